Context: an optimization exercise on an open-source flow, tuned for small area, a short achievable clock period and few clock cycles. The choices shown serve that exercise and are no tape-out recipe.
RTL that was checked went through simulation tests only; none was proved equivalent to the original.
Order is by start time. A run may have started before the one above it ended, and the first run may already hold edits.
Some runs may be left out. An edit can pass the tests and still lose a function that they never use.
The RTL of runs 2 to 8, 10, 11, 16, 17, 22 and 23 was laid out without a check of its function.
No activity file was given, so power comes from the tool's default toggle rates.

==> flow/design.v <==
module flush_cvt_core (
    input  wire [95:0] acc,
    input  wire [1:0]  tag,
    input  wire [7:0]  level,
    input  wire [3:0]  fmt,
    input  wire        sr,
    input  wire [31:0] rnd,
    output reg  [31:0] data,
    output reg         overflow
);
    localparam [1:0] PINF = 2'd1, NINF = 2'd2, NAN = 2'd3;
    reg               is_int, is_fp, known;
    reg  [5:0]        width;        
    reg  [4:0]        pm1;          
    reg  signed [9:0] emin, emax;
    reg  [23:0]       top_mant;     
    reg  [31:0]       enc_pinf, enc_ninf, enc_nan;
    reg               ovf_pinf, ovf_nan;
    always @* begin
        is_int = 1'b0; is_fp = 1'b0; known = 1'b1;
        width = 6'd0; pm1 = 5'd0; emin = 10'sd0; emax = 10'sd0; top_mant = 24'd0;
        enc_pinf = 32'd0; enc_ninf = 32'd0; enc_nan = 32'd0;
        ovf_pinf = 1'b1; ovf_nan = 1'b1;
        case (fmt)
            4'h0: begin is_int = 1'b1; width = 6'd4;
                        enc_pinf = 32'h7; enc_ninf = 32'h8; end
            4'h1: begin is_int = 1'b1; width = 6'd8;
                        enc_pinf = 32'h7F; enc_ninf = 32'h80; end
            4'h2: begin is_int = 1'b1; width = 6'd32;
                        enc_pinf = 32'h7FFF_FFFF; enc_ninf = 32'h8000_0000; end
            4'h3: begin is_fp = 1'b1; width = 6'd8; pm1 = 5'd3; emin = -10'sd6; emax = 10'sd8;
                        top_mant = 24'd14;
                        enc_pinf = 32'h7E; enc_ninf = 32'hFE; enc_nan = 32'h7F; ovf_nan = 1'b0; end
            4'h4: begin is_fp = 1'b1; width = 6'd8; pm1 = 5'd2; emin = -10'sd14; emax = 10'sd15;
                        top_mant = 24'd7;
                        enc_pinf = 32'h7C; enc_ninf = 32'hFC; enc_nan = 32'h7E;
                        ovf_pinf = 1'b0; ovf_nan = 1'b0; end
            4'h5: begin is_fp = 1'b1; width = 6'd6; pm1 = 5'd3; emin = 10'sd0; emax = 10'sd2;
                        top_mant = 24'd15;
                        enc_pinf = 32'h1F; enc_ninf = 32'h3F; enc_nan = 32'h0; end
            4'h6: begin is_fp = 1'b1; width = 6'd6; pm1 = 5'd2; emin = -10'sd2; emax = 10'sd4;
                        top_mant = 24'd7;
                        enc_pinf = 32'h1F; enc_ninf = 32'h3F; enc_nan = 32'h0; end
            4'hD: begin is_fp = 1'b1; width = 6'd16; pm1 = 5'd10; emin = -10'sd14; emax = 10'sd15;
                        top_mant = 24'h7FF;
                        enc_pinf = 32'h7C00; enc_ninf = 32'hFC00; enc_nan = 32'h7E00;
                        ovf_pinf = 1'b0; ovf_nan = 1'b0; end
            4'hE: begin is_fp = 1'b1; width = 6'd16; pm1 = 5'd7; emin = -10'sd126; emax = 10'sd127;
                        top_mant = 24'hFF;
                        enc_pinf = 32'h7F80; enc_ninf = 32'hFF80; enc_nan = 32'h7FC0;
                        ovf_pinf = 1'b0; ovf_nan = 1'b0; end
            4'hF: begin is_fp = 1'b1; width = 6'd32; pm1 = 5'd23; emin = -10'sd126; emax = 10'sd127;
                        top_mant = 24'hFF_FFFF;
                        enc_pinf = 32'h7F80_0000; enc_ninf = 32'hFF80_0000; enc_nan = 32'h7FC0_0000;
                        ovf_pinf = 1'b0; ovf_nan = 1'b0; end
            default: known = 1'b0;
        endcase
    end
    wire        neg = acc[95];
    wire [95:0] mag = neg ? (96'd0 - acc) : acc;
    reg  [6:0]  msb;
    integer     i;
    always @* begin
        msb = 7'd0;
        for (i = 0; i < 96; i = i + 1)
            if (mag[i]) msb = i[6:0];
    end
    wire signed [9:0] lvl    = {{2{level[7]}}, level};
    wire signed [9:0] e_true = $signed({3'd0, msb}) + lvl - 10'sd48;    
    wire signed [9:0] e      = (is_fp && e_true < emin) ? emin : e_true;
    wire signed [10:0] k = is_fp ? ({e[9], e} - $signed({6'd0, pm1}) - {lvl[9], lvl} + 11'sd48)
                                 : (11'sd48 - {lvl[9], lvl});
    wire signed [11:0] sh_s = {k[10], k} + 12'sd80;
    wire [7:0]   sh   = (sh_s > 12'sd255) ? 8'd255 : sh_s[7:0];    
    wire [207:0] wide = {mag, 112'd0};
    wire [207:0] q    = wide >> sh;
    wire [207:0] lost = wide & ~({208{1'b1}} << sh);
    wire [175:0] n_full = q[207:32];
    wire [31:0]  frac   = q[31:0];
    wire         sticky = (lost != 208'd0);
    wire         up_rne = frac[31] && ((frac[30:0] != 31'd0) || sticky || n_full[0]);
    wire [32:0]  f_sum  = {1'b0, frac} + {1'b0, rnd};
    wire         up_sr  = f_sum[32];
    wire         up     = sr ? up_sr : up_rne;
    wire         n_big  = (n_full[175:34] != 142'd0);
    wire [34:0]  n_rnd  = {1'b0, n_full[33:0]} + {34'd0, up};
    reg  [24:0]       fm;       
    reg  signed [9:0] fe;       
    reg  [31:0]       fenc;
    reg               fovf;
    reg  [7:0]        bexp;
    reg  signed [9:0] bexp_w;
    reg  [32:0]       ilim;
    reg  [32:0]       imag;
    reg  [31:0]       ienc;
    reg               iovf;
    reg  [31:0]       wmask;
    always @* begin
        wmask = (width == 6'd32) ? 32'hFFFF_FFFF : ((32'd1 << width) - 32'd1);
        fm   = n_rnd[24:0];
        fe   = e;
        fovf = 1'b0;
        if (fm == (25'd1 << (pm1 + 5'd1))) begin
            fm = fm >> 1;               
            fe = fe + 10'sd1;
        end
        if (fe > emax || (fe == emax && fm > {1'b0, top_mant})) begin
            fm   = {1'b0, top_mant};
            fe   = emax;
            fovf = 1'b1;
        end
        bexp_w = fe - emin + 10'sd1;
        if (fm < (25'd1 << pm1))
            bexp = 8'd0;                 
        else
            bexp = bexp_w[7:0];
        fenc = ({24'd0, bexp} << pm1) | ({7'd0, fm} & ((32'd1 << pm1) - 32'd1));
        fenc = fenc | ({31'd0, neg} << (width - 6'd1));
        ilim = (33'd1 << (width - 6'd1)) - (neg ? 33'd0 : 33'd1);
        iovf = 1'b0;
        imag = n_rnd[32:0];
        if (n_big || n_rnd[34:33] != 2'd0 || n_rnd[32:0] > ilim) begin
            imag = ilim;
            iovf = 1'b1;
        end
        ienc = (neg ? (32'd0 - imag[31:0]) : imag[31:0]) & wmask;
        data     = 32'd0;
        overflow = 1'b0;
        if (!known) begin
            data     = 32'd0;
            overflow = 1'b0;
        end else if (tag == PINF) begin
            data     = enc_pinf;
            overflow = ovf_pinf;
        end else if (tag == NINF) begin
            data     = enc_ninf;
            overflow = ovf_pinf;
        end else if (tag == NAN) begin
            data     = enc_nan;
            overflow = ovf_nan;
        end else if (mag == 96'd0) begin
            data     = 32'd0;
        end else if (is_int) begin
            data     = ienc;
            overflow = iovf;
        end else begin
            data     = fenc;
            overflow = fovf;
        end
    end
endmodule
module flush_cvt (
    input  wire        clk,
    input  wire        rst,
    input  wire        in_valid,
    output wire        in_ready,
    input  wire [95:0] in_acc,
    input  wire [1:0]  in_tag,
    input  wire [7:0]  in_level,
    input  wire [3:0]  in_fmt,
    input  wire        in_sr,
    input  wire [31:0] in_rand,
    output reg         out_valid,
    output reg  [31:0] out_data,
    output reg         out_overflow
);
    wire [31:0] data;
    wire        overflow;
    flush_cvt_core u_core (
        .acc      (in_acc),
        .tag      (in_tag),
        .level    (in_level),
        .fmt      (in_fmt),
        .sr       (in_sr),
        .rnd      (in_rand),
        .data     (data),
        .overflow (overflow)
    );
    assign in_ready = 1'b1;
    always @(posedge clk) begin
        if (rst) begin
            out_valid    <= 1'b0;
            out_data     <= 32'd0;
            out_overflow <= 1'b0;
        end else begin
            out_valid <= in_valid;
            if (in_valid) begin
                out_data     <= data;
                out_overflow <= overflow;
            end
        end
    end
endmodule
==> flow/run.sh <==
#!/bin/bash
# synth_recipe.tcl (not shown) runs the flow's synth.tcl, then flattens the netlist and writes it again
# the make line also repeats each setting of config.mk as NAME=value (left out here)
make -C /OpenROAD-flow-scripts/flow DESIGN_CONFIG=/design/flow/config.mk WORK_HOME=/design/flow/orfs CLKGATE_MAP_FILE= SYNTH_SCRIPT=/design/flow/synth_recipe.tcl finish
==> flow/config.mk <==
export PLATFORM = sky130hd
export DESIGN_NAME = flush_cvt
export DESIGN_NICKNAME = flush_cvt
export VERILOG_FILES = /design/flow/design.v
export SDC_FILE = /design/flow/constraint.sdc
export NUM_CORES = 4
export LEC_CHECK = 0
export CAP_MARGIN = 20
export CORE_MARGIN = 2
export CORE_UTILIZATION = 35
export PLACE_DENSITY = 0.5
export SLEW_MARGIN = 20
==> flow/constraint.sdc <==
create_clock -name core_clock -period 34.0 [get_ports {clk}]
set_input_delay 6.8000 -clock core_clock [delete_from_list [all_inputs] [get_ports {clk}]]
set_output_delay 6.8000 -clock core_clock [all_outputs]
set_load 0.01 [all_outputs]
==> summary.md, run 1 <==
| Metric | Value |
|---|---|
| Status | `no timing/DRC/antenna violations` |
| CTS root buf | `clkbuf_16` |
| Die extent in x | `314 um` |
| Initial antenna violation count | `23` |
| Peak Freq | `0.0304 GHz` |
| Top cells by area, synth | `ha_1 7.1%, o21ai_0 6.2%, nand2_1 6.2%` |
| TNS Setup | `0 ns` |
| Period utilization | `96.7%` |
| Core Area | `0.0950 mm2` |
| Total grt overflow | `0` |
| Per-cell routed wire length | `40.3 um` |
| Pre-CTS WS | `0.287 ns` |
| Final Hold Viols | `0` |
| Clock slew at reported path FFs | `0.06 ns` |
| Critical path peak fanout | `37` |
| Crit start category | `input port` |
| Hold Path End | `out_data[12]` |
| Post-synth EDFFs | `0` |
| CP Capture Type | `register` |
| Mapped Area | `0.0336 mm2` |
| Critical path's most frequent cell | `o21ai_0` |
| Syn_area_per_cell | `6.32 um2` |
| Worst Tran Pin Value | `1.32 ns` |
| Drt first pass iters | `10` |
| Share of cells above drive strength 1 | `12.1%` |
| Number of remaining DRC errors | `0` |
| Via-to-Cell Ratio | `7.69` |
| Synth unique cells | `124` |
| Endpoints failing setup | `0` |
| Buffer depth of the longest clock path | `2` |
| Reg2reg end | `out_data[3]` |
| Skew final | `0 ns` |
| Largest net degree at the start of global routing | `75` |
| Via count | `52,000` |
| Period minus WS final | `32.89 ns` |
| Main flop type after synthesis | `dfxtp_1` |
| # Max-Cap Violations | `0` |
| Fill count | `10,400` |
| Nets | `5,830` |
| Min-Delay Path Depth | `2` |
| Final Max Tran Viols | `0` |
| Worst reg2reg setup slack | `32.32 ns` |
| Max-slew headroom at the worst pin | `11.3%` |
| TritonCTS Buffers | `5` |
| R2R depth | `4` |
| Commonest non-fill, non-tap cell in the layout | `nand2_1` |
| Critical path type | `input port to register` |
| Vias in the first global route | `47,200` |
| Critical Path AT | `33.06 ns` |
| Fin cells | `6,765` |
| Post-DP HPWL | `214 mm` |
| Sink Count | `34` |
| Slowest cell on the critical path | `o211ai_1` |
| Die H | `314 um` |
| Sequential-to-total area share from yosys stat | `2.03%` |
| GPL Wtd Cong | `1.21` |
| CP peak stage delay | `0.98 ns` |
| Clock latency (worst-skew pair) | `0.28 ns` |
| Yosys warns | `2` |
| Die area | `0.0984 mm2` |
| # port buffers | `179` |
| Mapped Cells | `5,312` |
| Top Ports | `181` |
| Inst Count DP | `6,716` |
| Detail Route Antenna Nets | `0` |
| Fin worst setup slack | `1.11 ns` |
| TritonCTS clock tree | `done` |
| CTS H-tree depth | `2` |
| Most frequent cells in the layout | `542 x nand2_1, 536 x nor2_1, 411 x o21ai_0, 407 x a21oi_1, 347 x buf_4` |
| First-pass GRT wire length | `370 mm` |
| Worst hold path class | `register to register` |
| Row cnt | `113` |
| DRT iter0 DRCs | `9,817` |
| Synth-to-Final Area Change | `16.7%` |
| Initial Util | `35.3%` |
| Seq cells post-synth | `34` |
| WL final | `273 mm` |
| R2R Path Start | `out_data[3]` |
| Largest area contributor in the netlist | `ha_1` |
| Fraction of registers with async set/reset | `0%` |
| Post-synth top area share | `7.12%` |
| HP Start | `out_data[12]` |
| Tot GR Track Use | `52.0%` |
| Worst Path Required | `34.17 ns` |
-- how the worst max path moves through the flow --
stage | startpoint | end | slack [ns] | cells past startpoint
global placement | in_acc[3] | out_data[3] | 0.38 | 126
CTS | in_acc[1] | out_data[3] | 0.48 | 128
detailed placement | in_acc[1] | out_data[3] | 0.29 | 128
floorplan | in_acc[0] | out_data[17] | 3.03 | 141
finish | in_acc[5] | out_data[4] | 1.11 | 120
global route | in_acc[5] | out_data[4] | -0.17 | 132
-- routing by layer --
metal | global-route usage [%] | up-vias | share of wire (%)
li1 | - | 20900 | -
met1 | 63.3 | 24500 | 36
met2 | 75.0 | 5131 | 39
met3 | 18.0 | 1495 | 14
met4 | 39.1 | 18 | 10
met5 | 0 | - | 0.047
-- critical path, delay by kind of cell --
kind            cells  cell delay (ns)
mux                 6             1.59
compound gates     64            12.55
simple gates       22             4.65
buf+inv            12             2.70
xor+xnor            4             0.91
fa+ha+maj          12             3.75
-- cell usage after synthesis (25+ instances only) --
| cell type | count |
|---|---|
| ha_1 | 191 |
| or4_1 | 59 |
| clkbuf_1 | 237 |
| nand4_1 | 132 |
| and3_1 | 51 |
| o21ai_0 | 418 |
| or2_2 | 29 |
| nor2_1 | 549 |
| a31oi_1 | 77 |
| a221oi_1 | 50 |
| o21a_1 | 38 |
| o211ai_1 | 69 |
| a2111oi_0 | 28 |
| nor2b_1 | 53 |
| o221ai_1 | 40 |
| a21oi_1 | 413 |
| and2_1 | 40 |
| a32oi_1 | 26 |
| inv_1 | 122 |
| mux2_2 | 47 |
| a21o_1 | 43 |
| nor4_1 | 91 |
| buf_1 | 40 |
| o2111ai_1 | 25 |
| nand2_1 | 553 |
| dfxtp_1 | 34 |
| nand3_1 | 177 |
| mux2i_1 | 137 |
| a211o_1 | 31 |
| o22ai_1 | 143 |
| nor3_1 | 196 |
| a211oi_1 | 102 |
| o32ai_1 | 33 |
| buf_2 | 87 |
| or3_1 | 56 |
| a22oi_1 | 59 |
| nand2b_1 | 65 |
| o31ai_1 | 64 |
| xor2_1 | 95 |
| o41ai_1 | 25 |
| xnor2_1 | 125 |
-- what timing repair did --
| item | in CTS | in global routing |
|---|---|---|
| hold buffers | 0 | 0 |
| setup buffers | 0 | 20 |
| endpoints found under the setup margin | 0 | 32 |
| resized for setup | 0 | 126 |
-- cell families after synthesis --
group                      Yosys count  share of synthesized area, %
and+or+nand+nor                   2168                          32.1
buffers and inverters              521                          6.55
adders and majority gates          200                          7.66
other                                1                        0.0112
DFF                                 34                          2.03
AOI/OAI and AO/OA                 1973                          39.6
muxes                              191                          6.13
xor gates and xnor gates           224                          5.93
-- metrics by stage --
step	area, um2	hold slack, ns	util (%)
floorplan	33600	0.480	-
global placement	38100	0.442	40.1
detailed placement	38100	0.451	40.1
CTS	38300	0.464	40.3
global route	39100	0.501	41.2
finish	39200	0.462	41.2
-- sequential cells by signal, summed over array words and instances, names as in the netlist --
register,cells
out_data,32
out_overflow,1
out_valid,1
-- cell type report --
| cell class | instances | area, um2 | area share (%) |
|---|---|---|---|
| Antenna cell | 16 | 40.0 | 0.102 |
| Multi-Input combinational cell | 4766 | 31400 | 80.3 |
| Sequential cell | 34 | 681 | 1.74 |
| Clock buffer | 7 | 133 | 0.339 |
| Tap cell | 1265 | 1580 | 4.04 |
| Timing Repair Buffer | 548 | 4810 | 12.3 |
| Inverter | 129 | 484 | 1.24 |
Testbench counts, summed over its fixed seeds: cycles 16,008.
Power of run 1 is not shown: default switching activity piles up to over one toggle a cycle in this logic, so the estimate is an artifact.
==> run 2, diff against run 1 <==
==> flow/design.v (replaced) <==
module flush_cvt_penc #(parameter LG = 7, parameter MSB = 1) (
    input  wire [(1<<LG)-1:0] v,
    output wire [LG-1:0]      pos,
    output wire               any
);
    genvar l, i;
    generate
        for (l = 1; l <= LG; l = l + 1) begin : lv
            wire [(1<<(LG-l))-1:0]   vv;
            wire [(1<<(LG-l))*l-1:0] pp;
            for (i = 0; i < (1 << (LG - l)); i = i + 1) begin : nd
                if (l == 1) begin : leaf
                    assign vv[i] = v[2*i+1] | v[2*i];
                    assign pp[i] = MSB ? v[2*i+1] : ~v[2*i];
                end else begin : node
                    wire vh = lv[l-1].vv[2*i+1];
                    wire vl = lv[l-1].vv[2*i];
                    wire [l-2:0] ph = lv[l-1].pp[(2*i+1)*(l-1) +: (l-1)];
                    wire [l-2:0] pl = lv[l-1].pp[(2*i)*(l-1) +: (l-1)];
                    assign vv[i] = vh | vl;
                    if (MSB) begin : hi
                        assign pp[i*l +: l] = vh ? {1'b1, ph} : {1'b0, pl};
                    end else begin : lo
                        assign pp[i*l +: l] = vl ? {1'b0, pl} : {1'b1, ph};
                    end
                end
            end
        end
    endgenerate
    assign pos = lv[LG].pp;
    assign any = lv[LG].vv[0];
endmodule
module flush_cvt_fmt (
    input  wire [3:0]        fmt,
    output reg               is_int,
    output reg               known,
    output reg  [4:0]        pm1,       
    output reg  signed [7:0] emin,
    output reg  [7:0]        ebmax,     
    output reg  [2:0]        wsel       
);
    always @* begin
        is_int = 1'b0; known = 1'b1; pm1 = 5'd0; emin = 8'sd0; ebmax = 8'd0; wsel = 3'd0;
        case (fmt)
            4'h0: begin is_int = 1'b1; wsel = 3'd0; end
            4'h1: begin is_int = 1'b1; wsel = 3'd2; end
            4'h2: begin is_int = 1'b1; wsel = 3'd4; end
            4'h3: begin pm1 = 5'd3;  emin = -8'sd6;   ebmax = 8'd15;  wsel = 3'd2; end
            4'h4: begin pm1 = 5'd2;  emin = -8'sd14;  ebmax = 8'd30;  wsel = 3'd2; end
            4'h5: begin pm1 = 5'd3;  emin = 8'sd0;    ebmax = 8'd3;   wsel = 3'd1; end
            4'h6: begin pm1 = 5'd2;  emin = -8'sd2;   ebmax = 8'd7;   wsel = 3'd1; end
            4'hD: begin pm1 = 5'd10; emin = -8'sd14;  ebmax = 8'd30;  wsel = 3'd3; end
            4'hE: begin pm1 = 5'd7;  emin = -8'sd126; ebmax = 8'd254; wsel = 3'd3; end
            4'hF: begin pm1 = 5'd23; emin = -8'sd126; ebmax = 8'd254; wsel = 3'd4; end
            default: known = 1'b0;
        endcase
    end
endmodule
module flush_cvt_s1 (
    input  wire [95:0] acc,
    input  wire [7:0]  level,
    input  wire [3:0]  fmt,
    output wire [63:0] win,        
    output wire        neg,
    output wire        zero,       
    output wire        sticky,     
    output wire        hix,        
    output wire [8:0]  zexp        
);
    wire               is_int, known;
    wire [4:0]         pm1;
    wire signed [7:0]  emin;
    wire [7:0]         ebmax;
    wire [2:0]         wsel;
    flush_cvt_fmt u_fmt (.fmt(fmt), .is_int(is_int), .known(known), .pm1(pm1),
                         .emin(emin), .ebmax(ebmax), .wsel(wsel));
    assign neg = acc[95];
    wire [95:0] x = acc ^ {96{neg}};
    wire [6:0] q;
    wire       nz;
    flush_cvt_penc #(.LG(7), .MSB(1)) u_lead (.v({32'd0, x[94:0], neg}), .pos(q), .any(nz));
    assign zero = ~nz;
    wire [6:0] tz;
    flush_cvt_penc #(.LG(7), .MSB(0)) u_trail (.v({32'd0, acc}), .pos(tz), .any());
    wire signed [9:0] lvl  = {{2{level[7]}}, level};
    wire signed [9:0] qs   = {3'd0, q};
    wire signed [9:0] pms  = {5'd0, pm1};
    wire signed [9:0] ems  = {{2{emin[7]}}, emin};
    wire signed [9:0] ex     = qs + lvl - 10'sd49;
    wire              normal = (ex >= ems);
    wire signed [9:0] j_int  = 10'sd16 - lvl;
    wire signed [9:0] j_norm = qs - 10'sd33 - pms;
    wire signed [9:0] j_sub  = 10'sd16 - lvl + ems - pms;
    wire signed [9:0] j      = is_int ? j_int : (normal ? j_norm : j_sub);
    wire signed [9:0] jc     = (j < -10'sd64) ? -10'sd64 : (j > 10'sd96) ? 10'sd96 : j;
    wire [7:0]        s      = jc[7:0] + 8'd64;        
    wire [318:0] t0 = {159'd0, x, {64{neg}}};
    wire [190:0] t7 = s[7] ? t0[128 +: 191] : t0[0 +: 191];
    wire [126:0] t6 = s[6] ? t7[64 +: 127]  : t7[0 +: 127];
    wire [94:0]  t5 = s[5] ? t6[32 +: 95]   : t6[0 +: 95];
    wire [78:0]  t4 = s[4] ? t5[16 +: 79]   : t5[0 +: 79];
    wire [70:0]  t3 = s[3] ? t4[8 +: 71]    : t4[0 +: 71];
    wire [66:0]  t2 = s[2] ? t3[4 +: 67]    : t3[0 +: 67];
    wire [64:0]  t1 = s[1] ? t2[2 +: 65]    : t2[0 +: 65];
    assign win      = s[0] ? t1[1 +: 64]    : t1[0 +: 64];
    assign sticky = nz & (jc > $signed({3'd0, tz}));
    assign hix    = (ex >= 10'sd32);
    wire signed [9:0] zb = ex - ems + 10'sd1;
    assign zexp = normal ? zb[8:0] : 9'd0;
endmodule
module flush_cvt_s2 (
    input  wire [63:0] win,
    input  wire        neg,
    input  wire        zero,
    input  wire        sticky,
    input  wire        hix,
    input  wire [8:0]  zexp,
    input  wire [1:0]  tag,
    input  wire [3:0]  fmt,
    input  wire        sr,
    input  wire [31:0] rnd,
    output reg  [31:0] data,
    output reg         overflow
);
    localparam [1:0] PINF = 2'd1, NINF = 2'd2, NAN = 2'd3;
    wire               is_int, known;
    wire [4:0]         pm1;
    wire signed [7:0]  emin;
    wire [7:0]         ebmax;
    wire [2:0]         wsel;
    flush_cvt_fmt u_fmt (.fmt(fmt), .is_int(is_int), .known(known), .pm1(pm1),
                         .emin(emin), .ebmax(ebmax), .wsel(wsel));
    wire [31:0] n = win[63:32];
    wire [31:0] f = win[31:0];
    wire        c = neg & ~sticky;          
    wire [32:0] fs     = {1'b0, f} + {1'b0, rnd} + {32'd0, c};
    wire        inc_sr = fs[32];
    wire        f_lo1  = &f[30:0];
    wire        f_lo0  = ~|f[30:0];
    wire        inc_rn = c ? (f[31] | (f_lo1 & n[0]))
                           : (f[31] & (~f_lo0 | sticky | n[0]));
    wire        inc    = sr ? inc_sr : inc_rn;
    reg  [31:0] enc_pinf, enc_ninf, enc_nan, maxenc, signbit, wmask;
    reg         ovf_pinf, ovf_nan;
    always @* begin
        enc_pinf = 32'd0; enc_ninf = 32'd0; enc_nan = 32'd0; maxenc = 32'd0; signbit = 32'd0;
        ovf_pinf = 1'b1; ovf_nan = 1'b1;
        case (fmt)
            4'h0: begin enc_pinf = 32'h7; enc_ninf = 32'h8; end
            4'h1: begin enc_pinf = 32'h7F; enc_ninf = 32'h80; end
            4'h2: begin enc_pinf = 32'h7FFF_FFFF; enc_ninf = 32'h8000_0000; end
            4'h3: begin enc_pinf = 32'h7E; enc_ninf = 32'hFE; enc_nan = 32'h7F; ovf_nan = 1'b0;
                        maxenc = 32'h7E; signbit = 32'h80; end
            4'h4: begin enc_pinf = 32'h7C; enc_ninf = 32'hFC; enc_nan = 32'h7E;
                        ovf_pinf = 1'b0; ovf_nan = 1'b0; maxenc = 32'h7B; signbit = 32'h80; end
            4'h5: begin enc_pinf = 32'h1F; enc_ninf = 32'h3F; maxenc = 32'h1F; signbit = 32'h20; end
            4'h6: begin enc_pinf = 32'h1F; enc_ninf = 32'h3F; maxenc = 32'h1F; signbit = 32'h20; end
            4'hD: begin enc_pinf = 32'h7C00; enc_ninf = 32'hFC00; enc_nan = 32'h7E00;
                        ovf_pinf = 1'b0; ovf_nan = 1'b0; maxenc = 32'h7BFF; signbit = 32'h8000; end
            4'hE: begin enc_pinf = 32'h7F80; enc_ninf = 32'hFF80; enc_nan = 32'h7FC0;
                        ovf_pinf = 1'b0; ovf_nan = 1'b0; maxenc = 32'h7F7F; signbit = 32'h8000; end
            4'hF: begin enc_pinf = 32'h7F80_0000; enc_ninf = 32'hFF80_0000; enc_nan = 32'h7FC0_0000;
                        ovf_pinf = 1'b0; ovf_nan = 1'b0; maxenc = 32'h7F7F_FFFF; signbit = 32'h8000_0000; end
            default: ;
        endcase
        case (wsel)
            3'd0:    wmask = 32'h0000_000F;
            3'd1:    wmask = 32'h0000_003F;
            3'd2:    wmask = 32'h0000_00FF;
            3'd3:    wmask = 32'h0000_FFFF;
            default: wmask = 32'hFFFF_FFFF;
        endcase
    end
    wire [31:0] mmask = ~(32'hFFFF_FFFF << pm1);
    wire [31:0] mant  = n & mmask;
    wire [31:0] zenc  = ({23'd0, zexp} << pm1) | mant;
    wire        e_top = (zexp == {1'b0, ebmax});
    wire        m_one = (mant == mmask);
    wire        m_big = (fmt == 4'h3) && (mant[2:0] == 3'b111);    
    wire        m_max = (fmt == 4'h3) ? (mant[2:0] == 3'b110) : m_one;
    wire        fovf  = (zexp > {1'b0, ebmax}) | (e_top & (m_big | (m_max & inc)));
    reg  [2:0]  iw;           
    always @* begin
        case (fmt)
            4'h0:    iw = 3'b001;
            4'h1:    iw = 3'b010;
            default: iw = 3'b100;
        endcase
    end
    wire up_p  = iw[0] ? (|n[31:3])  : iw[1] ? (|n[31:7])  : n[31];    
    wire up_n  = iw[0] ? (|n[31:4])  : iw[1] ? (|n[31:8])  : 1'b0;     
    wire top_n = iw[0] ? n[3]        : iw[1] ? n[7]        : n[31];    
    wire lo1   = iw[0] ? (&n[2:0])   : iw[1] ? (&n[6:0])   : (&n[30:0]);
    wire lo0   = iw[0] ? ~(|n[2:0])  : iw[1] ? ~(|n[6:0])  : ~(|n[30:0]);
    wire iovf  = hix | (neg ? (up_n | (top_n & (~lo0 | inc)))
                            : (up_p | (lo1 & inc)));
    wire [31:0] add_a = is_int ? (n ^ {32{neg}}) : zenc;
    wire        add_c = is_int ? (inc ^ neg) : inc;
    wire [31:0] sum   = add_a + {31'd0, add_c};
    always @* begin
        data     = 32'd0;
        overflow = 1'b0;
        if (!known) begin
            data     = 32'd0;
            overflow = 1'b0;
        end else if (tag == PINF) begin
            data     = enc_pinf;
            overflow = ovf_pinf;
        end else if (tag == NINF) begin
            data     = enc_ninf;
            overflow = ovf_pinf;
        end else if (tag == NAN) begin
            data     = enc_nan;
            overflow = ovf_nan;
        end else if (zero) begin
            data     = 32'd0;
        end else if (is_int) begin
            data     = iovf ? (neg ? enc_ninf : enc_pinf) : (sum & wmask);
            overflow = iovf;
        end else begin
            data     = (fovf ? maxenc : sum) | (neg ? signbit : 32'd0);
            overflow = fovf;
        end
    end
endmodule
module flush_cvt_core (
    input  wire [95:0] acc,
    input  wire [1:0]  tag,
    input  wire [7:0]  level,
    input  wire [3:0]  fmt,
    input  wire        sr,
    input  wire [31:0] rnd,
    output wire [31:0] data,
    output wire        overflow
);
    wire [63:0] win;
    wire        neg, zero, sticky, hix;
    wire [8:0]  zexp;
    flush_cvt_s1 u_s1 (.acc(acc), .level(level), .fmt(fmt), .win(win), .neg(neg),
                       .zero(zero), .sticky(sticky), .hix(hix), .zexp(zexp));
    flush_cvt_s2 u_s2 (.win(win), .neg(neg), .zero(zero), .sticky(sticky), .hix(hix),
                       .zexp(zexp), .tag(tag), .fmt(fmt), .sr(sr), .rnd(rnd),
                       .data(data), .overflow(overflow));
endmodule
module flush_cvt (
    input  wire        clk,
    input  wire        rst,
    input  wire        in_valid,
    output wire        in_ready,
    input  wire [95:0] in_acc,
    input  wire [1:0]  in_tag,
    input  wire [7:0]  in_level,
    input  wire [3:0]  in_fmt,
    input  wire        in_sr,
    input  wire [31:0] in_rand,
    output reg         out_valid,
    output reg  [31:0] out_data,
    output reg         out_overflow
);
    assign in_ready = 1'b1;
    reg        v1;
    reg [95:0] acc1;
    reg [1:0]  tag1;
    reg [7:0]  level1;
    reg [3:0]  fmt1;
    reg        sr1;
    reg [31:0] rnd1;
    always @(posedge clk) begin
        if (rst) v1 <= 1'b0;
        else     v1 <= in_valid;
        acc1   <= in_acc;
        tag1   <= in_tag;
        level1 <= in_level;
        fmt1   <= in_fmt;
        sr1    <= in_sr;
        rnd1   <= in_rand;
    end
    wire [63:0] win;
    wire        neg, zero, sticky, hix;
    wire [8:0]  zexp;
    flush_cvt_s1 u_s1 (.acc(acc1), .level(level1), .fmt(fmt1), .win(win), .neg(neg),
                       .zero(zero), .sticky(sticky), .hix(hix), .zexp(zexp));
    reg        v2;
    reg [63:0] win2;
    reg        neg2, zero2, sticky2, hix2;
    reg [8:0]  zexp2;
    reg [1:0]  tag2;
    reg [3:0]  fmt2;
    reg        sr2;
    reg [31:0] rnd2;
    always @(posedge clk) begin
        if (rst) v2 <= 1'b0;
        else     v2 <= v1;
        win2    <= win;
        neg2    <= neg;
        zero2   <= zero;
        sticky2 <= sticky;
        hix2    <= hix;
        zexp2   <= zexp;
        tag2    <= tag1;
        fmt2    <= fmt1;
        sr2     <= sr1;
        rnd2    <= rnd1;
    end
    wire [31:0] data;
    wire        overflow;
    flush_cvt_s2 u_s2 (.win(win2), .neg(neg2), .zero(zero2), .sticky(sticky2), .hix(hix2),
                       .zexp(zexp2), .tag(tag2), .fmt(fmt2), .sr(sr2), .rnd(rnd2),
                       .data(data), .overflow(overflow));
    always @(posedge clk) begin
        if (rst) out_valid <= 1'b0;
        else     out_valid <= v2;
        out_data     <= data;
        out_overflow <= overflow;
    end
endmodule
==> run 2 against run 1 <==
Register-to-register slack worse by 11 ns. Sequential share of layout area up 21 points. Hold slack worse by 0.14 ns. First-iteration DRC count fell by 64%. Utilization is 1.0 points lower. Maximum frequency grew to 2.6 times the previous value. Critical path depth down 81.
==> summary.md, run 2 <==
| Metric | Value |
|---|---|
| Status | `no timing/DRC/antenna violations` |
| Largest net degree at the start of global routing | `90` |
| Most frequent cells in the layout | `341 x dfxtp_1, 308 x nor2_1, 300 x a21oi_1, 285 x nand2_1, 230 x o21ai_0` |
| Largest area contributor in the netlist | `dfxtp_1` |
| Final Max Tran Viols | `0` |
| CTS root buf | `clkbuf_16` |
| Commonest non-fill, non-tap cell in the layout | `dfxtp_1` |
| Critical path peak fanout | `89` |
| XOR/XNOR Fraction of Synth Area | `4.10%` |
| # port buffers | `179` |
| Final Hold Viols | `0` |
| Synth unique cells | `113` |
| Vias in the first global route | `26,600` |
| Mapped Cells | `3,563` |
| Syn_area_per_cell | `7.55 um2` |
| CP peak stage delay | `1.01 ns` |
| P_sw | `1.14 mW` |
| Worst Path Required | `34.43 ns` |
| Clock latency (worst-skew pair) | `0.62 ns` |
| Clock slew at reported path FFs | `0.06 ns` |
| Switching Share | `48.5%` |
| Post-DP HPWL | `87.0 mm` |
| Peak Freq | `0.0798 GHz` |
| Setup Fix Bufs, Post-CTS | `0` |
| Worst Path Buf+Inv | `8` |
| Simple-Gate Fraction of Synth Area | `19.8%` |
| Critical path type | `register to register` |
| RSZ-0062 raised after global routing | `false` |
| Via count | `28,500` |
| Commonest cells post-synth | `343 x dfxtp_1, 308 x nor2_1, 301 x a21oi_1, 287 x nand2_1, 230 x o21ai_0` |
| Total grt overflow | `0` |
| Number of antenna diodes | `0` |
| Endpoints failing setup | `0` |
| Slowest cell on the critical path | `dfxtp_4` |
| Clk pwr share | `20.6%` |
| Inst Count DP | `4,517` |
| Pre-CTS WS | `21.86 ns` |
| Sequential-to-total area share from yosys stat | `25.5%` |
| Max-slew headroom at the worst pin | `25.9%` |
| Die area | `0.0791 mm2` |
| Top Ports | `181` |
| Buffer depth of the longest clock path | `3` |
| Post-synth EDFFs | `0` |
| Initial Util | `35.4%` |
| Via-to-Cell Ratio | `6.21` |
| Detail Route Antenna Nets | `0` |
| Synth-to-Final Area Change | `13.5%` |
| CTS H-tree depth | `2` |
| Count leader, synth | `dfxtp_1` |
| Compound-Gate Fraction of Synth Area | `32.0%` |
| Main combinational cell family by area after synthesis | `compound AO/OA/AOI/OAI gates` |
| Multiplexer share of the synthesized area | `5.92%` |
| Crit start category | `register` |
| Per-cell routed wire length | `25.2 um` |
| Yosys warns | `3` |
| Core Area | `0.0761 mm2` |
| Gates resized, CTS repair | `0` |
| Largest regs | `acc1 (96), win2 (64)` |
| Row cnt | `101` |
| Fin worst setup slack | `21.46 ns` |
| Period utilization | `36.9%` |
| Sink Count | `343` |
| Sequential Power Share | `25.2%` |
| WL final | `116 mm` |
| Leakage | `11.7 nW` |
| Hold slack | `0.322 ns` |
| Main flop type after synthesis | `dfxtp_1` |
| Delay-heaviest family, CP | `compound AO/OA/AOI/OAI gates` |
| Max reg flops | `96` |
| Comb pwr share | `54.2%` |
| Period minus WS final | `12.54 ns` |
| Initial antenna violation count | `1` |
| Fraction of registers with async set/reset | `0%` |
| Number of remaining DRC errors | `0` |
| Post-synth top area share | `25.5%` |
| # Max-Cap Violations | `0` |
| Worst Tran Pin Value | `1.11 ns` |
| Nets | `3,793` |
| TritonCTS clock tree | `done` |
| Skew final | `0.0475 ns` |
| Worst VDD drop | `39.9 uV` |
| TritonCTS Buffers | `42` |
| Mapped Area | `0.0269 mm2` |
| Adder-cell area share of the yosys netlist | `5.74%` |
| Drt first pass iters | `7` |
| Internal Power | `1.21 mW` |
| Total Power | `2.34 mW` |
| Reg with most FFs | `acc1` |
| Seq cells post-synth | `343` |
| Hold buffer count at CTS | `0` |
| DRT iter0 DRCs | `3,557` |
| Critical Path AT | `12.97 ns` |
| Die H | `281 um` |
| First-pass GRT wire length | `172 mm` |
| Tot GR Track Use | `28.3%` |
| Fin cells | `4,595` |
| Die extent in x | `281 um` |
| Fill count | `8,076` |
| Power density over the cells | `76.7 mW/mm2` |
| Worst hold path class | `register to register` |
| TNS Setup | `0 ns` |
| GPL Wtd Cong | `0.991` |
| Share of cells above drive strength 1 | `6.23%` |
| Top cells by area, synth | `dfxtp_1 26%, a21oi_1 5.6%, ha_1 4.9%` |
| CP Capture Type | `register` |
-- run 2: cell types whose count changed after synthesis, sizes merged, moves of 60 or more --
cell    delta
dfxtp    +309
nand2    -269
nor2     -242
o21ai    -168
a21oi    -112
nand4     -88
ha        -86
nor3      -86
o22ai     -65
xnor2     -65
nor4      -61
a211oi    -60
-- run 2: per-layer routing --
| layer | share of wire [%] | global-route usage, % |
|---|---|---|
| met5 | 0 | 0 |
| met2 | 44 | 44.3 |
| met1 | 42 | 37.4 |
| met3 | 7.7 | 4.31 |
| met4 | 5.8 | 15.2 |
-- run 2: final timing paths --
kind	from	cells past startpoint	slack (ns)	to
max	acc1[95]	39	21.46	win2[5]
min	rnd1[5]	0	0.32	rnd2[5]
max reg2reg	acc1[95]	39	21.46	win2[5]
min reg2reg	rnd1[5]	0	0.32	rnd2[5]
-- run 2: metrics by stage --
stage	utilization [%]	cell area, um2
final	40.2	30600
after global routing	40.2	30600
after CTS	40.2	30600
after detailed placement	38.2	29000
after global placement	38.2	29000
after floorplan	-	26900
-- run 2: area by class of cell --
| type | count | area, um2 | share of cell area [%] |
|---|---|---|---|
| repair buffers | 225 | 2140 | 6.99 |
| inverters | 130 | 500 | 1.64 |
| multi-input cells | 2789 | 18200 | 59.7 |
| flip-flops and latches | 343 | 6870 | 22.5 |
| clock buffers | 57 | 1210 | 3.95 |
| well taps | 1030 | 1290 | 4.22 |
| clock inverters | 21 | 312 | 1.02 |
-- run 2: power groups by stage --
stage	Combinational, mW	Sequential, mW	Clock (mW)
after floorplan	0.888	0.527	0
after global placement	1.23	0.597	0
after detailed placement	1.23	0.596	0
after CTS	1.23	0.587	0.501
after global routing	1.37	0.596	0.515
final	1.27	0.591	0.484
-- run 2: cell families after synthesis --
family | after synthesis
AOI/OAI and AO/OA | 1269
and+or+nand+nor | 1120
buffers and inverters | 431
DFF | 343
muxes | 156
xor gates and xnor gates | 126
adders and majority gates | 117
other | 1
==> run 3, diff against run 2 <==
--- a/flow/config.mk
+++ b/flow/config.mk
@@ -7,6 +7,6 @@
 export LEC_CHECK = 0
-export CAP_MARGIN = 20
+export CAP_MARGIN = 40
 export CORE_MARGIN = 2
-export CORE_UTILIZATION = 35
-export PLACE_DENSITY = 0.5
-export SLEW_MARGIN = 20
+export CORE_UTILIZATION = 55
+export PLACE_DENSITY = 0.7
+export SLEW_MARGIN = 60
==> run 3 against run 2 <==
Still clean. Cell count fell by 9.0%. Die area fell by 36%. Combinational power rose by 5%. Count of clock-buffer cells in the layout fell by 10. Hold slack improved by 0.0030 ns. Sequential power barely moved. Area after synthesis did not move. Wire length fell by 0.79%. Critical endpoint is now win2[10]. Largest cell class unchanged.
==> summary.md, run 3 <==
| Metric | Value |
|---|---|
| Post-synth EDFFs | `0` |
| Commonest cells post-synth | `343 x dfxtp_1, 308 x nor2_1, 301 x a21oi_1, 287 x nand2_1, 230 x o21ai_0` |
| Grt met3 use | `10.9%` |
| Count leader, synth | `dfxtp_1` |
| Peak Freq | `0.0838 GHz` |
| Gates resized, CTS repair | `0` |
| Commonest non-fill, non-tap cell in the layout | `dfxtp_1` |
| Mapped Cells | `3,563` |
| Via-to-Cell Ratio | `7.28` |
| Vias in the first global route | `28,100` |
| Die area | `0.0507 mm2` |
| Row cnt | `81` |
| Number of remaining DRC errors | `0` |
| Clock latency (worst-skew pair) | `0.59 ns` |
| Post-DP HPWL | `85.5 mm` |
| Worst reg2reg setup slack | `22.07 ns` |
| Total grt overflow | `0` |
| TritonCTS clock tree | `done` |
| Yosys warns | `3` |
| Largest area contributor in the netlist | `dfxtp_1` |
| Final Hold Viols | `0` |
| Hold buffer count at CTS | `0` |
| Nets | `3,797` |
| Period utilization | `35.1%` |
| WL final | `115 mm` |
| R2R depth | `45` |
| Post-synth top area share | `25.5%` |
| Area after DPL | `0.0289 mm2` |
| Die extent in x | `225 um` |
| Period minus WS final | `11.93 ns` |
| Critical Path AT | `12.37 ns` |
| Worst Path Required | `34.44 ns` |
| Drt first pass iters | `9` |
| First-pass GRT wire length | `170 mm` |
| Critical path peak fanout | `42` |
| Max-slew headroom at the worst pin | `52.2%` |
| Clock slew at reported path FFs | `0.06 ns` |
| Crit start category | `register` |
| Per-cell routed wire length | `27.4 um` |
| Synth-to-Final Area Change | `12.8%` |
| Share of cells above drive strength 1 | `8.54%` |
| Setup Fix Bufs, Post-CTS | `0` |
| Largest net degree at the start of global routing | `82` |
| TNS Setup | `0 ns` |
| # Max-Cap Violations | `0` |
| Status | `no timing/DRC/antenna violations` |
| Syn_area_per_cell | `7.55 um2` |
| CP peak stage delay | `0.85 ns` |
| Max reg flops | `96` |
| CTS H-tree depth | `2` |
| Mapped Area | `0.0269 mm2` |
| Largest regs | `acc1 (96), win2 (64)` |
| Met2 usage | `65.7%` |
| Core Area | `0.0486 mm2` |
| Reg with most FFs | `acc1` |
| Final instance area | `0.0304 mm2` |
| Min-Delay Path Depth | `0` |
| Buffer depth of the longest clock path | `3` |
| CP Capture Type | `register` |
| CTS root buf | `clkbuf_16` |
| Initial antenna violation count | `4` |
| Fraction of registers with async set/reset | `0%` |
| Via count | `30,400` |
| Met1 usage | `54.8%` |
| Most frequent cells in the layout | `319 x dfxtp_1, 295 x nor2_1, 294 x a21oi_1, 285 x nand2_1, 216 x o21ai_0` |
| Top cells by area, synth | `dfxtp_1 26%, a21oi_1 5.6%, ha_1 4.9%` |
| Sink Count | `343` |
| Power density over the cells | `76.7 mW/mm2` |
| Worst hold path class | `register to register` |
| Critical path type | `register to register` |
| GPL Wtd Cong | `1.10` |
| DRT iter0 DRCs | `4,719` |
| Leakage | `11.8 nW` |
| Worst Tran Pin Value | `0.709 ns` |
| Main flop type after synthesis | `dfxtp_1` |
| Initial Util | `55.3%` |
| Detail Route Antenna Nets | `0` |
| # port buffers | `179` |
| Worst VDD drop | `44.5 uV` |
| Top Ports | `181` |
| Endpoints failing setup | `0` |
| Critical path's most frequent cell | `a21oi_1` |
| TritonCTS Buffers | `36` |
| Tot GR Track Use | `43.7%` |
| Final Max Tran Viols | `0` |
| Die H | `225 um` |
| Synth unique cells | `113` |
| Skew final | `0.0352 ns` |
| Slowest cell on the critical path | `or4_2` |
| Seq cells post-synth | `343` |
| RSZ-0062 raised after global routing | `false` |
| Sequential-to-total area share from yosys stat | `25.5%` |
| GRT busiest layer | `met2` |
| Fill count | `4,320` |
run 3: cell types whose count changed in the layout (fill, tap and decap cells not counted), sizes merged:
cell    change
diode       +2
buf         +7
bufinv      -2
inv         -5
clkbuf      -7
run 3: final timing paths:
| path | start | to |
|---|---|---|
| setup / recovery | acc1[95] | win2[10] |
| hold / removal | tag1[0] | tag2[0] |
| setup reg to reg | acc1[95] | win2[10] |
| hold reg to reg | tag1[0] | tag2[0] |
run 3: stage by stage:
stage | util [%] | power, mW | setup WS [ns] | cells | hold WS (ns)
3_5_place_dp | 59.5 | 1.83 | 22.59 | 4115 | 0.312
5_1_grt | 62.4 | 2.42 | 21.73 | 4180 | 0.325
2_1_floorplan | - | 1.42 | 24.15 | 3563 | 0.310
4_1_cts | 62.0 | 2.24 | 22.56 | 4176 | 0.326
6_report | 62.4 | 2.33 | 22.07 | 4182 | 0.325
3_3_place_gp | 58.5 | 1.79 | 22.02 | 4099 | 0.311
run 3: critical path: cells and delay by family, from the launching register on:
kind / cells / cell delay [ns]
compound gates: 17 / 3.78
flops: 1 / 0.53
simple gates: 8 / 2.19
fa+ha+maj: 5 / 1.75
xor+xnor: 1 / 0.22
mux: 2 / 0.40
buf+inv: 12 / 2.83
run 3: area by class of cell:
class | count | area (um2) | area share [%]
Multi-Input combinational cell | 2789 | 18700 | 61.4
Sequential cell | 343 | 6900 | 22.7
Timing Repair Buffer | 235 | 2300 | 7.58
Clock buffer | 47 | 1000 | 3.30
Tap cell | 622 | 778 | 2.56
Inverter | 130 | 509 | 1.68
Clock inverter | 14 | 214 | 0.705
Antenna cell | 2 | 5.00 | 0.0165
run 3: routing by layer:
layer  vias up  wire [um]
li1      13300          -
met1     14100      43000
met2      2454      48300
met3       577      13900
met4         4       9480
met5         -         50
run 3: power by group:
part	total [mW]	internal [mW]	switching, mW
Clock	0.406	0.234	0.172
Combinational	1.33	0.460	0.872
Sequential	0.592	0.475	0.117
Total	2.33	1.17	1.16
run 3: kinds of logic after synthesis:
group | count (synthesis) | synth area share (%)
AO/OA/AOI/OAI | 1269 | 32.0
XOR/XNOR | 126 | 4.10
adder cells (fa/ha/maj) | 117 | 5.74
buffers and inverters | 431 | 6.89
flip-flops | 343 | 25.5
multiplexers | 156 | 5.92
other | 1 | 0.0139
AND/OR/NAND/NOR | 1120 | 19.8
==> run 4, diff against run 3 <==
--- a/flow/design.v
+++ b/flow/design.v
@@ -58,2 +58,56 @@
 endmodule
+module flush_cvt_cout (
+    input  wire [31:0] a,
+    input  wire [31:0] b,
+    input  wire        ci,
+    output wire        co
+);
+    wire [31:0] g0 = (a & b) | {31'd0, (a[0] | b[0]) & ci};
+    wire [31:0] p0 = a | b;
+    genvar l, i;
+    generate
+        for (l = 1; l <= 5; l = l + 1) begin : lv
+            wire [(32>>l)-1:0] g, p;
+            for (i = 0; i < (32 >> l); i = i + 1) begin : nd
+                if (l == 1) begin : leaf
+                    assign g[i] = g0[2*i+1] | (p0[2*i+1] & g0[2*i]);
+                    assign p[i] = p0[2*i+1] & p0[2*i];
+                end else begin : node
+                    assign g[i] = lv[l-1].g[2*i+1] | (lv[l-1].p[2*i+1] & lv[l-1].g[2*i]);
+                    assign p[i] = lv[l-1].p[2*i+1] & lv[l-1].p[2*i];
+                end
+            end
+        end
+    endgenerate
+    assign co = lv[5].g[0];
+endmodule
+module flush_cvt_inc (
+    input  wire [31:0] a,
+    input  wire        ci,
+    output wire [31:0] s
+);
+    wire [32:0] t0 = {a, ci};            
+    genvar l, i;
+    generate
+        for (l = 0; l < 6; l = l + 1) begin : lv
+            wire [32:0] pa;              
+            for (i = 0; i < 33; i = i + 1) begin : nd
+                if (l == 0) begin : first
+                    if (i % 2 == 1) begin : odd
+                        assign pa[i] = t0[i] & t0[i-1];
+                    end else begin : even
+                        assign pa[i] = t0[i];
+                    end
+                end else begin : rest
+                    if ((i >> l) % 2 == 1) begin : hi
+                        assign pa[i] = lv[l-1].pa[i] & lv[l-1].pa[((i >> l) << l) - 1];
+                    end else begin : keep
+                        assign pa[i] = lv[l-1].pa[i];
+                    end
+                end
+            end
+        end
+    endgenerate
+    assign s = a ^ lv[5].pa[31:0];
+endmodule
 module flush_cvt_s1 (
@@ -77,6 +131,6 @@
     assign neg = acc[95];
-    wire [95:0] x = acc ^ {96{neg}};
     wire [6:0] q;
     wire       nz;
-    flush_cvt_penc #(.LG(7), .MSB(1)) u_lead (.v({32'd0, x[94:0], neg}), .pos(q), .any(nz));
+    wire [95:0] dv = {acc[95:1] ^ acc[94:0], acc[0]};
+    flush_cvt_penc #(.LG(7), .MSB(1)) u_lead (.v({32'd0, dv}), .pos(q), .any(nz));
     assign zero = ~nz;
@@ -88,11 +142,12 @@
     wire signed [9:0] ems  = {{2{emin[7]}}, emin};
-    wire signed [9:0] ex     = qs + lvl - 10'sd49;
-    wire              normal = (ex >= ems);
-    wire signed [9:0] j_int  = 10'sd16 - lvl;
-    wire signed [9:0] j_norm = qs - 10'sd33 - pms;
-    wire signed [9:0] j_sub  = 10'sd16 - lvl + ems - pms;
-    wire signed [9:0] j      = is_int ? j_int : (normal ? j_norm : j_sub);
-    wire signed [9:0] jc     = (j < -10'sd64) ? -10'sd64 : (j > 10'sd96) ? 10'sd96 : j;
-    wire [7:0]        s      = jc[7:0] + 8'd64;        
-    wire [318:0] t0 = {159'd0, x, {64{neg}}};
+    wire signed [9:0] nthr   = 10'sd49 + ems - lvl;
+    wire              normal = (qs >= nthr);
+    wire signed [9:0] s_int  = 10'sd80 - lvl;
+    wire signed [9:0] s_sub  = 10'sd80 - lvl + ems - pms;
+    wire signed [9:0] s_ls   = is_int ? s_int : s_sub;
+    wire [7:0]        s_lc   = (s_ls < 10'sd0) ? 8'd0 : (s_ls > 10'sd160) ? 8'd160 : s_ls[7:0];
+    wire [7:0]        k_fmt  = 8'd31 - {3'd0, pm1};
+    wire [7:0]        s_nrm  = {1'b0, q} + k_fmt;
+    wire [7:0]        s      = (is_int | ~normal) ? s_lc : s_nrm;
+    wire [318:0] t0 = {{159{neg}}, acc, 64'd0};
     wire [190:0] t7 = s[7] ? t0[128 +: 191] : t0[0 +: 191];
@@ -105,5 +160,5 @@
     assign win      = s[0] ? t1[1 +: 64]    : t1[0 +: 64];
-    assign sticky = nz & (jc > $signed({3'd0, tz}));
-    assign hix    = (ex >= 10'sd32);
-    wire signed [9:0] zb = ex - ems + 10'sd1;
+    assign sticky = nz & (s > ({1'b0, tz} + 8'd64));
+    assign hix    = (qs + lvl >= 10'sd81);
+    wire signed [9:0] zb = qs + lvl - 10'sd48 - ems;
     assign zexp = normal ? zb[8:0] : 9'd0;
@@ -132,7 +187,8 @@
                          .emin(emin), .ebmax(ebmax), .wsel(wsel));
-    wire [31:0] n = win[63:32];
-    wire [31:0] f = win[31:0];
+    wire [63:0] xw = win ^ {64{neg}};       
+    wire [31:0] n = xw[63:32];
+    wire [31:0] f = xw[31:0];
     wire        c = neg & ~sticky;          
-    wire [32:0] fs     = {1'b0, f} + {1'b0, rnd} + {32'd0, c};
-    wire        inc_sr = fs[32];
+    wire        inc_sr;
+    flush_cvt_cout u_cout (.a(f), .b(rnd), .ci(c), .co(inc_sr));
     wire        f_lo1  = &f[30:0];
@@ -196,5 +252,6 @@
                             : (up_p | (lo1 & inc)));
-    wire [31:0] add_a = is_int ? (n ^ {32{neg}}) : zenc;
+    wire [31:0] add_a = is_int ? win[63:32] : zenc;
     wire        add_c = is_int ? (inc ^ neg) : inc;
-    wire [31:0] sum   = add_a + {31'd0, add_c};
+    wire [31:0] sum;
+    flush_cvt_inc u_inc (.a(add_a), .ci(add_c), .s(sum));
     always @* begin
==> flow/flow/run.sh (new file) <==
#!/bin/bash
# Standard layout, unchanged.
bash standard.sh > standard.log 2>&1
==> flow/standard.sh (new file) <==
#!/bin/bash
# synth_recipe.tcl (not shown) runs the flow's synth.tcl, then flattens the netlist and writes it again
# the make line also repeats each setting of config.mk as NAME=value (left out here)
make -C /OpenROAD-flow-scripts/flow DESIGN_CONFIG=/design/flow/config.mk WORK_HOME=/design/flow/orfs CLKGATE_MAP_FILE= SYNTH_SCRIPT=/design/flow/synth_recipe.tcl "${@:-finish}"
--- a/flow/config.mk
+++ b/flow/config.mk
@@ -7,6 +7,6 @@
 export LEC_CHECK = 0
-export CAP_MARGIN = 40
+export CAP_MARGIN = 20
 export CORE_MARGIN = 2
-export CORE_UTILIZATION = 55
-export PLACE_DENSITY = 0.7
-export SLEW_MARGIN = 60
+export CORE_UTILIZATION = 35
+export PLACE_DENSITY = 0.5
+export SLEW_MARGIN = 20
removed: flow/run.sh
==> run 4 against run 3 <==
Sequential power is 4.9% higher. Still clean. Combinational power grew 35%. Sequential cell count is the same. Via count up 1.3%. Critical path depth fell by 20. Final area up 7.1%. Hold slack worse by 0.00054 ns.
==> summary.md, run 4 <==
| Metric | Value |
|---|---|
| Status | `no timing/DRC/antenna violations` |
| Endpoints failing setup | `0` |
| Main flop type after synthesis | `dfxtp_1` |
| Fraction of registers with async set/reset | `0%` |
| Fin worst setup slack | `23.52 ns` |
| Period minus WS final | `10.48 ns` |
| Core Area | `0.0804 mm2` |
| Sequential-to-total area share from yosys stat | `24.2%` |
| Area after DPL | `0.0310 mm2` |
| Max-slew headroom at the worst pin | `20.0%` |
| Gates resized, CTS repair | `0` |
| Yosys warns | `3` |
| Share of cells above drive strength 1 | `7.41%` |
| Final Max Tran Viols | `0` |
| Number of remaining DRC errors | `0` |
| Syn_area_per_cell | `7.70 um2` |
| Largest area contributor in the netlist | `dfxtp_1` |
| Die extent in x | `289 um` |
| # port buffers | `179` |
| Top cells by area, synth | `dfxtp_1 24%, ha_1 5.9%, mux2i_1 5.6%` |
| Clock slew at reported path FFs | `0.06 ns` |
| Die H | `289 um` |
| TritonCTS clock tree | `done` |
| Total grt overflow | `0` |
| Crit start category | `register` |
| Skew final | `0.0337 ns` |
| Count leader, synth | `dfxtp_1` |
| Fill count | `8,446` |
| RSZ-0062 raised after global routing | `false` |
| Peak Freq | `0.0954 GHz` |
| Die area | `0.0834 mm2` |
| Period utilization | `30.8%` |
| Worst VDD drop | `37.8 uV` |
| Final Hold Viols | `0` |
| Post-synth top area share | `24.2%` |
| Clock latency (worst-skew pair) | `0.63 ns` |
| TNS Setup | `0 ns` |
| TritonCTS Buffers | `44` |
| Drt first pass iters | `9` |
| First-pass GRT wire length | `207 mm` |
| Commonest non-fill, non-tap cell in the layout | `dfxtp_1` |
| Via count | `30,800` |
| Commonest cells post-synth | `343 x dfxtp_1, 302 x nor2_1, 294 x nand2_1, 255 x inv_1, 226 x o21ai_0` |
| Synth unique cells | `116` |
| Hold buffer count at CTS | `0` |
| # Max-Cap Violations | `0` |
| Total Power | `2.91 mW` |
| Largest regs | `acc1 (96), win2 (64)` |
| Post-DP HPWL | `111 mm` |
| Mapped Area | `0.0284 mm2` |
| Initial Util | `35.3%` |
| CTS H-tree depth | `2` |
| Vias in the first global route | `29,300` |
| Power density over the cells | `89.6 mW/mm2` |
| Worst hold path class | `register to register` |
| Critical path peak fanout | `64` |
| Seq cells post-synth | `343` |
| Synth-to-Final Area Change | `14.6%` |
| Final instance area | `0.0325 mm2` |
| Largest net degree at the start of global routing | `93` |
| Setup Fix Bufs, Post-CTS | `0` |
| Worst Tran Pin Value | `1.20 ns` |
| Critical Path AT | `10.93 ns` |
| Post-synth EDFFs | `0` |
| WL final | `144 mm` |
| Mapped Cells | `3,686` |
| Initial antenna violation count | `2` |
| Critical path type | `register to register` |
| Top Ports | `181` |
| Pre-CTS WS | `24.08 ns` |
| Tot GR Track Use | `33.6%` |
| Detail Route Antenna Nets | `0` |
| Max reg flops | `96` |
| Sink Count | `343` |
| Leakage | `13.1 nW` |
| CTS root buf | `clkbuf_16` |
| Buffer depth of the longest clock path | `3` |
| Worst Path Required | `34.45 ns` |
| CP Capture Type | `register` |
| Most frequent cells in the layout | `340 x dfxtp_1, 301 x nor2_1, 294 x nand2_1, 253 x inv_1, 226 x o21ai_0` |
| DRT iter0 DRCs | `3,646` |
| Nets | `4,032` |
| Per-cell routed wire length | `29.7 um` |
| GPL Wtd Cong | `1.05` |
| Row cnt | `104` |
| Via-to-Cell Ratio | `6.37` |
| Reg with most FFs | `acc1` |
-- run 4: metal layers --
layer / wire (um) / vias to the layer above / global-route usage (%)
met5: 0 / - / 0
met4: 11900 / 0 / 22.4
met3: 12500 / 462 / 5.88
met2: 61700 / 1863 / 52.1
met1: 57700 / 14600 / 42.7
li1: - / 13900 / -
-- run 4: per-stage QoR --
stage	hold slack, ns	instances	utilization [%]
floorplan	0.310	3686	-
global placement	0.311	4755	38.5
detailed placement	0.312	4755	38.5
CTS	0.326	4835	40.4
global route	0.331	4838	40.4
finish	0.325	4840	40.4
-- run 4: area by class of cell --
cell class	count	area [um2]	area share [%]
Multi-Input combinational cell	2850	19500	60.0
Clock inverter	19	246	0.758
Tap cell	1060	1330	4.08
Timing Repair Buffer	241	2270	6.98
Inverter	263	990	3.04
Sequential cell	343	6870	21.1
Antenna cell	3	7.51	0.0231
Clock buffer	61	1280	3.93
-- run 4: worst max-delay path, cell delays in order, from the launching register on --
cell	delay, ns
dfxtp_1	0.31
buf_4	0.36
clkinv_1	0.80
ha_1	0.64
nor4b_1	0.52
nand4_1	0.28
a211oi_4	0.69
o21ai_0	0.46
nand3_1	0.38
ha_1	0.23
o21ai_0	0.07
o21ai_0	0.17
a21oi_1	0.13
or4_1	0.62
a2bb2oi_2	0.70
a21oi_4	0.02
buf_4	0.34
inv_2	0.10
buf_4	0.66
mux2i_1	1.00
a211oi_1	0.34
mux2_2	0.39
nor2_1	0.11
o22ai_1	0.14
a222oi_1	0.57
mux2i_1	0.14
-- run 4: path summary, 6_finish.rpt --
path,startpoint,to,slack (ns),cells past startpoint
worst min-delay path,rnd1[5],rnd2[5],0.32,0
worst max-delay path,acc1[95],win2[36],23.52,25
worst max register to register,acc1[95],win2[36],23.52,25
worst min register to register,rnd1[5],rnd2[5],0.32,0
-- run 4: where the power goes --
group	leakage [nW]	internal [mW]	switching, mW
Sequential	2.88	0.477	0.144
Clock	0.753	0.295	0.196
Combinational	9.47	0.603	1.20
-- run 4: logic make-up (layout without fill, tap and decap cells) --
family,Yosys count,count (layout),synth area share (%)
adders and majority gates,146,146,6.65
other,1,4,0.0132
buffers and inverters,493,584,7.24
muxes,203,203,7.62
xor gates and xnor gates,113,113,3.51
AOI/OAI and AO/OA,1293,1293,32.1
DFF,343,343,24.2
and+or+nand+nor,1094,1094,18.7
==> run 5, diff against run 4 <==
--- a/flow/design.v
+++ b/flow/design.v
@@ -136,6 +136,3 @@
     assign zero = ~nz;
-    wire [6:0] tz;
-    flush_cvt_penc #(.LG(7), .MSB(0)) u_trail (.v({32'd0, acc}), .pos(tz), .any());
     wire signed [9:0] lvl  = {{2{level[7]}}, level};
-    wire signed [9:0] qs   = {3'd0, q};
     wire signed [9:0] pms  = {5'd0, pm1};
@@ -143,9 +140,13 @@
     wire signed [9:0] nthr   = 10'sd49 + ems - lvl;
-    wire              normal = (qs >= nthr);
-    wire signed [9:0] s_int  = 10'sd80 - lvl;
-    wire signed [9:0] s_sub  = 10'sd80 - lvl + ems - pms;
-    wire signed [9:0] s_ls   = is_int ? s_int : s_sub;
+    wire              nt_le0 = nthr[9] | (nthr == 10'sd0);
+    wire              nt_big = ~nthr[9] & (nthr > 10'sd127);
+    wire              normal = nt_le0 | (~nt_big & (q >= nthr[6:0]));
+    wire signed [9:0] hthr   = 10'sd81 - lvl;
+    wire              ht_le0 = hthr[9] | (hthr == 10'sd0);
+    wire              ht_big = ~hthr[9] & (hthr > 10'sd127);
+    assign hix = ht_le0 | (~ht_big & (q >= hthr[6:0]));
+    wire signed [9:0] s_ls   = is_int ? (10'sd80 - lvl) : (10'sd80 - lvl + ems - pms);
     wire [7:0]        s_lc   = (s_ls < 10'sd0) ? 8'd0 : (s_ls > 10'sd160) ? 8'd160 : s_ls[7:0];
-    wire [7:0]        k_fmt  = 8'd31 - {3'd0, pm1};
-    wire [7:0]        s_nrm  = {1'b0, q} + k_fmt;
+    wire [6:0]        k_fmt  = 7'd31 - {2'd0, pm1};
+    wire [7:0]        s_nrm  = {1'b0, q} + {1'b0, k_fmt};
     wire [7:0]        s      = (is_int | ~normal) ? s_lc : s_nrm;
@@ -160,5 +161,13 @@
     assign win      = s[0] ? t1[1 +: 64]    : t1[0 +: 64];
-    assign sticky = nz & (s > ({1'b0, tz} + 8'd64));
-    assign hix    = (qs + lvl >= 10'sd81);
-    wire signed [9:0] zb = qs + lvl - 10'sd48 - ems;
+    wire d7 = s[7] & (|acc[63:0]);
+    wire d6 = s[6] & (|t7[63:0]);
+    wire d5 = s[5] & (|t6[31:0]);
+    wire d4 = s[4] & (|t5[15:0]);
+    wire d3 = s[3] & (|t4[7:0]);
+    wire d2 = s[2] & (|t3[3:0]);
+    wire d1 = s[1] & (|t2[1:0]);
+    wire d0 = s[0] & t1[0];
+    assign sticky = d7 | d6 | d5 | d4 | d3 | d2 | d1 | d0;
+    wire signed [9:0] zoff = lvl - 10'sd48 - ems;
+    wire signed [9:0] zb   = {3'd0, q} + zoff;
     assign zexp = normal ? zb[8:0] : 9'd0;
==> flow/run.sh (new file) <==
#!/bin/bash
# synth_recipe.tcl (not shown) runs the flow's synth.tcl, then flattens the netlist and writes it again
# the make line also repeats each setting of config.mk as NAME=value (left out here)
make -C /OpenROAD-flow-scripts/flow DESIGN_CONFIG=/design/flow/config.mk WORK_HOME=/design/flow/orfs CLKGATE_MAP_FILE= SYNTH_SCRIPT=/design/flow/synth_recipe.tcl finish
removed: flow/flow/run.sh
removed: flow/standard.sh
==> run 5 against run 4 <==
Register-to-register slack better by 1.3 ns. Final area down 5.6%. Clock skew grew 0.0070 ns. Utilization down 0.15 points. Still clean. Highest routed layer is now met5. Sequential cell count unchanged. Die area is 4.6% lower. Cell count down 7.0%. First-iteration DRC count down 4.4%. Power is 4.2% lower. Worst setup slack better by 1.3 ns.
==> summary.md, run 5 <==
| Metric | Value |
|---|---|
| Status | `no timing/DRC/antenna violations` |
| Hold buffer count at CTS | `0` |
| Worst Tran Pin Value | `1.14 ns` |
| Buffer depth of the longest clock path | `3` |
| Critical Path AT | `9.69 ns` |
| Initial Util | `35.5%` |
| Detail Route Antenna Nets | `0` |
| Sequential-to-total area share from yosys stat | `25.4%` |
| Number of antenna diodes | `0` |
| Nets | `3,721` |
| Critical path peak fanout | `49` |
| Reg with most FFs | `acc1` |
| Area after DPL | `0.0293 mm2` |
| # Max-Cap Violations | `0` |
| Peak Freq | `0.109 GHz` |
| RSZ-0062 raised after global routing | `false` |
| Die extent in x | `282 um` |
| Synth-to-Final Area Change | `13.4%` |
| Post-synth top area share | `25.4%` |
| Total grt overflow | `0` |
| Internal Power | `1.34 mW` |
| Per-cell routed wire length | `28.5 um` |
| CTS root buf | `clkbuf_16` |
| Tot GR Track Use | `31.4%` |
| Slowest cell on the critical path | `dfxtp_1` |
| Clk pwr share | `16.0%` |
| Max reg flops | `96` |
| DRT iter0 DRCs | `3,486` |
| Die area | `0.0796 mm2` |
| Setup Fix Bufs, Post-CTS | `0` |
| WL final | `128 mm` |
| Worst VDD drop | `38.1 uV` |
| CP Capture Type | `register` |
| Seq cells post-synth | `343` |
| Critical path type | `register to register` |
| Sequential Power Share | `21.8%` |
| Syn_area_per_cell | `7.85 um2` |
| First-pass GRT wire length | `187 mm` |
| P_sw | `1.45 mW` |
| Commonest cells post-synth | `343 x dfxtp_1, 273 x o21ai_0, 262 x a21oi_1, 241 x nand2_1, 211 x nor2_1` |
| Period utilization | `27.1%` |
| Final instance area | `0.0307 mm2` |
| Share of cells above drive strength 1 | `7.83%` |
| Power density over the cells | `90.9 mW/mm2` |
| Post-synth EDFFs | `0` |
| CTS H-tree depth | `2` |
| Hold slack | `0.325 ns` |
| Top cells by area, synth | `dfxtp_1 25%, ha_1 5.4%, o21ai_0 5.0%` |
| Post-DP HPWL | `97.3 mm` |
| # port buffers | `179` |
| Mapped Cells | `3,447` |
| TritonCTS clock tree | `done` |
| Mapped Area | `0.0271 mm2` |
| Yosys warns | `3` |
| TritonCTS Buffers | `41` |
| Fraction of registers with async set/reset | `0%` |
| Count leader, synth | `dfxtp_1` |
| Final Hold Viols | `0` |
| Most frequent cells in the layout | `340 x dfxtp_1, 271 x o21ai_0, 261 x a21oi_1, 239 x nand2_1, 211 x nor2_1` |
| Period minus WS final | `9.21 ns` |
| Endpoints failing setup | `0` |
| Comb pwr share | `62.2%` |
| CP Cell Sequence | `inv_1 -> ha_1 -> nor4_1 -> nand4_1 -> o211ai_4 -> a31oi_1 -> nor4_1 -> inv_1 -> ha_1 -> a21o_1 -> a31o_1 -> a221o_1 -> a311o_1 -> o221a_2 -> nand2_2 -> buf_4 -> nand2_1 -> buf_4 -> or3_1 -> a31oi_1 -> o221ai_1 -> a221oi_2 -> a21oi_1 -> mux2_2` |
| Crit start category | `register` |
| Final Max Tran Viols | `0` |
| Main flop type after synthesis | `dfxtp_1` |
| Switching Share | `51.9%` |
| Largest net degree at the start of global routing | `70` |
| Clock slew at reported path FFs | `0.06 ns` |
| GPL Wtd Cong | `1.03` |
| Gates resized, CTS repair | `0` |
| Commonest non-fill, non-tap cell in the layout | `dfxtp_1` |
| Top Ports | `181` |
| Pre-CTS WS | `25.13 ns` |
| Clock latency (worst-skew pair) | `0.60 ns` |
| Total Power | `2.79 mW` |
| Number of remaining DRC errors | `0` |
| Worst hold path class | `register to register` |
| CP peak stage delay | `0.75 ns` |
| Max-slew headroom at the worst pin | `24.0%` |
| Largest area contributor in the netlist | `dfxtp_1` |
| Via-to-Cell Ratio | `6.41` |
| Initial antenna violation count | `2` |
| Via count | `28,900` |
| Row cnt | `101` |
| Skew final | `0.0407 ns` |
| Core Area | `0.0762 mm2` |
| Drt first pass iters | `5` |
| Synth unique cells | `124` |
| Largest regs | `acc1 (96), win2 (64)` |
| Die H | `282 um` |
| Leakage | `12.0 nW` |
| Fin worst setup slack | `24.79 ns` |
| Worst Path Required | `34.47 ns` |
| Vias in the first global route | `27,300` |
| TNS Setup | `0 ns` |
| Sink Count | `343` |
-- run 5: worst paths after layout --
kind / end / cells after the start / from / slack [ns]
min reg2reg: tag2[1] / 0 / tag1[1] / 0.32
min: tag2[1] / 0 / tag1[1] / 0.32
max reg2reg: win2[62] / 24 / acc1[36] / 24.79
max: win2[62] / 24 / acc1[36] / 24.79
-- run 5: power by group through the flow --
stage | combinational, mW | clock (mW) | sequential (mW)
final | 1.74 | 0.446 | 0.607
after global routing | 1.84 | 0.475 | 0.614
after CTS | 1.68 | 0.463 | 0.602
after detailed placement | 1.67 | 0 | 0.611
after global placement | 1.67 | 0 | 0.610
after floorplan | 1.18 | 0 | 0.532
-- run 5: critical path: cells and delay by family, from the launching register on --
kind                       cells  cell delay, ns
AOI/OAI and AO/OA             11            3.26
and+or+nand+nor                6            2.62
buffers and inverters          4            1.38
DFF                            1            0.75
adders and majority gates      2            0.73
muxes                          1            0.29
-- run 5: final cells by class --
class | count | area, um2
flip-flops and latches | 343 | 6870
clock buffers | 52 | 1140
multi-input cells | 2623 | 18200
well taps | 1030 | 1290
repair buffers | 228 | 2160
clock inverters | 19 | 216
inverters | 207 | 777
fillers | 7809 | 45500
-- run 5: metrics by stage --
step | instances | utilization, %
2_1_floorplan | 3447 | -
3_3_place_gp | 4431 | 38.5
3_5_place_dp | 4431 | 38.5
4_1_cts | 4502 | 40.3
5_1_grt | 4502 | 40.3
6_report | 4502 | 40.3
-- run 5: routing by layer --
layer / share of wire [%] / vias to the layer above / global-route usage (%)
li1: - / 13000 / -
met1: 43 / 14000 / 42.5
met2: 44 / 1517 / 48.3
met3: 7.9 / 314 / 5.15
met4: 5.5 / 2 / 15.6
met5: 0.010 / - / 0
-- run 5: cells by family after synthesis --
group / Yosys count / share of synthesized area (%)
buffers and inverters: 481 / 7.59
xor gates and xnor gates: 97 / 3.17
muxes: 164 / 6.87
and+or+nand+nor: 900 / 16.6
adders and majority gates: 134 / 6.55
other: 1 / 0.0139
DFF: 343 / 25.4
AOI/OAI and AO/OA: 1327 / 33.9
==> run 6, diff against run 5 <==
==> flow/flow/run.sh (new file) <==
#!/bin/bash
# Standard layout, with timing repair aiming for slack above the given margin.
set -euo pipefail
bash standard.sh finish SETUP_SLACK_MARGIN=25.5 > make.log 2>&1
==> flow/standard.sh (new file) <==
#!/bin/bash
# synth_recipe.tcl (not shown) runs the flow's synth.tcl, then flattens the netlist and writes it again
# the make line also repeats each setting of config.mk as NAME=value (left out here)
make -C /OpenROAD-flow-scripts/flow DESIGN_CONFIG=/design/flow/config.mk WORK_HOME=/design/flow/orfs CLKGATE_MAP_FILE= SYNTH_SCRIPT=/design/flow/synth_recipe.tcl "${@:-finish}"
removed: flow/run.sh
==> run 6 against run 5 <==
Synthesized cell count unchanged. Critical path depth decreased by 23. Clock power hardly changed. Utilization rose by 0.19 points. Register-to-register slack better by 1.0 ns. Sequential power about the same. Non-clock buffer count increased by 1. Area after synthesis is the same.
==> summary.md, run 6 <==
| Metric | Value |
|---|---|
| Status | `no timing/DRC/antenna violations` |
| Worst Tran Pin Value | `1.12 ns` |
| Clock latency (worst-skew pair) | `0.60 ns` |
| Most frequent cells in the layout | `339 x dfxtp_1, 269 x o21ai_0, 261 x a21oi_1, 238 x nand2_1, 211 x nor2_1` |
| Number of remaining DRC errors | `0` |
| Initial antenna violation count | `2` |
| Critical Path AT | `1.44 ns` |
| Yosys warns | `3` |
| Fin worst setup slack | `25.76 ns` |
| Max reg flops | `96` |
| Commonest non-fill, non-tap cell in the layout | `dfxtp_1` |
| Worst Setup SP | `out_data[30]` |
| Worst VDD drop | `38.0 uV` |
| Power density over the cells | `90.8 mW/mm2` |
| Reg with most FFs | `acc1` |
| Leakage | `12.0 nW` |
| TritonCTS Buffers | `41` |
| Max-slew headroom at the worst pin | `25.0%` |
| Fin util | `40.5%` |
| Largest area contributor in the netlist | `dfxtp_1` |
| Largest net degree at the start of global routing | `70` |
| Final Max Tran Viols | `0` |
| Sequential-to-total area share from yosys stat | `25.4%` |
| R2R Path Start | `acc1[91]` |
| Vias in the first global route | `27,300` |
| Per-cell routed wire length | `28.6 um` |
| Peak Freq | `0.121 GHz` |
| Detail Route Antenna Nets | `0` |
| Crit start category | `register` |
| Main flop type after synthesis | `dfxtp_1` |
| Buffer depth of the longest clock path | `3` |
| # Max-Cap Violations | `0` |
| Post-DP HPWL | `97.3 mm` |
| Worst hold path class | `register to register` |
| Die extent in x | `282 um` |
| Mapped Cells | `3,447` |
| Top cells by area, synth | `dfxtp_1 25%, ha_1 5.4%, o21ai_0 5.0%` |
| Core Area | `0.0762 mm2` |
| Seq cells post-synth | `343` |
| Commonest cells post-synth | `343 x dfxtp_1, 273 x o21ai_0, 262 x a21oi_1, 241 x nand2_1, 211 x nor2_1` |
| Critical path type | `register to primary output` |
| Die H | `282 um` |
| TritonCTS clock tree | `done` |
| RSZ-0062 raised after global routing | `false` |
| Share of cells above drive strength 1 | `8.18%` |
| GPL Wtd Cong | `1.03` |
| Hold slack | `0.325 ns` |
| CP Capture Type | `primary output` |
| Via count | `28,900` |
| Total grt overflow | `0` |
| Hold buffer count at CTS | `0` |
| Via-to-Cell Ratio | `6.41` |
| CP peak stage delay | `0.53 ns` |
| CTS H-tree depth | `2` |
| Count leader, synth | `dfxtp_1` |
| Largest regs | `acc1 (96), win2 (64)` |
| Row cnt | `101` |
| Mapped Area | `0.0271 mm2` |
| Period utilization | `24.2%` |
| Initial Util | `35.5%` |
| Slowest cell on the critical path | `clkdlybuf4s50_1` |
| Fin cells | `4,504` |
| Period minus WS final | `8.24 ns` |
| Skew final | `0.0356 ns` |
| Sink Count | `343` |
| Tot GR Track Use | `31.4%` |
| Endpoints failing setup | `0` |
| Die area | `0.0796 mm2` |
| HP Start | `tag1[1]` |
| Pre-CTS WS | `25.13 ns` |
| DRT iter0 DRCs | `3,467` |
| Inst Count DP | `4,431` |
| Critical path peak fanout | `1` |
| # port buffers | `179` |
| Drt first pass iters | `8` |
| Delay-heaviest family, CP | `buffers and inverters` |
| First-pass GRT wire length | `188 mm` |
| TNS Setup | `0 ns` |
| Synth unique cells | `124` |
| Synth-to-Final Area Change | `13.9%` |
| Fill count | `7,789` |
| Post-synth top area share | `25.4%` |
| Fraction of registers with async set/reset | `0%` |
| Syn_area_per_cell | `7.85 um2` |
| WL final | `129 mm` |
| Clock slew at reported path FFs | `0.06 ns` |
| Final Hold Viols | `0` |
| CP Cell Sequence | `clkdlybuf4s50_1` |
| Worst Path Required | `27.20 ns` |
| Post-synth EDFFs | `0` |
| Nets | `3,723` |
| Worst reg2reg setup slack | `25.81 ns` |
| CTS root buf | `clkbuf_16` |
| Worst Path Buf+Inv | `1` |
| Top Ports | `181` |
| Number of antenna diodes | `0` |
## run 6: cell counts after synthesis
Identical to the previous run, type by type.
## run 6: final cells by class
| type | count | area [um2] | share of cell area (%) |
|---|---|---|---|
| multi-input cells | 2624 | 18300 | 59.5 |
| flip-flops and latches | 343 | 6870 | 22.3 |
| well taps | 1030 | 1290 | 4.18 |
| inverters | 207 | 777 | 2.52 |
| clock inverters | 19 | 216 | 0.702 |
| repair buffers | 229 | 2200 | 7.13 |
| clock buffers | 52 | 1140 | 3.69 |
## run 6: where the power goes
part | leakage, nW | switching [mW] | internal (mW)
Combinational | 8.44 | 1.14 | 0.611
Clock | 0.665 | 0.185 | 0.261
Sequential | 2.88 | 0.131 | 0.476
## run 6: per-stage QoR
| step | total power, mW | instance area (um2) |
|---|---|---|
| floorplan | 1.71 | 27100 |
| global placement | 2.28 | 29300 |
| detailed placement | 2.28 | 29300 |
| CTS | 2.74 | 30700 |
| global route | 2.94 | 30800 |
| finish | 2.80 | 30800 |
## run 6: logic make-up after synthesis
family | count (synthesis) | share of synthesized area, %
XOR/XNOR | 97 | 3.17
adder cells (fa/ha/maj) | 134 | 6.55
AND/OR/NAND/NOR | 900 | 16.6
AO/OA/AOI/OAI | 1327 | 33.9
buffers and inverters | 481 | 7.59
flip-flops | 343 | 25.4
multiplexers | 164 | 6.87
other | 1 | 0.0139
## run 6: worst paths after layout
path / end / cells after the start
worst max-delay path: out_data[30] / 1
worst min-delay path: tag2[1] / 0
worst max register to register: win2[53] / 24
worst min register to register: tag2[1] / 0
## run 6: layer usage
| metal | GRT usage (%) | part of all wire (%) |
|---|---|---|
| met1 | 42.5 | 43 |
| met2 | 48.2 | 43 |
| met3 | 5.24 | 8.3 |
| met4 | 15.6 | 5.5 |
| met5 | 0 | 0.010 |
## run 6: repair_timing
action	in CTS	in global routing
setup buffers	0	1
endpoints found under the setup margin	62	65
resized for setup	8	20
gates cloned	0	1
pin swaps	0	3
==> run 7, diff against run 6 <==
==> flow/flow/run.sh (replaced) <==
#!/bin/bash
# Standard layout with two changes:
#  - synthesis maps with flow/area.abc (ABC's &nf mapper) instead of ORFS's
#    ABC script; everything else in synthesis is synth_recipe.tcl unchanged;
#  - timing repair aims for slack above the given margin.
set -euo pipefail
HERE=$(pwd)
export MY_ABC_SCRIPT=$HERE/flow/area.abc
export FLOW_SYNTH_TCL=$HERE/synth_recipe.tcl
bash standard.sh finish SYNTH_SCRIPT=$HERE/flow/synth.tcl SETUP_SLACK_MARGIN=25.5 > make.log 2>&1
==> flow/flow/area.abc (new file) <==
strash
&get -n
&fraig -x
&put
scorr
dc2
strash
&get -n
&dch -f
&nf
&put
==> flow/flow/synth.tcl (new file) <==
# synth_recipe.tcl, with the liberty mapping done by our ABC script.
proc abc {args} {
  set i [lsearch -exact $args -script]
  if {$i >= 0} { set args [lreplace $args $i [expr {$i + 1}]] }
  set j [lsearch -exact $args -D]
  if {$j >= 0} { set args [lreplace $args $j [expr {$j + 1}]] }
  yosys abc -script $::env(MY_ABC_SCRIPT) {*}$args
}
source $::env(FLOW_SYNTH_TCL)
==> run 7 against run 6 <==
Maximum frequency hardly changed. Synthesized cell count is 23% lower. Wire length is 32% lower. Count of clock-buffer cells in the layout is 3 higher. First-iteration DRC count is 46% lower. Area after synthesis is 17% lower. Register-to-register slack better by 0.30 ns. Still clean on timing, DRC and antenna. Hold slack hardly changed. Via count is 26% lower. Clock skew is 0.0019 ns lower.
==> summary.md, run 7 <==
| Metric | Value |
|---|---|
| DRT iter0 DRCs | `1,870` |
| Row cnt | `92` |
| Buffer depth of the longest clock path | `3` |
| Worst hold path class | `register to register` |
| WL final | `87.1 mm` |
| Clock slew at reported path FFs | `0.06 ns` |
| Min-Delay Path Depth | `0` |
| Final Hold Viols | `0` |
| Commonest cells post-synth | `347 x mux2i_1, 343 x dfxtp_1, 277 x a21oi_1, 222 x nor2_1, 189 x clkinv_1` |
| Via count | `21,500` |
| CP Cell Sequence | `clkdlybuf4s50_1` |
| Worst Tran Pin Value | `1.11 ns` |
| First-pass GRT wire length | `131 mm` |
| Top cells by area, synth | `dfxtp_1 31%, mux2i_1 15%, ha_1 6.5%` |
| Comb pwr share | `59.0%` |
| R2R Path Start | `acc1[39]` |
| Mapped Cells | `2,647` |
| Tot GR Track Use | `25.5%` |
| Leakage | `11.3 nW` |
| Top Ports | `181` |
| Setup crit end | `out_data[8]` |
| Largest regs | `acc1 (96), win2 (64)` |
| CP Depth | `1` |
| CP peak stage delay | `0.54 ns` |
| Final instance area | `0.0274 mm2` |
| Crit start category | `register` |
| Period minus WS final | `8.24 ns` |
| Die extent in x | `257 um` |
| Seq cells post-synth | `343` |
| Most frequent cells in the layout | `347 x mux2i_1, 330 x dfxtp_1, 275 x a21oi_1, 219 x nor2_1, 179 x clkdlybuf4s50_1` |
| HP Start | `rnd1[13]` |
| Fin worst setup slack | `25.76 ns` |
| Pre-CTS WS | `25.38 ns` |
| Area after DPL | `0.0259 mm2` |
| Post-synth EDFFs | `0` |
| Switching Share | `47.7%` |
| Max-slew headroom at the worst pin | `25.8%` |
| TritonCTS clock tree | `done` |
| Worst Setup SP | `out_data[8]` |
| Number of antenna diodes | `0` |
| Sink Count | `343` |
| Fin util | `43.3%` |
| Initial Util | `35.5%` |
| Total Power | `2.42 mW` |
| Post-DP HPWL | `68.7 mm` |
| Reg with most FFs | `acc1` |
| # port buffers | `179` |
| Vias in the first global route | `20,800` |
| Die H | `257 um` |
| P_sw | `1.15 mW` |
| Initial antenna violation count | `0` |
| Delay-heaviest family, CP | `buffers and inverters` |
| Sequential Power Share | `22.5%` |
| Inst Count DP | `3,705` |
| Peak Freq | `0.121 GHz` |
| Worst reg2reg setup slack | `26.11 ns` |
| Power density over the cells | `88.1 mW/mm2` |
| Core Area | `0.0633 mm2` |
| RSZ-0062 raised after global routing | `true` |
| Synth-to-Final Area Change | `22.1%` |
| Share of cells above drive strength 1 | `6.06%` |
| CTS root buf | `clkbuf_16` |
| CP Capture Type | `primary output` |
| R2R depth | `32` |
| Endpoints failing setup | `0` |
| GPL Wtd Cong | `0.983` |
| TritonCTS Buffers | `40` |
| Status | `no timing/DRC/antenna violations` |
| # Max-Cap Violations | `0` |
| Nets | `3,182` |
| Total grt overflow | `0` |
| Worst Path Required | `27.20 ns` |
| Clock latency (worst-skew pair) | `0.58 ns` |
| Largest net degree at the start of global routing | `101` |
| Internal Power | `1.26 mW` |
| Reg2reg end | `win2[7]` |
| Mapped Area | `0.0225 mm2` |
| Via-to-Cell Ratio | `5.68` |
| Clk pwr share | `18.5%` |
| Yosys warns | `3` |
| Die area | `0.0663 mm2` |
| Count leader, synth | `mux2i_1` |
| Critical Path AT | `1.44 ns` |
| Detail Route Antenna Nets | `0` |
| Max reg flops | `96` |
| Number of remaining DRC errors | `0` |
| Critical path peak fanout | `1` |
| Critical path type | `register to primary output` |
| Syn_area_per_cell | `8.49 um2` |
| Final Max Tran Viols | `0` |
| CTS H-tree depth | `2` |
| Period utilization | `24.2%` |
| Slowest cell on the critical path | `clkdlybuf4s50_1` |
| Skew final | `0.0337 ns` |
| Synth unique cells | `70` |
| Sequential-to-total area share from yosys stat | `30.6%` |
| Per-cell routed wire length | `23.0 um` |
| Commonest non-fill, non-tap cell in the layout | `mux2i_1` |
| Largest area contributor in the netlist | `dfxtp_1` |
| Worst Path Buf+Inv | `1` |
| Drt first pass iters | `6` |
| Fraction of registers with async set/reset | `0%` |
| Post-synth top area share | `30.6%` |
| TNS Setup | `0 ns` |
| Hold slack | `0.325 ns` |
| Main flop type after synthesis | `dfxtp_1` |
| Worst VDD drop | `54.9 uV` |
| Fin cells | `3,781` |
[run 7: cell types whose count changed in the layout (fill, tap and decap cells not counted), sizes merged, moves of 21 or more]
cell / before / now
inv: 208 / 5
mux2: 44 / 16
and3: 33 / 9
a31oi: 53 / 17
o22ai: 94 / 36
mux2i: 107 / 347
o211ai: 85 / 14
xnor2: 37 / 69
clkinv: 13 / 193
nor4: 49 / 28
o21ai: 289 / 150
nand3: 74 / 47
nand2: 242 / 166
a221oi: 56 / 12
[run 7: worst min path at each step]
stage	endpoint	slack (ns)
2_1_floorplan	rnd2[0]	0.31
3_3_place_gp	rnd2[10]	0.31
6_report	rnd2[13]	0.32
5_1_grt	tag2[0]	0.33
3_5_place_dp	rnd2[6]	0.31
4_1_cts	rnd2[10]	0.33
[run 7: logic make-up (layout without fill, tap and decap cells)]
family	after synthesis	count (layout)	share of synthesized area, %
adders and majority gates	131	131	7.76
xor gates and xnor gates	145	145	5.65
buffers and inverters	190	475	3.19
muxes	368	368	16.8
AOI/OAI and AO/OA	760	760	21.1
other	1	1	0.0167
and+or+nand+nor	709	712	15.0
DFF	343	343	30.6
[run 7: timing repair]
action	in CTS	in global routing
pin swaps	0	1
setup endpoints to repair	17	67
resized for setup	3	29
cloned	0	3
hold buffers	0	0
setup buffers	0	0
[run 7: power by group through the flow]
| stage | combinational (mW) | sequential, mW | clock (mW) |
|---|---|---|---|
| 2_1_floorplan | 0.977 | 0.529 | 0 |
| 3_3_place_gp | 1.39 | 0.553 | 0 |
| 3_5_place_dp | 1.38 | 0.552 | 0 |
| 4_1_cts | 1.39 | 0.544 | 0.460 |
| 5_1_grt | 1.54 | 0.550 | 0.477 |
| 6_report | 1.43 | 0.544 | 0.447 |
[run 7: cell type report]
| cell class | instances | area [um2] |
|---|---|---|
| multi-input combinational | 2117 | 15300 |
| clock buffer | 55 | 1140 |
| tap | 846 | 1060 |
| fill | 6339 | 35900 |
| sequential | 343 | 6890 |
| clock inverter | 17 | 240 |
| timing repair buffer | 214 | 2090 |
| inverter | 189 | 723 |
[run 7: layer usage]
| layer | up-vias | global-route usage (%) | share of wire [%] |
|---|---|---|---|
| met2 | 806 | 39.4 | 44 |
| met1 | 10300 | 37.0 | 47 |
| met4 | 0 | 6.28 | 2.4 |
| met5 | - | 0 | 0 |
| li1 | 10300 | - | - |
| met3 | 105 | 3.69 | 6.2 |
==> run 8, diff against run 7 <==
--- a/flow/design.v
+++ b/flow/design.v
@@ -34,25 +34,24 @@
     input  wire [3:0]        fmt,
-    output reg               is_int,
-    output reg               known,
-    output reg  [4:0]        pm1,       
-    output reg  signed [7:0] emin,
-    output reg  [7:0]        ebmax,     
-    output reg  [2:0]        wsel       
+    output wire [9:0]        oh,        
+    output wire              is_int,
+    output wire              known,
+    output wire [4:0]        pm1,       
+    output wire signed [7:0] emin
 );
-    always @* begin
-        is_int = 1'b0; known = 1'b1; pm1 = 5'd0; emin = 8'sd0; ebmax = 8'd0; wsel = 3'd0;
-        case (fmt)
-            4'h0: begin is_int = 1'b1; wsel = 3'd0; end
-            4'h1: begin is_int = 1'b1; wsel = 3'd2; end
-            4'h2: begin is_int = 1'b1; wsel = 3'd4; end
-            4'h3: begin pm1 = 5'd3;  emin = -8'sd6;   ebmax = 8'd15;  wsel = 3'd2; end
-            4'h4: begin pm1 = 5'd2;  emin = -8'sd14;  ebmax = 8'd30;  wsel = 3'd2; end
-            4'h5: begin pm1 = 5'd3;  emin = 8'sd0;    ebmax = 8'd3;   wsel = 3'd1; end
-            4'h6: begin pm1 = 5'd2;  emin = -8'sd2;   ebmax = 8'd7;   wsel = 3'd1; end
-            4'hD: begin pm1 = 5'd10; emin = -8'sd14;  ebmax = 8'd30;  wsel = 3'd3; end
-            4'hE: begin pm1 = 5'd7;  emin = -8'sd126; ebmax = 8'd254; wsel = 3'd3; end
-            4'hF: begin pm1 = 5'd23; emin = -8'sd126; ebmax = 8'd254; wsel = 3'd4; end
-            default: known = 1'b0;
-        endcase
-    end
+    assign oh[0] = (fmt == 4'h0);
+    assign oh[1] = (fmt == 4'h1);
+    assign oh[2] = (fmt == 4'h2);
+    assign oh[3] = (fmt == 4'h3);
+    assign oh[4] = (fmt == 4'h4);
+    assign oh[5] = (fmt == 4'h5);
+    assign oh[6] = (fmt == 4'h6);
+    assign oh[7] = (fmt == 4'hD);
+    assign oh[8] = (fmt == 4'hE);
+    assign oh[9] = (fmt == 4'hF);
+    assign is_int = oh[0] | oh[1] | oh[2];
+    assign known  = |oh;
+    assign pm1  = ({5{oh[3] | oh[5]}} & 5'd3)  | ({5{oh[4] | oh[6]}} & 5'd2)
+                | ({5{oh[7]}} & 5'd10) | ({5{oh[8]}} & 5'd7) | ({5{oh[9]}} & 5'd23);
+    assign emin = ({8{oh[3]}} & -8'sd6) | ({8{oh[4] | oh[7]}} & -8'sd14)
+                | ({8{oh[6]}} & -8'sd2) | ({8{oh[8] | oh[9]}} & -8'sd126);
 endmodule
@@ -123,2 +122,3 @@
 );
+    wire [9:0]         oh;
     wire               is_int, known;
@@ -126,6 +126,4 @@
     wire signed [7:0]  emin;
-    wire [7:0]         ebmax;
-    wire [2:0]         wsel;
-    flush_cvt_fmt u_fmt (.fmt(fmt), .is_int(is_int), .known(known), .pm1(pm1),
-                         .emin(emin), .ebmax(ebmax), .wsel(wsel));
+    flush_cvt_fmt u_fmt (.fmt(fmt), .oh(oh), .is_int(is_int), .known(known), .pm1(pm1),
+                         .emin(emin));
     assign neg = acc[95];
@@ -136,18 +134,12 @@
     assign zero = ~nz;
-    wire signed [9:0] lvl  = {{2{level[7]}}, level};
-    wire signed [9:0] pms  = {5'd0, pm1};
-    wire signed [9:0] ems  = {{2{emin[7]}}, emin};
-    wire signed [9:0] nthr   = 10'sd49 + ems - lvl;
-    wire              nt_le0 = nthr[9] | (nthr == 10'sd0);
-    wire              nt_big = ~nthr[9] & (nthr > 10'sd127);
-    wire              normal = nt_le0 | (~nt_big & (q >= nthr[6:0]));
-    wire signed [9:0] hthr   = 10'sd81 - lvl;
-    wire              ht_le0 = hthr[9] | (hthr == 10'sd0);
-    wire              ht_big = ~hthr[9] & (hthr > 10'sd127);
-    assign hix = ht_le0 | (~ht_big & (q >= hthr[6:0]));
-    wire signed [9:0] s_ls   = is_int ? (10'sd80 - lvl) : (10'sd80 - lvl + ems - pms);
-    wire [7:0]        s_lc   = (s_ls < 10'sd0) ? 8'd0 : (s_ls > 10'sd160) ? 8'd160 : s_ls[7:0];
-    wire [6:0]        k_fmt  = 7'd31 - {2'd0, pm1};
-    wire [7:0]        s_nrm  = {1'b0, q} + {1'b0, k_fmt};
-    wire [7:0]        s      = (is_int | ~normal) ? s_lc : s_nrm;
+    wire signed [9:0] t    = 10'sd80 - {{2{level[7]}}, level};              
+    wire signed [9:0] c_sb = {{2{emin[7]}}, emin} - {5'd0, pm1};           
+    wire signed [9:0] c_zb = 10'sd32 - {{2{emin[7]}}, emin};                
+    wire signed [9:0] s_ls = is_int ? t : (t + c_sb);
+    wire [7:0]        s_lc = s_ls[9] ? 8'd0 : (s_ls > 10'sd160) ? 8'd160 : s_ls[7:0];
+    wire [7:0]        s_nrm = {1'b0, q} + (8'd31 - {3'd0, pm1});
+    wire signed [9:0] zb   = {3'd0, q} + (c_zb - t);
+    wire              normal = ~zb[9] & (zb != 10'sd0);
+    wire [7:0]        s    = (is_int | ~normal) ? s_lc : s_nrm;
+    assign hix = ($signed({3'd0, q}) > t);
     wire [318:0] t0 = {{159{neg}}, acc, 64'd0};
@@ -170,4 +162,2 @@
     assign sticky = d7 | d6 | d5 | d4 | d3 | d2 | d1 | d0;
-    wire signed [9:0] zoff = lvl - 10'sd48 - ems;
-    wire signed [9:0] zb   = {3'd0, q} + zoff;
     assign zexp = normal ? zb[8:0] : 9'd0;
@@ -185,6 +175,6 @@
     input  wire [31:0] rnd,
-    output reg  [31:0] data,
-    output reg         overflow
+    output wire [31:0] data,
+    output wire        overflow
 );
-    localparam [1:0] PINF = 2'd1, NINF = 2'd2, NAN = 2'd3;
+    wire [9:0]         oh;
     wire               is_int, known;
@@ -192,6 +182,6 @@
     wire signed [7:0]  emin;
-    wire [7:0]         ebmax;
-    wire [2:0]         wsel;
-    flush_cvt_fmt u_fmt (.fmt(fmt), .is_int(is_int), .known(known), .pm1(pm1),
-                         .emin(emin), .ebmax(ebmax), .wsel(wsel));
+    flush_cvt_fmt u_fmt (.fmt(fmt), .oh(oh), .is_int(is_int), .known(known), .pm1(pm1),
+                         .emin(emin));
+    wire i4 = oh[0], i8 = oh[1], i32 = oh[2], e43 = oh[3], e52 = oh[4], e23 = oh[5],
+         e32 = oh[6], h16 = oh[7], b16 = oh[8], s32 = oh[9];
     wire [63:0] xw = win ^ {64{neg}};       
@@ -207,56 +197,34 @@
     wire        inc    = sr ? inc_sr : inc_rn;
-    reg  [31:0] enc_pinf, enc_ninf, enc_nan, maxenc, signbit, wmask;
-    reg         ovf_pinf, ovf_nan;
-    always @* begin
-        enc_pinf = 32'd0; enc_ninf = 32'd0; enc_nan = 32'd0; maxenc = 32'd0; signbit = 32'd0;
-        ovf_pinf = 1'b1; ovf_nan = 1'b1;
-        case (fmt)
-            4'h0: begin enc_pinf = 32'h7; enc_ninf = 32'h8; end
-            4'h1: begin enc_pinf = 32'h7F; enc_ninf = 32'h80; end
-            4'h2: begin enc_pinf = 32'h7FFF_FFFF; enc_ninf = 32'h8000_0000; end
-            4'h3: begin enc_pinf = 32'h7E; enc_ninf = 32'hFE; enc_nan = 32'h7F; ovf_nan = 1'b0;
-                        maxenc = 32'h7E; signbit = 32'h80; end
-            4'h4: begin enc_pinf = 32'h7C; enc_ninf = 32'hFC; enc_nan = 32'h7E;
-                        ovf_pinf = 1'b0; ovf_nan = 1'b0; maxenc = 32'h7B; signbit = 32'h80; end
-            4'h5: begin enc_pinf = 32'h1F; enc_ninf = 32'h3F; maxenc = 32'h1F; signbit = 32'h20; end
-            4'h6: begin enc_pinf = 32'h1F; enc_ninf = 32'h3F; maxenc = 32'h1F; signbit = 32'h20; end
-            4'hD: begin enc_pinf = 32'h7C00; enc_ninf = 32'hFC00; enc_nan = 32'h7E00;
-                        ovf_pinf = 1'b0; ovf_nan = 1'b0; maxenc = 32'h7BFF; signbit = 32'h8000; end
-            4'hE: begin enc_pinf = 32'h7F80; enc_ninf = 32'hFF80; enc_nan = 32'h7FC0;
-                        ovf_pinf = 1'b0; ovf_nan = 1'b0; maxenc = 32'h7F7F; signbit = 32'h8000; end
-            4'hF: begin enc_pinf = 32'h7F80_0000; enc_ninf = 32'hFF80_0000; enc_nan = 32'h7FC0_0000;
-                        ovf_pinf = 1'b0; ovf_nan = 1'b0; maxenc = 32'h7F7F_FFFF; signbit = 32'h8000_0000; end
-            default: ;
-        endcase
-        case (wsel)
-            3'd0:    wmask = 32'h0000_000F;
-            3'd1:    wmask = 32'h0000_003F;
-            3'd2:    wmask = 32'h0000_00FF;
-            3'd3:    wmask = 32'h0000_FFFF;
-            default: wmask = 32'hFFFF_FFFF;
-        endcase
-    end
-    wire [31:0] mmask = ~(32'hFFFF_FFFF << pm1);
-    wire [31:0] mant  = n & mmask;
-    wire [31:0] zenc  = ({23'd0, zexp} << pm1) | mant;
-    wire        e_top = (zexp == {1'b0, ebmax});
-    wire        m_one = (mant == mmask);
-    wire        m_big = (fmt == 4'h3) && (mant[2:0] == 3'b111);    
-    wire        m_max = (fmt == 4'h3) ? (mant[2:0] == 3'b110) : m_one;
-    wire        fovf  = (zexp > {1'b0, ebmax}) | (e_top & (m_big | (m_max & inc)));
-    reg  [2:0]  iw;           
-    always @* begin
-        case (fmt)
-            4'h0:    iw = 3'b001;
-            4'h1:    iw = 3'b010;
-            default: iw = 3'b100;
-        endcase
-    end
-    wire up_p  = iw[0] ? (|n[31:3])  : iw[1] ? (|n[31:7])  : n[31];    
-    wire up_n  = iw[0] ? (|n[31:4])  : iw[1] ? (|n[31:8])  : 1'b0;     
-    wire top_n = iw[0] ? n[3]        : iw[1] ? n[7]        : n[31];    
-    wire lo1   = iw[0] ? (&n[2:0])   : iw[1] ? (&n[6:0])   : (&n[30:0]);
-    wire lo0   = iw[0] ? ~(|n[2:0])  : iw[1] ? ~(|n[6:0])  : ~(|n[30:0]);
+    wire [31:0] zenc = ({32{e43 | e23}} & {25'd0, zexp[3:0], n[2:0]})
+                     | ({32{e52 | e32}} & {25'd0, zexp[4:0], n[1:0]})
+                     | ({32{h16}}       & {17'd0, zexp[4:0], n[9:0]})
+                     | ({32{b16}}       & {17'd0, zexp[7:0], n[6:0]})
+                     | ({32{s32}}       & {1'd0,  zexp[7:0], n[22:0]});
+    wire ones2  = &n[1:0];
+    wire ones3  = &n[2:0];
+    wire ones7  = &n[6:0];
+    wire ones10 = &n[9:0];
+    wire ones23 = &n[22:0];
+    wire e_gt   = (e23 & (zexp > 9'd3))  | (e32 & (zexp > 9'd7))  | (e43 & (zexp > 9'd15))
+                | ((e52 | h16) & (zexp > 9'd30)) | ((b16 | s32) & (zexp > 9'd254));
+    wire e_eq   = (e23 & (zexp == 9'd3)) | (e32 & (zexp == 9'd7)) | (e43 & (zexp == 9'd15))
+                | ((e52 | h16) & (zexp == 9'd30)) | ((b16 | s32) & (zexp == 9'd254));
+    wire m_max  = (e43 & (n[2:0] == 3'b110)) | ((e52 | e32) & ones2) | (e23 & ones3)
+                | (h16 & ones10) | (b16 & ones7) | (s32 & ones23);
+    wire m_big  = e43 & ones3;               
+    wire fovf   = e_gt | (e_eq & (m_big | (m_max & inc)));
+    wire [31:0] maxenc = ({32{e43}} & 32'h7E) | ({32{e52}} & 32'h7B) | ({32{e23 | e32}} & 32'h1F)
+                       | ({32{h16}} & 32'h7BFF) | ({32{b16}} & 32'h7F7F) | ({32{s32}} & 32'h7F7F_FFFF);
+    wire [31:0] signbit = ({32{e43 | e52}} & 32'h80) | ({32{e23 | e32}} & 32'h20)
+                        | ({32{h16 | b16}} & 32'h8000) | ({32{s32}} & 32'h8000_0000);
+    wire up_p  = i4 ? (|n[31:3])  : i8 ? (|n[31:7])  : n[31];    
+    wire up_n  = i4 ? (|n[31:4])  : i8 ? (|n[31:8])  : 1'b0;     
+    wire top_n = i4 ? n[3]        : i8 ? n[7]        : n[31];    
+    wire lo1   = i4 ? ones3       : i8 ? ones7       : (&n[30:0]);
+    wire lo0   = i4 ? ~(|n[2:0])  : i8 ? ~(|n[6:0])  : ~(|n[30:0]);
     wire iovf  = hix | (neg ? (up_n | (top_n & (~lo0 | inc)))
                             : (up_p | (lo1 & inc)));
+    wire [31:0] imax = ({32{i4}} & 32'h7) | ({32{i8}} & 32'h7F) | ({32{i32}} & 32'h7FFF_FFFF);
+    wire [31:0] imin = ({32{i4}} & 32'h8) | ({32{i8}} & 32'h80) | ({32{i32}} & 32'h8000_0000);
+    wire [31:0] wmask = ({32{i4}} & 32'hF) | ({32{i8}} & 32'hFF) | {32{i32}};
     wire [31:0] add_a = is_int ? win[63:32] : zenc;
@@ -265,27 +233,17 @@
     flush_cvt_inc u_inc (.a(add_a), .ci(add_c), .s(sum));
-    always @* begin
-        data     = 32'd0;
-        overflow = 1'b0;
-        if (!known) begin
-            data     = 32'd0;
-            overflow = 1'b0;
-        end else if (tag == PINF) begin
-            data     = enc_pinf;
-            overflow = ovf_pinf;
-        end else if (tag == NINF) begin
-            data     = enc_ninf;
-            overflow = ovf_pinf;
-        end else if (tag == NAN) begin
-            data     = enc_nan;
-            overflow = ovf_nan;
-        end else if (zero) begin
-            data     = 32'd0;
-        end else if (is_int) begin
-            data     = iovf ? (neg ? enc_ninf : enc_pinf) : (sum & wmask);
-            overflow = iovf;
-        end else begin
-            data     = (fovf ? maxenc : sum) | (neg ? signbit : 32'd0);
-            overflow = fovf;
-        end
-    end
+    wire t_pinf = (tag == 2'd1), t_ninf = (tag == 2'd2), t_nan = (tag == 2'd3);
+    wire [31:0] fp_inf = ({32{e43}} & 32'h7E) | ({32{e52}} & 32'h7C) | ({32{e23 | e32}} & 32'h1F)
+                       | ({32{h16}} & 32'h7C00) | ({32{b16}} & 32'h7F80) | ({32{s32}} & 32'h7F80_0000);
+    wire [31:0] fp_nan = ({32{e43}} & 32'h7F) | ({32{e52}} & 32'h7E)
+                       | ({32{h16}} & 32'h7E00) | ({32{b16}} & 32'h7FC0) | ({32{s32}} & 32'h7FC0_0000);
+    wire [31:0] d_spec = t_nan ? fp_nan
+                       : is_int ? (t_pinf ? imax : imin)
+                       : (fp_inf | (t_ninf ? signbit : 32'd0));
+    wire        o_spec = is_int | e23 | e32 | (e43 & ~t_nan);
+    wire [31:0] d_int = iovf ? (neg ? imin : imax) : (sum & wmask);
+    wire [31:0] d_fp  = (fovf ? maxenc : sum) | (neg ? signbit : 32'd0);
+    wire        spec  = t_pinf | t_ninf | t_nan;
+    assign data     = (~known | (~spec & zero)) ? 32'd0
+                    : spec ? d_spec : is_int ? d_int : d_fp;
+    assign overflow = known & (spec ? o_spec : (~zero & (is_int ? iovf : fovf)));
 endmodule
==> flow/flow/run.sh (replaced) <==
#!/bin/bash
# Standard layout (standard.sh, the standard flow's own ORFS run) with these changes:
#  - synthesis maps with flow/area.abc (ABC's &nf mapper) instead of ORFS's
#    ABC script; the rest of synthesis is synth_recipe.tcl unchanged, so the
#    registers and their names are those of the standard synthesis;
#  - ports are buffered with buf_1 cells instead of clkdlybuf4s50_1;
#  - timing repair aims for setup slack above SETUP_SLACK_MARGIN.
# make's output goes to make.log here; ORFS keeps each step's log under
# orfs/logs/.
set -euo pipefail
HERE=$(pwd)
export MY_ABC_SCRIPT=$HERE/flow/area.abc
export FLOW_SYNTH_TCL=$HERE/synth_recipe.tcl
bash standard.sh finish SYNTH_SCRIPT=$HERE/flow/synth.tcl \
  SETUP_SLACK_MARGIN=25.8 \
  "BUFFER_PORTS_ARGS=-buffer_cell sky130_fd_sc_hd__buf_1" > make.log 2>&1
--- a/flow/config.mk
+++ b/flow/config.mk
@@ -9,4 +9,4 @@
 export CORE_MARGIN = 2
-export CORE_UTILIZATION = 35
-export PLACE_DENSITY = 0.5
+export CORE_UTILIZATION = 60
+export PLACE_DENSITY = 0.75
 export SLEW_MARGIN = 20
==> run 8 against run 7 <==
Still clean. Critical path depth is 33 higher. Cell count shrank 22%. Combinational power fell by 5%. Clock power is 28% lower. Critical endpoint is now win2[7].
==> summary.md, run 8 <==
| Metric | Value |
|---|---|
| Mapped Cells | `2,256` |
| TritonCTS clock tree | `done` |
| Top cells by area, synth | `dfxtp_1 31%, mux2i_1 19%, a21oi_1 6.5%` |
| Most frequent cells in the layout | `336 x mux2i_1, 291 x dfxtp_1, 220 x a21oi_1, 179 x buf_1, 165 x o21ai_0` |
| Synth-to-Final Area Change | `18.3%` |
| GPL Wtd Cong | `1.03` |
| Commonest non-fill, non-tap cell in the layout | `mux2i_1` |
| Mapped Area | `0.0190 mm2` |
| Clock latency (worst-skew pair) | `0.58 ns` |
| Leakage | `9.32 nW` |
| Tot GR Track Use | `37.6%` |
| Worst hold path class | `register to register` |
| CP Depth | `34` |
| Share of cells above drive strength 1 | `8.79%` |
| Worst Tran Pin Value | `1.08 ns` |
| Period minus WS final | `7.95 ns` |
| Synth unique cells | `67` |
| Buffer depth of the longest clock path | `3` |
| Fill count | `2,447` |
| Clock slew at reported path FFs | `0.06 ns` |
| Syn_area_per_cell | `8.44 um2` |
| CTS H-tree depth | `1` |
| Max reg flops | `96` |
| CTS root buf | `clkbuf_16` |
| Delay-heaviest family, CP | `simple AND/OR/NAND/NOR gates` |
| Endpoints failing setup | `0` |
| Drt first pass iters | `6` |
| Die area | `0.0332 mm2` |
| RSZ-0062 raised after global routing | `false` |
| TritonCTS Buffers | `29` |
| Total grt overflow | `0` |
| Number of antenna diodes | `0` |
| Critical path type | `register to register` |
| Reg with most FFs | `acc1` |
| Via-to-Cell Ratio | `6.53` |
| Row cnt | `65` |
| Fraction of registers with async set/reset | `0%` |
| Number of remaining DRC errors | `0` |
| R2R depth | `34` |
| Multi-input gate area | `0.0134 mm2` |
| Crit start category | `register` |
| Largest regs | `acc1 (96), win2 (64)` |
| Initial Util | `60.7%` |
| Reg area | `0.00591 mm2` |
| Commonest cells post-synth | `355 x mux2i_1, 295 x dfxtp_1, 248 x a21oi_1, 182 x o21ai_0, 168 x nor2_1` |
| Worst Path Buf+Inv | `3` |
| Min-Delay Path Depth | `0` |
| Die extent in x | `182 um` |
| Sink Count | `295` |
| Top Ports | `181` |
| Core Area | `0.0314 mm2` |
| Skew final | `0.0138 ns` |
| Max-slew headroom at the worst pin | `27.6%` |
| Power density over the cells | `95.3 mW/mm2` |
| Count leader, synth | `mux2i_1` |
| CP Capture Type | `register` |
| Detail Route Antenna Nets | `0` |
| Final Hold Viols | `0` |
| Status | `no timing/DRC/antenna violations` |
| Hold buffer count at CTS | `0` |
| Critical path's most frequent cell | `mux2i_1` |
| TNS Setup | `0 ns` |
| Final Max Tran Viols | `0` |
| DRT iter0 DRCs | `2,341` |
| Post-synth top area share | `31.0%` |
| Largest net degree at the start of global routing | `80` |
| Post-synth EDFFs | `0` |
| Critical path peak fanout | `26` |
| Sequential-to-total area share from yosys stat | `31.0%` |
| Slowest cell on the critical path | `dfxtp_1` |
| Die H | `182 um` |
| Post-DP HPWL | `47.5 mm` |
| HP Start | `rnd1[5]` |
| Main flop type after synthesis | `dfxtp_1` |
| Initial antenna violation count | `1` |
| Period utilization | `23.4%` |
| Hold slack | `0.326 ns` |
| # port buffers | `179` |
| Per-cell routed wire length | `22.2 um` |
| Via count | `19,300` |
| R2R Path Start | `acc1[83]` |
| Nets | `2,755` |
| Final instance area | `0.0225 mm2` |
| Worst Setup SP | `acc1[83]` |
| First-pass GRT wire length | `99.8 mm` |
| Vias in the first global route | `18,400` |
| Largest area contributor in the netlist | `dfxtp_1` |
| Peak Freq | `0.126 GHz` |
| Worst VDD drop | `55.2 uV` |
| CP peak stage delay | `0.51 ns` |
| Critical Path AT | `8.43 ns` |
| # Max-Cap Violations | `0` |
| Seq cells post-synth | `295` |
| Worst Path Required | `34.48 ns` |
| WL final | `65.4 mm` |
| Area after DPL | `0.0206 mm2` |
| Yosys warns | `1` |
[run 8: cell count changes in the layout (fill, tap and decap cells not counted), moves of 26 or more]
cell             previous run  this run
buf_1                       0       179
clkdlybuf4s50_1           179         0
clkinv_1                  177       115
nor2_1                    219       162
a21oi_1                   275       220
dfxtp_1                   330       291
ha_1                      109        73
nand2_1                   164       138
[run 8: cells by family after synthesis]
logic type / count (synthesis) / share of synthesized area [%]
mux: 355 / 18.7
buf+inv: 120 / 2.38
compound gates: 649 / 20.3
fa+ha+maj: 82 / 5.66
flops: 295 / 31.0
xor+xnor: 130 / 5.98
other cells: 1 / 0.0197
simple gates: 624 / 16.0
[run 8: stage by stage]
step / util, % / setup slack [ns] / cells / power (mW)
finish: 71.8 / 26.05 / 2950 / 2.15
global route: 71.8 / 25.76 / 2950 / 2.26
CTS: 70.0 / 25.81 / 2927 / 2.06
detailed placement: 65.7 / 23.72 / 2858 / 1.68
global placement: 65.7 / 24.04 / 2858 / 1.65
floorplan: - / 24.84 / 2257 / 1.35
[run 8: final timing paths]
kind                            endpoint  slack (ns)
worst max register to register   win2[7]       26.05
worst max-delay path             win2[7]       26.05
worst min-delay path             rnd2[5]        0.33
worst min register to register   rnd2[5]        0.33
[run 8: final cells by class]
class / instances / area share, %
Multi-Input combinational cell: 1846 / 59.5
Clock inverter: 12 / 0.644
Sequential cell: 295 / 26.3
Clock buffer: 40 / 3.58
Timing Repair Buffer: 236 / 5.76
Inverter: 119 / 2.01
Tap cell: 402 / 2.23
[run 8: per-layer routing]
| metal | track usage (%) | part of all wire [%] | vias up |
|---|---|---|---|
| li1 | - | - | 8944 |
| met1 | 49.3 | 42 | 9017 |
| met2 | 59.7 | 44 | 1076 |
| met3 | 6.05 | 8.1 | 222 |
| met4 | 19.9 | 6.2 | 2 |
| met5 | 0 | 0.024 | - |
[run 8: power breakdown]
part	leakage, nW	internal [mW]	switching (mW)	total, mW
Sequential	2.47	0.412	0.0546	0.467
Clock	0.466	0.188	0.135	0.323
Combinational	6.38	0.498	0.860	1.36
[run 8: what timing repair did]
item                                    4_1_cts  5_1_grt
resized for setup                            37       88
pin swaps                                     5       13
cloned                                        6        2
endpoints found under the setup margin       69       70
setup buffers                                11       21
==> run 9, diff against run 8 <==
--- a/flow/design.v
+++ b/flow/design.v
@@ -134,12 +134,18 @@
     assign zero = ~nz;
-    wire signed [9:0] t    = 10'sd80 - {{2{level[7]}}, level};              
-    wire signed [9:0] c_sb = {{2{emin[7]}}, emin} - {5'd0, pm1};           
-    wire signed [9:0] c_zb = 10'sd32 - {{2{emin[7]}}, emin};                
-    wire signed [9:0] s_ls = is_int ? t : (t + c_sb);
-    wire [7:0]        s_lc = s_ls[9] ? 8'd0 : (s_ls > 10'sd160) ? 8'd160 : s_ls[7:0];
-    wire [7:0]        s_nrm = {1'b0, q} + (8'd31 - {3'd0, pm1});
-    wire signed [9:0] zb   = {3'd0, q} + (c_zb - t);
-    wire              normal = ~zb[9] & (zb != 10'sd0);
-    wire [7:0]        s    = (is_int | ~normal) ? s_lc : s_nrm;
-    assign hix = ($signed({3'd0, q}) > t);
+    wire signed [9:0] lvl  = {{2{level[7]}}, level};
+    wire signed [9:0] pms  = {5'd0, pm1};
+    wire signed [9:0] ems  = {{2{emin[7]}}, emin};
+    wire signed [9:0] nthr   = 10'sd49 + ems - lvl;
+    wire              nt_le0 = nthr[9] | (nthr == 10'sd0);
+    wire              nt_big = ~nthr[9] & (nthr > 10'sd127);
+    wire              normal = nt_le0 | (~nt_big & (q >= nthr[6:0]));
+    wire signed [9:0] hthr   = 10'sd81 - lvl;
+    wire              ht_le0 = hthr[9] | (hthr == 10'sd0);
+    wire              ht_big = ~hthr[9] & (hthr > 10'sd127);
+    assign hix = ht_le0 | (~ht_big & (q >= hthr[6:0]));
+    wire signed [9:0] s_ls   = is_int ? (10'sd80 - lvl) : (10'sd80 - lvl + ems - pms);
+    wire [7:0]        s_lc   = (s_ls < 10'sd0) ? 8'd0 : (s_ls > 10'sd160) ? 8'd160 : s_ls[7:0];
+    wire [6:0]        k_fmt  = 7'd31 - {2'd0, pm1};
+    wire [7:0]        s_nrm  = {1'b0, q} + {1'b0, k_fmt};
+    wire [7:0]        s      = (is_int | ~normal) ? s_lc : s_nrm;
     wire [318:0] t0 = {{159{neg}}, acc, 64'd0};
@@ -162,2 +168,4 @@
     assign sticky = d7 | d6 | d5 | d4 | d3 | d2 | d1 | d0;
+    wire signed [9:0] zoff = lvl - 10'sd48 - ems;
+    wire signed [9:0] zb   = {3'd0, q} + zoff;
     assign zexp = normal ? zb[8:0] : 9'd0;
==> run 9 against run 8 <==
Still clean on timing, DRC and antenna. Utilization fell by 1.5 points. Synthesized cell count rose by 2.9%. Sequential cell count did not move. Area after synthesis rose by 5.1%. Sequential share of layout area fell by 0.52 points. Critical endpoint is now win2[10]. Largest power group unchanged.
==> summary.md, run 9 <==
| Metric | Value |
|---|---|
| Top Ports | `181` |
| CP Capture Type | `register` |
| Die extent in x | `187 um` |
| Synth unique cells | `68` |
| TNS Setup | `0 ns` |
| Top cells by area, synth | `dfxtp_1 29%, mux2i_1 16%, ha_1 6.4%` |
| Via-to-Cell Ratio | `6.76` |
| CTS root buf | `clkbuf_16` |
| TritonCTS Buffers | `30` |
| Most frequent cells in the layout | `314 x mux2i_1, 294 x dfxtp_1, 241 x a21oi_1, 179 x buf_1, 150 x clkinv_1` |
| Vias in the first global route | `19,600` |
| Grt met3 use | `6.24%` |
| Slowest cell on the critical path | `a21oi_1` |
| Post-synth EDFFs | `0` |
| Seq cells post-synth | `295` |
| Share of cells above drive strength 1 | `5.09%` |
| Met2 usage | `66.4%` |
| # port buffers | `179` |
| Final Hold Viols | `0` |
| Max-slew headroom at the worst pin | `19.6%` |
| Clock slew at reported path FFs | `0.07 ns` |
| Post-DP HPWL | `54.8 mm` |
| Clock latency (worst-skew pair) | `0.62 ns` |
| Leakage | `9.79 nW` |
| Detail Route Antenna Nets | `0` |
| Max reg flops | `96` |
| Fill count | `2,509` |
| Die H | `187 um` |
| Period minus WS final | `8.10 ns` |
| Worst VDD drop | `73.8 uV` |
| RSZ-0062 raised after global routing | `false` |
| Post-synth top area share | `29.5%` |
| Total grt overflow | `0` |
| GRT busiest layer | `met2` |
| Met1 usage | `49.7%` |
| Critical path peak fanout | `42` |
| Multi-input gate area | `0.0139 mm2` |
| Count leader, synth | `mux2i_1` |
| Fin util | `70.2%` |
| Via count | `20,500` |
| Initial antenna violation count | `1` |
| Core Area | `0.0327 mm2` |
| Sink Count | `295` |
| Syn_area_per_cell | `8.62 um2` |
| Power density over the cells | `96.1 mW/mm2` |
| Commonest cells post-synth | `321 x mux2i_1, 295 x dfxtp_1, 247 x a21oi_1, 152 x clkinv_1, 148 x o21ai_0` |
| Row cnt | `66` |
| Commonest non-fill, non-tap cell in the layout | `mux2i_1` |
| Peak Freq | `0.123 GHz` |
| Critical path's most frequent cell | `mux2i_1` |
| Fraction of registers with async set/reset | `0%` |
| First-pass GRT wire length | `112 mm` |
| Worst Tran Pin Value | `1.20 ns` |
| Number of antenna diodes | `0` |
| Status | `no timing/DRC/antenna violations` |
| Critical path type | `register to register` |
| Drt first pass iters | `6` |
| Worst hold path class | `register to register` |
| Nets | `2,831` |
| Final Max Tran Viols | `0` |
| TritonCTS clock tree | `done` |
| Critical Path AT | `8.51 ns` |
| Endpoints failing setup | `0` |
| Mapped Cells | `2,322` |
| # Max-Cap Violations | `0` |
| Tot GR Track Use | `40.3%` |
| Sequential-to-total area share from yosys stat | `29.5%` |
| R2R depth | `29` |
| Reg area | `0.00591 mm2` |
| Yosys warns | `1` |
| Number of remaining DRC errors | `0` |
| Reg with most FFs | `acc1` |
| WL final | `73.8 mm` |
| Mapped Area | `0.0200 mm2` |
| Largest regs | `acc1 (96), win2 (64)` |
| Initial Util | `61.2%` |
| Period utilization | `23.8%` |
| GPL Wtd Cong | `1.11` |
| Worst Path Required | `34.42 ns` |
| Crit start category | `register` |
| Per-cell routed wire length | `24.3 um` |
| Largest area contributor in the netlist | `dfxtp_1` |
| Buffer depth of the longest clock path | `3` |
| DRT iter0 DRCs | `2,714` |
| CP peak stage delay | `0.52 ns` |
| Synth-to-Final Area Change | `14.7%` |
| Skew final | `0.0319 ns` |
| CTS H-tree depth | `1` |
| Min-Delay Path Depth | `0` |
| Main flop type after synthesis | `dfxtp_1` |
| Die area | `0.0348 mm2` |
| Largest net degree at the start of global routing | `108` |
-- run 9: cell count changes in the layout (fill, tap and decap cells not counted), sizes merged, moves of 25 or more --
cell and change:
ha +27, nor3 -30, o31ai +25, mux2i -34, nor2 -30, o21ai -35
clkinv +35
-- run 9: per-layer routing --
layer	routed length, um	vias to the layer above
met5	0	-
met4	5540	0
met3	6790	339
met2	33200	1451
met1	28200	9466
li1	-	9268
-- run 9: through the flow --
| step | worst slack (ns) | std cells | instance area (um2) | total power, mW | hold slack (ns) |
|---|---|---|---|---|---|
| after floorplan | 26.02 | 2322 | 20100 | 1.39 | 0.310 |
| after global placement | 24.93 | 2969 | 21600 | 1.73 | 0.311 |
| after detailed placement | 24.77 | 2969 | 21600 | 1.76 | 0.312 |
| after CTS | 25.81 | 3026 | 22700 | 2.12 | 0.323 |
| after global routing | 25.80 | 3035 | 23000 | 2.31 | 0.331 |
| final | 25.90 | 3035 | 23000 | 2.21 | 0.321 |
-- run 9: logic make-up after synthesis --
logic type	after synthesis	synth area share, %
compound gates	735	23.3
other cells	1	0.0187
mux	336	16.9
xor+xnor	130	5.69
simple gates	556	14.0
fa+ha+maj	116	7.77
flops	295	29.5
buf+inv	153	2.89
-- run 9: path summary, 6_finish.rpt --
| check | start | to | slack [ns] |
|---|---|---|---|
| max reg2reg | acc1[46] | win2[10] | 25.90 |
| min reg2reg | rnd1[13] | rnd2[13] | 0.32 |
| max | acc1[46] | win2[10] | 25.90 |
| min | rnd1[13] | rnd2[13] | 0.32 |
-- run 9: cell type report --
cell class	instances	share of cell area, %
multi-input combinational	1875	60.3
timing repair buffer	215	4.57
clock buffer	40	3.65
clock inverter	16	0.806
inverter	152	2.52
sequential	295	25.7
tap	442	2.41
-- run 9: critical path, delay by kind of cell, from the launching register on --
kind / cells / cell delay, ns
compound gates: 9 / 2.02
mux: 5 / 1.14
fa+ha+maj: 2 / 0.92
buf+inv: 4 / 0.66
flops: 1 / 0.41
simple gates: 9 / 2.69
-- run 9: what timing repair did --
item,in CTS,in global routing
gates cloned,1,3
pin swaps,1,2
setup endpoints to repair,65,65
hold buffers,0,0
gates resized for setup,19,43
setup buffers,0,5
-- run 9: power breakdown --
part / switching, mW / internal, mW / leakage [nW] / total [mW]
Sequential: 0.0663 / 0.416 / 2.48 / 0.482
Combinational: 0.886 / 0.497 / 6.81 / 1.38
Clock: 0.150 / 0.192 / 0.505 / 0.342
Total: 1.10 / 1.10 / 9.79 / 2.21
Testbench counts for the RTL of run 9, summed over its fixed seeds: cycles 16,024.
==> run 10, diff against run 9 <==
--- a/flow/design.v
+++ b/flow/design.v
@@ -134,18 +134,14 @@
     assign zero = ~nz;
-    wire signed [9:0] lvl  = {{2{level[7]}}, level};
-    wire signed [9:0] pms  = {5'd0, pm1};
-    wire signed [9:0] ems  = {{2{emin[7]}}, emin};
-    wire signed [9:0] nthr   = 10'sd49 + ems - lvl;
-    wire              nt_le0 = nthr[9] | (nthr == 10'sd0);
-    wire              nt_big = ~nthr[9] & (nthr > 10'sd127);
-    wire              normal = nt_le0 | (~nt_big & (q >= nthr[6:0]));
-    wire signed [9:0] hthr   = 10'sd81 - lvl;
-    wire              ht_le0 = hthr[9] | (hthr == 10'sd0);
-    wire              ht_big = ~hthr[9] & (hthr > 10'sd127);
-    assign hix = ht_le0 | (~ht_big & (q >= hthr[6:0]));
-    wire signed [9:0] s_ls   = is_int ? (10'sd80 - lvl) : (10'sd80 - lvl + ems - pms);
-    wire [7:0]        s_lc   = (s_ls < 10'sd0) ? 8'd0 : (s_ls > 10'sd160) ? 8'd160 : s_ls[7:0];
-    wire [6:0]        k_fmt  = 7'd31 - {2'd0, pm1};
-    wire [7:0]        s_nrm  = {1'b0, q} + {1'b0, k_fmt};
-    wire [7:0]        s      = (is_int | ~normal) ? s_lc : s_nrm;
+    wire signed [9:0] t    = 10'sd80 - {{2{level[7]}}, level};              
+    wire signed [9:0] c_sb = {{2{emin[7]}}, emin} - {5'd0, pm1};           
+    wire signed [9:0] c_zb = 10'sd32 - {{2{emin[7]}}, emin};                
+    wire signed [9:0] s_ls = is_int ? t : (t + c_sb);
+    wire [7:0]        s_lc = s_ls[9] ? 8'd0 : (s_ls > 10'sd160) ? 8'd160 : s_ls[7:0];
+    wire [6:0]        s_nrm = q + (7'd31 - {2'd0, pm1});                   
+    wire signed [9:0] u    = t - c_zb;                                    
+    wire [9:0]        zb   = {3'd0, q} - u;
+    wire              normal = u[9] | ((u[9:7] == 3'd0) & (q > u[6:0]));
+    wire              sel_l = is_int | ~normal;
+    wire [7:0]        s    = {sel_l & s_lc[7], sel_l ? s_lc[6:0] : s_nrm};
+    assign hix = t[9] | ((t[9:7] == 3'd0) & (q > t[6:0]));
     wire [318:0] t0 = {{159{neg}}, acc, 64'd0};
@@ -168,4 +164,2 @@
     assign sticky = d7 | d6 | d5 | d4 | d3 | d2 | d1 | d0;
-    wire signed [9:0] zoff = lvl - 10'sd48 - ems;
-    wire signed [9:0] zb   = {3'd0, q} + zoff;
     assign zexp = normal ? zb[8:0] : 9'd0;
--- a/flow/flow/run.sh
+++ b/flow/flow/run.sh
@@ -6,2 +6,3 @@
 #  - ports are buffered with buf_1 cells instead of clkdlybuf4s50_1;
+#  - clock tree: larger sink clusters driven by clkbuf_16, no dummy loads;
 #  - timing repair aims for setup slack above SETUP_SLACK_MARGIN.
@@ -15,2 +16,4 @@
   SETUP_SLACK_MARGIN=25.8 \
-  "BUFFER_PORTS_ARGS=-buffer_cell sky130_fd_sc_hd__buf_1" > make.log 2>&1
+  "BUFFER_PORTS_ARGS=-buffer_cell sky130_fd_sc_hd__buf_1" \
+  "CTS_ARGS=-sink_clustering_enable -repair_clock_nets -dont_use_dummy_load -root_buf sky130_fd_sc_hd__clkbuf_16 -buf_list sky130_fd_sc_hd__clkbuf_16 -sink_clustering_size 30 -sink_clustering_max_diameter 100" \
+  > make.log 2>&1
==> flow/flow/area.abc (replaced) <==
strash
&get -n
&fraig -x
&put
scorr
dc2
strash
&get -n
&dch -f
&nf -R 1000
&put
==> run 10 against run 9 <==
Still clean on timing, DRC and antenna. Critical path type unchanged. Synthesized cell count down 0.39%. Count of clock-buffer cells in the layout shrank 26. Largest cell class unchanged. Wire length shrank 4.4%.
==> summary.md, run 10 <==
| Metric | Value |
|---|---|
| Crit start category | `register` |
| Die area | `0.0331 mm2` |
| Post-synth top area share | `31.1%` |
| Die H | `182 um` |
| Drt first pass iters | `7` |
| Skew final | `0.0499 ns` |
| Row cnt | `65` |
| Fin util | `68.3%` |
| Worst Tran Pin Value | `1.13 ns` |
| First-pass GRT wire length | `105 mm` |
| Multi-input gate area | `0.0131 mm2` |
| Buffer depth of the longest clock path | `3` |
| Sequential-to-total area share from yosys stat | `31.1%` |
| Period utilization | `23.9%` |
| Synth-to-Final Area Change | `12.7%` |
| Commonest non-fill, non-tap cell in the layout | `dfxtp_1` |
| Die extent in x | `182 um` |
| Worst VDD drop | `87.3 uV` |
| Slowest cell on the critical path | `buf_4` |
| Detail Route Antenna Nets | `0` |
| RSZ-0062 raised after global routing | `true` |
| Mapped Cells | `2,313` |
| Top cells by area, synth | `dfxtp_1 31%, mux2i_1 15%, a21oi_1 6.4%` |
| Share of cells above drive strength 1 | `4.63%` |
| Met2 routed WL | `32.9 mm` |
| Hold buffer count at CTS | `0` |
| Top Metal Used | `met5` |
| Tot GR Track Use | `40.6%` |
| Commonest cells post-synth | `295 x dfxtp_1, 287 x mux2i_1, 244 x a21oi_1, 242 x nor2_1, 174 x nand2_1` |
| Core Area | `0.0314 mm2` |
| Worst Path Buf+Inv | `3` |
| Critical Path AT | `8.53 ns` |
| Post-synth EDFFs | `0` |
| Top Ports | `181` |
| CP Capture Type | `register` |
| Leakage | `8.40 nW` |
| DRT iter0 DRCs | `2,180` |
| Clock slew at reported path FFs | `0.12 ns` |
| Fraction of registers with async set/reset | `0%` |
| # Max-Cap Violations | `0` |
| Delay-heaviest family, CP | `compound AO/OA/AOI/OAI gates` |
| Worst Path Required | `34.42 ns` |
| CTS root buf | `clkbuf_16` |
| Endpoints failing setup | `0` |
| Initial Util | `60.6%` |
| Mapped Area | `0.0190 mm2` |
| Clock latency (worst-skew pair) | `0.55 ns` |
| Per-cell routed wire length | `23.9 um` |
| Initial antenna violation count | `2` |
| TNS Setup | `0 ns` |
| Total grt overflow | `0` |
| Period minus WS final | `8.11 ns` |
| Critical path peak fanout | `95` |
| Peak Freq | `0.123 GHz` |
| Fill count | `2,572` |
| Post-DP HPWL | `54.3 mm` |
| Reg area | `0.00591 mm2` |
| TritonCTS clock tree | `done` |
| DRT met1 WL | `26.5 mm` |
| Met3 wire len | `5.69 mm` |
| Final Hold Viols | `0` |
| TritonCTS Buffers | `14` |
| Power density over the cells | `105 mW/mm2` |
| Main flop type after synthesis | `dfxtp_1` |
| CP peak stage delay | `0.73 ns` |
| Seq cells post-synth | `295` |
| Sink Count | `295` |
| Vias in the first global route | `18,500` |
| Via count | `19,600` |
| Syn_area_per_cell | `8.22 um2` |
| Largest regs | `acc1 (96), win2 (64)` |
| Largest net degree at the start of global routing | `96` |
| WL final | `70.5 mm` |
| Via-to-Cell Ratio | `6.64` |
| Final Max Tran Viols | `0` |
| Synth unique cells | `63` |
| Nets | `2,784` |
| # port buffers | `179` |
| Largest area contributor in the netlist | `dfxtp_1` |
| Count leader, synth | `dfxtp_1` |
| Yosys warns | `1` |
| Most frequent cells in the layout | `292 x dfxtp_1, 286 x mux2i_1, 237 x nor2_1, 234 x a21oi_1, 179 x buf_1` |
| Number of remaining DRC errors | `0` |
| Reg with most FFs | `acc1` |
| Max-slew headroom at the worst pin | `24.5%` |
| GPL Wtd Cong | `1.08` |
| Critical path type | `register to register` |
| Critical path's most frequent cell | `a21o_1` |
| Worst hold path class | `register to register` |
| CTS H-tree depth | `1` |
| Status | `no timing/DRC/antenna violations` |
| Max reg flops | `96` |
## run 10: report_power, final
part | switching [mW] | total (mW) | internal, mW
registers | 0.0596 | 0.478 | 0.418
clock network | 0.110 | 0.184 | 0.0747
logic | 1.03 | 1.58 | 0.550
total | 1.20 | 2.24 | 1.04
## run 10: routing by layer
metal | GRT usage, % | up-vias
met5 | 0 | -
met4 | 24.7 | 2
met3 | 5.62 | 307
met2 | 69.6 | 1187
met1 | 48.3 | 9113
li1 | - | 9011
## run 10: area by class of cell
class,instances,area share (%)
multi-input cells,1899,60.9
flip-flops and latches,295,27.6
repair buffers,222,5.38
well taps,402,2.35
inverters,121,2.14
clock buffers,14,1.63
diodes,1,0.0117
## run 10: kinds of logic (layout without fill, tap and decap cells)
logic type      Yosys count  count (layout)  share of synthesized area (%)
simple gates            718             721                           17.8
flops                   295             295                           31.1
compound gates          674             674                           21.6
other cells               1               2                         0.0197
fa+ha+maj                85              85                           5.91
xor+xnor                125             125                           5.76
mux                     293             293                           15.5
buf+inv                 122             357                           2.43
## run 10: repair_timing
action,in CTS,in global routing
resized for setup,35,35
setup endpoints to repair,68,67
setup buffers,5,12
pin swaps,3,6
gates cloned,4,3
endpoints found under the hold margin,0,0
## run 10: worst paths after layout
path / start / endpoint / slack [ns] / cells after the start
worst max-delay path: acc1[95] / sticky2 / 25.89 / 33
worst min register to register: rnd1[0] / rnd2[0] / 0.31 / 0
worst min-delay path: rnd1[0] / rnd2[0] / 0.31 / 0
worst max register to register: acc1[95] / sticky2 / 25.89 / 33
## run 10: through the flow
| stage | power (mW) | std cells | cell area [um2] | setup slack (ns) | hold slack, ns |
|---|---|---|---|---|---|
| 2_1_floorplan | 1.53 | 2313 | 19200 | 24.75 | 0.310 |
| 3_3_place_gp | 1.89 | 2915 | 20600 | 24.28 | 0.311 |
| 3_5_place_dp | 1.94 | 2915 | 20600 | 23.86 | 0.312 |
| 4_1_cts | 2.16 | 2938 | 21100 | 25.81 | 0.322 |
| 5_1_grt | 2.35 | 2953 | 21400 | 25.77 | 0.317 |
| 6_report | 2.24 | 2954 | 21400 | 25.89 | 0.312 |
==> run 11, diff against run 10 <==
--- a/flow/flow/run.sh
+++ b/flow/flow/run.sh
@@ -6,3 +6,3 @@
 #  - ports are buffered with buf_1 cells instead of clkdlybuf4s50_1;
-#  - clock tree: larger sink clusters driven by clkbuf_16, no dummy loads;
+#  - clock tree: larger sink clusters driven by clkbuf_8, no dummy loads;
 #  - timing repair aims for setup slack above SETUP_SLACK_MARGIN.
@@ -17,3 +17,3 @@
   "BUFFER_PORTS_ARGS=-buffer_cell sky130_fd_sc_hd__buf_1" \
-  "CTS_ARGS=-sink_clustering_enable -repair_clock_nets -dont_use_dummy_load -root_buf sky130_fd_sc_hd__clkbuf_16 -buf_list sky130_fd_sc_hd__clkbuf_16 -sink_clustering_size 30 -sink_clustering_max_diameter 100" \
+  "CTS_ARGS=-sink_clustering_enable -repair_clock_nets -dont_use_dummy_load -root_buf sky130_fd_sc_hd__clkbuf_16 -buf_list sky130_fd_sc_hd__clkbuf_8 -sink_clustering_size 16 -sink_clustering_max_diameter 60" \
   > make.log 2>&1
==> run 11 against run 10 <==
Wire length up 0.54%. Clock skew is 0.014 ns higher. Utilization increased by 0.25 points. Cell count up 0.41%. Largest cell class unchanged. Worst setup slack worse by 0.019 ns. First-iteration DRC count shrank 0.23%. Sequential share of layout area decreased by 0.097 points. Power increased by 0.73%. Sequential power about the same. Critical path depth is 2 lower. Count of clock-buffer cells in the layout increased by 15. Final area is 0.37% higher.
==> summary.md, run 11 <==
| Metric | Value |
|---|---|
| CTS root buf | `clkbuf_16` |
| Die H | `182 um` |
| Critical path peak fanout | `46` |
| Reg with most FFs | `acc1` |
| Drt first pass iters | `6` |
| Die extent in x | `182 um` |
| GPL Wtd Cong | `1.08` |
| Share of cells above drive strength 1 | `5.03%` |
| Worst VDD drop | `88.4 uV` |
| Commonest non-fill, non-tap cell in the layout | `dfxtp_1` |
| # Max-Cap Violations | `0` |
| Max-slew headroom at the worst pin | `24.2%` |
| Number of remaining DRC errors | `0` |
| CTS H-tree depth | `1` |
| TritonCTS Buffers | `29` |
| Peak Freq | `0.123 GHz` |
| Period utilization | `23.9%` |
| Slowest cell on the critical path | `nor2_2` |
| Largest regs | `acc1 (96), win2 (64)` |
| Post-synth top area share | `31.1%` |
| Sequential-to-total area share from yosys stat | `31.1%` |
| Initial Util | `60.6%` |
| Critical path's most frequent cell | `mux2i_1` |
| Yosys warns | `1` |
| XOR/XNOR Fraction of Synth Area | `5.76%` |
| Total grt overflow | `0` |
| Syn_area_per_cell | `8.22 um2` |
| Die area | `0.0331 mm2` |
| Clock latency (worst-skew pair) | `0.57 ns` |
| Clock slew at reported path FFs | `0.10 ns` |
| Largest area contributor in the netlist | `dfxtp_1` |
| Inst Count DP | `2,915` |
| Via-to-Cell Ratio | `6.65` |
| Crit start category | `register` |
| Seq cells post-synth | `295` |
| Row cnt | `65` |
| Sink Count | `295` |
| Leakage | `8.45 nW` |
| Multiplexer share of the synthesized area | `15.5%` |
| Buffer depth of the longest clock path | `3` |
| Nets | `2,796` |
| Largest net degree at the start of global routing | `96` |
| Synth-to-Final Area Change | `13.2%` |
| Synth unique cells | `63` |
| Detail Route Antenna Nets | `0` |
| Worst hold path class | `register to register` |
| Count leader, synth | `dfxtp_1` |
| Hold buffer count at CTS | `0` |
| CP peak stage delay | `0.60 ns` |
| # port buffers | `179` |
| Per-cell routed wire length | `23.9 um` |
| Mapped Area | `0.0190 mm2` |
| Fraction of registers with async set/reset | `0%` |
| First-pass GRT wire length | `106 mm` |
| Tot GR Track Use | `40.9%` |
| RSZ-0062 raised after global routing | `false` |
| Commonest cells post-synth | `295 x dfxtp_1, 287 x mux2i_1, 244 x a21oi_1, 242 x nor2_1, 174 x nand2_1` |
| Core Area | `0.0314 mm2` |
| Worst Path Required | `34.38 ns` |
| Main combinational cell family by area after synthesis | `compound AO/OA/AOI/OAI gates` |
| Post-synth EDFFs | `0` |
| Status | `no timing/DRC/antenna violations` |
| Max reg flops | `96` |
| Mapped Cells | `2,313` |
| CP Capture Type | `register` |
| Top cells by area, synth | `dfxtp_1 31%, mux2i_1 15%, a21oi_1 6.4%` |
| Adder-cell area share of the yosys netlist | `5.91%` |
| Top Ports | `181` |
| Initial antenna violation count | `2` |
| Vias in the first global route | `18,700` |
| WL final | `70.9 mm` |
| Final Hold Viols | `0` |
| Period minus WS final | `8.13 ns` |
| Post-DP HPWL | `54.3 mm` |
| Fin cells | `2,966` |
| Power density over the cells | `105 mW/mm2` |
| TNS Setup | `0 ns` |
| Simple-Gate Fraction of Synth Area | `17.8%` |
| Via count | `19,700` |
| Compound-Gate Fraction of Synth Area | `21.6%` |
| Endpoints failing setup | `0` |
| Area after DPL | `0.0206 mm2` |
| Final instance area | `0.0215 mm2` |
| Main flop type after synthesis | `dfxtp_1` |
| Worst Tran Pin Value | `1.14 ns` |
| Critical path type | `register to register` |
| TritonCTS clock tree | `done` |
| Final Max Tran Viols | `0` |
| Critical Path AT | `8.51 ns` |
| Skew final | `0.0642 ns` |
| Most frequent cells in the layout | `291 x dfxtp_1, 283 x mux2i_1, 237 x nor2_1, 234 x a21oi_1, 179 x buf_1` |
| DRT iter0 DRCs | `2,175` |
-- run 11: cell types whose count changed in the layout (fill, tap and decap cells not counted), moves of 3 or more --
cell	delta
buf_4	-5
clkbuf_16	-11
clkbuf_8	+26
mux2i_1	-3
mux2i_2	+3
o21ai_0	-3
-- run 11: final cells by class --
type                       count  area (um2)
antenna                        1        2.50
timing repair buffer         218        1170
tap                          402         503
inverter                     121         458
clock buffer                  29         433
fill                        2556        9870
multi-input combinational   1900       13000
sequential                   295        5910
-- run 11: timing repair --
| action | 4_1_cts | 5_1_grt |
|---|---|---|
| gates resized for setup | 38 | 36 |
| endpoints found under the setup margin | 68 | 67 |
| setup buffers | 3 | 9 |
| pin swaps | 3 | 5 |
| cloned | 5 | 4 |
-- run 11: report_power, final --
part,internal (mW),switching (mW)
Combinational,0.552,1.03
Clock,0.0837,0.116
Sequential,0.419,0.0599
Total,1.05,1.21
-- run 11: routing by layer --
layer	vias up	part of all wire (%)	track usage (%)
met3	314	8.3	6.14
met1	9139	37	47.8
met4	0	7.6	26.1
met5	-	0	0.148
li1	9056	-	-
met2	1215	47	70.2
-- run 11: through the flow --
stage          utilization, %  power (mW)  hold WS (ns)  setup slack (ns)
3_3_place_gp             65.5        1.89         0.311             24.28
6_report                 68.5        2.26         0.320             25.87
3_5_place_dp             65.5        1.94         0.312             23.86
4_1_cts                  67.7        2.17         0.319             25.86
5_1_grt                  68.5        2.37         0.321             25.75
2_1_floorplan               -        1.53         0.310             24.75
-- run 11: cells by family after synthesis --
kind of cell | Yosys count
xor+xnor | 125
simple gates | 718
other cells | 1
flops | 295
fa+ha+maj | 85
compound gates | 674
mux | 293
buf+inv | 122
-- run 11: final timing paths --
path / from / end / slack (ns) / cells past startpoint
min: rnd1[4] / rnd2[4] / 0.32 / 0
max reg2reg: acc1[30] / win2[5] / 25.87 / 31
min reg2reg: rnd1[4] / rnd2[4] / 0.32 / 0
max: acc1[30] / win2[5] / 25.87 / 31
-- run 11: worst max-delay path, delay by kind of cell (launching register included) --
family / cells / cell delay, ns
buffers and inverters: 4 / 0.69
AO/OA/AOI/OAI: 11 / 2.37
AND/OR/NAND/NOR: 9 / 2.54
adder cells (fa/ha/maj): 2 / 0.69
multiplexers: 5 / 1.18
flip-flops: 1 / 0.51
==> run 12, diff against run 11 <==
--- a/flow/design.v
+++ b/flow/design.v
@@ -111,2 +111,34 @@
 endmodule
+module flush_cvt_add7 (
+    input  wire [6:0] a,
+    input  wire [6:0] b,
+    output wire [6:0] s
+);
+    wire [6:0] g0 = a & b;
+    wire [6:0] p0 = a ^ b;
+    wire [6:0] g1, p1;
+    assign g1[0] = g0[0];                          assign p1[0] = p0[0];
+    assign g1[1] = g0[1] | (p0[1] & g0[0]);        assign p1[1] = p0[1] & p0[0];
+    assign g1[2] = g0[2];                          assign p1[2] = p0[2];
+    assign g1[3] = g0[3] | (p0[3] & g0[2]);        assign p1[3] = p0[3] & p0[2];
+    assign g1[4] = g0[4];                          assign p1[4] = p0[4];
+    assign g1[5] = g0[5] | (p0[5] & g0[4]);        assign p1[5] = p0[5] & p0[4];
+    assign g1[6] = g0[6];                          assign p1[6] = p0[6];
+    wire [6:0] g2;
+    assign g2[1:0] = g1[1:0];
+    assign g2[2] = g1[2] | (p1[2] & g1[1]);
+    assign g2[3] = g1[3] | (p1[3] & g1[1]);
+    assign g2[5:4] = g1[5:4];
+    assign g2[6] = g1[6] | (p1[6] & g1[5]);
+    wire [6:0] p2;
+    assign p2[4] = p1[4];
+    assign p2[5] = p1[5];
+    assign p2[6] = p1[6] & p1[5];
+    wire [6:0] c;                                   
+    assign c[3:0] = g2[3:0];
+    assign c[4] = g2[4] | (p2[4] & g2[3]);
+    assign c[5] = g2[5] | (p2[5] & g2[3]);
+    assign c[6] = g2[6] | (p2[6] & g2[3]);
+    assign s = p0 ^ {c[5:0], 1'b0};
+endmodule
 module flush_cvt_s1 (
@@ -139,3 +171,4 @@
     wire [7:0]        s_lc = s_ls[9] ? 8'd0 : (s_ls > 10'sd160) ? 8'd160 : s_ls[7:0];
-    wire [6:0]        s_nrm = q + (7'd31 - {2'd0, pm1});                   
+    wire [6:0]        s_nrm;                                                 
+    flush_cvt_add7 u_add (.a(q), .b(7'd31 - {2'd0, pm1}), .s(s_nrm));
     wire signed [9:0] u    = t - c_zb;                                    
==> run 12 against run 11 <==
Clock skew is 0.0029 ns higher. Final area rose by 0.45%. Still clean. Count of clock-buffer cells in the layout decreased by 1. Highest routed layer unchanged. Maximum frequency up 1.4%. Sequential cell count is the same. Critical path type unchanged. Utilization is 0.49 points higher. Die area shrank 0.25%. Register-to-register slack gained 0.11 ns. First-iteration DRC count grew 6.7%. Largest cell class unchanged. Hold slack gained 0.0081 ns. Sequential power about the same.
==> summary.md, run 12 <==
| Metric | Value |
|---|---|
| Critical Path AT | `8.37 ns` |
| Die H | `182 um` |
| Final instance area | `0.0216 mm2` |
| Critical path's most frequent cell | `mux2i_1` |
| Hold buffer count at CTS | `0` |
| Mapped Cells | `2,299` |
| Worst hold path class | `register to register` |
| Met2 usage | `65.1%` |
| Yosys warns | `1` |
| Largest regs | `acc1 (96), win2 (64)` |
| Max-slew headroom at the worst pin | `25.3%` |
| Crit start category | `register` |
| # port buffers | `179` |
| Critical path peak fanout | `39` |
| Tot GR Track Use | `38.9%` |
| Peak Freq | `0.125 GHz` |
| Inst Count DP | `2,900` |
| Power density over the cells | `102 mW/mm2` |
| Initial antenna violation count | `0` |
| Most frequent cells in the layout | `293 x dfxtp_1, 287 x mux2i_1, 222 x a21oi_1, 216 x nor2_1, 179 x buf_1` |
| Initial Util | `60.6%` |
| Comb pwr share | `69.7%` |
| Period utilization | `23.6%` |
| Fin cells | `2,960` |
| P_sw | `1.17 mW` |
| WL final | `68.1 mm` |
| Seq cells post-synth | `295` |
| Top cells by area, synth | `dfxtp_1 31%, mux2i_1 15%, a21oi_1 6.3%` |
| Synth unique cells | `58` |
| Multiplexer share of the synthesized area | `15.8%` |
| TNS Setup | `0 ns` |
| Synth-to-Final Area Change | `14.0%` |
| # Max-Cap Violations | `0` |
| Via-to-Cell Ratio | `6.58` |
| Post-synth EDFFs | `0` |
| Max reg flops | `96` |
| Total grt overflow | `0` |
| Die extent in x | `182 um` |
| Die area | `0.0331 mm2` |
| Reg with most FFs | `acc1` |
| GPL Wtd Cong | `0.995` |
| Worst Tran Pin Value | `1.12 ns` |
| Skew final | `0.0671 ns` |
| Simple-Gate Fraction of Synth Area | `16.7%` |
| Sequential-to-total area share from yosys stat | `31.1%` |
| Post-synth top area share | `31.1%` |
| TritonCTS clock tree | `done` |
| CTS H-tree depth | `1` |
| Leakage | `8.40 nW` |
| Switching Share | `52.9%` |
| Area after DPL | `0.0204 mm2` |
| Endpoints failing setup | `0` |
| Commonest non-fill, non-tap cell in the layout | `dfxtp_1` |
| Per-cell routed wire length | `23.0 um` |
| Clock slew at reported path FFs | `0.09 ns` |
| GRT busiest layer | `met2` |
| Worst Path Required | `34.35 ns` |
| TritonCTS Buffers | `28` |
| Syn_area_per_cell | `8.25 um2` |
| Nets | `2,792` |
| Period minus WS final | `8.01 ns` |
| Critical path type | `register to register` |
| Share of cells above drive strength 1 | `6.76%` |
| Core Area | `0.0313 mm2` |
| Fraction of registers with async set/reset | `0%` |
| Final Hold Viols | `0` |
| Sink Count | `295` |
| Slowest cell on the critical path | `a21oi_1` |
| First-pass GRT wire length | `101 mm` |
| CP Capture Type | `register` |
| Internal Power | `1.04 mW` |
| Met1 usage | `48.4%` |
| Post-DP HPWL | `50.8 mm` |
| Compound-Gate Fraction of Synth Area | `21.6%` |
| RSZ-0062 raised after global routing | `true` |
| Clk pwr share | `8.8%` |
| Adder-cell area share of the yosys netlist | `6.12%` |
| Final Max Tran Viols | `0` |
| Number of antenna diodes | `0` |
| Largest area contributor in the netlist | `dfxtp_1` |
| Sequential Power Share | `21.6%` |
| Clock latency (worst-skew pair) | `0.55 ns` |
| Commonest cells post-synth | `295 x dfxtp_1, 292 x mux2i_1, 237 x a21oi_1, 222 x nor2_1, 174 x nand2_1` |
| Main combinational cell family by area after synthesis | `compound AO/OA/AOI/OAI gates` |
| Vias in the first global route | `18,300` |
| Largest net degree at the start of global routing | `96` |
| Number of remaining DRC errors | `0` |
| Row cnt | `65` |
| Mapped Area | `0.0190 mm2` |
| Pre-CTS WS | `24.08 ns` |
| Grt met3 use | `5.70%` |
| Worst VDD drop | `67.3 uV` |
| CTS root buf | `clkbuf_16` |
| Detail Route Antenna Nets | `0` |
| Fin util | `69.0%` |
| Via count | `19,500` |
| Buffer depth of the longest clock path | `3` |
| Drt first pass iters | `7` |
| Top Ports | `181` |
| Count leader, synth | `dfxtp_1` |
| XOR/XNOR Fraction of Synth Area | `6.09%` |
| CP peak stage delay | `0.47 ns` |
| Fin worst setup slack | `25.99 ns` |
| Status | `no timing/DRC/antenna violations` |
| Main flop type after synthesis | `dfxtp_1` |
| DRT iter0 DRCs | `2,320` |
-- run 12: timing repair --
| item | CTS | global route |
|---|---|---|
| setup endpoints to repair | 70 | 69 |
| resized for setup | 48 | 78 |
| setup buffers | 10 | 19 |
| pin swaps | 4 | 13 |
| endpoints found under the hold margin | 0 | 0 |
| cloned | 1 | 2 |
-- run 12: power groups by stage --
stage	Combinational [mW]	Clock, mW	Sequential (mW)
floorplan	1.02	0	0.459
global placement	1.34	0	0.477
detailed placement	1.39	0	0.478
global route	1.63	0.208	0.480
finish	1.54	0.194	0.477
CTS	1.42	0.196	0.471
-- run 12: final timing paths --
path / from / to / slack [ns] / depth (start not counted)
max: acc1[63] / win2[20] / 25.99 / 34
min reg2reg: rnd1[3] / rnd2[3] / 0.33 / 0
max reg2reg: acc1[63] / win2[20] / 25.99 / 34
min: rnd1[3] / rnd2[3] / 0.33 / 0
-- run 12: layout make-up --
type                            instances  area, um2
Tap cell                              402        503
Multi-Input combinational cell       1875      13100
Timing Repair Buffer                  231       1200
Clock buffer                           28        419
Sequential cell                       295       5910
Fill cell                            2526       9700
Inverter                              129        489
-- run 12: cells by family after synthesis --
| family | after synthesis |
|---|---|
| fa+ha+maj | 87 |
| flops | 295 |
| mux | 298 |
| buf+inv | 130 |
| compound gates | 679 |
| simple gates | 677 |
| xor+xnor | 132 |
| other cells | 1 |
-- run 12: worst max-delay path: cells and delay by family (launching register included) --
kind | cells | cell delay [ns]
buffers and inverters | 4 | 0.87
DFF | 1 | 0.44
muxes | 5 | 1.18
and+or+nand+nor | 12 | 2.53
AOI/OAI and AO/OA | 11 | 2.10
adders and majority gates | 2 | 0.68
-- run 12: routing by layer --
metal / part of all wire [%] / vias up
li1: - / 8979
met1: 39 / 9025
met2: 45 / 1180
met3: 8.6 / 288
met4: 6.8 / 0
met5: 0 / -
-- run 12: per-stage QoR --
step           power (mW)  hold WS (ns)
5_1_grt              2.32         0.335
3_3_place_gp         1.82         0.310
2_1_floorplan        1.48         0.310
6_report             2.21         0.328
4_1_cts              2.09         0.332
3_5_place_dp         1.87         0.312
Testbench counts for the RTL of run 12, summed over its fixed seeds: cycles 16,024.
==> run 13, diff against run 12 <==
--- a/flow/flow/run.sh
+++ b/flow/flow/run.sh
@@ -15,3 +15,3 @@
 bash standard.sh finish SYNTH_SCRIPT=$HERE/flow/synth.tcl \
-  SETUP_SLACK_MARGIN=25.8 \
+  SETUP_SLACK_MARGIN=26.2 \
   "BUFFER_PORTS_ARGS=-buffer_cell sky130_fd_sc_hd__buf_1" \
==> run 13 against run 12 <==
Sequential power fell by 0.8%. Still clean on timing, DRC and antenna. Largest cell class unchanged. Maximum frequency grew 3.0%. Hold slack gained 0.0043 ns. Combinational power barely moved. Clock skew fell by 0.027 ns. First-iteration DRC count down 0.86%. Power down 0.65%. Worst setup slack improved by 0.23 ns. Register-to-register slack better by 0.54 ns. Via count fell by 1.5%. Largest power group unchanged.
==> summary.md, run 13 <==
| Metric | Value |
|---|---|
| Die area | `0.0331 mm2` |
| Synth-to-Final Area Change | `14.7%` |
| Main flop type after synthesis | `dfxtp_1` |
| Reg with most FFs | `acc1` |
| Mapped Cells | `2,299` |
| Per-cell routed wire length | `22.1 um` |
| # port buffers | `179` |
| Mapped Area | `0.0190 mm2` |
| First-pass GRT wire length | `99.0 mm` |
| Clock slew at reported path FFs | `0.09 ns` |
| Tot GR Track Use | `37.9%` |
| TritonCTS Buffers | `25` |
| Reg area | `0.00592 mm2` |
| Initial antenna violation count | `1` |
| Power density over the cells | `101 mW/mm2` |
| Critical path peak fanout | `1` |
| Post-DP HPWL | `49.2 mm` |
| Clk pwr share | `8.2%` |
| Largest regs | `acc1 (96), win2 (64)` |
| Count leader, synth | `dfxtp_1` |
| Slowest cell on the critical path | `dfxtp_1` |
| Detail Route Antenna Nets | `0` |
| Sequential Power Share | `21.5%` |
| Period minus WS final | `7.78 ns` |
| Post-synth top area share | `31.1%` |
| Via-to-Cell Ratio | `6.48` |
| Post-synth EDFFs | `0` |
| Final Max Tran Viols | `0` |
| Clock latency (worst-skew pair) | `0.53 ns` |
| Initial Util | `60.6%` |
| # Max-Cap Violations | `0` |
| Commonest non-fill, non-tap cell in the layout | `dfxtp_1` |
| Syn_area_per_cell | `8.25 um2` |
| WL final | `65.4 mm` |
| Internal Power | `1.05 mW` |
| Multi-input gate area | `0.0132 mm2` |
| Worst Path Buf+Inv | `1` |
| Sink Count | `295` |
| Final Hold Viols | `0` |
| TritonCTS clock tree | `done` |
| Share of cells above drive strength 1 | `8.06%` |
| Die H | `182 um` |
| Synth unique cells | `58` |
| Skew final | `0.0399 ns` |
| Max reg flops | `96` |
| Number of antenna diodes | `0` |
| Critical path type | `register to primary output` |
| Yosys warns | `1` |
| Switching Share | `52.3%` |
| Largest net degree at the start of global routing | `110` |
| Endpoints failing setup | `0` |
| Seq cells post-synth | `295` |
| Largest area contributor in the netlist | `dfxtp_1` |
| Comb pwr share | `70.2%` |
| Worst Path Required | `27.20 ns` |
| Leakage | `8.52 nW` |
| CTS H-tree depth | `1` |
| Drt first pass iters | `7` |
| CP Capture Type | `primary output` |
| Hold buffer count at CTS | `0` |
| Commonest cells post-synth | `295 x dfxtp_1, 292 x mux2i_1, 237 x a21oi_1, 222 x nor2_1, 174 x nand2_1` |
| DRT iter0 DRCs | `2,300` |
| Via count | `19,200` |
| Status | `no timing/DRC/antenna violations` |
| GPL Wtd Cong | `1.07` |
| Top Ports | `181` |
| Number of remaining DRC errors | `0` |
| Top cells by area, synth | `dfxtp_1 31%, mux2i_1 15%, a21oi_1 6.3%` |
| Buffer depth of the longest clock path | `3` |
| CP Cell Sequence | `buf_1` |
| Total grt overflow | `0` |
| Nets | `2,790` |
| Period utilization | `22.9%` |
| Fraction of registers with async set/reset | `0%` |
| Die extent in x | `182 um` |
| Crit start category | `register` |
| Hold slack | `0.332 ns` |
| Worst VDD drop | `75.0 uV` |
| Peak Freq | `0.128 GHz` |
| Max-slew headroom at the worst pin | `25.9%` |
| Delay-heaviest family, CP | `flip-flops` |
| Worst hold path class | `register to register` |
| Row cnt | `65` |
| Most frequent cells in the layout | `289 x dfxtp_1, 287 x mux2i_1, 219 x a21oi_1, 216 x nor2_1, 173 x nand2_1` |
| CTS root buf | `clkbuf_16` |
| Worst Tran Pin Value | `1.11 ns` |
| RSZ-0062 raised after global routing | `true` |
| Vias in the first global route | `18,100` |
| TNS Setup | `0 ns` |
| Core Area | `0.0313 mm2` |
| Fill count | `2,638` |
| P_sw | `1.15 mW` |
| Sequential-to-total area share from yosys stat | `31.1%` |
| CP peak stage delay | `0.31 ns` |
| Critical Path AT | `0.98 ns` |
[run 13: power by group through the flow]
stage                     registers (mW)  clock network (mW)  logic, mW
after floorplan                    0.459                   0       1.03
after global placement             0.476                   0       1.35
after detailed placement           0.477                   0       1.39
after CTS                          0.470               0.187       1.44
after global routing               0.478               0.197       1.64
final                              0.473               0.181       1.54
[run 13: stage by stage]
stage	utilization [%]	area, um2	cells	total power [mW]	setup slack [ns]
after floorplan	-	19100	2299	1.48	26.20
after global placement	65.5	20500	2901	1.83	24.94
after detailed placement	65.5	20500	2901	1.87	24.78
after CTS	68.0	21300	2944	2.09	26.20
after global routing	69.5	21800	2958	2.32	26.11
final	69.5	21800	2958	2.20	26.22
[run 13: per-layer routing]
metal	track usage, %	up-vias	part of all wire [%]
met5	0	-	0.021
met4	21.7	2	6.6
met3	6.34	259	8.2
met2	62.9	1053	45
met1	46.8	8878	40
li1	-	8979	-
[run 13: timing repair]
item,in CTS,in global routing
hold endpoints to repair,0,0
resized for setup,66,91
setup endpoints to repair,82,80
cloned,2,3
pin swaps,8,17
setup buffers,16,11
[run 13: cell families (layout without fill, tap and decap cells)]
| family | count (synthesis) | count (layout) | synth area share (%) |
|---|---|---|---|
| other | 1 | 1 | 0.0198 |
| adder cells (fa/ha/maj) | 87 | 87 | 6.12 |
| AND/OR/NAND/NOR | 677 | 678 | 16.7 |
| XOR/XNOR | 132 | 132 | 6.09 |
| flip-flops | 295 | 295 | 31.1 |
| multiplexers | 298 | 298 | 15.8 |
| buffers and inverters | 130 | 385 | 2.59 |
| AO/OA/AOI/OAI | 679 | 680 | 21.6 |
[run 13: final cells by class]
type | instances | area share (%)
Inverter | 129 | 2.23
Clock buffer | 25 | 1.74
Multi-Input combinational cell | 1876 | 60.7
Sequential cell | 295 | 27.2
Tap cell | 402 | 2.31
Timing Repair Buffer | 231 | 5.84
[run 13: worst paths after layout]
kind                            cells after the start      endpoint  slack, ns    startpoint
worst max register to register                     37       sticky2      26.53      acc1[85]
worst min register to register                      0       rnd2[2]       0.33       rnd1[2]
worst min-delay path                                0       rnd2[2]       0.33       rnd1[2]
worst max-delay path                                1  out_data[17]      26.22  out_data[17]
==> run 14, diff against run 13 <==
--- a/flow/flow/run.sh
+++ b/flow/flow/run.sh
@@ -15,3 +15,3 @@
 bash standard.sh finish SYNTH_SCRIPT=$HERE/flow/synth.tcl \
-  SETUP_SLACK_MARGIN=26.2 \
+  SETUP_SLACK_MARGIN=26.6 \
   "BUFFER_PORTS_ARGS=-buffer_cell sky130_fd_sc_hd__buf_1" \
==> run 14 against run 13 <==
Clock skew is 0.026 ns higher. Critical endpoint is now out_valid. Sequential share of layout area decreased by 1.1 points. Largest power group unchanged. Critical path depth unchanged. Global-route usage up 0.27 points. Critical path type unchanged.
==> summary.md, run 14 <==
| Metric | Value |
|---|---|
| Status | `no timing/DRC/antenna violations` |
| Largest area contributor in the netlist | `dfxtp_1` |
| First-pass GRT wire length | `99.8 mm` |
| Worst Path Required | `27.20 ns` |
| Mapped Area | `0.0190 mm2` |
| Top Ports | `181` |
| Via-to-Cell Ratio | `6.65` |
| CTS root buf | `clkbuf_16` |
| Clock slew at reported path FFs | `0.09 ns` |
| Die area | `0.0331 mm2` |
| Post-synth top area share | `31.1%` |
| Post-synth EDFFs | `0` |
| GPL Wtd Cong | `1.08` |
| Share of cells above drive strength 1 | `13.1%` |
| Critical path type | `register to primary output` |
| CTS H-tree depth | `1` |
| Buffer depth of the longest clock path | `3` |
| Fin cells | `3,011` |
| Critical path peak fanout | `1` |
| Mapped Cells | `2,299` |
| Via count | `20,000` |
| Worst VDD drop | `76.9 uV` |
| Die H | `182 um` |
| Syn_area_per_cell | `8.25 um2` |
| Seq cells post-synth | `295` |
| Endpoints failing setup | `0` |
| TritonCTS clock tree | `done` |
| Commonest cells post-synth | `295 x dfxtp_1, 292 x mux2i_1, 237 x a21oi_1, 222 x nor2_1, 174 x nand2_1` |
| Period utilization | `22.9%` |
| CP Cell Sequence | `buf_2` |
| Top cells by area, synth | `dfxtp_1 31%, mux2i_1 15%, a21oi_1 6.3%` |
| CP peak stage delay | `0.32 ns` |
| Period minus WS final | `7.78 ns` |
| Number of antenna diodes | `0` |
| Commonest non-fill, non-tap cell in the layout | `mux2i_1` |
| Main flop type after synthesis | `dfxtp_1` |
| Number of remaining DRC errors | `0` |
| Leakage | `8.98 nW` |
| Drt first pass iters | `10` |
| Worst Tran Pin Value | `1.16 ns` |
| TNS Setup | `0 ns` |
| TritonCTS Buffers | `27` |
| Worst hold path class | `register to register` |
| Largest net degree at the start of global routing | `96` |
| Largest regs | `acc1 (96), win2 (64)` |
| Max-slew headroom at the worst pin | `22.8%` |
| Inst Count DP | `2,897` |
| # port buffers | `179` |
| Sequential-to-total area share from yosys stat | `31.1%` |
| Total grt overflow | `0` |
| WL final | `70.0 mm` |
| Tot GR Track Use | `38.2%` |
| RSZ-0062 raised after global routing | `true` |
| Vias in the first global route | `18,200` |
| Most frequent cells in the layout | `286 x mux2i_1, 279 x dfxtp_1, 209 x nor2_1, 200 x a21oi_1, 170 x nand2_1` |
| CP Capture Type | `primary output` |
| Sink Count | `295` |
| Max reg flops | `96` |
| Fill count | `2,442` |
| Post-DP HPWL | `49.1 mm` |
| Peak Freq | `0.129 GHz` |
| Nets | `2,843` |
| Row cnt | `65` |
| # Max-Cap Violations | `0` |
| Fin util | `72.5%` |
| Yosys warns | `1` |
| Delay-heaviest family, CP | `flip-flops` |
| Worst Path Buf+Inv | `1` |
| Crit start category | `register` |
| DRT iter0 DRCs | `2,820` |
| Final Max Tran Viols | `0` |
| Per-cell routed wire length | `23.2 um` |
| Clock latency (worst-skew pair) | `0.54 ns` |
| Skew final | `0.0659 ns` |
| Power density over the cells | `101 mW/mm2` |
| Fraction of registers with async set/reset | `0%` |
| Detail Route Antenna Nets | `0` |
| Core Area | `0.0313 mm2` |
| Final Hold Viols | `0` |
| Slowest cell on the critical path | `dfxtp_1` |
| Reg with most FFs | `acc1` |
| Initial Util | `60.6%` |
| Synth unique cells | `58` |
| Initial antenna violation count | `0` |
| Critical Path AT | `0.98 ns` |
| Die extent in x | `182 um` |
| Synth-to-Final Area Change | `19.7%` |
| Count leader, synth | `dfxtp_1` |
[run 14: cell count changes in the layout (fill, tap and decap cells not counted), moves of 13 or more]
cell	change
a21oi_1	-19
a21oi_2	+19
buf_1	-14
buf_2	+22
buf_4	+34
xor2_1	-13
[run 14: cell families (layout without fill, tap and decap cells)]
family	Yosys count	after routing	share of synthesized area [%]
compound gates	679	681	21.6
simple gates	677	689	16.7
mux	298	298	15.8
flops	295	295	31.1
xor+xnor	132	132	6.09
buf+inv	130	426	2.59
fa+ha+maj	87	87	6.12
other cells	1	1	0.0198
[run 14: final timing paths]
path	from	end	slack (ns)	cells after the start
worst min-delay path	rnd1[23]	rnd2[23]	0.31	0
worst max register to register	acc1[87]	win2[2]	26.64	34
worst min register to register	rnd1[23]	rnd2[23]	0.31	0
worst max-delay path	out_valid	out_valid	26.22	1
[run 14: layout make-up]
class	instances	area [um2]	share of cell area [%]
Inverter	129	489	2.15
Sequential cell	295	5930	26.1
Tap cell	402	503	2.21
Clock buffer	27	405	1.78
Multi-Input combinational cell	1888	13700	60.2
Timing Repair Buffer	270	1710	7.52
[run 14: repair_timing]
action                                  CTS  global route
gates cloned                              9            11
endpoints found under the setup margin  107           102
hold buffers                              0             0
gates resized for setup                  94           149
setup buffers                            19            48
pin swaps                                16            36
[run 14: through the flow]
stage	worst slack (ns)	hold slack [ns]	cell area [um2]	power, mW
global route	26.19	0.321	22700	2.41
CTS	26.21	0.321	21600	2.10
finish	26.22	0.314	22700	2.30
detailed placement	24.71	0.313	20600	1.86
global placement	25.11	0.310	20600	1.82
floorplan	26.33	0.310	19300	1.49
[run 14: power by group]
part	leakage, nW	internal, mW	switching [mW]
registers	2.48	0.417	0.0667
logic	6.30	0.596	1.03
clock network	0.210	0.0789	0.110
total	8.98	1.09	1.21
[run 14: metal layers]
metal | vias up | routed length [um] | global-route usage, %
met5 | - | 0 | 0
met4 | 0 | 4490 | 18.8
met3 | 335 | 6600 | 6.18
met2 | 1288 | 32100 | 64.5
met1 | 9303 | 26800 | 47.4
li1 | 9090 | - | -
==> run 15, diff against run 14 <==
--- a/flow/flow/run.sh
+++ b/flow/flow/run.sh
@@ -15,5 +15,5 @@
 bash standard.sh finish SYNTH_SCRIPT=$HERE/flow/synth.tcl \
-  SETUP_SLACK_MARGIN=26.6 \
+  SETUP_SLACK_MARGIN=26.2 \
   "BUFFER_PORTS_ARGS=-buffer_cell sky130_fd_sc_hd__buf_1" \
-  "CTS_ARGS=-sink_clustering_enable -repair_clock_nets -dont_use_dummy_load -root_buf sky130_fd_sc_hd__clkbuf_16 -buf_list sky130_fd_sc_hd__clkbuf_8 -sink_clustering_size 16 -sink_clustering_max_diameter 60" \
+  "CTS_ARGS=-sink_clustering_enable -repair_clock_nets -dont_use_dummy_load -root_buf sky130_fd_sc_hd__clkbuf_16 -buf_list sky130_fd_sc_hd__clkbuf_8 -sink_clustering_size 20 -sink_clustering_max_diameter 50 -balance_levels" \
   > make.log 2>&1
==> run 15 against run 14 <==
Still clean. Global-route usage about the same. Sequential share of layout area rose by 0.84 points. Critical path depth did not move. Register-to-register slack worse by 0.24 ns. Critical path type unchanged. Critical endpoint is now out_data[19]. Largest power group unchanged.
==> summary.md, run 15 <==
| Metric | Value |
|---|---|
| Per-cell routed wire length | `22.3 um` |
| Synth-to-Final Area Change | `15.8%` |
| Tot GR Track Use | `38.2%` |
| Critical path type | `register to primary output` |
| Worst hold path class | `register to register` |
| Mapped Area | `0.0190 mm2` |
| Buffer depth of the longest clock path | `3` |
| Post-synth top area share | `31.1%` |
| Final Max Tran Viols | `0` |
| Fraction of registers with async set/reset | `0%` |
| Area after DPL | `0.0205 mm2` |
| Largest regs | `acc1 (96), win2 (64)` |
| Main flop type after synthesis | `dfxtp_1` |
| Count leader, synth | `dfxtp_1` |
| RSZ-0062 raised after global routing | `true` |
| Power density over the cells | `101 mW/mm2` |
| CTS H-tree depth | `1` |
| CP peak stage delay | `0.34 ns` |
| Period minus WS final | `7.82 ns` |
| Delay-heaviest family, CP | `flip-flops` |
| # Max-Cap Violations | `0` |
| CP Capture Type | `primary output` |
| Sink Count | `295` |
| Commonest non-fill, non-tap cell in the layout | `mux2i_1` |
| Die H | `182 um` |
| Leakage | `8.65 nW` |
| Number of antenna diodes | `0` |
| WL final | `66.0 mm` |
| Via-to-Cell Ratio | `6.49` |
| Clock latency (worst-skew pair) | `0.57 ns` |
| Die extent in x | `182 um` |
| Mapped Cells | `2,299` |
| # port buffers | `179` |
| Skew final | `0.0664 ns` |
| Endpoints failing setup | `0` |
| Final Hold Viols | `0` |
| TritonCTS clock tree | `done` |
| Period utilization | `23.0%` |
| Row cnt | `65` |
| TritonCTS Buffers | `28` |
| Die area | `0.0331 mm2` |
| Core Area | `0.0313 mm2` |
| Fill count | `2,621` |
| Max reg flops | `96` |
| Critical path peak fanout | `1` |
| Reg with most FFs | `acc1` |
| CTS root buf | `clkbuf_16` |
| DRT iter0 DRCs | `2,206` |
| Worst VDD drop | `62.0 uV` |
| TNS Setup | `0 ns` |
| Max-slew headroom at the worst pin | `24.4%` |
| Post-DP HPWL | `49.2 mm` |
| Synth unique cells | `58` |
| Worst Path Buf+Inv | `1` |
| Peak Freq | `0.128 GHz` |
| CP Cell Sequence | `buf_6` |
| Initial Util | `60.6%` |
| Most frequent cells in the layout | `288 x mux2i_1, 285 x dfxtp_1, 221 x a21oi_1, 216 x nor2_1, 173 x nand2_1` |
| Syn_area_per_cell | `8.25 um2` |
| Slowest cell on the critical path | `dfxtp_2` |
| Detail Route Antenna Nets | `0` |
| Yosys warns | `1` |
| Top cells by area, synth | `dfxtp_1 31%, mux2i_1 15%, a21oi_1 6.3%` |
| Initial antenna violation count | `0` |
| Seq cells post-synth | `295` |
| Sequential-to-total area share from yosys stat | `31.1%` |
| Vias in the first global route | `18,000` |
| Largest net degree at the start of global routing | `110` |
| GPL Wtd Cong | `1.07` |
| Worst Tran Pin Value | `1.13 ns` |
| Clock slew at reported path FFs | `0.11 ns` |
| Post-synth EDFFs | `0` |
| Commonest cells post-synth | `295 x dfxtp_1, 292 x mux2i_1, 237 x a21oi_1, 222 x nor2_1, 174 x nand2_1` |
| Via count | `19,200` |
| Crit start category | `register` |
| Status | `no timing/DRC/antenna violations` |
| Share of cells above drive strength 1 | `9.36%` |
| Worst Path Required | `27.20 ns` |
| Largest area contributor in the netlist | `dfxtp_1` |
| Top Ports | `181` |
| Total grt overflow | `0` |
| Final instance area | `0.0220 mm2` |
| Hold slack | `0.293 ns` |
| Nets | `2,799` |
| Critical Path AT | `1.02 ns` |
| Number of remaining DRC errors | `0` |
| Drt first pass iters | `7` |
| First-pass GRT wire length | `99.4 mm` |
[run 15: changes by cell type in the layout (fill, tap and decap cells not counted), sizes merged]
| cell | change |
|---|---|
| bufbuf | -2 |
| clkinv | -1 |
| inv | +1 |
| buf | -31 |
| nor2 | -2 |
| and2 | -9 |
| a22o | -1 |
| clkbuf | +1 |
[run 15: path summary, 6_finish.rpt]
path / start / endpoint / slack (ns) / cells past startpoint
worst min register to register: rnd1[23] / rnd2[23] / 0.29 / 0
worst min-delay path: rnd1[23] / rnd2[23] / 0.29 / 0
worst max register to register: neg2 / out_data[31] / 26.40 / 36
worst max-delay path: out_data[19] / out_data[19] / 26.18 / 1
[run 15: layer usage]
metal / share of wire, % / up-vias / GRT usage (%)
met3: 8.3 / 256 / 6.02
met4: 6.6 / 0 / 22.0
li1: - / 8995 / -
met2: 45 / 1065 / 62.8
met1: 40 / 8929 / 47.8
met5: 0 / - / 0
[run 15: cell families (layout without fill, tap and decap cells)]
family                     Yosys count  after routing  synth area share, %
muxes                              298            298                 15.8
DFF                                295            295                 31.1
and+or+nand+nor                    677            678                 16.7
AOI/OAI and AO/OA                  679            680                 21.6
adders and majority gates           87             87                 6.12
buffers and inverters              130            394                 2.59
xor gates and xnor gates           132            132                 6.09
other                                1              1               0.0198
[run 15: layout make-up]
type / instances / area (um2) / share of cell area (%)
multi-input cells: 1876 / 13300 / 60.4
inverters: 129 / 485 / 2.21
well taps: 402 / 503 / 2.29
clock buffers: 28 / 419 / 1.91
flip-flops and latches: 295 / 5920 / 27.0
repair buffers: 237 / 1370 / 6.23
[run 15: metrics by stage]
step                      std cells  setup slack, ns  util [%]  power, mW
after floorplan                2299            26.20         -       1.48
after global placement         2901            24.94      65.5       1.83
after detailed placement       2901            24.78      65.5       1.87
after CTS                      2943            26.16      68.1       2.09
after global routing           2967            26.11      70.1       2.34
final                          2967            26.18      70.1       2.22
[run 15: where the power goes]
group          internal, mW  switching, mW  total, mW
sequential            0.417         0.0585      0.475
combinational         0.563          0.990       1.55
clock                0.0813          0.111      0.192
[run 15: what timing repair did]
action / 4_1_cts / 5_1_grt
gates resized for setup: 86 / 104
setup buffers: 12 / 21
gates cloned: 2 / 3
pin swaps: 7 / 16
hold endpoints to repair: 0 / 0
endpoints found under the setup margin: 106 / 92
hold buffers: 0 / 0
==> run 16, diff against run 15 <==
--- a/flow/design.v
+++ b/flow/design.v
@@ -166,15 +166,15 @@
     assign zero = ~nz;
-    wire signed [9:0] t    = 10'sd80 - {{2{level[7]}}, level};              
-    wire signed [9:0] c_sb = {{2{emin[7]}}, emin} - {5'd0, pm1};           
-    wire signed [9:0] c_zb = 10'sd32 - {{2{emin[7]}}, emin};                
-    wire signed [9:0] s_ls = is_int ? t : (t + c_sb);
-    wire [7:0]        s_lc = s_ls[9] ? 8'd0 : (s_ls > 10'sd160) ? 8'd160 : s_ls[7:0];
-    wire [6:0]        s_nrm;                                                 
+    wire [8:0] t    = 9'd80 - {level[7], level};
+    wire [8:0] c_sb = {emin[7], emin} - {4'd0, pm1};                   
+    wire [8:0] c_zb = 9'd32 - {emin[7], emin};                         
+    wire [8:0] s_ls = t + (is_int ? 9'd0 : c_sb);
+    wire [7:0] s_lc = s_ls[8] ? 8'd0 : (s_ls[7:0] > 8'd160) ? 8'd160 : s_ls[7:0];
+    wire [6:0] s_nrm;                                                  
     flush_cvt_add7 u_add (.a(q), .b(7'd31 - {2'd0, pm1}), .s(s_nrm));
-    wire signed [9:0] u    = t - c_zb;                                    
-    wire [9:0]        zb   = {3'd0, q} - u;
-    wire              normal = u[9] | ((u[9:7] == 3'd0) & (q > u[6:0]));
-    wire              sel_l = is_int | ~normal;
-    wire [7:0]        s    = {sel_l & s_lc[7], sel_l ? s_lc[6:0] : s_nrm};
-    assign hix = t[9] | ((t[9:7] == 3'd0) & (q > t[6:0]));
+    wire [8:0] u    = t - c_zb;                                        
+    wire [8:0] zb   = {2'd0, q} - u;
+    wire       normal = u[8] | (~u[7] & (q > u[6:0]));
+    wire       sel_l = is_int | ~normal;
+    wire [7:0] s    = {sel_l & s_lc[7], sel_l ? s_lc[6:0] : s_nrm};
+    assign hix = t[8] | (~t[7] & (q > t[6:0]));
     wire [318:0] t0 = {{159{neg}}, acc, 64'd0};
@@ -197,3 +197,3 @@
     assign sticky = d7 | d6 | d5 | d4 | d3 | d2 | d1 | d0;
-    assign zexp = normal ? zb[8:0] : 9'd0;
+    assign zexp = normal ? zb : 9'd0;
 endmodule
--- a/flow/flow/run.sh
+++ b/flow/flow/run.sh
@@ -17,3 +17,3 @@
   "BUFFER_PORTS_ARGS=-buffer_cell sky130_fd_sc_hd__buf_1" \
-  "CTS_ARGS=-sink_clustering_enable -repair_clock_nets -dont_use_dummy_load -root_buf sky130_fd_sc_hd__clkbuf_16 -buf_list sky130_fd_sc_hd__clkbuf_8 -sink_clustering_size 20 -sink_clustering_max_diameter 50 -balance_levels" \
+  "CTS_ARGS=-sink_clustering_enable -repair_clock_nets -dont_use_dummy_load -root_buf sky130_fd_sc_hd__clkbuf_16 -buf_list sky130_fd_sc_hd__clkbuf_8 -sink_clustering_size 16 -sink_clustering_max_diameter 60" \
   > make.log 2>&1
==> run 16 against run 15 <==
Critical endpoint is now out_data[9]. Wire length fell by 5.1%. Sequential cell count did not move. Register-to-register slack got worse by 0.13 ns. Non-clock buffer count fell by 20. Die area fell by 0.61%. Largest cell class unchanged. Sequential share of layout area rose by 0.56 points. Area after synthesis fell by 0.63%. Utilization fell by 0.14 points. Clock skew fell by 0.0046 ns. Highest routed layer is now met5. Critical path depth did not move.
==> summary.md, run 16 <==
| Metric | Value |
|---|---|
| Per-cell routed wire length | `21.2 um` |
| Die area | `0.0328 mm2` |
| DRT iter0 DRCs | `2,387` |
| Worst Path Required | `27.20 ns` |
| Sink Count | `295` |
| Delay-heaviest family, CP | `flip-flops` |
| Clock latency (worst-skew pair) | `0.54 ns` |
| TritonCTS clock tree | `done` |
| Commonest non-fill, non-tap cell in the layout | `dfxtp_1` |
| Via count | `19,400` |
| CTS root buf | `clkbuf_16` |
| Synth-to-Final Area Change | `14.2%` |
| Max-slew headroom at the worst pin | `26.8%` |
| Mapped Cells | `2,310` |
| # port buffers | `179` |
| Total grt overflow | `0` |
| First-pass GRT wire length | `95.0 mm` |
| Final Max Tran Viols | `0` |
| Main combinational cell family by area after synthesis | `compound AO/OA/AOI/OAI gates` |
| Seq cells post-synth | `295` |
| Count leader, synth | `dfxtp_1` |
| TNS Setup | `0 ns` |
| Final Hold Viols | `0` |
| Endpoints failing setup | `0` |
| Compound-Gate Fraction of Synth Area | `21.6%` |
| Period utilization | `22.9%` |
| Adder-cell area share of the yosys netlist | `6.12%` |
| CP Capture Type | `primary output` |
| Slowest cell on the critical path | `dfxtp_2` |
| Worst Tran Pin Value | `1.10 ns` |
| Die H | `181 um` |
| Fill count | `2,618` |
| Post-DP HPWL | `46.8 mm` |
| Row cnt | `64` |
| WL final | `62.7 mm` |
| Sequential-to-total area share from yosys stat | `31.3%` |
| Most frequent cells in the layout | `282 x dfxtp_1, 280 x mux2i_1, 217 x a21oi_1, 204 x nand2_1, 200 x nor2_1` |
| Largest area contributor in the netlist | `dfxtp_1` |
| Core Area | `0.0307 mm2` |
| Worst reg2reg setup slack | `26.27 ns` |
| Main flop type after synthesis | `dfxtp_1` |
| CP Cell Sequence | `buf_6` |
| Reg2reg end | `win2[36]` |
| Initial antenna violation count | `2` |
| Clock slew at reported path FFs | `0.09 ns` |
| Die extent in x | `181 um` |
| TritonCTS Buffers | `28` |
| Hold buffer count at CTS | `0` |
| Yosys warns | `1` |
| Post-synth top area share | `31.3%` |
| Mapped Area | `0.0188 mm2` |
| CTS H-tree depth | `1` |
| Status | `no timing/DRC/antenna violations` |
| Drt first pass iters | `7` |
| Syn_area_per_cell | `8.16 um2` |
| Via-to-Cell Ratio | `6.57` |
| Share of cells above drive strength 1 | `7.04%` |
| Top cells by area, synth | `dfxtp_1 31%, mux2i_1 15%, a21oi_1 5.9%` |
| Largest regs | `acc1 (96), win2 (64)` |
| Critical path peak fanout | `1` |
| Top Ports | `181` |
| # Max-Cap Violations | `0` |
| Commonest cells post-synth | `295 x dfxtp_1, 281 x mux2i_1, 223 x a21oi_1, 221 x o21ai_0, 208 x nand2_1` |
| Reg with most FFs | `acc1` |
| Multiplexer share of the synthesized area | `15.0%` |
| Critical path type | `register to primary output` |
| R2R depth | `33` |
| Synth unique cells | `60` |
| Fin util | `70.0%` |
| Nets | `2,794` |
| Hold Path End | `rnd2[1]` |
| XOR/XNOR Fraction of Synth Area | `6.23%` |
| GPL Wtd Cong | `1.05` |
| Skew final | `0.0618 ns` |
| HP Start | `rnd1[1]` |
| CP peak stage delay | `0.34 ns` |
| Number of remaining DRC errors | `0` |
| Worst Path Buf+Inv | `1` |
| Detail Route Antenna Nets | `0` |
| Worst hold path class | `register to register` |
| Vias in the first global route | `17,900` |
| Max reg flops | `96` |
| Buffer depth of the longest clock path | `3` |
| Peak Freq | `0.128 GHz` |
| Min-Delay Path Depth | `0` |
| Crit start category | `register` |
| Period minus WS final | `7.79 ns` |
| RSZ-0062 raised after global routing | `true` |
| Post-synth EDFFs | `0` |
| Largest net degree at the start of global routing | `105` |
| Simple-Gate Fraction of Synth Area | `17.1%` |
| Critical Path AT | `0.99 ns` |
| Tot GR Track Use | `35.8%` |
| Fraction of registers with async set/reset | `0%` |
| Initial Util | `61.3%` |
| CP Depth | `1` |
| R2R Path Start | `acc1[12]` |
## run 16: cell types whose count changed after synthesis, sizes merged, moves of 14 or more
cell   change
a21o      -29
a21oi     -14
a22oi     -36
nand2     +34
nor2      -15
nor3      -19
o21ai     +53
o22ai     +33
## run 16: timing repair
item	4_1_cts	5_1_grt
gates resized for setup	50	96
gates cloned	1	5
setup buffers	3	12
endpoints found under the setup margin	90	88
pin swaps	2	12
## run 16: stage by stage
stage / hold slack [ns] / setup WS, ns / instances / cell area (um2)
2_1_floorplan: 0.310 / 25.41 / 2310 / 19100
3_3_place_gp: 0.311 / 25.71 / 2905 / 20400
3_5_place_dp: 0.312 / 25.55 / 2905 / 20400
4_1_cts: 0.297 / 26.19 / 2937 / 21000
5_1_grt: 0.288 / 25.89 / 2954 / 21500
6_report: 0.293 / 26.21 / 2955 / 21500
## run 16: per-layer routing
layer	vias up	wire, um	part of all wire, %	global-route usage, %
li1	9050	-	-	-
met1	8973	26000	42	48.5
met2	1159	27000	43	55.7
met3	232	6430	10	6.35
met4	2	3230	5.2	16.5
met5	-	12	0.019	0
## run 16: worst max path at each step
stage | startpoint | slack [ns] | endpoint
after global routing | acc1[12] | 25.89 | sticky2
final | out_data[9] | 26.21 | out_data[9]
after CTS | out_data[11] | 26.19 | out_data[11]
after global placement | acc1[91] | 25.71 | win2[63]
after floorplan | acc1[84] | 25.41 | win2[63]
after detailed placement | acc1[91] | 25.55 | win2[63]
## run 16: kinds of logic after synthesis
kind of cell / after synthesis
adders and majority gates: 88
xor gates and xnor gates: 134
other: 1
AOI/OAI and AO/OA: 695
buffers and inverters: 130
and+or+nand+nor: 685
DFF: 295
muxes: 282
## run 16: final cells by class
class / count / area (um2) / share of cell area [%]
repair buffers: 217 / 1190 / 5.52
clock buffers: 28 / 419 / 1.95
multi-input cells: 1889 / 13000 / 60.5
well taps: 396 / 495 / 2.30
diodes: 1 / 2.50 / 0.0116
flip-flops and latches: 295 / 5920 / 27.5
inverters: 129 / 484 / 2.25
Power of run 16 is not shown: the default activity estimate is doubtful for this run.
==> run 17, diff against run 16 <==
--- a/flow/flow/run.sh
+++ b/flow/flow/run.sh
@@ -15,3 +15,3 @@
 bash standard.sh finish SYNTH_SCRIPT=$HERE/flow/synth.tcl \
-  SETUP_SLACK_MARGIN=26.2 \
+  SETUP_SLACK_MARGIN=26.05 \
   "BUFFER_PORTS_ARGS=-buffer_cell sky130_fd_sc_hd__buf_1" \
==> run 17 against run 16 <==
Cell count down 0.20%. Die area unchanged. Global-route usage up 0.95 points. Worst setup slack worse by 0.046 ns. Final area down 1.6%. Highest routed layer is now met4. Critical path type unchanged. Sequential share of layout area up 0.40 points.
==> summary.md, run 17 <==
| Metric | Value |
|---|---|
| Period utilization | `23.0%` |
| Fraction of registers with async set/reset | `0%` |
| GPL Wtd Cong | `1.04` |
| Tot GR Track Use | `36.8%` |
| Via-to-Cell Ratio | `6.54` |
| Most frequent cells in the layout | `288 x dfxtp_1, 281 x mux2i_1, 219 x a21oi_1, 204 x nand2_1, 202 x nor2_1` |
| Largest net degree at the start of global routing | `109` |
| Endpoints failing setup | `0` |
| Buffer depth of the longest clock path | `3` |
| Number of remaining DRC errors | `0` |
| Count leader, synth | `dfxtp_1` |
| Reg2reg end | `win2[41]` |
| # Max-Cap Violations | `0` |
| R2R depth | `32` |
| CP Cell Sequence | `buf_1` |
| Skew final | `0.0579 ns` |
| Min-Delay Path Depth | `0` |
| Area after DPL | `0.0204 mm2` |
| Detail Route Antenna Nets | `0` |
| TritonCTS Buffers | `27` |
| Sink Count | `295` |
| Core Area | `0.0307 mm2` |
| RSZ-0062 raised after global routing | `true` |
| CTS H-tree depth | `1` |
| Clock latency (worst-skew pair) | `0.54 ns` |
| Worst reg2reg setup slack | `26.25 ns` |
| CTS root buf | `clkbuf_16` |
| Number of antenna diodes | `0` |
| Crit start category | `register` |
| Syn_area_per_cell | `8.16 um2` |
| Die extent in x | `181 um` |
| Status | `no timing/DRC/antenna violations` |
| Final instance area | `0.0212 mm2` |
| Per-cell routed wire length | `21.3 um` |
| Critical path type | `register to primary output` |
| Commonest non-fill, non-tap cell in the layout | `dfxtp_1` |
| Top Ports | `181` |
| Total grt overflow | `0` |
| Nets | `2,789` |
| Yosys warns | `1` |
| Worst Path Required | `27.20 ns` |
| DRT iter0 DRCs | `2,416` |
| Initial antenna violation count | `0` |
| Critical path peak fanout | `1` |
| Seq cells post-synth | `295` |
| TNS Setup | `0 ns` |
| Post-synth EDFFs | `0` |
| Delay-heaviest family, CP | `flip-flops` |
| R2R Path Start | `acc1[14]` |
| Initial Util | `61.3%` |
| Commonest cells post-synth | `295 x dfxtp_1, 281 x mux2i_1, 223 x a21oi_1, 221 x o21ai_0, 208 x nand2_1` |
| Fill count | `2,631` |
| Largest regs | `acc1 (96), win2 (64)` |
| Largest area contributor in the netlist | `dfxtp_1` |
| Mapped Area | `0.0188 mm2` |
| First-pass GRT wire length | `96.5 mm` |
| Drt first pass iters | `6` |
| Synth unique cells | `60` |
| Final Max Tran Viols | `0` |
| CP peak stage delay | `0.34 ns` |
| Main flop type after synthesis | `dfxtp_1` |
| Period minus WS final | `7.83 ns` |
| Worst Tran Pin Value | `1.08 ns` |
| Die H | `181 um` |
| Sequential-to-total area share from yosys stat | `31.3%` |
| Synth-to-Final Area Change | `12.4%` |
| Peak Freq | `0.128 GHz` |
| Row cnt | `64` |
| Clock slew at reported path FFs | `0.09 ns` |
| Vias in the first global route | `17,700` |
| Post-synth top area share | `31.3%` |
| Critical Path AT | `1.03 ns` |
| WL final | `62.7 mm` |
| Top cells by area, synth | `dfxtp_1 31%, mux2i_1 15%, a21oi_1 5.9%` |
| Max-slew headroom at the worst pin | `28.2%` |
| Worst hold path class | `register to register` |
| Slowest cell on the critical path | `dfxtp_1` |
| HP Start | `rnd1[0]` |
| Share of cells above drive strength 1 | `5.01%` |
| Reg with most FFs | `acc1` |
| Worst Path Buf+Inv | `1` |
| Hold Path End | `rnd2[0]` |
| Die area | `0.0328 mm2` |
| Via count | `19,300` |
| TritonCTS clock tree | `done` |
| # port buffers | `179` |
| Mapped Cells | `2,310` |
| CP Capture Type | `primary output` |
| Final Hold Viols | `0` |
| Post-DP HPWL | `47.8 mm` |
| Max reg flops | `96` |
run 17: cell counts after synthesis:
No cell type changed its count.
run 17: layout make-up:
type / instances / area (um2) / share of cell area [%]
clock buffers: 27 / 405 / 1.91
inverters: 129 / 484 / 2.29
multi-input cells: 1887 / 12800 / 60.6
flip-flops and latches: 295 / 5920 / 27.9
well taps: 396 / 495 / 2.34
repair buffers: 215 / 1040 / 4.90
run 17: worst max path at each step:
stage	end	slack, ns	cells after the start	from
after CTS	win2[14]	26.05	33	acc1[14]
after floorplan	win2[63]	25.41	30	acc1[84]
after global placement	win2[63]	25.74	36	acc1[14]
after detailed placement	win2[62]	25.56	34	acc1[91]
final	out_data[6]	26.17	1	out_data[6]
after global routing	out_data[31]	26.04	33	neg2
run 17: logic make-up after synthesis:
| logic type | after synthesis | synth area share (%) |
|---|---|---|
| buffers and inverters | 130 | 2.61 |
| flip-flops | 295 | 31.3 |
| other | 1 | 0.0199 |
| AO/OA/AOI/OAI | 695 | 21.6 |
| XOR/XNOR | 134 | 6.23 |
| AND/OR/NAND/NOR | 685 | 17.1 |
| multiplexers | 282 | 15.0 |
| adder cells (fa/ha/maj) | 88 | 6.12 |
run 17: stage by stage:
step | instances | setup WS (ns) | hold slack [ns] | utilization, %
2_1_floorplan | 2310 | 25.41 | 0.310 | -
4_1_cts | 2938 | 26.05 | 0.297 | 68.1
3_3_place_gp | 2905 | 25.74 | 0.311 | 66.4
5_1_grt | 2949 | 26.04 | 0.306 | 68.9
3_5_place_dp | 2905 | 25.56 | 0.313 | 66.4
6_report | 2949 | 26.17 | 0.298 | 68.9
run 17: metal layers:
metal	vias to the layer above	track usage [%]	share of wire, %
li1	9038	-	-
met1	9012	50.3	42
met2	1053	57.4	44
met3	185	6.13	9.5
met4	0	15.7	5.0
met5	-	0	0
run 17: what timing repair did:
| item | in CTS | in global routing |
|---|---|---|
| hold buffers | 0 | 0 |
| gates resized for setup | 13 | 63 |
| setup endpoints to repair | 66 | 68 |
| setup buffers | 5 | 10 |
| cloned | 1 | 1 |
| pin swaps | 2 | 8 |
run 17: worst reg2reg max path, delay by kind of cell (launching register included):
family	cells	cell delay [ns]
adder cells (fa/ha/maj)	2	0.65
buffers and inverters	1	0.08
AND/OR/NAND/NOR	10	2.24
flip-flops	1	0.39
multiplexers	5	1.23
AO/OA/AOI/OAI	14	3.06
Power of run 17 is not shown: the default activity estimate is doubtful for this run.
==> run 18, diff against run 17 <==
--- a/flow/design.v
+++ b/flow/design.v
@@ -144,3 +144,4 @@
 module flush_cvt_s1 (
-    input  wire [95:0] acc,
+    input  wire [94:0] x,          
+    input  wire        neg,        
     input  wire [7:0]  level,
@@ -148,4 +149,2 @@
     output wire [63:0] win,        
-    output wire        neg,
-    output wire        zero,       
     output wire        sticky,     
@@ -160,8 +159,5 @@
                          .emin(emin));
-    assign neg = acc[95];
     wire [6:0] q;
     wire       nz;
-    wire [95:0] dv = {acc[95:1] ^ acc[94:0], acc[0]};
-    flush_cvt_penc #(.LG(7), .MSB(1)) u_lead (.v({32'd0, dv}), .pos(q), .any(nz));
-    assign zero = ~nz;
+    flush_cvt_penc #(.LG(7), .MSB(1)) u_lead (.v({32'd0, x, neg}), .pos(q), .any(nz));
     wire [8:0] t    = 9'd80 - {level[7], level};
@@ -175,7 +171,7 @@
     wire [8:0] zb   = {2'd0, q} - u;
-    wire       normal = u[8] | (~u[7] & (q > u[6:0]));
+    wire       normal = nz & (u[8] | (~u[7] & (q > u[6:0])));
     wire       sel_l = is_int | ~normal;
     wire [7:0] s    = {sel_l & s_lc[7], sel_l ? s_lc[6:0] : s_nrm};
-    assign hix = t[8] | (~t[7] & (q > t[6:0]));
-    wire [318:0] t0 = {{159{neg}}, acc, 64'd0};
+    assign hix = nz & (t[8] | (~t[7] & (q > t[6:0])));
+    wire [318:0] t0 = {224'd0, x, {64{neg}}};
     wire [190:0] t7 = s[7] ? t0[128 +: 191] : t0[0 +: 191];
@@ -188,10 +184,10 @@
     assign win      = s[0] ? t1[1 +: 64]    : t1[0 +: 64];
-    wire d7 = s[7] & (|acc[63:0]);
-    wire d6 = s[6] & (|t7[63:0]);
-    wire d5 = s[5] & (|t6[31:0]);
-    wire d4 = s[4] & (|t5[15:0]);
-    wire d3 = s[3] & (|t4[7:0]);
-    wire d2 = s[2] & (|t3[3:0]);
-    wire d1 = s[1] & (|t2[1:0]);
-    wire d0 = s[0] & t1[0];
+    wire d7 = s[7] & (neg ? ~(&x[63:0])   : (|x[63:0]));
+    wire d6 = s[6] & (neg ? ~(&t7[63:0])  : (|t7[63:0]));
+    wire d5 = s[5] & (neg ? ~(&t6[31:0])  : (|t6[31:0]));
+    wire d4 = s[4] & (neg ? ~(&t5[15:0])  : (|t5[15:0]));
+    wire d3 = s[3] & (neg ? ~(&t4[7:0])   : (|t4[7:0]));
+    wire d2 = s[2] & (neg ? ~(&t3[3:0])   : (|t3[3:0]));
+    wire d1 = s[1] & (neg ? ~(&t2[1:0])   : (|t2[1:0]));
+    wire d0 = s[0] & (t1[0] ^ neg);
     assign sticky = d7 | d6 | d5 | d4 | d3 | d2 | d1 | d0;
@@ -200,5 +196,4 @@
 module flush_cvt_s2 (
-    input  wire [63:0] win,
+    input  wire [63:0] win,                 
     input  wire        neg,
-    input  wire        zero,
     input  wire        sticky,
@@ -221,5 +216,4 @@
          e32 = oh[6], h16 = oh[7], b16 = oh[8], s32 = oh[9];
-    wire [63:0] xw = win ^ {64{neg}};       
-    wire [31:0] n = xw[63:32];
-    wire [31:0] f = xw[31:0];
+    wire [31:0] n = win[63:32];             
+    wire [31:0] f = win[31:0];
     wire        c = neg & ~sticky;          
@@ -264,3 +258,3 @@
     wire [31:0] wmask = ({32{i4}} & 32'hF) | ({32{i8}} & 32'hFF) | {32{i32}};
-    wire [31:0] add_a = is_int ? win[63:32] : zenc;
+    wire [31:0] add_a = is_int ? (n ^ {32{neg}}) : zenc;
     wire        add_c = is_int ? (inc ^ neg) : inc;
@@ -280,5 +274,4 @@
     wire        spec  = t_pinf | t_ninf | t_nan;
-    assign data     = (~known | (~spec & zero)) ? 32'd0
-                    : spec ? d_spec : is_int ? d_int : d_fp;
-    assign overflow = known & (spec ? o_spec : (~zero & (is_int ? iovf : fovf)));
+    assign data     = ~known ? 32'd0 : spec ? d_spec : is_int ? d_int : d_fp;
+    assign overflow = known & (spec ? o_spec : (is_int ? iovf : fovf));
 endmodule
@@ -295,7 +288,8 @@
     wire [63:0] win;
-    wire        neg, zero, sticky, hix;
+    wire        neg, sticky, hix;
     wire [8:0]  zexp;
-    flush_cvt_s1 u_s1 (.acc(acc), .level(level), .fmt(fmt), .win(win), .neg(neg),
-                       .zero(zero), .sticky(sticky), .hix(hix), .zexp(zexp));
-    flush_cvt_s2 u_s2 (.win(win), .neg(neg), .zero(zero), .sticky(sticky), .hix(hix),
+    assign neg = acc[95];
+    flush_cvt_s1 u_s1 (.x(acc[94:0] ^ {95{neg}}), .neg(neg), .level(level), .fmt(fmt),
+                       .win(win), .sticky(sticky), .hix(hix), .zexp(zexp));
+    flush_cvt_s2 u_s2 (.win(win), .neg(neg), .sticky(sticky), .hix(hix),
                        .zexp(zexp), .tag(tag), .fmt(fmt), .sr(sr), .rnd(rnd),
@@ -320,3 +314,4 @@
     reg        v1;
-    reg [95:0] acc1;
+    reg [94:0] x1;         
+    reg        neg1;       
     reg [1:0]  tag1;
@@ -329,3 +324,4 @@
         else     v1 <= in_valid;
-        acc1   <= in_acc;
+        x1     <= in_acc[94:0] ^ {95{in_acc[95]}};
+        neg1   <= in_acc[95];
         tag1   <= in_tag;
@@ -337,9 +333,9 @@
     wire [63:0] win;
-    wire        neg, zero, sticky, hix;
+    wire        sticky, hix;
     wire [8:0]  zexp;
-    flush_cvt_s1 u_s1 (.acc(acc1), .level(level1), .fmt(fmt1), .win(win), .neg(neg),
-                       .zero(zero), .sticky(sticky), .hix(hix), .zexp(zexp));
+    flush_cvt_s1 u_s1 (.x(x1), .neg(neg1), .level(level1), .fmt(fmt1), .win(win),
+                       .sticky(sticky), .hix(hix), .zexp(zexp));
     reg        v2;
     reg [63:0] win2;
-    reg        neg2, zero2, sticky2, hix2;
+    reg        neg2, sticky2, hix2;
     reg [8:0]  zexp2;
@@ -353,4 +349,3 @@
         win2    <= win;
-        neg2    <= neg;
-        zero2   <= zero;
+        neg2    <= neg1;
         sticky2 <= sticky;
@@ -365,3 +360,3 @@
     wire        overflow;
-    flush_cvt_s2 u_s2 (.win(win2), .neg(neg2), .zero(zero2), .sticky(sticky2), .hix(hix2),
+    flush_cvt_s2 u_s2 (.win(win2), .neg(neg2), .sticky(sticky2), .hix(hix2),
                        .zexp(zexp2), .tag(tag2), .fmt(fmt2), .sr(sr2), .rnd(rnd2),
--- a/flow/flow/run.sh
+++ b/flow/flow/run.sh
@@ -15,3 +15,3 @@
 bash standard.sh finish SYNTH_SCRIPT=$HERE/flow/synth.tcl \
-  SETUP_SLACK_MARGIN=26.05 \
+  SETUP_SLACK_MARGIN=26.2 \
   "BUFFER_PORTS_ARGS=-buffer_cell sky130_fd_sc_hd__buf_1" \
==> run 18 against run 17 <==
Wire length rose by 1.2%. Maximum frequency shrank 0.87%. Non-clock buffer count rose by 25. Utilization is 2.6 points higher. Still clean. Critical path type is now register to register. Sequential share of layout area barely moved. Final area hardly changed. Cell count is 2.7% lower. First-iteration DRC count fell by 1.4%.
==> summary.md, run 18 <==
| Metric | Value |
|---|---|
| Synth unique cells | `61` |
| CTS H-tree depth | `1` |
| Crit start category | `register` |
| Seq cells post-synth | `294` |
| Largest regs | `x1 (95), win2 (64)` |
| Main flop type after synthesis | `dfxtp_1` |
| Slowest cell on the critical path | `dfxtp_4` |
| Die extent in x | `178 um` |
| Period minus WS final | `7.90 ns` |
| Max-slew headroom at the worst pin | `18.7%` |
| Per-cell routed wire length | `22.1 um` |
| Top Ports | `181` |
| Tot GR Track Use | `38.1%` |
| Largest net degree at the start of global routing | `92` |
| Mapped Area | `0.0181 mm2` |
| Initial Util | `61.1%` |
| Yosys warns | `1` |
| Sequential-to-total area share from yosys stat | `32.5%` |
| Most frequent cells in the layout | `275 x dfxtp_1, 266 x nor2_1, 258 x mux2i_1, 202 x nand2_1, 182 x a21oi_1` |
| Skew final | `0.0533 ns` |
| Drt first pass iters | `9` |
| CTS root buf | `clkbuf_16` |
| GPL Wtd Cong | `1.04` |
| Critical path type | `register to register` |
| Die H | `178 um` |
| Area after DPL | `0.0196 mm2` |
| Multi-input gate area | `0.0128 mm2` |
| TritonCTS Buffers | `26` |
| Worst Path Required | `34.40 ns` |
| DRT iter0 DRCs | `2,382` |
| Row cnt | `63` |
| Grt met3 use | `6.38%` |
| Sink Count | `294` |
| Post-synth EDFFs | `0` |
| Via count | `18,900` |
| Top cells by area, synth | `dfxtp_1 33%, mux2i_1 14%, a21oi_1 6.0%` |
| Nets | `2,682` |
| Peak Freq | `0.127 GHz` |
| Period utilization | `23.2%` |
| Share of cells above drive strength 1 | `10.3%` |
| Fin cells | `2,868` |
| CP peak stage delay | `0.37 ns` |
| Synth-to-Final Area Change | `17.0%` |
| Reg with most FFs | `x1` |
| Syn_area_per_cell | `8.20 um2` |
| Post-DP HPWL | `46.7 mm` |
| Largest area contributor in the netlist | `dfxtp_1` |
| Number of remaining DRC errors | `0` |
| Buffer depth of the longest clock path | `3` |
| R2R depth | `40` |
| Vias in the first global route | `17,800` |
| Inst Count DP | `2,802` |
| Total grt overflow | `0` |
| Final instance area | `0.0212 mm2` |
| First-pass GRT wire length | `95.0 mm` |
| Clock latency (worst-skew pair) | `0.54 ns` |
| Detail Route Antenna Nets | `0` |
| Reg area | `0.00592 mm2` |
| CP Capture Type | `register` |
| # Max-Cap Violations | `0` |
| Die area | `0.0316 mm2` |
| Worst Tran Pin Value | `1.22 ns` |
| Min-Delay Path Depth | `0` |
| Via-to-Cell Ratio | `6.60` |
| Mapped Cells | `2,207` |
| Fill count | `2,415` |
| Clock slew at reported path FFs | `0.09 ns` |
| WL final | `63.4 mm` |
| Status | `no timing/DRC/antenna violations` |
| Critical Path AT | `8.30 ns` |
| Final Max Tran Viols | `0` |
| Worst hold path class | `register to register` |
| Core Area | `0.0296 mm2` |
| Max reg flops | `95` |
| Commonest non-fill, non-tap cell in the layout | `dfxtp_1` |
| Count leader, synth | `dfxtp_1` |
| GRT busiest layer | `met2` |
| TNS Setup | `0 ns` |
| RSZ-0062 raised after global routing | `true` |
| TritonCTS clock tree | `done` |
| Commonest cells post-synth | `294 x dfxtp_1, 274 x nor2_1, 262 x mux2i_1, 218 x a21oi_1, 207 x nand2_1` |
| Post-synth top area share | `32.5%` |
| Initial antenna violation count | `0` |
| # port buffers | `179` |
| Hold buffer count at CTS | `0` |
| Critical path's most frequent cell | `or3_4` |
| Met1 usage | `45.3%` |
| Fraction of registers with async set/reset | `0%` |
| Critical path peak fanout | `4` |
| Number of antenna diodes | `0` |
| Met2 usage | `64.8%` |
| Endpoints failing setup | `0` |
| Final Hold Viols | `0` |
-- run 18: area by class of cell --
class	instances	share of cell area, %
Multi-Input combinational cell	1866	60.2
Sequential cell	294	28.0
Timing Repair Buffer	240	6.75
Tap cell	390	2.30
Clock buffer	26	1.85
Inverter	52	0.945
-- run 18: worst max-delay path: cells and delay by family (launching register included) --
| family | cells | cell delay, ns |
|---|---|---|
| AND/OR/NAND/NOR | 22 | 4.58 |
| buffers and inverters | 1 | 0.18 |
| adder cells (fa/ha/maj) | 1 | 0.20 |
| AO/OA/AOI/OAI | 14 | 2.15 |
| XOR/XNOR | 2 | 0.30 |
| flip-flops | 1 | 0.37 |
-- run 18: cells by family after synthesis --
family                   synth area share (%)
other                                  0.0207
flip-flops                               32.5
adder cells (fa/ha/maj)                  4.16
AO/OA/AOI/OAI                            19.2
multiplexers                             15.9
buffers and inverters                    1.12
XOR/XNOR                                 6.63
AND/OR/NAND/NOR                          20.5
-- run 18: worst paths after layout --
path / end / from / slack, ns
max: out_data[31] / sticky2 / 26.10
min: rnd2[15] / rnd1[15] / 0.31
max reg2reg: out_data[31] / sticky2 / 26.10
min reg2reg: rnd2[15] / rnd1[15] / 0.31
-- run 18: timing repair --
item,CTS,global route
gates cloned,5,6
setup endpoints to repair,159,95
pin swaps,14,20
resized for setup,75,146
setup buffers,7,22
-- run 18: stage by stage --
| stage | util, % | hold slack [ns] | setup WS (ns) |
|---|---|---|---|
| floorplan | - | 0.310 | 25.58 |
| global placement | 66.2 | 0.310 | 25.12 |
| detailed placement | 66.2 | 0.312 | 24.83 |
| CTS | 69.0 | 0.309 | 26.09 |
| global route | 71.5 | 0.300 | 25.75 |
| finish | 71.5 | 0.313 | 26.10 |
-- run 18: metal layers --
layer	vias to the layer above	part of all wire [%]	routed length [um]
met5	-	0	0
met4	0	7.2	4580
met3	316	9.1	5790
met2	1138	46	29200
met1	8709	38	23900
li1	8774	-	-
Testbench counts for the RTL of run 18, summed over its fixed seeds: cycles 16,024.
Power of run 18 is not shown: the default activity estimate is doubtful for this run.
==> run 19, diff against run 18 <==
--- a/flow/flow/run.sh
+++ b/flow/flow/run.sh
@@ -15,3 +15,3 @@
 bash standard.sh finish SYNTH_SCRIPT=$HERE/flow/synth.tcl \
-  SETUP_SLACK_MARGIN=26.2 \
+  SETUP_SLACK_MARGIN=26.05 \
   "BUFFER_PORTS_ARGS=-buffer_cell sky130_fd_sc_hd__buf_1" \
==> run 19 against run 18 <==
Worst setup slack gained 0.0093 ns. Sequential cell count stayed put. Hold slack improved by 0.018 ns. Area after synthesis did not move. Via count is 1.6% lower. Still clean. First-iteration DRC count decreased by 5.5%. Synthesized cell count unchanged. Count of clock-buffer cells in the layout unchanged. Largest cell class unchanged. Die area is the same.
==> summary.md, run 19 <==
| Metric | Value |
|---|---|
| Largest regs | `x1 (95), win2 (64)` |
| Critical path peak fanout | `24` |
| Largest area contributor in the netlist | `dfxtp_1` |
| Hold slack | `0.331 ns` |
| Commonest cells post-synth | `294 x dfxtp_1, 274 x nor2_1, 262 x mux2i_1, 218 x a21oi_1, 207 x nand2_1` |
| Max reg flops | `95` |
| Count leader, synth | `dfxtp_1` |
| Buffer depth of the longest clock path | `3` |
| Vias in the first global route | `17,000` |
| Nets | `2,675` |
| Worst Tran Pin Value | `1.12 ns` |
| TritonCTS Buffers | `26` |
| # port buffers | `179` |
| Syn_area_per_cell | `8.20 um2` |
| Commonest non-fill, non-tap cell in the layout | `dfxtp_1` |
| CP Depth | `42` |
| Die area | `0.0316 mm2` |
| R2R depth | `42` |
| Hold buffer count at CTS | `0` |
| Worst Setup SP | `x1[34]` |
| Mapped Area | `0.0181 mm2` |
| Via count | `18,600` |
| Worst reg2reg setup slack | `26.11 ns` |
| Reg2reg end | `sticky2` |
| Total grt overflow | `0` |
| Fraction of registers with async set/reset | `0%` |
| Die extent in x | `178 um` |
| # Max-Cap Violations | `0` |
| Final Max Tran Viols | `0` |
| Delay-heaviest family, CP | `simple AND/OR/NAND/NOR gates` |
| Top Ports | `181` |
| GPL Wtd Cong | `1.08` |
| Share of cells above drive strength 1 | `7.69%` |
| Worst hold path class | `register to register` |
| Yosys warns | `1` |
| WL final | `60.8 mm` |
| Clock latency (worst-skew pair) | `0.54 ns` |
| Main flop type after synthesis | `dfxtp_1` |
| Period minus WS final | `7.89 ns` |
| Synth-to-Final Area Change | `15.0%` |
| Largest net degree at the start of global routing | `92` |
| Core Area | `0.0296 mm2` |
| Number of remaining DRC errors | `0` |
| R2R Path Start | `x1[34]` |
| Detail Route Antenna Nets | `0` |
| Final Hold Viols | `0` |
| Row cnt | `63` |
| Via-to-Cell Ratio | `6.51` |
| Post-synth EDFFs | `0` |
| Initial Util | `61.1%` |
| First-pass GRT wire length | `91.3 mm` |
| Sink Count | `294` |
| Critical path type | `register to register` |
| CP peak stage delay | `0.48 ns` |
| Status | `no timing/DRC/antenna violations` |
| Endpoints failing setup | `0` |
| Mapped Cells | `2,207` |
| Synth unique cells | `61` |
| RSZ-0062 raised after global routing | `true` |
| Most frequent cells in the layout | `287 x dfxtp_1, 265 x nor2_1, 257 x mux2i_1, 203 x nand2_1, 186 x a21oi_1` |
| Crit start category | `register` |
| Slowest cell on the critical path | `or4_4` |
| Worst Path Required | `34.44 ns` |
| CP Capture Type | `register` |
| Seq cells post-synth | `294` |
| Setup crit end | `sticky2` |
| TNS Setup | `0 ns` |
| TritonCTS clock tree | `done` |
| Reg with most FFs | `x1` |
| CTS H-tree depth | `1` |
| Die H | `178 um` |
| Worst Path Buf+Inv | `3` |
| Skew final | `0.0821 ns` |
| Period utilization | `23.2%` |
| Post-DP HPWL | `45.9 mm` |
| Clock slew at reported path FFs | `0.10 ns` |
| Top cells by area, synth | `dfxtp_1 33%, mux2i_1 14%, a21oi_1 6.0%` |
| Tot GR Track Use | `36.5%` |
| Number of antenna diodes | `0` |
| CTS root buf | `clkbuf_16` |
| Sequential-to-total area share from yosys stat | `32.5%` |
| Post-synth top area share | `32.5%` |
| Max-slew headroom at the worst pin | `24.4%` |
| DRT iter0 DRCs | `2,251` |
| Peak Freq | `0.127 GHz` |
| Per-cell routed wire length | `21.3 um` |
| Critical Path AT | `8.33 ns` |
| Initial antenna violation count | `0` |
| Drt first pass iters | `8` |
-- run 19: layout make-up --
| class | instances | area (um2) |
|---|---|---|
| fillers | 2498 | 8820 |
| clock buffers | 26 | 392 |
| well taps | 390 | 488 |
| multi-input cells | 1863 | 12600 |
| flip-flops and latches | 294 | 5910 |
| inverters | 52 | 200 |
| repair buffers | 236 | 1230 |
-- run 19: logic make-up after synthesis --
kind of cell / after synthesis / synth area share [%]
AND/OR/NAND/NOR: 798 / 20.5
AO/OA/AOI/OAI: 583 / 19.2
flip-flops: 294 / 32.5
multiplexers: 285 / 15.9
XOR/XNOR: 137 / 6.63
adder cells (fa/ha/maj): 56 / 4.16
buffers and inverters: 53 / 1.12
other: 1 / 0.0207
-- run 19: worst register-to-register path, delay by kind of cell, from the launching register on --
kind                       cells  cell delay (ns)
and+or+nand+nor               21             3.28
AOI/OAI and AO/OA             13             2.31
muxes                          4             1.14
buffers and inverters          3             0.44
DFF                            1             0.40
adders and majority gates      1             0.24
-- run 19: layer usage --
layer	share of wire (%)	track usage, %
met1	39	45.1
met2	45	59.7
met5	0	0
met3	9.0	6.45
met4	6.7	20.8
-- run 19: per-stage QoR --
stage               util (%)  cell area (um2)  setup WS, ns  std cells
floorplan                  -            18200         25.58       2207
global placement        66.1            19600         25.03       2798
detailed placement      66.1            19600         24.76       2798
CTS                     68.4            20300         25.96       2837
global route            70.2            20800         25.74       2861
finish                  70.2            20800         26.11       2861
-- run 19: what timing repair did --
item                                   in CTS  in global routing
setup endpoints to repair                  72                125
cloned                                      1                  4
gates resized for setup                    47                 78
setup buffers                              12                 20
endpoints found under the hold margin       0                  0
pin swaps                                   8                 19
-- run 19: how the worst min path moves through the flow --
stage                     endpoint  depth (start not counted)  slack (ns)     start
final                      rnd2[7]                          0        0.33   rnd1[7]
after global placement    rnd2[13]                          0        0.31  rnd1[13]
after global routing           sr2                          0        0.33       sr1
after floorplan            rnd2[0]                          0        0.31   rnd1[0]
after detailed placement  rnd2[24]                          0        0.31  rnd1[24]
after CTS                 rnd2[13]                          0        0.33  rnd1[13]
Power of run 19 is not shown: the default activity estimate is doubtful for this run.
==> run 20, diff against run 19 <==
--- a/flow/flow/run.sh
+++ b/flow/flow/run.sh
@@ -15,3 +15,3 @@
 bash standard.sh finish SYNTH_SCRIPT=$HERE/flow/synth.tcl \
-  SETUP_SLACK_MARGIN=26.05 \
+  SETUP_SLACK_MARGIN=26.2 \
   "BUFFER_PORTS_ARGS=-buffer_cell sky130_fd_sc_hd__buf_1" \
==> flow/flow/area.abc (replaced) <==
strash
&get -n
&fraig -x
&put
scorr
dc2
strash
&get -n
&dch -f
&nf -R 20
&put
==> run 20 against run 19 <==
Die area increased by 0.63%. Global-route usage increased by 0.62 points. Clock skew decreased by 0.0070 ns. Highest routed layer unchanged. Count of clock-buffer cells in the layout increased by 2. Non-clock buffer count decreased by 9. Synthesized cell count increased by 0.32%. Sequential cell count unchanged. Cell count unchanged. First-iteration DRC count decreased by 4.2%. Area after synthesis increased by 0.64%. Largest cell class unchanged. Still clean.
==> summary.md, run 20 <==
| Metric | Value |
|---|---|
| Status | `no timing/DRC/antenna violations` |
| Commonest non-fill, non-tap cell in the layout | `dfxtp_1` |
| CP Capture Type | `primary output` |
| Sink Count | `294` |
| Top Ports | `181` |
| Period utilization | `22.9%` |
| Via-to-Cell Ratio | `6.63` |
| Via count | `19,000` |
| Sequential-to-total area share from yosys stat | `32.3%` |
| Final Hold Viols | `0` |
| Synth unique cells | `63` |
| WL final | `62.8 mm` |
| First-pass GRT wire length | `92.9 mm` |
| Critical path peak fanout | `1` |
| Post-synth EDFFs | `0` |
| Count leader, synth | `dfxtp_1` |
| Fin cells | `2,861` |
| # Max-Cap Violations | `0` |
| Skew final | `0.0750 ns` |
| # port buffers | `179` |
| DRT iter0 DRCs | `2,157` |
| Main combinational cell family by area after synthesis | `simple AND/OR/NAND/NOR gates` |
| Yosys warns | `1` |
| R2R depth | `32` |
| Period minus WS final | `7.78 ns` |
| Core Area | `0.0298 mm2` |
| R2R Path Start | `x1[6]` |
| Largest regs | `x1 (95), win2 (64)` |
| Syn_area_per_cell | `8.23 um2` |
| Worst Setup SP | `out_valid` |
| Multiplexer share of the synthesized area | `16.1%` |
| Setup crit end | `out_valid` |
| Slowest cell on the critical path | `dfxtp_1` |
| CTS H-tree depth | `1` |
| Compound-Gate Fraction of Synth Area | `19.3%` |
| Critical path type | `register to primary output` |
| Clock slew at reported path FFs | `0.08 ns` |
| Detail Route Antenna Nets | `0` |
| Final Max Tran Viols | `0` |
| Worst Path Buf+Inv | `1` |
| CTS root buf | `clkbuf_16` |
| Simple-Gate Fraction of Synth Area | `20.6%` |
| Mapped Cells | `2,214` |
| Fraction of registers with async set/reset | `0%` |
| Fill count | `2,439` |
| Number of antenna diodes | `0` |
| Delay-heaviest family, CP | `flip-flops` |
| Tot GR Track Use | `37.1%` |
| Post-DP HPWL | `46.1 mm` |
| CP Cell Sequence | `buf_2` |
| Adder-cell area share of the yosys netlist | `4.13%` |
| Top cells by area, synth | `dfxtp_1 32%, mux2i_1 14%, nand2_1 5.2%` |
| Clock latency (worst-skew pair) | `0.54 ns` |
| Initial antenna violation count | `1` |
| Crit start category | `register` |
| Row cnt | `63` |
| XOR/XNOR Fraction of Synth Area | `6.44%` |
| Worst hold path class | `register to register` |
| Post-synth top area share | `32.3%` |
| Largest area contributor in the netlist | `dfxtp_1` |
| Die area | `0.0318 mm2` |
| Buffer depth of the longest clock path | `3` |
| Drt first pass iters | `9` |
| GPL Wtd Cong | `1.07` |
| Worst reg2reg setup slack | `26.34 ns` |
| Endpoints failing setup | `0` |
| Inst Count DP | `2,806` |
| Worst Tran Pin Value | `1.10 ns` |
| Max reg flops | `95` |
| Commonest cells post-synth | `294 x dfxtp_1, 260 x mux2i_1, 254 x nand2_1, 250 x nor2_1, 185 x a21oi_1` |
| CP Depth | `1` |
| Number of remaining DRC errors | `0` |
| Critical Path AT | `0.98 ns` |
| Initial Util | `61.2%` |
| Die H | `178 um` |
| Max-slew headroom at the worst pin | `26.9%` |
| TritonCTS Buffers | `28` |
| TritonCTS clock tree | `done` |
| Most frequent cells in the layout | `285 x dfxtp_1, 258 x mux2i_1, 253 x nand2_1, 246 x nor2_1, 173 x a21oi_1` |
| Worst Path Required | `27.20 ns` |
| Vias in the first global route | `17,600` |
| TNS Setup | `0 ns` |
| Reg with most FFs | `x1` |
| Seq cells post-synth | `294` |
| Per-cell routed wire length | `22.0 um` |
| Reg2reg end | `sticky2` |
| Hold buffer count at CTS | `0` |
| Total grt overflow | `0` |
| Main flop type after synthesis | `dfxtp_1` |
| Share of cells above drive strength 1 | `7.65%` |
| Peak Freq | `0.129 GHz` |
| Mapped Area | `0.0182 mm2` |
| Nets | `2,675` |
| RSZ-0062 raised after global routing | `true` |
| Die extent in x | `178 um` |
| CP peak stage delay | `0.32 ns` |
| Synth-to-Final Area Change | `15.2%` |
| Largest net degree at the start of global routing | `94` |
## run 20: cell types whose count changed after synthesis, moves of 7 or more
cell | before | now
nand3_1 | 60 | 51
a31oi_1 | 65 | 51
nand2b_1 | 25 | 17
nand2_1 | 207 | 254
a22oi_1 | 9 | 25
nor2_1 | 274 | 250
o21ai_0 | 133 | 140
a21oi_1 | 218 | 185
## run 20: metal layers
metal | GRT usage, % | share of wire [%] | vias up
met2 | 63.0 | 46 | 1181
met3 | 5.97 | 9.3 | 328
li1 | - | - | 8780
met4 | 21.4 | 7.1 | 0
met5 | 0 | 0 | -
met1 | 44.4 | 38 | 8692
## run 20: worst min-delay path by stage
stage,startpoint,end,slack [ns],cells after the start
after floorplan,rnd1[0],rnd2[0],0.31,0
after global placement,rnd1[10],rnd2[10],0.31,0
after detailed placement,rnd1[9],rnd2[9],0.31,0
after CTS,rnd1[3],rnd2[3],0.33,0
after global routing,rnd1[8],rnd2[8],0.34,0
final,rnd1[11],rnd2[11],0.33,0
## run 20: cell families after synthesis
family,after synthesis
buffers and inverters,53
other,1
DFF,294
AOI/OAI and AO/OA,577
xor gates and xnor gates,134
and+or+nand+nor,810
adders and majority gates,56
muxes,289
## run 20: stage by stage
stage / cell area, um2 / worst slack (ns) / util [%] / hold slack [ns]
5_1_grt: 21000 / 26.13 / 70.4 / 0.336
2_1_floorplan: 18300 / 25.44 / - / 0.310
3_3_place_gp: 19700 / 25.34 / 66.1 / 0.310
6_report: 21000 / 26.22 / 70.4 / 0.331
4_1_cts: 20200 / 26.03 / 68.0 / 0.333
3_5_place_dp: 19700 / 25.24 / 66.1 / 0.312
## run 20: final cells by class
class,count,area [um2],area share [%]
Multi-Input combinational cell,1870,12600,60.1
Sequential cell,294,5900,28.1
Clock buffer,28,419,2.00
Timing Repair Buffer,227,1370,6.53
Tap cell,390,488,2.33
Inverter,52,196,0.936
## run 20: repair_timing
item	in CTS	in global routing
setup endpoints to repair	140	100
pin swaps	1	15
setup buffers	4	10
cloned	0	13
resized for setup	24	121
Power of run 20 is not shown: the default activity estimate is doubtful for this run.
==> run 21, diff against run 20 <==
==> flow/flow/area.abc (replaced) <==
strash
&get -n
&fraig -x
&put
scorr
dc2
strash
&get -n
&dch -f
&nf
&put
==> run 21 against run 20 <==
Largest cell class unchanged. Synthesized cell count fell by 2.8%. Via count fell by 4.3%. Wire length fell by 8.1%. Register-to-register slack improved by 0.17 ns. Global-route usage fell by 3.3 points. Area after synthesis rose by 1.6%. Still clean on timing, DRC and antenna.
==> summary.md, run 21 <==
| Metric | Value |
|---|---|
| Final Max Tran Viols | `0` |
| R2R Path Start | `fmt1[3]` |
| Slowest cell on the critical path | `dfxtp_2` |
| Commonest cells post-synth | `325 x mux2i_1, 294 x dfxtp_1, 213 x nand2_1, 198 x nor2_1, 149 x a21oi_1` |
| CP Depth | `1` |
| Syn_area_per_cell | `8.60 um2` |
| Yosys warns | `1` |
| Endpoints failing setup | `0` |
| WL final | `57.8 mm` |
| # port buffers | `179` |
| Nets | `2,594` |
| Core Area | `0.0305 mm2` |
| Die area | `0.0323 mm2` |
| Initial Util | `60.7%` |
| Post-synth EDFFs | `0` |
| Commonest non-fill, non-tap cell in the layout | `mux2i_1` |
| DRT iter0 DRCs | `2,228` |
| Largest net degree at the start of global routing | `99` |
| Critical Path AT | `0.97 ns` |
| Die H | `180 um` |
| Final Hold Viols | `0` |
| Max reg flops | `95` |
| Count leader, synth | `mux2i_1` |
| Critical path peak fanout | `1` |
| Setup crit end | `out_data[23]` |
| # Max-Cap Violations | `0` |
| RSZ-0062 raised after global routing | `true` |
| Mapped Area | `0.0185 mm2` |
| Worst Path Required | `27.20 ns` |
| Clock slew at reported path FFs | `0.10 ns` |
| Reg2reg end | `sticky2` |
| Share of cells above drive strength 1 | `5.02%` |
| Pre-CTS WS | `25.57 ns` |
| Total grt overflow | `0` |
| Drt first pass iters | `8` |
| TritonCTS Buffers | `25` |
| Synth-to-Final Area Change | `11.7%` |
| Sink Count | `294` |
| Top Ports | `181` |
| Largest regs | `x1 (95), win2 (64)` |
| Max-slew headroom at the worst pin | `29.7%` |
| Synth unique cells | `68` |
| Row cnt | `64` |
| Via-to-Cell Ratio | `6.52` |
| TNS Setup | `0 ns` |
| Top cells by area, synth | `dfxtp_1 32%, mux2i_1 18%, xor2_1 5.1%` |
| TritonCTS clock tree | `done` |
| Tot GR Track Use | `33.8%` |
| Critical path type | `register to primary output` |
| Worst Tran Pin Value | `1.05 ns` |
| Status | `no timing/DRC/antenna violations` |
| Main flop type after synthesis | `dfxtp_1` |
| Seq cells post-synth | `294` |
| Initial antenna violation count | `1` |
| CP peak stage delay | `0.33 ns` |
| GPL Wtd Cong | `1.03` |
| Most frequent cells in the layout | `321 x mux2i_1, 289 x dfxtp_1, 211 x nand2_1, 196 x nor2_1, 164 x buf_1` |
| CTS H-tree depth | `1` |
| Crit start category | `register` |
| Sequential-to-total area share from yosys stat | `31.8%` |
| Period utilization | `22.9%` |
| Skew final | `0.0613 ns` |
| Fin worst setup slack | `26.23 ns` |
| Die extent in x | `180 um` |
| CTS root buf | `clkbuf_16` |
| Mapped Cells | `2,152` |
| Worst reg2reg setup slack | `26.51 ns` |
| Hold buffer count at CTS | `0` |
| R2R depth | `30` |
| Detail Route Antenna Nets | `0` |
| Vias in the first global route | `16,500` |
| Buffer depth of the longest clock path | `3` |
| Per-cell routed wire length | `20.7 um` |
| Period minus WS final | `7.77 ns` |
| Number of remaining DRC errors | `0` |
| Post-DP HPWL | `44.4 mm` |
| Worst Setup SP | `out_data[23]` |
| Worst Path Buf+Inv | `1` |
| Worst hold path class | `register to register` |
| Peak Freq | `0.129 GHz` |
| CP Cell Sequence | `buf_2` |
| Number of antenna diodes | `0` |
| Delay-heaviest family, CP | `flip-flops` |
| First-pass GRT wire length | `89.6 mm` |
| Via count | `18,200` |
| Largest area contributor in the netlist | `dfxtp_1` |
| Reg with most FFs | `x1` |
| Fraction of registers with async set/reset | `0%` |
| Post-synth top area share | `31.8%` |
| CP Capture Type | `primary output` |
| Clock latency (worst-skew pair) | `0.52 ns` |
## run 21: timing repair
item                                    CTS  global route
pin swaps                                 0             4
endpoints found under the setup margin  134            82
cloned                                    0             2
gates resized for setup                   6            53
setup buffers                             0            10
## run 21: logic make-up after synthesis
| kind of cell | share of synthesized area, % |
|---|---|
| multiplexers | 19.2 |
| XOR/XNOR | 6.39 |
| other | 0.0203 |
| adder cells (fa/ha/maj) | 4.07 |
| buffers and inverters | 1.09 |
| AO/OA/AOI/OAI | 19.1 |
| flip-flops | 31.8 |
| AND/OR/NAND/NOR | 18.4 |
## run 21: final cells by class
type	count	area [um2]
multi-input cells	1806	12700
fillers	2639	9840
flip-flops and latches	294	5890
repair buffers	213	1030
well taps	396	495
clock buffers	25	378
inverters	52	195
## run 21: worst min-delay path by stage
stage / from / end / depth (start not counted)
CTS: tag1[0] / tag2[0] / 0
floorplan: rnd1[0] / rnd2[0] / 0
finish: tag1[0] / tag2[0] / 0
global route: tag1[0] / tag2[0] / 0
global placement: rnd1[2] / rnd2[2] / 0
detailed placement: rnd1[10] / rnd2[10] / 0
## run 21: per-stage QoR
step	instance area, um2	hold slack, ns	util [%]	cells
floorplan	18600	0.310	-	2152
global placement	20000	0.311	65.5	2749
detailed placement	20000	0.312	65.5	2749
CTS	20400	0.328	66.8	2774
global route	20700	0.339	67.8	2786
finish	20700	0.326	67.8	2786
## run 21: metal layers
metal	wire length, um	global-route usage, %	share of wire, %	up-vias
li1	-	-	-	8612
met1	25000	48.0	43	8393
met2	25000	51.5	43	995
met3	5240	5.06	9.1	164
met4	2520	13.5	4.4	0
met5	0	0	0	-
Power of run 21 is not shown: the default activity estimate is doubtful for this run.
==> run 22, diff against run 21 <==
--- a/flow/design.v
+++ b/flow/design.v
@@ -63,3 +63,3 @@
 );
-    wire [31:0] g0 = (a & b) | {31'd0, (a[0] | b[0]) & ci};
+    wire [31:0] g0 = a & b;
     wire [31:0] p0 = a | b;
@@ -80,3 +80,3 @@
     endgenerate
-    assign co = lv[5].g[0];
+    assign co = lv[5].g[0] | (lv[5].p[0] & ci);
 endmodule
@@ -87,13 +87,12 @@
 );
-    wire [32:0] t0 = {a, ci};            
     genvar l, i;
     generate
-        for (l = 0; l < 6; l = l + 1) begin : lv
-            wire [32:0] pa;              
-            for (i = 0; i < 33; i = i + 1) begin : nd
+        for (l = 0; l < 5; l = l + 1) begin : lv
+            wire [31:0] pa;              
+            for (i = 0; i < 32; i = i + 1) begin : nd
                 if (l == 0) begin : first
                     if (i % 2 == 1) begin : odd
-                        assign pa[i] = t0[i] & t0[i-1];
+                        assign pa[i] = a[i] & a[i-1];
                     end else begin : even
-                        assign pa[i] = t0[i];
+                        assign pa[i] = a[i];
                     end
@@ -109,3 +108,3 @@
     endgenerate
-    assign s = a ^ lv[5].pa[31:0];
+    assign s = a ^ ({lv[4].pa[30:0], 1'b1} & {32{ci}});
 endmodule
@@ -146,2 +145,3 @@
     input  wire        neg,        
+    input  wire        lo_nz,      
     input  wire [7:0]  level,
@@ -176,4 +176,5 @@
     wire [318:0] t0 = {224'd0, x, {64{neg}}};
-    wire [190:0] t7 = s[7] ? t0[128 +: 191] : t0[0 +: 191];
-    wire [126:0] t6 = s[6] ? t7[64 +: 127]  : t7[0 +: 127];
+    wire [126:0] t6 = ({127{s[7]}}         & t0[128 +: 127])
+                    | ({127{s[6]}}         & t0[64 +: 127])
+                    | ({127{~s[7] & ~s[6]}} & t0[0 +: 127]);
     wire [94:0]  t5 = s[5] ? t6[32 +: 95]   : t6[0 +: 95];
@@ -184,4 +185,3 @@
     assign win      = s[0] ? t1[1 +: 64]    : t1[0 +: 64];
-    wire d7 = s[7] & (neg ? ~(&x[63:0])   : (|x[63:0]));
-    wire d6 = s[6] & (neg ? ~(&t7[63:0])  : (|t7[63:0]));
+    wire d7 = s[7] & lo_nz;
     wire d5 = s[5] & (neg ? ~(&t6[31:0])  : (|t6[31:0]));
@@ -192,3 +192,3 @@
     wire d0 = s[0] & (t1[0] ^ neg);
-    assign sticky = d7 | d6 | d5 | d4 | d3 | d2 | d1 | d0;
+    assign sticky = d7 | d5 | d4 | d3 | d2 | d1 | d0;
     assign zexp = normal ? zb : 9'd0;
@@ -291,3 +291,4 @@
     assign neg = acc[95];
-    flush_cvt_s1 u_s1 (.x(acc[94:0] ^ {95{neg}}), .neg(neg), .level(level), .fmt(fmt),
+    flush_cvt_s1 u_s1 (.x(acc[94:0] ^ {95{neg}}), .neg(neg), .lo_nz(|acc[63:0]),
+                       .level(level), .fmt(fmt),
                        .win(win), .sticky(sticky), .hix(hix), .zexp(zexp));
@@ -316,2 +317,3 @@
     reg        neg1;       
+    reg        lo_nz1;     
     reg [1:0]  tag1;
@@ -326,2 +328,3 @@
         neg1   <= in_acc[95];
+        lo_nz1 <= |in_acc[63:0];
         tag1   <= in_tag;
@@ -335,3 +338,3 @@
     wire [8:0]  zexp;
-    flush_cvt_s1 u_s1 (.x(x1), .neg(neg1), .level(level1), .fmt(fmt1), .win(win),
+    flush_cvt_s1 u_s1 (.x(x1), .neg(neg1), .lo_nz(lo_nz1), .level(level1), .fmt(fmt1), .win(win),
                        .sticky(sticky), .hix(hix), .zexp(zexp));
==> run 22 against run 21 <==
Still clean on timing, DRC and antenna. Area after synthesis fell by 4.1%. Critical path depth did not move. Wire length rose by 4.9%. Clock skew fell by 0.0047 ns. Die area fell by 4.0%.
==> summary.md, run 22 <==
| Metric | Value |
|---|---|
| Worst Path Required | `27.20 ns` |
| GPL Wtd Cong | `1.02` |
| CP Cell Sequence | `buf_2` |
| RSZ-0062 raised after global routing | `true` |
| Commonest non-fill, non-tap cell in the layout | `dfxtp_1` |
| Largest net degree at the start of global routing | `91` |
| Vias in the first global route | `16,900` |
| TNS Setup | `0 ns` |
| Status | `no timing/DRC/antenna violations` |
| Count leader, synth | `dfxtp_1` |
| Initial Util | `61.4%` |
| Top cells by area, synth | `dfxtp_1 33%, mux2i_1 15%, xor2_1 5.1%` |
| Min-Delay Path Depth | `0` |
| Period minus WS final | `7.78 ns` |
| Most frequent cells in the layout | `282 x dfxtp_1, 265 x mux2i_1, 186 x nor2_1, 180 x nand2_1, 151 x buf_1` |
| # port buffers | `179` |
| Sequential-to-total area share from yosys stat | `33.3%` |
| Hold buffer count at CTS | `0` |
| Post-synth EDFFs | `0` |
| Period utilization | `22.9%` |
| Delay-heaviest family, CP | `flip-flops` |
| Post-synth top area share | `33.3%` |
| CTS H-tree depth | `1` |
| Number of antenna diodes | `0` |
| Tot GR Track Use | `37.3%` |
| Critical Path AT | `0.98 ns` |
| Drt first pass iters | `13` |
| Slowest cell on the critical path | `dfxtp_1` |
| First-pass GRT wire length | `92.6 mm` |
| Per-cell routed wire length | `22.1 um` |
| Fraction of registers with async set/reset | `0%` |
| Final Hold Viols | `0` |
| R2R depth | `36` |
| DRT iter0 DRCs | `2,499` |
| Row cnt | `62` |
| Post-DP HPWL | `45.0 mm` |
| Critical path type | `register to primary output` |
| Reg area | `0.00592 mm2` |
| Die area | `0.0310 mm2` |
| Clock latency (worst-skew pair) | `0.54 ns` |
| Share of cells above drive strength 1 | `9.26%` |
| Die H | `176 um` |
| TritonCTS clock tree | `done` |
| Worst Tran Pin Value | `1.05 ns` |
| Number of remaining DRC errors | `0` |
| Clock slew at reported path FFs | `0.10 ns` |
| Worst hold path class | `register to register` |
| Via-to-Cell Ratio | `6.63` |
| Yosys warns | `1` |
| Skew final | `0.0566 ns` |
| Max-slew headroom at the worst pin | `29.8%` |
| CP peak stage delay | `0.32 ns` |
| Synth-to-Final Area Change | `15.8%` |
| Multi-input gate area | `0.0122 mm2` |
| Fill count | `2,305` |
| Syn_area_per_cell | `8.53 um2` |
| CP Depth | `1` |
| Core Area | `0.0289 mm2` |
| Final Max Tran Viols | `0` |
| Mapped Area | `0.0178 mm2` |
| Max reg flops | `95` |
| Largest area contributor in the netlist | `dfxtp_1` |
| WL final | `60.6 mm` |
| Nets | `2,553` |
| Largest regs | `x1 (95), win2 (64)` |
| Buffer depth of the longest clock path | `3` |
| Via count | `18,100` |
| CTS root buf | `clkbuf_16` |
| Crit start category | `register` |
| Detail Route Antenna Nets | `0` |
| Top Ports | `181` |
| Initial antenna violation count | `0` |
| # Max-Cap Violations | `0` |
| Commonest cells post-synth | `295 x dfxtp_1, 265 x mux2i_1, 189 x nor2_1, 182 x nand2_1, 163 x a21oi_1` |
| Peak Freq | `0.129 GHz` |
| Sink Count | `295` |
| Critical path peak fanout | `1` |
| Reg with most FFs | `x1` |
| Worst Path Buf+Inv | `1` |
| Synth unique cells | `58` |
| Seq cells post-synth | `295` |
| CP Capture Type | `primary output` |
| Total grt overflow | `0` |
| Mapped Cells | `2,083` |
| Main flop type after synthesis | `dfxtp_1` |
| Endpoints failing setup | `0` |
| TritonCTS Buffers | `27` |
| Die extent in x | `176 um` |
run 22: changes by cell type in the layout (fill, tap and decap cells not counted), moves of 10 or more:
cell,delta
a21oi_2,+16
buf_2,+18
nand2_1,-31
nor2_1,-10
buf_1,-13
o21ai_0,+39
o211ai_1,-28
a22o_1,+33
a221o_1,+32
buf_4,+24
mux2i_1,-56
nand4_1,-16
mux2_1,-23
run 22: through the flow:
| stage | worst slack [ns] | area (um2) | utilization [%] | hold slack [ns] | std cells |
|---|---|---|---|---|---|
| finish | 26.22 | 20600 | 71.1 | 0.331 | 2737 |
| global route | 26.07 | 20600 | 71.1 | 0.337 | 2737 |
| CTS | 26.03 | 19900 | 68.7 | 0.334 | 2697 |
| detailed placement | 24.57 | 19200 | 66.5 | 0.312 | 2663 |
| global placement | 24.82 | 19200 | 66.5 | 0.311 | 2663 |
| floorplan | 24.17 | 17900 | - | 0.310 | 2083 |
run 22: timing repair:
action,in CTS,in global routing
gates cloned,3,4
resized for setup,47,92
setup endpoints to repair,148,86
pin swaps,6,28
setup buffers,4,36
run 22: cell families after synthesis:
group	Yosys count	synth area share, %
xor gates and xnor gates	131	6.46
adders and majority gates	52	3.96
muxes	268	15.1
buffers and inverters	62	1.33
other	1	0.0211
DFF	295	33.3
and+or+nand+nor	667	17.8
AOI/OAI and AO/OA	607	22.0
run 22: worst paths after layout:
| kind | start | slack [ns] | end |
|---|---|---|---|
| worst max-delay path | out_data[18] | 26.22 | out_data[18] |
| worst min-delay path | rnd1[15] | 0.33 | rnd2[15] |
| worst max register to register | x1[13] | 26.40 | sticky2 |
| worst min register to register | rnd1[15] | 0.33 | rnd2[15] |
run 22: area by class of cell:
type	count	area share, %
well taps	384	2.34
multi-input cells	1729	59.3
inverters	61	1.12
flip-flops and latches	295	28.8
repair buffers	241	6.46
clock buffers	27	1.97
run 22: worst register-to-register path: cells and delay by family, from the launching register on:
family	cells	cell delay [ns]
simple gates	17	3.41
compound gates	16	3.01
flops	1	0.40
buf+inv	2	0.35
fa+ha+maj	1	0.26
run 22: routing by layer:
metal / global-route usage, % / routed length, um
met3: 6.42 / 5790
met5: 0 / 0
met1: 50.8 / 25500
met2: 59.2 / 26700
met4: 13.8 / 2570
Power of run 22 is not shown: the default activity estimate is doubtful for this run.
==> run 23, diff against run 22 <==
--- a/flow/flow/run.sh
+++ b/flow/flow/run.sh
@@ -15,3 +15,3 @@
 bash standard.sh finish SYNTH_SCRIPT=$HERE/flow/synth.tcl \
-  SETUP_SLACK_MARGIN=26.2 \
+  SETUP_SLACK_MARGIN=26.1 \
   "BUFFER_PORTS_ARGS=-buffer_cell sky130_fd_sc_hd__buf_1" \
==> run 23 against run 22 <==
Register-to-register slack got worse by 0.13 ns. Hold slack about the same. Sequential cell count did not move. Worst setup slack got worse by 0.055 ns. Via count decreased by 0.52%. Die area stayed put. Maximum frequency fell by 0.70%. Largest cell class unchanged. Highest routed layer unchanged.
==> summary.md, run 23 <==
| Metric | Value |
|---|---|
| GPL Wtd Cong | `1.02` |
| Reg with most FFs | `x1` |
| Slowest cell on the critical path | `buf_6` |
| Yosys warns | `1` |
| Vias in the first global route | `16,900` |
| Buffer depth of the longest clock path | `3` |
| Clock slew at reported path FFs | `0.08 ns` |
| DRT iter0 DRCs | `2,399` |
| Delay-heaviest family, CP | `buffers and inverters` |
| Fraction of registers with async set/reset | `0%` |
| Post-DP HPWL | `45.0 mm` |
| Initial Util | `61.4%` |
| Top cells by area, synth | `dfxtp_1 33%, mux2i_1 15%, xor2_1 5.1%` |
| Critical Path AT | `8.22 ns` |
| Largest regs | `x1 (95), win2 (64)` |
| Die area | `0.0310 mm2` |
| # Max-Cap Violations | `0` |
| Sink Count | `295` |
| Multi-input gate area | `0.0121 mm2` |
| Met1 usage | `50.8%` |
| Largest area contributor in the netlist | `dfxtp_1` |
| Nets | `2,538` |
| WL final | `60.3 mm` |
| Worst Path Buf+Inv | `2` |
| TritonCTS clock tree | `done` |
| Fin worst setup slack | `26.17 ns` |
| GRT busiest layer | `met2` |
| Top Ports | `181` |
| CTS H-tree depth | `1` |
| # port buffers | `179` |
| Final Hold Viols | `0` |
| Mapped Area | `0.0178 mm2` |
| Syn_area_per_cell | `8.53 um2` |
| Skew final | `0.0568 ns` |
| Worst Tran Pin Value | `1.03 ns` |
| Worst Path Required | `34.38 ns` |
| Peak Freq | `0.128 GHz` |
| Row cnt | `62` |
| Commonest cells post-synth | `295 x dfxtp_1, 265 x mux2i_1, 189 x nor2_1, 182 x nand2_1, 163 x a21oi_1` |
| Detail Route Antenna Nets | `0` |
| Reg2reg end | `sticky2` |
| Fill count | `2,331` |
| First-pass GRT wire length | `92.6 mm` |
| Met2 usage | `59.2%` |
| Hold Path End | `rnd2[12]` |
| CTS root buf | `clkbuf_16` |
| Core Area | `0.0289 mm2` |
| Endpoints failing setup | `0` |
| Clock latency (worst-skew pair) | `0.53 ns` |
| Inst Count DP | `2,663` |
| Via-to-Cell Ratio | `6.63` |
| Period minus WS final | `7.83 ns` |
| Die extent in x | `176 um` |
| TritonCTS Buffers | `27` |
| CP peak stage delay | `0.62 ns` |
| Fin cells | `2,722` |
| Initial antenna violation count | `0` |
| R2R Path Start | `x1[69]` |
| Critical path type | `input port to register` |
| Number of antenna diodes | `0` |
| Per-cell routed wire length | `22.2 um` |
| Worst hold path class | `register to register` |
| Die H | `176 um` |
| Via count | `18,000` |
| CP Capture Type | `register` |
| Synth-to-Final Area Change | `14.5%` |
| CP Cell Sequence | `clkbuf_4 -> buf_6 -> xor2_1` |
| Crit start category | `input port` |
| Period utilization | `23.0%` |
| Total grt overflow | `0` |
| Grt met3 use | `6.42%` |
| TNS Setup | `0 ns` |
| Max reg flops | `95` |
| Status | `no timing/DRC/antenna violations` |
| Largest net degree at the start of global routing | `91` |
| Seq cells post-synth | `295` |
| Fin util | `70.3%` |
| Reg area | `0.00591 mm2` |
| Sequential-to-total area share from yosys stat | `33.3%` |
| Drt first pass iters | `9` |
| Final Max Tran Viols | `0` |
| Post-synth top area share | `33.3%` |
| Post-synth EDFFs | `0` |
| Min-Delay Path Depth | `0` |
| Commonest non-fill, non-tap cell in the layout | `dfxtp_1` |
| Critical path peak fanout | `70` |
| Worst reg2reg setup slack | `26.27 ns` |
| Main flop type after synthesis | `dfxtp_1` |
| Share of cells above drive strength 1 | `6.93%` |
| Pre-CTS WS | `24.57 ns` |
| Count leader, synth | `dfxtp_1` |
| Most frequent cells in the layout | `288 x dfxtp_1, 265 x mux2i_1, 186 x nor2_1, 181 x nand2_1, 178 x buf_1` |
| R2R depth | `32` |
| Hold buffer count at CTS | `0` |
| RSZ-0062 raised after global routing | `false` |
| Number of remaining DRC errors | `0` |
| HP Start | `rnd1[12]` |
| Synth unique cells | `58` |
| Tot GR Track Use | `37.3%` |
| Mapped Cells | `2,083` |
| Max-slew headroom at the worst pin | `31.0%` |
==> run 23: worst max path at each step <==
| stage | from | end | slack (ns) | depth (start not counted) |
|---|---|---|---|---|
| after CTS | x1[30] | sticky2 | 26.03 | 36 |
| after detailed placement | x1[30] | sticky2 | 24.57 | 37 |
| final | in_acc[95] | x1[48] | 26.17 | 3 |
| after global placement | x1[30] | sticky2 | 24.82 | 37 |
| after global routing | x1[94] | sticky2 | 26.08 | 34 |
| after floorplan | x1[92] | sticky2 | 24.17 | 34 |
==> run 23: per-layer routing <==
metal  part of all wire (%)  wire, um
met1                     42     25200
met2                     44     26600
met4                    4.2      2550
met5                      0         0
met3                    9.8      5910
==> run 23: metrics by stage <==
| stage | hold WS (ns) | cell area (um2) |
|---|---|---|
| 2_1_floorplan | 0.310 | 17900 |
| 3_3_place_gp | 0.311 | 19200 |
| 3_5_place_dp | 0.312 | 19200 |
| 4_1_cts | 0.334 | 19900 |
| 5_1_grt | 0.337 | 20300 |
| 6_report | 0.331 | 20300 |
==> run 23: cell type report <==
cell class	count	area share [%]
well taps	384	2.36
flip-flops and latches	295	29.1
multi-input cells	1729	59.7
clock buffers	27	1.99
inverters	61	1.13
repair buffers	226	5.71
==> run 23: cell families (layout without fill, tap and decap cells) <==
family	count (synthesis)	in the layout	share of synthesized area [%]
simple gates	667	668	17.8
compound gates	607	609	22.0
flops	295	295	33.3
mux	268	268	15.1
xor+xnor	131	131	6.46
buf+inv	62	314	1.33
fa+ha+maj	52	52	3.96
other cells	1	1	0.0211
==> run 23: repair_timing <==
| item | CTS | global route |
|---|---|---|
| gates cloned | 3 | 3 |
| endpoints found under the setup margin | 75 | 46 |
| resized for setup | 30 | 60 |
| setup buffers | 4 | 22 |
| pin swaps | 6 | 21 |
Power of run 23 is not shown: the default activity estimate is doubtful for this run.
==> run 24, diff against run 23 <==
--- a/flow/design.v
+++ b/flow/design.v
@@ -145,3 +145,2 @@
     input  wire        neg,        
-    input  wire        lo_nz,      
     input  wire [7:0]  level,
@@ -176,5 +175,4 @@
     wire [318:0] t0 = {224'd0, x, {64{neg}}};
-    wire [126:0] t6 = ({127{s[7]}}         & t0[128 +: 127])
-                    | ({127{s[6]}}         & t0[64 +: 127])
-                    | ({127{~s[7] & ~s[6]}} & t0[0 +: 127]);
+    wire [190:0] t7 = s[7] ? t0[128 +: 191] : t0[0 +: 191];
+    wire [126:0] t6 = s[6] ? t7[64 +: 127]  : t7[0 +: 127];
     wire [94:0]  t5 = s[5] ? t6[32 +: 95]   : t6[0 +: 95];
@@ -185,3 +183,4 @@
     assign win      = s[0] ? t1[1 +: 64]    : t1[0 +: 64];
-    wire d7 = s[7] & lo_nz;
+    wire d7 = s[7] & (neg ? ~(&x[63:0])   : (|x[63:0]));
+    wire d6 = s[6] & (neg ? ~(&t7[63:0])  : (|t7[63:0]));
     wire d5 = s[5] & (neg ? ~(&t6[31:0])  : (|t6[31:0]));
@@ -192,3 +191,3 @@
     wire d0 = s[0] & (t1[0] ^ neg);
-    assign sticky = d7 | d5 | d4 | d3 | d2 | d1 | d0;
+    assign sticky = d7 | d6 | d5 | d4 | d3 | d2 | d1 | d0;
     assign zexp = normal ? zb : 9'd0;
@@ -291,4 +290,3 @@
     assign neg = acc[95];
-    flush_cvt_s1 u_s1 (.x(acc[94:0] ^ {95{neg}}), .neg(neg), .lo_nz(|acc[63:0]),
-                       .level(level), .fmt(fmt),
+    flush_cvt_s1 u_s1 (.x(acc[94:0] ^ {95{neg}}), .neg(neg), .level(level), .fmt(fmt),
                        .win(win), .sticky(sticky), .hix(hix), .zexp(zexp));
@@ -317,3 +315,2 @@
     reg        neg1;       
-    reg        lo_nz1;     
     reg [1:0]  tag1;
@@ -328,3 +325,2 @@
         neg1   <= in_acc[95];
-        lo_nz1 <= |in_acc[63:0];
         tag1   <= in_tag;
@@ -338,3 +334,3 @@
     wire [8:0]  zexp;
-    flush_cvt_s1 u_s1 (.x(x1), .neg(neg1), .lo_nz(lo_nz1), .level(level1), .fmt(fmt1), .win(win),
+    flush_cvt_s1 u_s1 (.x(x1), .neg(neg1), .level(level1), .fmt(fmt1), .win(win),
                        .sticky(sticky), .hix(hix), .zexp(zexp));
--- a/flow/flow/run.sh
+++ b/flow/flow/run.sh
@@ -15,3 +15,3 @@
 bash standard.sh finish SYNTH_SCRIPT=$HERE/flow/synth.tcl \
-  SETUP_SLACK_MARGIN=26.1 \
+  SETUP_SLACK_MARGIN=26.2 \
   "BUFFER_PORTS_ARGS=-buffer_cell sky130_fd_sc_hd__buf_1" \
==> run 24 against run 23 <==
Count of clock-buffer cells in the layout is 1 lower. First-iteration DRC count is 9.6% higher. Cell count is 3.7% higher. Register-to-register slack better by 0.22 ns. Area after synthesis is 1.6% higher. Sequential cell count is 1 lower. Largest cell class unchanged.
==> summary.md, run 24 <==
| Metric | Value |
|---|---|
| Post-synth top area share | `32.6%` |
| Sink Count | `294` |
| Largest regs | `x1 (95), win2 (64)` |
| Max reg flops | `95` |
| # Max-Cap Violations | `0` |
| Die extent in x | `177 um` |
| Endpoints failing setup | `0` |
| Hold slack | `0.326 ns` |
| Sequential-to-total area share from yosys stat | `32.6%` |
| Row cnt | `63` |
| Max-slew headroom at the worst pin | `28.2%` |
| Peak Freq | `0.129 GHz` |
| Period utilization | `22.9%` |
| Status | `no timing/DRC/antenna violations` |
| Final Max Tran Viols | `0` |
| Top Metal Used | `met4` |
| Largest net degree at the start of global routing | `80` |
| Via-to-Cell Ratio | `6.59` |
| RSZ-0062 raised after global routing | `true` |
| Number of antenna diodes | `0` |
| GPL Wtd Cong | `1.02` |
| Worst Tran Pin Value | `1.08 ns` |
| Commonest cells post-synth | `294 x dfxtp_1, 292 x mux2i_1, 238 x nor2_1, 205 x nand2_1, 189 x a21oi_1` |
| Buffer depth of the longest clock path | `3` |
| Worst Path Buf+Inv | `1` |
| Seq cells post-synth | `294` |
| Mapped Cells | `2,181` |
| Die H | `177 um` |
| # port buffers | `179` |
| TritonCTS clock tree | `done` |
| Post-DP HPWL | `45.0 mm` |
| Skew final | `0.0642 ns` |
| Period minus WS final | `7.77 ns` |
| Largest area contributor in the netlist | `dfxtp_1` |
| Pre-CTS WS | `25.15 ns` |
| Reg with most FFs | `x1` |
| Top cells by area, synth | `dfxtp_1 33%, mux2i_1 16%, a21oi_1 5.2%` |
| Core Area | `0.0296 mm2` |
| Share of cells above drive strength 1 | `7.11%` |
| Met3 wire len | `5.84 mm` |
| Vias in the first global route | `16,700` |
| CTS H-tree depth | `1` |
| Top Ports | `181` |
| Die area | `0.0315 mm2` |
| Commonest non-fill, non-tap cell in the layout | `mux2i_1` |
| Detail Route Antenna Nets | `0` |
| Post-synth EDFFs | `0` |
| TNS Setup | `0 ns` |
| Most frequent cells in the layout | `290 x mux2i_1, 282 x dfxtp_1, 231 x nor2_1, 202 x nand2_1, 180 x a21oi_1` |
| WL final | `59.8 mm` |
| Initial Util | `60.9%` |
| Synth-to-Final Area Change | `13.7%` |
| Final Hold Viols | `0` |
| Clock latency (worst-skew pair) | `0.53 ns` |
| Fin worst setup slack | `26.23 ns` |
| Clock slew at reported path FFs | `0.09 ns` |
| Critical Path AT | `0.97 ns` |
| Worst hold path class | `register to register` |
| Hold buffer count at CTS | `0` |
| CP peak stage delay | `0.31 ns` |
| Tot GR Track Use | `35.5%` |
| Syn_area_per_cell | `8.28 um2` |
| First-pass GRT wire length | `89.4 mm` |
| CP Capture Type | `primary output` |
| Critical path peak fanout | `1` |
| Per-cell routed wire length | `21.2 um` |
| CP Cell Sequence | `buf_1` |
| CTS root buf | `clkbuf_16` |
| DRT iter0 DRCs | `2,630` |
| Number of remaining DRC errors | `0` |
| Synth unique cells | `61` |
| Crit start category | `register` |
| Count leader, synth | `dfxtp_1` |
| Fraction of registers with async set/reset | `0%` |
| Slowest cell on the critical path | `dfxtp_1` |
| Mapped Area | `0.0180 mm2` |
| Critical path type | `register to primary output` |
| Main flop type after synthesis | `dfxtp_1` |
| Total grt overflow | `0` |
| Initial antenna violation count | `0` |
| TritonCTS Buffers | `26` |
| Drt first pass iters | `8` |
| Fin util | `69.3%` |
| Nets | `2,634` |
| Delay-heaviest family, CP | `flip-flops` |
| DRT met1 WL | `24.9 mm` |
| Yosys warns | `1` |
| Worst Path Required | `27.20 ns` |
| Via count | `18,600` |
| Met2 routed WL | `26.0 mm` |
## run 24: cell types whose count changed after synthesis, moves of 23 or more
cell / delta
a21oi_1: +26
nand2_1: +23
nand3_1: +31
mux2i_1: +27
a31oi_1: +39
a22o_1: -38
nor2_1: +49
a221o_1: -35
## run 24: kinds of logic (layout without fill, tap and decap cells)
group / after synthesis / in the layout / share of synthesized area (%)
muxes: 295 / 295 / 16.4
adders and majority gates: 52 / 52 / 3.90
other: 1 / 1 / 0.0208
and+or+nand+nor: 770 / 774 / 19.9
AOI/OAI and AO/OA: 578 / 580 / 19.5
DFF: 294 / 294 / 32.6
xor gates and xnor gates: 134 / 134 / 6.50
buffers and inverters: 57 / 304 / 1.21
## run 24: layout make-up
type,count,area (um2)
Multi-Input combinational cell,1836,12300
Fill cell,2432,9110
Sequential cell,294,5900
Timing Repair Buffer,222,1210
Tap cell,390,488
Clock buffer,26,392
Inverter,56,211
## run 24: repair_timing
action	CTS	global route
pin swaps	3	13
cloned	3	6
endpoints found under the setup margin	160	95
endpoints found under the hold margin	0	0
resized for setup	48	82
setup buffers	1	21
## run 24: per-layer routing
metal,GRT usage (%),vias up
li1,-,8693
met1,48.9,8542
met2,55.2,1163
met3,4.69,202
met4,16.1,0
met5,0,-
## run 24: worst register-to-register path: cells and delay by family (launching register included)
kind	cells	cell delay, ns
AO/OA/AOI/OAI	15	2.78
AND/OR/NAND/NOR	15	2.33
buffers and inverters	5	0.99
flip-flops	1	0.47
multiplexers	2	0.44
adder cells (fa/ha/maj)	1	0.39
## run 24: path summary, 6_finish.rpt
| path | slack (ns) | start | endpoint | cells after the start |
|---|---|---|---|---|
| setup / recovery | 26.23 | out_data[5] | out_data[5] | 1 |
| hold / removal | 0.33 | rnd1[3] | rnd2[3] | 0 |
| setup reg to reg | 26.49 | x1[25] | sticky2 | 38 |
| hold reg to reg | 0.33 | rnd1[3] | rnd2[3] | 0 |
## run 24: through the flow
step / area (um2) / cells
after global placement: 19500 / 2767
after detailed placement: 19500 / 2767
final: 20500 / 2824
after CTS: 20100 / 2797
after global routing: 20500 / 2824
after floorplan: 18100 / 2181
Testbench counts for the RTL of run 24, summed over its fixed seeds: cycles 16,024.
Power of run 24 is not shown: the default activity estimate is doubtful for this run.
==> run 25, diff against run 24 <==
==> flow/flow/area.abc (replaced) <==
strash
&get -n
&fraig -x
&put
scorr
dc2
strash
&get -n
&dch -f
&nf
&put
topo
stime -c
buffer -c
upsize -c
dnsize -c
==> run 25 against run 24 <==
Global-route usage is 3.1 points higher. Synthesized cell count is 6.6% higher. Cell count is 0.81% higher. Via count is 3.4% higher. Clock skew is 0.0054 ns higher. Non-clock buffer count is 16 higher. Area after synthesis is 3.4% higher. Critical endpoint is now out_data[27]. Highest routed layer unchanged.
==> summary.md, run 25 <==
| Metric | Value |
|---|---|
| Hold slack | `0.292 ns` |
| Most frequent cells in the layout | `288 x mux2i_1, 283 x dfxtp_1, 232 x nor2_1, 203 x nand2_1, 164 x a21oi_1` |
| Hold Path End | `rnd2[17]` |
| # port buffers | `179` |
| Clock slew at reported path FFs | `0.09 ns` |
| CP peak stage delay | `0.34 ns` |
| HP Start | `rnd1[17]` |
| Period utilization | `22.9%` |
| Largest regs | `x1 (95), win2 (64)` |
| Drt first pass iters | `8` |
| Worst hold path class | `register to register` |
| Crit start category | `register` |
| Post-synth EDFFs | `0` |
| Mapped Area | `0.0187 mm2` |
| Largest area contributor in the netlist | `dfxtp_1` |
| Die area | `0.0325 mm2` |
| Max reg flops | `95` |
| Reg with most FFs | `x1` |
| Largest net degree at the start of global routing | `106` |
| TritonCTS clock tree | `done` |
| TritonCTS Buffers | `27` |
| Mapped Cells | `2,325` |
| Top Ports | `181` |
| Detail Route Antenna Nets | `0` |
| Syn_area_per_cell | `8.03 um2` |
| Area after DPL | `0.0195 mm2` |
| First-pass GRT wire length | `99.6 mm` |
| Commonest non-fill, non-tap cell in the layout | `mux2i_1` |
| CTS root buf | `clkbuf_16` |
| Critical path peak fanout | `1` |
| Number of remaining DRC errors | `0` |
| Buffer depth of the longest clock path | `3` |
| Row cnt | `64` |
| Fin util | `68.3%` |
| Nets | `2,651` |
| Per-cell routed wire length | `24.2 um` |
| Total grt overflow | `0` |
| Worst Tran Pin Value | `1.08 ns` |
| Core Area | `0.0306 mm2` |
| Final instance area | `0.0209 mm2` |
| Period minus WS final | `7.79 ns` |
| Synth-to-Final Area Change | `11.9%` |
| Skew final | `0.0695 ns` |
| CP Capture Type | `primary output` |
| Slowest cell on the critical path | `dfxtp_2` |
| Critical path type | `register to primary output` |
| Die H | `180 um` |
| Peak Freq | `0.128 GHz` |
| CTS H-tree depth | `1` |
| R2R Path Start | `rnd2[1]` |
| Top cells by area, synth | `dfxtp_1 32%, mux2i_1 16%, a21oi_1 5.1%` |
| Final Max Tran Viols | `0` |
| # Max-Cap Violations | `0` |
| Endpoints failing setup | `0` |
| RSZ-0062 raised after global routing | `true` |
| Critical Path AT | `0.99 ns` |
| Hold buffer count at CTS | `0` |
| Worst Path Required | `27.20 ns` |
| Initial antenna violation count | `0` |
| Status | `no timing/DRC/antenna violations` |
| Sink Count | `294` |
| Main flop type after synthesis | `dfxtp_1` |
| CP Cell Sequence | `buf_6` |
| Die extent in x | `180 um` |
| Clock latency (worst-skew pair) | `0.54 ns` |
| DRT iter0 DRCs | `2,582` |
| Tot GR Track Use | `38.6%` |
| Reg2reg end | `out_data[31]` |
| Delay-heaviest family, CP | `flip-flops` |
| Yosys warns | `1` |
| TNS Setup | `0 ns` |
| R2R depth | `29` |
| Via count | `19,200` |
| Number of antenna diodes | `0` |
| Via-to-Cell Ratio | `6.76` |
| Min-Delay Path Depth | `0` |
| Commonest cells post-synth | `294 x dfxtp_1, 292 x mux2i_1, 238 x nor2_1, 205 x nand2_1, 189 x a21oi_1` |
| Post-synth top area share | `31.5%` |
| Max-slew headroom at the worst pin | `27.7%` |
| Fraction of registers with async set/reset | `0%` |
| Worst reg2reg setup slack | `26.41 ns` |
| GPL Wtd Cong | `1.06` |
| Vias in the first global route | `17,900` |
| Sequential-to-total area share from yosys stat | `31.5%` |
| Share of cells above drive strength 1 | `9.47%` |
| Count leader, synth | `dfxtp_1` |
| Post-DP HPWL | `50.5 mm` |
| Worst Path Buf+Inv | `1` |
| Synth unique cells | `75` |
| WL final | `68.8 mm` |
| Final Hold Viols | `0` |
| Initial Util | `61.0%` |
| Seq cells post-synth | `294` |
-- run 25: cell types whose count changed in the layout (fill, tap and decap cells not counted), moves of 5 or more --
| cell | delta |
|---|---|
| or2_2 | +20 |
| a21oi_2 | +15 |
| a21oi_1 | -16 |
| inv_1 | +55 |
| buf_2 | -16 |
| and2_1 | +7 |
| or2_0 | -20 |
| and2_0 | -7 |
| clkinv_1 | -54 |
| o21ai_1 | -5 |
| buf_1 | +15 |
| buf_4 | +13 |
-- run 25: timing repair --
item | in CTS | in global routing
endpoints found under the setup margin | 143 | 83
gates resized for setup | 65 | 82
pin swaps | 6 | 22
cloned | 0 | 11
setup buffers | 5 | 28
-- run 25: layout make-up --
| type | count | area [um2] |
|---|---|---|
| Multi-Input combinational cell | 1836 | 12500 |
| Fill cell | 2505 | 9700 |
| Sequential cell | 294 | 5900 |
| Timing Repair Buffer | 238 | 1360 |
| Tap cell | 396 | 495 |
| Clock buffer | 27 | 405 |
| Inverter | 56 | 210 |
-- run 25: logic make-up (layout without fill, tap and decap cells) --
logic type	after synthesis	count (layout)	synth area share, %
and+or+nand+nor	770	773	19.5
AOI/OAI and AO/OA	578	581	18.9
muxes	295	295	15.8
DFF	294	294	31.5
buffers and inverters	201	321	4.07
xor gates and xnor gates	134	134	6.29
adders and majority gates	52	52	3.77
other	1	1	0.0201
-- run 25: worst max path at each step --
| stage | depth (start not counted) | startpoint | endpoint | slack (ns) |
|---|---|---|---|---|
| finish | 1 | out_data[27] | out_data[27] | 26.21 |
| global route | 42 | x1[34] | sticky2 | 25.98 |
| CTS | 1 | out_data[27] | out_data[27] | 26.20 |
| detailed placement | 32 | x1[62] | win2[25] | 24.46 |
| global placement | 32 | x1[62] | win2[12] | 24.59 |
| floorplan | 4 | in_acc[95] | x1[44] | 26.33 |
-- run 25: worst register-to-register path: cells and delay by family (launching register included) --
family	cells	cell delay [ns]
flops	1	0.35
compound gates	14	2.86
simple gates	13	3.92
xor+xnor	2	0.30
-- run 25: through the flow --
stage                     setup WS (ns)  instances
after detailed placement          24.46       2776
after global routing              25.98       2847
final                             26.21       2847
after floorplan                   26.33       2325
after CTS                         26.20       2808
after global placement            24.59       2776
-- run 25: layer usage --
metal  part of all wire (%)  GRT usage, %  vias to the layer above
li1                       -             -                     8711
met4                    7.5          22.5                        0
met2                     46          65.3                     1277
met3                    9.5          6.29                      333
met5                      0             0                        -
met1                     37          46.3                     8918
Power of run 25 is not shown: the default activity estimate is doubtful for this run.

[separate check: timing with driven ports]
The flow's constraints put no driver on any port. The routed layouts listed below were extracted and timed again, unchanged, in two steps.
Step 1 (the two cells are an assumption about what drives the block):
set clk [get_ports {clk}]
set_driving_cell -lib_cell sky130_fd_sc_hd__clkbuf_16 $clk
set_driving_cell -lib_cell sky130_fd_sc_hd__buf_2 [delete_from_list [all_inputs] $clk]
Step 2 times the ports against the registers' clock, not the clock port: input delays grow and output delays shrink by t, the midpoint of the rising clock arrivals with the driver on.
Three values: ideal, step 1, step 2; two values: the first two.
run	t (ns)	setup WS [ns]	hold WS [ns]	worst slew at a driven data input, ns
run 1	0.316	1.106 / 1.121 / 0.806	0.462 / 0.462 / 0.462	0.11
run 2	0.672	21.464 / 21.464 / 21.464	0.322 / 0.322 / 0.322	0.05
run 3	0.639	22.068 / 22.068 / 22.068	0.325 / 0.325 / 0.325	0.06
run 4	0.674	23.518 / 23.518 / 23.518	0.325 / 0.325 / 0.325	0.06
run 5	0.651	24.785 / 24.785 / 24.785	0.325 / 0.325 / 0.325	0.11
run 6	0.654	25.763 / 25.691 / 25.812	0.325 / 0.325 / 0.325	0.11
run 7	0.622	25.759 / 25.702 / 25.703	0.325 / 0.325 / 0.325	0.05
run 8	0.629	26.053 / 26.053 / 26.053	0.326 / 0.326 / 0.326	0.05
run 9	0.659	25.902 / 25.902 / 25.902	0.321 / 0.321 / 0.321	0.05
run 10	0.577	25.891 / 25.891 / 25.891	0.312 / 0.312 / 0.312	0.05
run 11	0.591	25.872 / 25.872 / 25.872	0.320 / 0.320 / 0.320	0.06
run 12	0.575	25.986 / 25.986 / 25.986	0.328 / 0.328 / 0.328	0.06
run 13	0.564	26.216 / 26.160 / 26.533	0.332 / 0.332 / 0.332	0.04
run 14	0.561	26.221 / 26.167 / 26.635	0.314 / 0.314 / 0.314	0.04
run 15	0.593	26.177 / 26.118 / 26.402	0.293 / 0.293 / 0.293	0.05
run 16	0.558	26.212 / 26.160 / 26.270	0.293 / 0.293 / 0.293	0.04
run 17	0.565	26.165 / 26.110 / 26.252	0.298 / 0.298 / 0.298	0.04
run 18	0.565	26.097 / 26.097 / 25.769	0.313 / 0.313 / 0.313	0.05
run 19	0.557	26.106 / 26.106 / 25.760	0.331 / 0.331 / 0.331	0.04
run 20	0.556	26.225 / 26.173 / 25.763	0.331 / 0.331 / 0.331	0.05
run 21	0.548	26.226 / 26.170 / 25.813	0.326 / 0.326 / 0.326	0.04
run 22	0.564	26.222 / 26.167 / 25.749	0.331 / 0.331 / 0.331	0.04
run 23	0.561	26.167 / 26.140 / 25.636	0.331 / 0.331 / 0.331	0.04
run 24	0.555	26.228 / 26.169 / 25.844	0.326 / 0.326 / 0.326	0.04
run 25	0.563	26.209 / 26.153 / 25.793	0.292 / 0.292 / 0.292	0.05
After both steps every run listed still meets setup and hold. The setup slack of run 23, which loses most, moves by -0.027 ns with the drivers and by -0.531 ns with both steps.
